Background: an optimization exercise with open tools, aiming at small area, a short achievable clock period and few clock cycles per item. Do not read the settings as production practice.
Function was checked by simulation only, so behaviour that the tests miss may differ from the original.
The runs stand in the order in which they began. Some may have run side by side, so a run need not build on the results above it, and the first need not be the original design.
Not every run is shown, and edits may drop behaviour that the tests do not exercise.
Power is estimated from default activity; no workload was simulated.

==> design/flow/design.v <==
module glemi_alu (
    input  wire        clk,
    input  wire        rst,
    input  wire        in_valid,
    output wire        in_ready,
    input  wire [5:0]  in_fn,
    input  wire [31:0] in_a,
    input  wire [31:0] in_b,
    input  wire [3:0]  in_flags,
    output reg         out_valid,
    output reg  [31:0] out_rd,
    output reg  [31:0] out_rr,
    output reg         out_wr_rd,
    output reg         out_wr_rr,
    output reg  [3:0]  out_flags,
    output reg         out_dz,
    output reg         out_illegal
);
    localparam FN_ADD   = 6'h00, FN_ADC   = 6'h01, FN_SUB   = 6'h02, FN_SBC  = 6'h03;
    localparam FN_CMP   = 6'h04, FN_NEG   = 6'h05, FN_AND   = 6'h06, FN_OR   = 6'h07;
    localparam FN_XOR   = 6'h08, FN_ANDN  = 6'h09, FN_NOT   = 6'h0A, FN_TST  = 6'h0B;
    localparam FN_MOV   = 6'h0C;
    localparam FN_LSL   = 6'h10, FN_LSR   = 6'h11, FN_ASR   = 6'h12, FN_ROR  = 6'h13;
    localparam FN_MUL   = 6'h18, FN_MULHS = 6'h19, FN_MULHU = 6'h1A;
    localparam FN_DIVS  = 6'h1C, FN_DIVU  = 6'h1D;
    localparam FN_SEXTB = 6'h20, FN_SEXTH = 6'h21, FN_ZEXTB = 6'h22, FN_ZEXTH = 6'h23;
    localparam FN_CLZ   = 6'h24;
    localparam ST_IDLE = 2'd0, ST_MUL = 2'd1, ST_DIV = 2'd2, ST_DFIN = 2'd3;
    reg [1:0] state;
    assign in_ready = (state == ST_IDLE);
    wire take = in_valid && in_ready;
    wire fl_n = in_flags[3];
    wire fl_z = in_flags[2];
    wire fl_c = in_flags[1];
    wire fl_v = in_flags[0];
    reg  [31:0] add_x, add_y;
    reg         add_cin;
    always @(*) begin
        add_x   = in_a;
        add_y   = in_b;
        add_cin = 1'b0;
        case (in_fn)
            FN_ADC:         begin add_y = in_b;  add_cin = fl_c; end
            FN_SUB, FN_CMP: begin add_y = ~in_b; add_cin = 1'b1; end
            FN_SBC:         begin add_y = ~in_b; add_cin = fl_c; end
            FN_NEG:         begin add_x = 32'd0; add_y = ~in_a; add_cin = 1'b1; end
            default:        begin add_y = in_b;  add_cin = 1'b0; end
        endcase
    end
    wire [32:0] add_sum = {1'b0, add_x} + {1'b0, add_y} + {32'd0, add_cin};
    wire [31:0] add_res = add_sum[31:0];
    wire        add_c   = add_sum[32];
    wire        add_v   = (add_x[31] == add_y[31]) && (add_res[31] != add_x[31]);
    wire        k_zero  = (in_b == 32'd0);
    wire        k_big   = (in_b > 32'd32);                  
    wire [5:0]  k_sat   = (in_b >= 32'd32) ? 6'd32 : in_b[5:0];
    wire [63:0] lsl_w   = {32'd0, in_a} << k_sat;
    wire [63:0] lsr_w   = {in_a, 32'd0} >> k_sat;
    wire [63:0] asr_w   = $signed({in_a, 32'd0}) >>> k_sat;
    wire [4:0]  rot     = in_b[4:0];
    wire [31:0] ror_res = (in_a >> rot) | (in_a << (6'd32 - {1'b0, rot}));
    reg [5:0] clz_res;
    integer i;
    always @(*) begin
        clz_res = 6'd32;
        for (i = 0; i < 32; i = i + 1)
            if (in_a[i])
                clz_res = 6'd31 - i[5:0];
    end
    reg [31:0] s_res;
    reg [3:0]  s_flags;
    reg        s_wr;
    reg        s_ill;
    reg        s_nz;        
    always @(*) begin
        s_res   = 32'd0;
        s_flags = in_flags;
        s_wr    = 1'b1;
        s_ill   = 1'b0;
        s_nz    = 1'b0;
        case (in_fn)
            FN_ADD, FN_ADC, FN_SUB, FN_SBC, FN_NEG: begin
                s_res = add_res; s_nz = 1'b1;
                s_flags[1] = add_c; s_flags[0] = add_v;
            end
            FN_CMP: begin
                s_res = add_res; s_nz = 1'b1; s_wr = 1'b0;
                s_flags[1] = add_c; s_flags[0] = add_v;
            end
            FN_AND:  begin s_res = in_a & in_b;  s_nz = 1'b1; end
            FN_OR:   begin s_res = in_a | in_b;  s_nz = 1'b1; end
            FN_XOR:  begin s_res = in_a ^ in_b;  s_nz = 1'b1; end
            FN_ANDN: begin s_res = in_a & ~in_b; s_nz = 1'b1; end
            FN_NOT:  begin s_res = ~in_a;        s_nz = 1'b1; end
            FN_TST:  begin s_res = in_a & in_b;  s_nz = 1'b1; s_wr = 1'b0; end
            FN_MOV:  begin s_res = in_a; end
            FN_LSL: begin
                s_nz = 1'b1;
                if (k_zero)     s_res = in_a;
                else if (k_big) begin s_res = 32'd0; s_flags[1] = 1'b0; end
                else            begin s_res = lsl_w[31:0]; s_flags[1] = lsl_w[32]; end
            end
            FN_LSR: begin
                s_nz = 1'b1;
                if (k_zero)     s_res = in_a;
                else if (k_big) begin s_res = 32'd0; s_flags[1] = 1'b0; end
                else            begin s_res = lsr_w[63:32]; s_flags[1] = lsr_w[31]; end
            end
            FN_ASR: begin
                s_nz = 1'b1;
                if (k_zero)     s_res = in_a;
                else            begin s_res = asr_w[63:32]; s_flags[1] = asr_w[31]; end
            end
            FN_ROR: begin
                s_nz = 1'b1;
                if (k_zero)     s_res = in_a;
                else            begin s_res = ror_res; s_flags[1] = ror_res[31]; end
            end
            FN_SEXTB: s_res = {{24{in_a[7]}}, in_a[7:0]};
            FN_SEXTH: s_res = {{16{in_a[15]}}, in_a[15:0]};
            FN_ZEXTB: s_res = {24'd0, in_a[7:0]};
            FN_ZEXTH: s_res = {16'd0, in_a[15:0]};
            FN_CLZ:   s_res = {26'd0, clz_res};
            default: begin
                s_wr = 1'b0; s_ill = 1'b1;
            end
        endcase
        if (s_nz) begin
            s_flags[3] = s_res[31];
            s_flags[2] = (s_res == 32'd0);
        end
    end
    wire is_mul = (in_fn == FN_MUL) || (in_fn == FN_MULHS) || (in_fn == FN_MULHU);
    wire is_div = (in_fn == FN_DIVS) || (in_fn == FN_DIVU);
    reg [5:0]  op_fn;
    reg [31:0] op_a, op_b;
    reg [3:0]  op_flags;
    wire        mul_sgn = (op_fn != FN_MULHU);
    wire signed [32:0] mul_x = {mul_sgn & op_a[31], op_a};
    wire signed [32:0] mul_y = {mul_sgn & op_b[31], op_b};
    wire signed [65:0] mul_p = mul_x * mul_y;
    wire [31:0] mul_lo = mul_p[31:0];
    wire [31:0] mul_hi = mul_p[63:32];
    wire        mul_ovf = (mul_hi != {32{mul_lo[31]}});
    reg [31:0] dv_rem;
    reg [31:0] dv_quo;
    reg [31:0] dv_den;
    reg [5:0]  dv_cnt;
    reg        dv_qneg, dv_rneg, dv_ovf;
    wire [32:0] dv_shift = {dv_rem, dv_quo[31]};
    wire [33:0] dv_trial = {1'b0, dv_shift} - {2'b0, dv_den};
    wire        dv_ge    = !dv_trial[33];
    wire        in_signed = (in_fn == FN_DIVS);
    wire [31:0] in_a_mag  = (in_signed && in_a[31]) ? (32'd0 - in_a) : in_a;
    wire [31:0] in_b_mag  = (in_signed && in_b[31]) ? (32'd0 - in_b) : in_b;
    wire [31:0] dv_q_fin  = dv_qneg ? (32'd0 - dv_quo) : dv_quo;
    wire [31:0] dv_r_fin  = dv_rneg ? (32'd0 - dv_rem) : dv_rem;
    always @(posedge clk) begin
        if (rst) begin
            state     <= ST_IDLE;
            out_valid <= 1'b0;
        end else begin
            out_valid <= 1'b0;
            case (state)
                ST_IDLE: begin
                    if (take) begin
                        op_fn    <= in_fn;
                        op_a     <= in_a;
                        op_b     <= in_b;
                        op_flags <= in_flags;
                        if (is_mul) begin
                            state <= ST_MUL;
                        end else if (is_div && in_b == 32'd0) begin
                            out_valid   <= 1'b1;
                            out_rr      <= in_a;
                            if (in_fn == FN_DIVU)
                                out_rd  <= 32'hFFFF_FFFF;
                            else
                                out_rd  <= in_a[31] ? 32'h8000_0000 : 32'h7FFF_FFFF;
                            out_wr_rd   <= 1'b1;
                            out_wr_rr   <= 1'b1;
                            out_flags   <= {(in_fn == FN_DIVU) ? 1'b1 : in_a[31], 1'b0, fl_c, 1'b0};
                            out_dz      <= 1'b1;
                            out_illegal <= 1'b0;
                        end else if (is_div) begin
                            dv_rem  <= 32'd0;
                            dv_quo  <= in_a_mag;
                            dv_den  <= in_b_mag;
                            dv_cnt  <= 6'd0;
                            dv_qneg <= in_signed && (in_a[31] ^ in_b[31]);
                            dv_rneg <= in_signed && in_a[31];
                            dv_ovf  <= in_signed && (in_a == 32'h8000_0000) && (in_b == 32'hFFFF_FFFF);
                            state   <= ST_DIV;
                        end else begin
                            out_valid   <= 1'b1;
                            out_rd      <= s_res;
                            out_rr      <= 32'd0;
                            out_wr_rd   <= s_wr;
                            out_wr_rr   <= 1'b0;
                            out_flags   <= s_flags;
                            out_dz      <= 1'b0;
                            out_illegal <= s_ill;
                        end
                    end
                end
                ST_MUL: begin
                    out_valid   <= 1'b1;
                    out_rd      <= (op_fn == FN_MUL) ? mul_lo : mul_hi;
                    out_rr      <= 32'd0;
                    out_wr_rd   <= 1'b1;
                    out_wr_rr   <= 1'b0;
                    out_flags[3] <= (op_fn == FN_MUL) ? mul_lo[31] : mul_hi[31];
                    out_flags[2] <= (op_fn == FN_MUL) ? (mul_lo == 32'd0) : (mul_hi == 32'd0);
                    out_flags[1] <= op_flags[1];
                    out_flags[0] <= (op_fn == FN_MUL) ? mul_ovf : op_flags[0];
                    out_dz      <= 1'b0;
                    out_illegal <= 1'b0;
                    state       <= ST_IDLE;
                end
                ST_DIV: begin
                    if (dv_ge)
                        dv_rem <= dv_trial[31:0];
                    else
                        dv_rem <= dv_shift[31:0];
                    dv_quo <= {dv_quo[30:0], dv_ge};
                    dv_cnt <= dv_cnt + 6'd1;
                    if (dv_cnt == 6'd31)
                        state <= ST_DFIN;
                end
                ST_DFIN: begin
                    out_valid   <= 1'b1;
                    out_rd      <= dv_q_fin;
                    out_rr      <= dv_r_fin;
                    out_wr_rd   <= 1'b1;
                    out_wr_rr   <= 1'b1;
                    out_flags   <= {dv_q_fin[31], (dv_q_fin == 32'd0), op_flags[1], dv_ovf};
                    out_dz      <= 1'b0;
                    out_illegal <= 1'b0;
                    state       <= ST_IDLE;
                end
            endcase
        end
    end
endmodule
==> design/flow/run.sh <==
#!/bin/bash
# synth_recipe.tcl (not shown) runs the flow's synth.tcl, then flattens the netlist and writes it again
# the make line also repeats each setting of config.mk as NAME=value (left out here)
make -C /OpenROAD-flow-scripts/flow DESIGN_CONFIG=/design/flow/config.mk WORK_HOME=/design/flow/orfs CLKGATE_MAP_FILE= SYNTH_SCRIPT=/design/flow/synth_recipe.tcl finish
==> design/flow/config.mk <==
export PLATFORM = sky130hd
export DESIGN_NAME = glemi_alu
export DESIGN_NICKNAME = glemi_alu
export VERILOG_FILES = /design/flow/design.v
export SDC_FILE = /design/flow/constraint.sdc
export NUM_CORES = 4
export LEC_CHECK = 0
export CAP_MARGIN = 20
export CORE_MARGIN = 2
export CORE_UTILIZATION = 40
export SLEW_MARGIN = 20
==> design/flow/constraint.sdc <==
create_clock -name core_clock -period 11.0 [get_ports {clk}]
set_input_delay 2.2000 -clock core_clock [delete_from_list [all_inputs] [get_ports {clk}]]
set_output_delay 2.2000 -clock core_clock [all_outputs]
set_load 0.01 [all_outputs]
==> metrics.md, run 1 <==
| Metric | Value |
|---|---|
| Layout Skew | `about 0.031 ns` |
| Largest family of logic cells by synthesized area | `adder cells` |
| Clk sinks | `252` |
| Register bit total from synthesis | `252` |
| Clk slew on worst S/H paths | `0.07 ns` |
| FFs w/ async S/R, synth | `0%` |
| Inserted Clock Buffers | `30` |
| Status | `finished clean` |
| Via count | `~60000` |
| Element type at the critical path start | `register` |
| Netlist cell types | `101` |
| DRT antenna net count | `0` |
| CP Data Arrival Time | `roughly 11 ns` |
| Sequential cell area | `0.00754 mm^2` |
| Compound-Gate Fraction of Synth Area | `14.5%` |
| CP Capture Type | `register` |
| Hold Path Class | `register to register` |
| Root Buffer | `clkbuf_16` |
| RSZ-0062 raised after global routing | `no` |
| Post-synthesis xor/xnor area fraction | `3.27%` |
| # port buffers | `150` |
| Die footprint | `0.171 mm^2` |
| Worst slack, placed | `0.513 ns` |
| Part of the Yosys area used for sequential elements | `11.3%` |
| GP Congestion | `1.11` |
| Routed WL | `303000 um` |
| First-pass DRT Iterations | `7` |
| FF-to-FF setup slack | `around 0.54 ns` |
| Multiplexer area fraction after synthesis | `approximately 4.3%` |
| Class of the most critical setup path | `register to register` |
| Post-DP Area | `0.0717 mm^2` |
| Post-route cell area | `between 0.07 and 0.08 mm^2` |
| Req. time, crit path | `11.43 ns` |
| Rel. slew slack | `a little under an eighth` |
| Net count, final | `9318` |
| Hold Slack | `0.608 ns` |
| Simple-gate share of the synthesized area | `16.6%` |
| Post-CTS Hold Fix Bufs | `0` |
| Worst slew pin tran | `1.31 ns` |
| Final Max Slew Viols | `0` |
| Yosys top cell by area | `fa_1` |
| Io pins | `151` |
| Post-Synthesis Cells | `7843` |
| Synthesis Warnings | `1` |
| Tcrit/Tclk final | `around 95%` |
| Core Footprint | `0.167 mm^2` |
| Number of synthesized flops with an enable pin | `~250` |
| Main synth FF type | `edfxtp_1` |
| Initial antenna violation count | `28` |
| Share of cells above drive strength 1 | `7.44%` |
| CP peak stage delay | `0.82 ns` |
| Die Y | `413 um` |
| Largest net degree at the start of global routing | `99` |
| CTS Buffer Depth | `3` |
| Crit path max-delay family | `adder cells` |
| Filler Cells Inserted | `between 15000 and 20000` |
| Worst path slowest cell | `fa_1` |
| Area contributors post-synth | `fa_1, edfxtp_1, inv_1` |
| Overall routing resource usage | `between 30 and 40%` |
| Mapped Nets | `9366` |
| Setup violators final | `0` |
| Vias in the first global route | `62100` |
| Post-synthesis area per instance | `8.54 um^2` |
| Worst Path Max Fanout | `11` |
| Final WS setup | `around 0.54 ns` |
| DRC violation count after routing | `0` |
| Max cap viols | `0` |
| GRT Residual Overflow | `0` |
| H-Tree Depth | `1` |
| Clock latency on the worst-skew pair | `~0.61 ns` |
| Most used cell, CP | `fa_1` |
| Max Fclk | `95.6 MHz` |
| Global-route wire length before repair | `between 400000 and 500000 um` |
| Syn-to-layout area delta | `8.82%` |
| Initial Util | `40.2%` |
| Final hold violation count | `0` |
| DP HPWL | `238000 um` |
| 1st-iter DRT viols | `7578` |
| Post-synthesis cell area | `0.0669 mm^2` |
| Die width | `just over 400 um` |
| Area share of the largest cell type after synthesis | `roughly 34%` |
| Adder-cell area share of the yosys netlist | `approximately two fifths` |
| WP buf/inv | `7` |
| Routed length per instance | `30.2 um` |
| Period minus WS final | `10.46 ns` |
| Vias/cell | `6.12` |
| Row cnt | `150` |
| Multi-input logic area | `about 0.053 mm^2` |
| TritonCTS clock tree | `built` |
| Post-route setup TNS | `0 ns` |
## cells in the mapped netlist, types with 14 or more instances
| master | n |
|---|---|
| inv_1 | 1253 |
| nand2_1 | 1196 |
| fa_1 | 1128 |
| clkbuf_1 | 487 |
| o21ai_0 | 345 |
| nor2_1 | 326 |
| and2_1 | 323 |
| ha_1 | 318 |
| a21oi_1 | 298 |
| edfxtp_1 | 249 |
| xnor2_1 | 164 |
| mux2i_1 | 124 |
| nand3_1 | 115 |
| o211ai_1 | 92 |
| nor3_1 | 89 |
| xor2_1 | 86 |
| a31oi_1 | 82 |
| o221ai_1 | 73 |
| a211oi_1 | 64 |
| a21o_1 | 62 |
| mux4_2 | 57 |
| o31ai_1 | 57 |
| buf_1 | 51 |
| nand4_1 | 48 |
| and3_1 | 43 |
| nor4_1 | 39 |
| nor2b_1 | 38 |
| o41ai_1 | 35 |
| nand2b_1 | 33 |
| o22ai_1 | 33 |
| or3_1 | 33 |
| a221oi_1 | 29 |
| mux2_2 | 28 |
| o2111ai_1 | 27 |
| or4_1 | 25 |
| or2_2 | 23 |
| o21bai_1 | 21 |
| a2111oi_0 | 20 |
| a22oi_1 | 20 |
| a211o_1 | 18 |
| a21boi_0 | 17 |
| buf_2 | 17 |
| o21a_1 | 17 |
| a311oi_1 | 14 |
## per-stage QoR
step | instances | utilization, %
2_1_floorplan | 7843 | -
3_5_place_dp | 9965 | 43.0
4_1_cts | 10000 | 43.6
5_1_grt | 10000 | 43.7
3_3_place_gp | 9964 | 43.0
6_report | 10000 | 43.7
## worst paths after layout
check / start / end / cells past startpoint
worst min register to register: dv_cnt[0] / dv_cnt[0] / 1
worst min-delay path: dv_cnt[0] / dv_cnt[0] / 1
worst max-delay path: op_fn[2] / out_flags[2] / 33
worst max register to register: op_fn[2] / out_flags[2] / 33
## cells by family after synthesis
group,Yosys count
AOI/OAI and AO/OA,1458
DFF,252
xor gates and xnor gates,250
buffers and inverters,1832
and+or+nand+nor,2393
adders and majority gates,1447
muxes,211
## layout by cell type (no fill, tap or decap), types with 29 or more instances in the layout
cell / netlist / layout
inv_1: 1253 / 1252
nand2_1: 1196 / 1194
fa_1: 1128 / 1126
o21ai_0: 345 / 344
buf_4: 2 / 327
and2_1: 323 / 323
nor2_1: 326 / 320
ha_1: 318 / 318
a21oi_1: 298 / 297
edfxtp_1: 249 / 249
xnor2_1: 164 / 162
clkdlybuf4s50_1: 0 / 143
mux2i_1: 124 / 124
nand3_1: 115 / 115
o211ai_1: 92 / 92
xor2_1: 86 / 85
nor3_1: 89 / 84
a31oi_1: 82 / 81
o221ai_1: 73 / 73
a211oi_1: 64 / 64
a21o_1: 62 / 62
mux4_2: 57 / 57
o31ai_1: 57 / 55
nand4_1: 48 / 48
and3_1: 43 / 42
nor2b_1: 38 / 35
nor4_1: 39 / 35
o41ai_1: 35 / 35
or3_1: 33 / 33
o22ai_1: 33 / 33
nand2b_1: 33 / 33
clkbuf_16: 0 / 31
a221oi_1: 29 / 29
## area by class of cell
cell class,count,area share [%]
flip-flops and latches,252,10.3
inverters,1266,6.52
diodes,15,0.0515
clock inverters,21,0.309
repair buffers,486,5.65
multi-input cells,5759,72.3
clock buffers,34,1.08
well taps,2204,3.79
## repair_timing
action                                 CTS  global route
setup buffers                            0             0
endpoints found under the hold margin    0             0
setup endpoints to repair                0             2
gates resized for setup                  0             3
## metal layers
metal,track usage [%],routed length [um]
met5,0,126
met2,53.4,130000
met3,9.63,33500
met4,21.4,22700
met1,45.5,117000
## registers in the layout, summed over array words and instances, names as in the netlist, 4 cells and up
name / cells
dv_cnt: 6
dv_den: 32
dv_quo: 32
dv_rem: 32
op_a: 32
op_b: 32
op_fn: 6
out_flags: 4
out_rd: 32
out_rr: 32
Testbench counts, summed over its fixed seeds: cycles 74,927, ops 24,000.
Power of run 1 is left out: the tool's default activity adds up to more than one toggle a clock period on the data nets, which glitch-free logic cannot reach.
==> inputs of run 2 (changes only) <==
==> design/flow/design.v (replaced) <==
module glemi_alu (
    input  wire        clk,
    input  wire        rst,
    input  wire        in_valid,
    output wire        in_ready,
    input  wire [5:0]  in_fn,
    input  wire [31:0] in_a,
    input  wire [31:0] in_b,
    input  wire [3:0]  in_flags,
    output reg         out_valid,
    output reg  [31:0] out_rd,
    output wire [31:0] out_rr,
    output reg         out_wr_rd,
    output reg         out_wr_rr,
    output wire [3:0]  out_flags,
    output reg         out_dz,
    output reg         out_illegal
);
    localparam FN_ADD   = 6'h00, FN_ADC   = 6'h01, FN_SUB   = 6'h02, FN_SBC  = 6'h03;
    localparam FN_CMP   = 6'h04, FN_NEG   = 6'h05, FN_AND   = 6'h06, FN_OR   = 6'h07;
    localparam FN_XOR   = 6'h08, FN_ANDN  = 6'h09, FN_NOT   = 6'h0A, FN_TST  = 6'h0B;
    localparam FN_MOV   = 6'h0C;
    localparam FN_LSL   = 6'h10, FN_LSR   = 6'h11, FN_ASR   = 6'h12, FN_ROR  = 6'h13;
    localparam FN_MUL   = 6'h18, FN_MULHS = 6'h19, FN_MULHU = 6'h1A;
    localparam FN_DIVS  = 6'h1C, FN_DIVU  = 6'h1D;
    localparam FN_SEXTB = 6'h20, FN_SEXTH = 6'h21, FN_ZEXTB = 6'h22, FN_ZEXTH = 6'h23;
    localparam FN_CLZ   = 6'h24;
    localparam ST_EX   = 4'd0,    
               ST_MUL  = 4'd1,    
               ST_MALN = 4'd2,    
               ST_DNB  = 4'd3,    
               ST_DCLZ = 4'd4,    
               ST_DP2  = 4'd5,    
               ST_DIT  = 4'd6,    
               ST_DNR  = 4'd7,    
               ST_DNQ  = 4'd8;    
    localparam R_ADD = 0, R_AND = 1, R_OR = 2, R_XOR = 3, R_ANDN = 4, R_NOT = 5,
               R_MOV = 6, R_SH = 7, R_SEXTB = 8, R_SEXTH = 9, R_ZEXTB = 10,
               R_ZEXTH = 11, R_CLZ = 12, R_DIV = 13, R_N = 14;
    reg        v1;                
    reg [5:0]  fn1;
    reg [31:0] a1, b1;
    reg [3:0]  fl1;
    reg        mul1, div1;        
    reg        single1;           
    reg [R_N-1:0] rs1;            
    reg        nz1, wr1, ill1;    
    reg        c_sub1, c_neg1, c_cinc1;    
    reg        lt_hi1, eq_hi1, lt_lo1, bz1;
    reg [3:0]  st;
    reg [4:0]  cnt;
    reg [3:0]  kreg;              
    reg        mprev;             
    reg [4:0]  dsh;               
    reg        dsmall;            
    reg        qneg, rneg, dovf;
    reg [33:0] H;                 
    reg        nz_sel;
    reg [3:0]  fl_r;
    assign out_rr    = H[31:0];
    assign out_flags = {nz_sel ? out_rd[31] : fl_r[3],
                        nz_sel ? (out_rd == 32'd0) : fl_r[2],
                        fl_r[1:0]};
    wire fl_c = fl1[1];
    wire in_is_mul = (in_fn == FN_MUL) || (in_fn == FN_MULHS) || (in_fn == FN_MULHU);
    wire in_is_div = (in_fn == FN_DIVS) || (in_fn == FN_DIVU);
    wire in_d_abs  = (in_fn == FN_DIVS) && (in_a[31] || in_b[31]);
    wire in_bz     = (in_b == 32'd0);
    reg [R_N-1:0] in_rs;
    reg           in_nz, in_wr, in_ill;
    always @(*) begin
        in_rs  = {R_N{1'b0}};
        in_nz  = 1'b1;
        in_wr  = 1'b1;
        in_ill = 1'b0;
        case (in_fn)
            FN_ADD, FN_ADC, FN_SUB, FN_SBC, FN_NEG: in_rs[R_ADD] = 1'b1;
            FN_CMP:   begin in_rs[R_ADD] = 1'b1; in_wr = 1'b0; end
            FN_AND:   in_rs[R_AND]  = 1'b1;
            FN_OR:    in_rs[R_OR]   = 1'b1;
            FN_XOR:   in_rs[R_XOR]  = 1'b1;
            FN_ANDN:  in_rs[R_ANDN] = 1'b1;
            FN_NOT:   in_rs[R_NOT]  = 1'b1;
            FN_TST:   begin in_rs[R_AND] = 1'b1; in_wr = 1'b0; end
            FN_MOV:   begin in_rs[R_MOV] = 1'b1; in_nz = 1'b0; end
            FN_LSL, FN_LSR, FN_ASR, FN_ROR: in_rs[R_SH] = 1'b1;
            FN_SEXTB: begin in_rs[R_SEXTB] = 1'b1; in_nz = 1'b0; end
            FN_SEXTH: begin in_rs[R_SEXTH] = 1'b1; in_nz = 1'b0; end
            FN_ZEXTB: begin in_rs[R_ZEXTB] = 1'b1; in_nz = 1'b0; end
            FN_ZEXTH: begin in_rs[R_ZEXTH] = 1'b1; in_nz = 1'b0; end
            FN_CLZ:   begin in_rs[R_CLZ]   = 1'b1; in_nz = 1'b0; end
            FN_DIVS, FN_DIVU: in_rs[R_DIV] = 1'b1;
            FN_MUL, FN_MULHS, FN_MULHU: ;
            default:  begin in_nz = 1'b0; in_wr = 1'b0; in_ill = 1'b1; end
        endcase
    end
    wire st_ex   = (st == ST_EX);
    wire st_mul  = (st == ST_MUL);
    wire st_maln = (st == ST_MALN);
    wire st_dnb  = (st == ST_DNB);
    wire st_dclz = (st == ST_DCLZ);
    wire st_dp2  = (st == ST_DP2);
    wire st_dit  = (st == ST_DIT);
    wire st_dnr  = (st == ST_DNR);
    wire st_dnq  = (st == ST_DNQ);
    wire d_lt    = lt_hi1 | (eq_hi1 & lt_lo1);
    wire d_sgn   = (fn1 == FN_DIVS);
    wire a_neg   = d_sgn & a1[31];
    wire b_neg   = d_sgn & b1[31];
    wire d_fast  = bz1 | (!(a_neg | b_neg) & d_lt);
    wire ex_done = !mul1 && (!div1 || d_fast);
    wire done_now = (st_ex   && ex_done) ||
                    st_maln ||
                    (st_dit  && cnt == 5'd0 && !qneg && !rneg) ||
                    (st_dnr  && !qneg) ||
                    st_dnq;
    assign in_ready = !v1 || done_now;
    wire take = in_valid && in_ready;
    wire alu_neg_a  = (st_ex && (div1 || c_neg1)) || st_dnr;
    wire alu_neg_b  = st_dnb;
    wire alu_neg_h  = st_dnq;
    wire alu_sub    = st_dit || (st_ex && c_sub1);
    wire alu_zero_x = alu_neg_a || alu_neg_b || alu_neg_h;
    wire [31:0] add_x = alu_zero_x ? 32'd0 : a1;
    wire [31:0] add_y = alu_neg_a ? ~a1 :
                        alu_neg_h ? ~H[31:0] :
                        (alu_sub || alu_neg_b) ? ~b1 : b1;
    wire        add_cin = (st_ex && c_cinc1) ? fl_c : (alu_zero_x || alu_sub);
    wire [31:0] add_res;
    wire        add_c;
    glemi_pfx_add #(.W(32)) u_add (.x(add_x), .y(add_y), .ci(add_cin), .s(add_res), .co(add_c));
    wire        add_v   = (add_x[31] == add_y[31]) && (add_res[31] != add_x[31]);
    function [5:0] clz32(input [31:0] v);
        reg        z16, z8, z4, z2, z1;
        reg [15:0] h;
        reg [7:0]  q;
        reg [3:0]  n;
        reg [1:0]  p;
        begin
            z16 = ~|v[31:16];
            h   = z16 ? v[15:0] : v[31:16];
            z8  = ~|h[15:8];
            q   = z8 ? h[7:0] : h[15:8];
            z4  = ~|q[7:4];
            n   = z4 ? q[3:0] : q[7:4];
            z2  = ~|n[3:2];
            p   = z2 ? n[1:0] : n[3:2];
            z1  = ~p[1];
            clz32 = (v == 32'd0) ? 6'd32 : {1'b0, z16, z8, z4, z2, z1};
        end
    endfunction
    wire [5:0]  clz_a  = clz32(a1);
    wire [5:0]  clz_b  = clz32(b1);
    wire [4:0]  k5     = b1[4:0];
    wire        k_ge32 = |b1[31:5];
    wire        k_is32 = (b1 == 32'd32);
    wire [4:0]  m_s    = 5'd0 - {kreg[2:0], 2'b00};     
    wire        m_pb   = (fn1 == FN_MUL) || (kreg == 4'd9);  
    wire        sh_l   = (fn1[1:0] == 2'd0);            
    reg  [4:0]  t_amt, r_amt;
    reg  [31:0] r_p, r_q;
    always @(*) begin
        t_amt = k5;
        r_amt = sh_l ? (5'd0 - k5) : k5;
        r_p   = a1;
        r_q   = a1;
        if (st_maln) begin
            t_amt = m_s;
            r_amt = m_s;
            r_p   = m_pb ? b1 : H[31:0];
            r_q   = m_pb ? H[31:0] : {{31{H[33]}}, H[32]};
        end else if (st_dp2) begin
            t_amt = dsh;
            r_amt = 5'd0 - dsh;
            r_p   = b1;
            r_q   = b1;
        end
    end
    wire [31:0] tm  = 32'hFFFF_FFFF << t_amt;
    wire [31:0] r_x = (r_p & tm) | (r_q & ~tm);
    function [31:0] rotr32(input [31:0] v, input [4:0] s);
        reg [31:0] t;
        begin
            t = v;
            if (s[0]) t = {t[0],    t[31:1]};
            if (s[1]) t = {t[1:0],  t[31:2]};
            if (s[2]) t = {t[3:0],  t[31:4]};
            if (s[3]) t = {t[7:0],  t[31:8]};
            if (s[4]) t = {t[15:0], t[31:16]};
            rotr32 = t;
        end
    endfunction
    function [31:0] rev32(input [31:0] v);
        integer ri;
        begin
            for (ri = 0; ri < 32; ri = ri + 1)
                rev32[ri] = v[31 - ri];
        end
    endfunction
    wire [31:0] rot = rotr32(r_x, r_amt);
    reg [31:0] sh_res;
    reg        sh_c;
    always @(*) begin
        sh_res = rot;
        sh_c   = fl_c;
        case (fn1[1:0])
            2'd0: begin                                    
                sh_res = k_ge32 ? 32'd0 : (rot & tm);
                if (k_ge32)    sh_c = k_is32 & a1[0];
                else if (!bz1) sh_c = rot[0];
            end
            2'd1: begin                                    
                sh_res = k_ge32 ? 32'd0 : (rot & rev32(tm));
                if (k_ge32)    sh_c = k_is32 & a1[31];
                else if (!bz1) sh_c = rot[31];
            end
            2'd2: begin                                    
                sh_res = k_ge32 ? {32{a1[31]}} : ((rot & rev32(tm)) | ({32{a1[31]}} & ~rev32(tm)));
                if (k_ge32)    sh_c = a1[31];
                else if (!bz1) sh_c = rot[31];
            end
            default: begin                                 
                if (!bz1) sh_c = rot[31];
            end
        endcase
    end
    wire [31:0] dz_q  = (fn1 == FN_DIVU) ? 32'hFFFF_FFFF :
                        (a1[31] ? 32'h8000_0000 : 32'h7FFF_FFFF);
    wire [31:0] s_res =
        ({32{rs1[R_ADD]}}   & add_res) |
        ({32{rs1[R_AND]}}   & (a1 & b1)) |
        ({32{rs1[R_OR]}}    & (a1 | b1)) |
        ({32{rs1[R_XOR]}}   & (a1 ^ b1)) |
        ({32{rs1[R_ANDN]}}  & (a1 & ~b1)) |
        ({32{rs1[R_NOT]}}   & ~a1) |
        ({32{rs1[R_MOV]}}   & a1) |
        ({32{rs1[R_SH]}}    & sh_res) |
        ({32{rs1[R_SEXTB]}} & {{24{a1[7]}}, a1[7:0]}) |
        ({32{rs1[R_SEXTH]}} & {{16{a1[15]}}, a1[15:0]}) |
        ({32{rs1[R_ZEXTB]}} & {24'd0, a1[7:0]}) |
        ({32{rs1[R_ZEXTH]}} & {16'd0, a1[15:0]}) |
        ({32{rs1[R_CLZ]}}   & {26'd0, clz_a}) |
        ({32{rs1[R_DIV] & bz1}} & dz_q);
    wire [1:0]  s_cv  = rs1[R_ADD] ? {add_c, add_v} :
                        rs1[R_SH]  ? {sh_c, fl1[0]} :
                        rs1[R_DIV] ? {fl_c, 1'b0} : fl1[1:0];
    wire               m_sgn   = (fn1 != FN_MULHU);
    wire               m_ext   = st_mul && (kreg == 4'd9) && (cnt == 5'd1);     
    wire        [3:0]  m_y     = m_ext ? 4'd0 : b1[3:0];
    wire               m_yp    = st_ex ? 1'b0 : mprev;
    wire signed [32:0] m_x     = {m_sgn & a1[31], a1};
    wire        [33:0] m_h     = st_ex ? 34'd0 : H;
    function [34:0] booth(input [32:0] x, input [2:0] y);
        reg neg, one, two;
        reg [34:0] t;
        begin
            neg = y[2] & ~(y[1] & y[0]);
            one = y[1] ^ y[0];
            two = (y[2] & ~y[1] & ~y[0]) | (~y[2] & y[1] & y[0]);
            t = one ? {x[32], x[32], x} : two ? {x[32], x, 1'b0} : 35'd0;
            booth = neg ? ~t : t;                        
        end
    endfunction
    wire        [2:0]  m_d0y   = {m_y[1:0], m_yp};
    wire        [2:0]  m_d1y   = m_y[3:1];
    wire               m_n0    = m_d0y[2] & ~(m_d0y[1] & m_d0y[0]);
    wire               m_n1    = m_d1y[2] & ~(m_d1y[1] & m_d1y[0]);
    wire        [34:0] m_p0    = booth(m_x, m_d0y);
    wire        [34:0] m_p1    = booth(m_x, m_d1y);
    wire        [37:0] m_o1    = {{4{m_h[33]}}, m_h};
    wire        [37:0] m_o2    = {{3{m_p0[34]}}, m_p0};
    wire        [37:0] m_o3    = {m_p1[34], m_p1, m_n1, m_n1};       
    wire        [37:0] m_cs_s  = m_o1 ^ m_o2 ^ m_o3;
    wire        [37:0] m_cs_c  = (m_o1 & m_o2) | (m_o1 & m_o3) | (m_o2 & m_o3);
    wire        [37:0] m_sum;
    wire               m_co_unused;
    glemi_pfx_add #(.W(38)) u_madd (.x(m_cs_s), .y({m_cs_c[36:0], m_n1}), .ci(m_n0),
                                    .s(m_sum), .co(m_co_unused));
    wire        [33:0] m_hn    = m_sum[37:4];
    wire [31:0] m_e    = b1 ^ {32{b1[31]}};
    wire [7:0]  m_ok;
    genvar gk;
    generate
        for (gk = 1; gk <= 8; gk = gk + 1) begin : g_mok
            if (gk == 8)
                assign m_ok[gk-1] = 1'b1;
            else
                assign m_ok[gk-1] = (m_e[31:4*gk-1] == 0);
        end
    endgenerate
    reg [3:0] m_k;
    integer mk;
    always @(*) begin
        m_k = 4'd8;
        for (mk = 7; mk >= 1; mk = mk - 1)
            if (m_ok[mk-1]) m_k = mk[3:0];
        if (!m_sgn && b1[31]) m_k = 4'd9;
    end
    wire        m_k1   = m_ok[0] && (m_sgn || !b1[31]);
    wire [34:0] m_w    = {H, b1[31]};
    reg         m_vf;
    integer vi;
    always @(*) begin
        m_vf = 1'b0;
        for (vi = 0; vi < 35; vi = vi + 1)
            if (vi >= 32 - 4 * kreg && m_w[vi] != H[33]) m_vf = 1'b1;
    end
    wire        d_ge     = add_c;                          
    wire [31:0] d_q      = {H[30:0], d_ge};
    wire [31:0] d_rem    = d_ge ? add_res : a1;
    always @(posedge clk) begin
        if (rst) begin
            v1        <= 1'b0;
            st        <= ST_EX;
            out_valid <= 1'b0;
        end else begin
            out_valid <= 1'b0;
            if (v1) begin
                case (st)
                    ST_EX: begin
                        if (mul1) begin
                            H     <= m_hn;
                            b1    <= {m_sum[3:0], b1[31:4]};
                            mprev <= b1[3];
                            kreg  <= m_k;
                            cnt   <= {1'b0, m_k} - 5'd1;
                            st    <= m_k1 ? ST_MALN : ST_MUL;
                        end else if (!ex_done) begin
                            qneg   <= d_sgn & (a1[31] ^ b1[31]);
                            rneg   <= a_neg;
                            dovf   <= d_sgn & (a1 == 32'h8000_0000) & (b1 == 32'hFFFF_FFFF);
                            dsh    <= clz_b[4:0] - clz_a[4:0];
                            dsmall <= (clz_b < clz_a);
                            if (a_neg) a1 <= add_res;
                            st     <= b_neg ? ST_DNB : ((a_neg | b_neg) ? ST_DCLZ : ST_DP2);
                        end else begin
                            out_valid   <= 1'b1;
                            out_rd      <= s_res;
                            out_wr_rd   <= wr1;
                            out_wr_rr   <= div1;
                            nz_sel      <= nz1;
                            fl_r        <= {fl1[3:2], s_cv};
                            out_dz      <= div1 & bz1;
                            out_illegal <= ill1;
                            if (div1) H <= {2'b00, a1};
                            v1          <= 1'b0;
                        end
                    end
                    ST_MUL: begin
                        H     <= m_hn;
                        b1    <= {m_sum[3:0], b1[31:4]};
                        mprev <= b1[3];
                        cnt   <= cnt - 5'd1;
                        if (cnt == 5'd1) st <= ST_MALN;
                    end
                    ST_MALN: begin
                        out_valid   <= 1'b1;
                        out_rd      <= rot;
                        out_wr_rd   <= 1'b1;
                        out_wr_rr   <= 1'b0;
                        nz_sel      <= 1'b1;
                        fl_r[1]     <= fl1[1];
                        fl_r[0]     <= (fn1 == FN_MUL) ? m_vf : fl1[0];
                        out_dz      <= 1'b0;
                        out_illegal <= 1'b0;
                        st          <= ST_EX;
                        v1          <= 1'b0;
                    end
                    ST_DNB: begin
                        b1 <= add_res;
                        st <= ST_DCLZ;
                    end
                    ST_DCLZ: begin
                        dsh    <= clz_b[4:0] - clz_a[4:0];
                        dsmall <= (clz_b < clz_a);
                        st     <= ST_DP2;
                    end
                    ST_DP2: begin
                        H <= 34'd0;
                        if (dsmall) begin
                            st <= rneg ? ST_DNR : ST_DNQ;
                        end else begin
                            b1  <= rot & tm;
                            cnt <= dsh;
                            st  <= ST_DIT;
                        end
                    end
                    ST_DIT: begin
                        a1  <= d_rem;
                        b1  <= {1'b0, b1[31:1]};
                        H   <= {2'b00, d_q};
                        cnt <= cnt - 5'd1;
                        if (cnt == 5'd0) begin
                            if (rneg) begin
                                st <= ST_DNR;
                            end else if (qneg) begin
                                st <= ST_DNQ;
                            end else begin
                                out_valid   <= 1'b1;
                                out_rd      <= d_q;
                                H           <= {2'b00, d_rem};
                                out_wr_rd   <= 1'b1;
                                out_wr_rr   <= 1'b1;
                                nz_sel      <= 1'b1;
                                fl_r[1:0]   <= {fl_c, dovf};
                                out_dz      <= 1'b0;
                                out_illegal <= 1'b0;
                                st          <= ST_EX;
                                v1          <= 1'b0;
                            end
                        end
                    end
                    ST_DNR: begin
                        if (qneg) begin
                            a1 <= add_res;
                            st <= ST_DNQ;
                        end else begin
                            out_valid   <= 1'b1;
                            out_rd      <= H[31:0];
                            H           <= {2'b00, add_res};
                            out_wr_rd   <= 1'b1;
                            out_wr_rr   <= 1'b1;
                            nz_sel      <= 1'b1;
                            fl_r[1:0]   <= {fl_c, dovf};
                            out_dz      <= 1'b0;
                            out_illegal <= 1'b0;
                            st          <= ST_EX;
                            v1          <= 1'b0;
                        end
                    end
                    ST_DNQ: begin
                        out_valid   <= 1'b1;
                        out_rd      <= add_res;
                        H           <= {2'b00, a1};
                        out_wr_rd   <= 1'b1;
                        out_wr_rr   <= 1'b1;
                        nz_sel      <= 1'b1;
                        fl_r[1:0]   <= {fl_c, dovf};
                        out_dz      <= 1'b0;
                        out_illegal <= 1'b0;
                        st          <= ST_EX;
                        v1          <= 1'b0;
                    end
                    default: begin
                        st <= ST_EX;
                        v1 <= 1'b0;
                    end
                endcase
            end else begin
                st <= ST_EX;
            end
            if (take) begin
                v1      <= 1'b1;
                fn1     <= in_fn;
                a1      <= in_a;
                b1      <= in_b;
                fl1     <= in_flags;
                mul1    <= in_is_mul;
                div1    <= in_is_div;
                rs1     <= in_rs;
                nz1     <= in_nz;
                wr1     <= in_wr;
                ill1    <= in_ill;
                c_sub1  <= (in_fn == FN_SUB) || (in_fn == FN_CMP) || (in_fn == FN_SBC);
                c_neg1  <= (in_fn == FN_NEG);
                c_cinc1 <= (in_fn == FN_ADC) || (in_fn == FN_SBC);
                lt_hi1  <= (in_a[31:16] < in_b[31:16]);
                eq_hi1  <= (in_a[31:16] == in_b[31:16]);
                lt_lo1  <= (in_a[15:0] < in_b[15:0]);
                bz1     <= in_bz;
                st      <= ST_EX;
            end
        end
    end
endmodule
module glemi_pfx_add #(parameter W = 32) (
    input  wire [W-1:0] x,
    input  wire [W-1:0] y,
    input  wire         ci,
    output wire [W-1:0] s,
    output wire         co
);
    wire [W-1:0] p = x ^ y;
    wire [W-1:0] g0 = (x & y) | {{(W-1){1'b0}}, p[0] & ci};
    localparam L = (W <= 2) ? 1 : (W <= 4) ? 2 : (W <= 8) ? 3 : (W <= 16) ? 4 : (W <= 32) ? 5 : 6;
    wire [W-1:0] gg [0:L];
    wire [W-1:0] pp [0:L];
    assign gg[0] = g0;
    assign pp[0] = p;
    genvar lv, bi;
    generate
        for (lv = 0; lv < L; lv = lv + 1) begin : g_lv
            for (bi = 0; bi < W; bi = bi + 1) begin : g_bi
                if ((bi >> lv) & 1) begin : g_comb
                    localparam integer J = ((bi >> lv) << lv) - 1;
                    assign gg[lv+1][bi] = gg[lv][bi] | (pp[lv][bi] & gg[lv][J]);
                    assign pp[lv+1][bi] = pp[lv][bi] & pp[lv][J];
                end else begin : g_pass
                    assign gg[lv+1][bi] = gg[lv][bi];
                    assign pp[lv+1][bi] = pp[lv][bi];
                end
            end
        end
    endgenerate
    wire [W:0] c = {gg[L], ci};
    assign s  = p ^ c[W-1:0];
    assign co = c[W];
endmodule
--- a/design/flow/config.mk
+++ b/design/flow/config.mk
@@ -9,3 +9,4 @@
 export CORE_MARGIN = 2
 export CORE_UTILIZATION = 40
+export SETUP_SLACK_MARGIN = 5
 export SLEW_MARGIN = 20
==> metrics.md, run 2 <==
| Metric | Value |
|---|---|
| Initial antenna violation count | `18` |
| Most common cell in the netlist | `nor2_1` |
| Max reg flops | `34` |
| Class of the most critical setup path | `register to register` |
| Clk sinks | `200` |
| Most used cell, CP | `nor2_1` |
| Commonest cells after routing, fill and taps aside | `nor2_1, nand2_1, a21oi_1` |
| Share of cells above drive strength 1 | `11.7%` |
| Element type at the critical path start | `register` |
| Net count, final | `4210` |
| FFs w/ async S/R, synth | `0%` |
| Die Y | `277 um` |
| Io pins | `151` |
| Core Footprint | `between 0.07 and 0.08 mm^2` |
| Crit path cell chain | `or4b_2 > buf_4 > nor2_1 > a21oi_2 > o211ai_4 > mux2i_1 > o2111ai_1 > a211oi_1 > nor2_1 > mux2_2 > o21ai_1 > nand3_1 > a221oi_1` |
| Max IR drop VDD | `0.000114 V` |
| Hold Path Class | `register to register` |
| Setup violators final | `0` |
| Met2 WL | `79900 um` |
| CP Data Arrival Time | `6.38 ns` |
| Max Fclk | `165 MHz` |
| # port buffers | `150` |
| Row cnt | `100` |
| Rel. slew slack | `16.4%` |
| Main synth FF type | `edfxtp_1` |
| Tcrit/Tclk final | `55.2%` |
| Largest family of logic cells by synthesized area | `compound AO/OA/AOI/OAI gates` |
| Largest net degree at the start of global routing | `86` |
| Routed length per instance | `41.7 um` |
| M1 wire length | `75000 um` |
| Vias/cell | `7.31` |
| Worst Path Max Fanout | `42` |
| Core occupancy in the finished layout | `a little under half` |
| Worst slew pin tran | `1.25 ns` |
| Register bit total from synthesis | `200` |
| Final Max Slew Viols | `0` |
| Worst path slowest cell | `or4b_2` |
| GRT Residual Overflow | `0` |
| Number of synthesized flops with an enable pin | `194` |
| GP Congestion | `1.08` |
| Vias in the first global route | `32100` |
| Max Used Layer | `met5` |
| Inserted Clock Buffers | `17` |
| P_leak | `13.5 nW` |
| DP HPWL | `148000 um` |
| CP Capture Type | `register` |
| Multiplexer area fraction after synthesis | `6.94%` |
| Netlist cell types | `105` |
| Overall routing resource usage | `51.0%` |
| Post-route setup TNS | `0 ns` |
| Area contributors post-synth | `edfxtp_1, ha_1, mux2i_1` |
| WL met3 | `26600 um` |
| RSZ-0062 raised after global routing | `no` |
| Yosys top cell by area | `edfxtp_1` |
| Clock latency on the worst-skew pair | `0.52 ns` |
| Clk slew on worst S/H paths | `0.10 ns` |
| Die footprint | `0.0768 mm^2` |
| Adder-cell area share of the yosys netlist | `12.3%` |
| Via count | `35600` |
| Status | `finished clean` |
| Post-synthesis xor/xnor area fraction | `4.96%` |
| TritonCTS clock tree | `built` |
| CP peak stage delay | `0.99 ns` |
| H-Tree Depth | `4` |
| Root Buffer | `clkbuf_16` |
| First-pass DRT Iterations | `10` |
| Part of the Yosys area used for sequential elements | `19.9%` |
| Syn-to-layout area delta | `15.2%` |
| Area share of the largest cell type after synthesis | `19.5%` |
| Most flops, register | `H` |
| Final WS setup | `approximately 4.9 ns` |
| Final hold violation count | `0` |
| Post-synthesis cell area | `0.0299 mm^2` |
| DRC violation count after routing | `0` |
| Routed WL | `203000 um` |
| Post-Synthesis Cells | `3855` |
| Compound-Gate Fraction of Synth Area | `between 20% and 30%` |
| Initial Util | `40.2%` |
| Period minus WS final | `6.07 ns` |
| Req. time, crit path | `11.32 ns` |
| Worst slack, placed | `3.47 ns` |
| Post-synthesis area per instance | `~7.7 um^2` |
| Global-route wire length before repair | `around 270000 um` |
| 1st-iter DRT viols | `between 6000 and 7000` |
| Layout Skew | `0.0361 ns` |
| CTS Buffer Depth | `2` |
| Power per cell area | `133 mW/mm^2` |
| Mapped Nets | `4195` |
| Max cap viols | `0` |
| Post-CTS Hold Fix Bufs | `0` |
| Synthesis Warnings | `3` |
| Commonest non-fill, non-tap cell in the layout | `nor2_1` |
| Post-synth top cells | `nor2_1, nand2_1, a21oi_1` |
| DRT antenna net count | `0` |
| Die width | `approximately 280 um` |
| Simple-gate share of the synthesized area | `between 10% and 20%` |
run 2: changes by cell type in the layout (fill, tap and decap cells not counted), moves of 45 or more:
cell      previous run  this run
a222oi_1             1        49
edfxtp_1           249       194
a221oi_1            29        81
o21ai_0            344       219
xnor2_1            162       105
fa_1              1126        46
mux4_2              57         3
ha_1               318       211
and2_1             323        53
inv_1             1252       163
nand2_1           1194       345
buf_4              327       212
o31ai_1             55        10
run 2: final timing paths:
path | from | end | slack (ns) | cells past startpoint
hold / removal | fl1[2] | fl_r[2] | 0.45 | 0
hold reg to reg | fl1[2] | fl_r[2] | 0.45 | 0
setup / recovery | st[0] | b1[10] | 4.93 | 13
setup reg to reg | st[0] | b1[10] | 4.93 | 13
run 2: critical path, delay by kind of cell (launching register included):
kind | cells | cell delay [ns]
compound gates | 6 | 2.40
buf+inv | 1 | 0.44
flops | 1 | 0.43
mux | 2 | 0.55
simple gates | 4 | 2.02
run 2: cells by family after synthesis:
group	Yosys count
adders and majority gates	263
DFF	200
muxes	199
xor gates and xnor gates	169
buffers and inverters	556
and+or+nand+nor	1204
AOI/OAI and AO/OA	1264
run 2: cell type report:
| cell class | instances | area, um^2 |
|---|---|---|
| inverter | 167 | 631 |
| clock buffer | 17 | 425 |
| antenna | 12 | 30.0 |
| fill | 7456 | 39800 |
| clock inverter | 15 | 209 |
| tap | 969 | 1210 |
| sequential | 200 | 5960 |
| multi-input combinational | 3100 | 22400 |
| timing repair buffer | 384 | 3530 |
run 2: timing repair:
| action | CTS | global route |
|---|---|---|
| resized for setup | 51 | 56 |
| pin swaps | 6 | 19 |
| cloned | 2 | 3 |
| setup buffers | 14 | 23 |
| endpoints found under the setup margin | 126 | 83 |
run 2: routing by layer:
| metal | GRT usage (%) | vias to the layer above |
|---|---|---|
| met2 | 71.3 | 2979 |
| met3 | 17.4 | 855 |
| met1 | 63.0 | 17300 |
| met4 | 42.3 | 8 |
| li1 | - | 14400 |
| met5 | 0 | - |
run 2: report_power, final:
group / internal (W) / total, W / switching, W / leakage, nW
clock: 0.000320 / 0.000740 / 0.000421 / 0.307
combinational: 0.000964 / 0.00285 / 0.00189 / 11.3
sequential: 0.000917 / 0.000979 / 0.0000619 / 1.82
total: 0.00220 / 0.00457 / 0.00237 / 13.5
run 2: stage by stage:
| stage | hold slack, ns | total power (W) | instance area [um^2] | instances |
|---|---|---|---|---|
| after floorplan | 0.400 | 0.00250 | 29900 | 3855 |
| after global placement | 0.401 | 0.00357 | 32700 | 4777 |
| after detailed placement | 0.425 | 0.00357 | 32700 | 4777 |
| after CTS | 0.448 | 0.00435 | 33800 | 4825 |
| after global routing | 0.472 | 0.00467 | 34400 | 4853 |
| final | 0.446 | 0.00457 | 34400 | 4864 |
Testbench counts for the RTL of run 2, summed over its fixed seeds: cycles 47,611, ops 24,000.
==> inputs of run 3 (changes only) <==
--- a/design/flow/design.v
+++ b/design/flow/design.v
@@ -47,9 +47,11 @@
     reg        nz1, wr1, ill1;    
     reg        c_sub1, c_neg1, c_cinc1;    
-    reg        lt_hi1, eq_hi1, lt_lo1, bz1;
+    reg        bz1;
     reg [3:0]  st;
     reg [4:0]  cnt;
     reg [3:0]  kreg;              
     reg        mprev;             
+    reg        mx;                
+    reg        dlast;             
     reg [4:0]  dsh;               
     reg        dsmall;            
@@ -67,4 +69,10 @@
     wire in_d_abs  = (in_fn == FN_DIVS) && (in_a[31] || in_b[31]);
     wire in_bz     = (in_b == 32'd0);
+    wire in_a8     = (in_a[31:7]  == {25{in_a[31]}});
+    wire in_a16    = (in_a[31:15] == {17{in_a[31]}});
+    wire in_b8     = (in_b[31:7]  == {25{in_b[31]}});
+    wire in_b16    = (in_b[31:15] == {17{in_b[31]}});
+    wire in_swap   = in_is_mul && ((in_a8 && !in_b8) || (in_a16 && !in_b16)) &&
+                     !(in_fn == FN_MULHU && in_a[31]);
     reg [R_N-1:0] in_rs;
     reg           in_nz, in_wr, in_ill;
@@ -104,13 +112,11 @@
     wire st_dnr  = (st == ST_DNR);
     wire st_dnq  = (st == ST_DNQ);
-    wire d_lt    = lt_hi1 | (eq_hi1 & lt_lo1);
     wire d_sgn   = (fn1 == FN_DIVS);
     wire a_neg   = d_sgn & a1[31];
     wire b_neg   = d_sgn & b1[31];
-    wire d_fast  = bz1 | (!(a_neg | b_neg) & d_lt);
-    wire ex_done = !mul1 && (!div1 || d_fast);
+    wire ex_done = single1;
     wire done_now = (st_ex   && ex_done) ||
                     st_maln ||
-                    (st_dit  && cnt == 5'd0 && !qneg && !rneg) ||
+                    (st_dit  && dlast && !qneg && !rneg) ||
                     (st_dnr  && !qneg) ||
                     st_dnq;
@@ -246,6 +252,5 @@
                         rs1[R_DIV] ? {fl_c, 1'b0} : fl1[1:0];
     wire               m_sgn   = (fn1 != FN_MULHU);
-    wire               m_ext   = st_mul && (kreg == 4'd9) && (cnt == 5'd1);     
-    wire        [3:0]  m_y     = m_ext ? 4'd0 : b1[3:0];
+    wire        [3:0]  m_y     = (mx && st_mul) ? 4'd0 : b1[3:0];     
     wire               m_yp    = st_ex ? 1'b0 : mprev;
     wire signed [32:0] m_x     = {m_sgn & a1[31], a1};
@@ -323,4 +328,5 @@
                             b1    <= {m_sum[3:0], b1[31:4]};
                             mprev <= b1[3];
+                            mx    <= 1'b0;
                             kreg  <= m_k;
                             cnt   <= {1'b0, m_k} - 5'd1;
@@ -351,4 +357,5 @@
                         b1    <= {m_sum[3:0], b1[31:4]};
                         mprev <= b1[3];
+                        mx    <= (kreg == 4'd9) && (cnt == 5'd2);
                         cnt   <= cnt - 5'd1;
                         if (cnt == 5'd1) st <= ST_MALN;
@@ -381,7 +388,8 @@
                             st <= rneg ? ST_DNR : ST_DNQ;
                         end else begin
-                            b1  <= rot & tm;
-                            cnt <= dsh;
-                            st  <= ST_DIT;
+                            b1    <= rot & tm;
+                            cnt   <= dsh;
+                            dlast <= (dsh == 5'd0);
+                            st    <= ST_DIT;
                         end
                     end
@@ -390,6 +398,7 @@
                         b1  <= {1'b0, b1[31:1]};
                         H   <= {2'b00, d_q};
-                        cnt <= cnt - 5'd1;
-                        if (cnt == 5'd0) begin
+                        cnt   <= cnt - 5'd1;
+                        dlast <= (cnt == 5'd1);
+                        if (dlast) begin
                             if (rneg) begin
                                 st <= ST_DNR;
@@ -453,6 +462,6 @@
                 v1      <= 1'b1;
                 fn1     <= in_fn;
-                a1      <= in_a;
-                b1      <= in_b;
+                a1      <= in_swap ? in_b : in_a;
+                b1      <= in_swap ? in_a : in_b;
                 fl1     <= in_flags;
                 mul1    <= in_is_mul;
@@ -465,7 +474,5 @@
                 c_neg1  <= (in_fn == FN_NEG);
                 c_cinc1 <= (in_fn == FN_ADC) || (in_fn == FN_SBC);
-                lt_hi1  <= (in_a[31:16] < in_b[31:16]);
-                eq_hi1  <= (in_a[31:16] == in_b[31:16]);
-                lt_lo1  <= (in_a[15:0] < in_b[15:0]);
+                single1 <= !in_is_mul && (!in_is_div || in_bz || (!in_d_abs && (in_a < in_b)));
                 bz1     <= in_bz;
                 st      <= ST_EX;
==> metrics.md, run 3 <==
| Metric | Value |
|---|---|
| Inserted Clock Buffers | `17` |
| Number of synthesized flops with an enable pin | `194` |
| Element type at the critical path start | `register` |
| Layout Skew | `around 0.025 ns` |
| Clock latency on the worst-skew pair | `0.54 ns` |
| Part of the Yosys area used for sequential elements | `18.8%` |
| RSZ-0062 raised after global routing | `yes` |
| Main synth FF type | `edfxtp_1` |
| Final WS setup | `4.97 ns` |
| Hold Path Class | `register to register` |
| Share of cells above drive strength 1 | `12.0%` |
| Row cnt | `103` |
| Overall routing resource usage | `about half` |
| Die footprint | `0.0812 mm^2` |
| Max reg flops | `34` |
| Worst path slowest cell | `fa_1` |
| Most flops, register | `H` |
| Class of the most critical setup path | `register to register` |
| Global-route wire length before repair | `285000 um` |
| Initial Util | `40.2%` |
| First-pass DRT Iterations | `11` |
| CTS Buffer Depth | `2` |
| Vias/cell | `7.38` |
| Status | `finished clean` |
| Yosys top cell by area | `edfxtp_1` |
| P_leak | `13.7 nW` |
| Netlist cell types | `119` |
| Cells on Worst Hold Path | `0` |
| # port buffers | `150` |
| Final Max Slew Viols | `0` |
| Post-synthesis area per instance | `7.81 um^2` |
| Die width | `285 um` |
| FFs w/ async S/R, synth | `0%` |
| GRT Residual Overflow | `0` |
| Max Fclk | `166 MHz` |
| GP Congestion | `1.12` |
| TritonCTS clock tree | `built` |
| Post-route setup TNS | `0 ns` |
| H-Tree Depth | `4` |
| Commonest cells after routing, fill and taps aside | `nor2_1, a21oi_1, nand2_1` |
| Area contributors post-synth | `edfxtp_1, ha_1, mux2i_1` |
| Most used cell, CP | `buf_12` |
| Register bit total from synthesis | `200` |
| Post-Synthesis Cells | `between 4000 and 5000` |
| DP HPWL | `156000 um` |
| Clk slew on worst S/H paths | `0.09 ns` |
| Tcrit/Tclk final | `54.8%` |
| Core Footprint | `approximately 0.079 mm^2` |
| Worst slew pin tran | `1.45 ns` |
| Most common cell in the netlist | `nor2_1` |
| DRT antenna net count | `0` |
| Power per cell area | `131 mW/mm^2` |
| Post-synth top cells | `nor2_1, a21oi_1, nand2_1` |
| Req. time, crit path | `between 10 and 15 ns` |
| Syn-to-layout area delta | `14.7%` |
| Max IR drop VDD | `between 0.0001 and 0.00015 V` |
| Routed WL | `about 210000 um` |
| Setup violators final | `0` |
| Area share of the largest cell type after synthesis | `18.4%` |
| Die Y | `285 um` |
| Max cap viols | `0` |
| DRC violation count after routing | `0` |
| Post-synthesis cell area | `between 0.03 and 0.04 mm^2` |
| CP peak stage delay | `0.58 ns` |
| Worst slack, placed | `3.41 ns` |
| Mapped Nets | `roughly 4400` |
| Via count | `38000` |
| Root Buffer | `clkbuf_16` |
| CP Capture Type | `register` |
| Synthesis Warnings | `3` |
| Io pins | `about 150` |
| CP Data Arrival Time | `6.31 ns` |
| Clk sinks | `200` |
| 1st-iter DRT viols | `between 6000 and 7000` |
| Routed length per instance | `between 40 and 50 um` |
| Largest net degree at the start of global routing | `66` |
| Commonest non-fill, non-tap cell in the layout | `nor2_1` |
| Worst-case reg-to-reg path depth | `25` |
| Worst Path Max Fanout | `8` |
| Vias in the first global route | `33700` |
| Final hold violation count | `0` |
| Period minus WS final | `6.03 ns` |
| Net count, final | `4407` |
| Hold Slack | `around 0.42 ns` |
| Post-CTS Hold Fix Bufs | `0` |
| Rel. slew slack | `3.45%` |
| Initial antenna violation count | `22` |
## run 3: critical path: cells and delay by family (launching register included)
kind / cells / cell delay [ns]
fa+ha+maj: 4 / 1.60
compound gates: 9 / 1.49
simple gates: 5 / 1.24
buf+inv: 4 / 0.59
flops: 1 / 0.36
xor+xnor: 2 / 0.31
mux: 1 / 0.18
## run 3: final timing paths
kind | end | from | slack [ns]
min reg2reg | fl_r[2] | fl1[2] | 0.42
max reg2reg | H[29] | st[1] | 4.97
max | H[29] | st[1] | 4.97
min | fl_r[2] | fl1[2] | 0.42
## run 3: through the flow
stage | total power, W | cell area, um^2 | std cells | util, %
2_1_floorplan | 0.00259 | 31700 | 4045 | -
3_3_place_gp | 0.00368 | 34300 | 5032 | 43.7
3_5_place_dp | 0.00368 | 34400 | 5033 | 43.7
4_1_cts | 0.00447 | 35500 | 5088 | 45.2
5_1_grt | 0.00485 | 36100 | 5126 | 46.0
6_report | 0.00473 | 36200 | 5150 | 46.1
## run 3: repair_timing
item,CTS,global route
pin swaps,9,25
cloned,2,3
gates resized for setup,50,64
endpoints found under the setup margin,111,111
setup buffers,21,35
## run 3: cell type report
type | count | area (um^2)
Multi-Input combinational cell | 3265 | 23900
Clock inverter | 15 | 219
Inverter | 172 | 661
Antenna cell | 24 | 60.1
Clock buffer | 17 | 425
Sequential cell | 200 | 5950
Fill cell | 7865 | 42400
Timing Repair Buffer | 407 | 3710
Tap cell | 1050 | 1310
## run 3: cells by family (layout without fill, tap and decap cells)
family,count (synthesis),after routing,synth area share [%]
AO/OA/AOI/OAI,1370,1371,30.1
AND/OR/NAND/NOR,1205,1205,18.6
buffers and inverters,581,611,7.78
adder cells (fa/ha/maj),267,267,11.7
multiplexers,250,250,8.16
flip-flops,200,200,18.8
XOR/XNOR,172,172,4.77
other,0,24,0
## run 3: metal layers
metal | track usage (%) | part of all wire (%)
met1 | 64.6 | 38
met2 | 66.8 | 38
met3 | 19.5 | 15
met4 | 38.3 | 9.4
met5 | 0 | 0.022
## run 3: report_power, final
part           switching (W)  internal, W
Clock               0.000410     0.000320
Combinational        0.00200      0.00102
Sequential         0.0000626     0.000916
Total                0.00247      0.00226
Testbench counts for the RTL of run 3, summed over its fixed seeds: cycles 44,555, ops 24,000.
==> inputs of run 4 (changes only) <==
--- a/design/flow/design.v
+++ b/design/flow/design.v
@@ -26,13 +26,14 @@
     localparam FN_SEXTB = 6'h20, FN_SEXTH = 6'h21, FN_ZEXTB = 6'h22, FN_ZEXTH = 6'h23;
     localparam FN_CLZ   = 6'h24;
-    localparam ST_EX   = 4'd0,    
-               ST_MUL  = 4'd1,    
-               ST_MALN = 4'd2,    
-               ST_DNB  = 4'd3,    
-               ST_DCLZ = 4'd4,    
-               ST_DP2  = 4'd5,    
-               ST_DIT  = 4'd6,    
-               ST_DNR  = 4'd7,    
-               ST_DNQ  = 4'd8;    
+    localparam S_EX   = 0,    
+               S_MUL  = 1,    
+               S_MALN = 2,    
+               S_DNB  = 3,    
+               S_DCLZ = 4,    
+               S_DP2  = 5,    
+               S_DIT  = 6,    
+               S_DNR  = 7,    
+               S_DNQ  = 8,    
+               S_N    = 9;
     localparam R_ADD = 0, R_AND = 1, R_OR = 2, R_XOR = 3, R_ANDN = 4, R_NOT = 5,
                R_MOV = 6, R_SH = 7, R_SEXTB = 8, R_SEXTH = 9, R_ZEXTB = 10,
@@ -46,11 +47,11 @@
     reg [R_N-1:0] rs1;            
     reg        nz1, wr1, ill1;    
-    reg        c_sub1, c_neg1, c_cinc1;    
+    reg        ac_zx, ac_ya, ac_yh, ac_yinv, ac_cin1, ac_cinc;
     reg        bz1;
-    reg [3:0]  st;
+    reg [S_N-1:0] st;
+    reg        rdy;               
     reg [4:0]  cnt;
     reg [3:0]  kreg;              
-    reg        mprev;             
-    reg        mx;                
+    reg [1:0]  mb_one, mb_two, mb_neg;    
     reg        dlast;             
     reg [4:0]  dsh;               
@@ -103,34 +104,26 @@
         endcase
     end
-    wire st_ex   = (st == ST_EX);
-    wire st_mul  = (st == ST_MUL);
-    wire st_maln = (st == ST_MALN);
-    wire st_dnb  = (st == ST_DNB);
-    wire st_dclz = (st == ST_DCLZ);
-    wire st_dp2  = (st == ST_DP2);
-    wire st_dit  = (st == ST_DIT);
-    wire st_dnr  = (st == ST_DNR);
-    wire st_dnq  = (st == ST_DNQ);
+    wire st_ex   = st[S_EX];
+    wire st_mul  = st[S_MUL];
+    wire st_maln = st[S_MALN];
+    wire st_dnb  = st[S_DNB];
+    wire st_dclz = st[S_DCLZ];
+    wire st_dp2  = st[S_DP2];
+    wire st_dit  = st[S_DIT];
+    wire st_dnr  = st[S_DNR];
+    wire st_dnq  = st[S_DNQ];
     wire d_sgn   = (fn1 == FN_DIVS);
     wire a_neg   = d_sgn & a1[31];
     wire b_neg   = d_sgn & b1[31];
-    wire ex_done = single1;
-    wire done_now = (st_ex   && ex_done) ||
+    wire done_now = (st_ex   && single1) ||
                     st_maln ||
                     (st_dit  && dlast && !qneg && !rneg) ||
                     (st_dnr  && !qneg) ||
                     st_dnq;
-    assign in_ready = !v1 || done_now;
-    wire take = in_valid && in_ready;
-    wire alu_neg_a  = (st_ex && (div1 || c_neg1)) || st_dnr;
-    wire alu_neg_b  = st_dnb;
-    wire alu_neg_h  = st_dnq;
-    wire alu_sub    = st_dit || (st_ex && c_sub1);
-    wire alu_zero_x = alu_neg_a || alu_neg_b || alu_neg_h;
-    wire [31:0] add_x = alu_zero_x ? 32'd0 : a1;
-    wire [31:0] add_y = alu_neg_a ? ~a1 :
-                        alu_neg_h ? ~H[31:0] :
-                        (alu_sub || alu_neg_b) ? ~b1 : b1;
-    wire        add_cin = (st_ex && c_cinc1) ? fl_c : (alu_zero_x || alu_sub);
+    assign in_ready = rdy;
+    wire take = in_valid && rdy;
+    wire [31:0] add_x = ac_zx ? 32'd0 : a1;
+    wire [31:0] add_y = ac_ya ? ~a1 : ac_yh ? ~H[31:0] : (b1 ^ {32{ac_yinv}});
+    wire        add_cin = ac_cin1 | (ac_cinc & fl_c);
     wire [31:0] add_res;
     wire        add_c;
@@ -252,25 +245,24 @@
                         rs1[R_DIV] ? {fl_c, 1'b0} : fl1[1:0];
     wire               m_sgn   = (fn1 != FN_MULHU);
-    wire        [3:0]  m_y     = (mx && st_mul) ? 4'd0 : b1[3:0];     
-    wire               m_yp    = st_ex ? 1'b0 : mprev;
-    wire signed [32:0] m_x     = {m_sgn & a1[31], a1};
+    wire        [32:0] m_x     = {m_sgn & a1[31], a1};
     wire        [33:0] m_h     = st_ex ? 34'd0 : H;
-    function [34:0] booth(input [32:0] x, input [2:0] y);
-        reg neg, one, two;
+    function [34:0] booth_pp(input [32:0] x, input one, input two, input neg);
         reg [34:0] t;
         begin
-            neg = y[2] & ~(y[1] & y[0]);
-            one = y[1] ^ y[0];
-            two = (y[2] & ~y[1] & ~y[0]) | (~y[2] & y[1] & y[0]);
             t = one ? {x[32], x[32], x} : two ? {x[32], x, 1'b0} : 35'd0;
-            booth = neg ? ~t : t;                        
+            booth_pp = neg ? ~t : t;                     
         end
     endfunction
-    wire        [2:0]  m_d0y   = {m_y[1:0], m_yp};
-    wire        [2:0]  m_d1y   = m_y[3:1];
-    wire               m_n0    = m_d0y[2] & ~(m_d0y[1] & m_d0y[0]);
-    wire               m_n1    = m_d1y[2] & ~(m_d1y[1] & m_d1y[0]);
-    wire        [34:0] m_p0    = booth(m_x, m_d0y);
-    wire        [34:0] m_p1    = booth(m_x, m_d1y);
+    function [2:0] booth_dec(input [2:0] y);
+        begin
+            booth_dec[2] = y[1] ^ y[0];
+            booth_dec[1] = (y[2] & ~y[1] & ~y[0]) | (~y[2] & y[1] & y[0]);
+            booth_dec[0] = y[2] & ~(y[1] & y[0]);
+        end
+    endfunction
+    wire               m_n0    = mb_neg[0];
+    wire               m_n1    = mb_neg[1];
+    wire        [34:0] m_p0    = booth_pp(m_x, mb_one[0], mb_two[0], mb_neg[0]);
+    wire        [34:0] m_p1    = booth_pp(m_x, mb_one[1], mb_two[1], mb_neg[1]);
     wire        [37:0] m_o1    = {{4{m_h[33]}}, m_h};
     wire        [37:0] m_o2    = {{3{m_p0[34]}}, m_p0};
@@ -314,168 +306,164 @@
     wire [31:0] d_q      = {H[30:0], d_ge};
     wire [31:0] d_rem    = d_ge ? add_res : a1;
+    wire in_single = !in_is_mul && (!in_is_div || in_bz || (!in_d_abs && (in_a < in_b)));
+    wire mul_step  = v1 && ((st_ex && mul1) || st_mul);
+    reg [S_N-1:0] st_nx;
+    always @(*) begin
+        st_nx = {S_N{1'b0}};
+        case (1'b1)
+            st_ex: begin
+                if (mul1)
+                    st_nx[m_k1 ? S_MALN : S_MUL] = 1'b1;
+                else if (!single1)
+                    st_nx[b_neg ? S_DNB : (a_neg ? S_DCLZ : S_DP2)] = 1'b1;
+                else
+                    st_nx[S_EX] = 1'b1;
+            end
+            st_mul:  st_nx[(cnt == 5'd1) ? S_MALN : S_MUL] = 1'b1;
+            st_dnb:  st_nx[S_DCLZ] = 1'b1;
+            st_dclz: st_nx[S_DP2] = 1'b1;
+            st_dp2:  st_nx[dsmall ? (rneg ? S_DNR : S_DNQ) : S_DIT] = 1'b1;
+            st_dit:  st_nx[dlast ? (rneg ? S_DNR : (qneg ? S_DNQ : S_EX)) : S_DIT] = 1'b1;
+            st_dnr:  st_nx[qneg ? S_DNQ : S_EX] = 1'b1;
+            default: st_nx[S_EX] = 1'b1;
+        endcase
+        if (!v1 || take) st_nx = {{(S_N-1){1'b0}}, 1'b1};
+    end
+    wire v1_nx     = take || (v1 && !done_now);
+    wire single_nx = take ? in_single : single1;
+    wire dlast_nx  = (st_dp2 && !dsmall) ? (dsh == 5'd0) : st_dit ? (cnt == 5'd1) : dlast;
+    wire dset      = v1 && st_ex && div1 && !single1;      
+    wire qneg_nx   = dset ? (d_sgn & (a1[31] ^ b1[31])) : qneg;
+    wire rneg_nx   = dset ? a_neg : rneg;
+    wire done_nx   = (st_nx[S_EX]  && single_nx) ||
+                     st_nx[S_MALN] ||
+                     (st_nx[S_DIT] && dlast_nx && !qneg_nx && !rneg_nx) ||
+                     (st_nx[S_DNR] && !qneg_nx) ||
+                     st_nx[S_DNQ];
+    wire        mx_nx  = st_mul && (kreg == 4'd9) && (cnt == 5'd2);    
+    wire [31:0] in_y   = in_swap ? in_a : in_b;
+    wire [4:0]  nd     = take ? {in_y[3:0], 1'b0} :
+                         mx_nx ? {4'd0, b1[3]} : b1[7:3];
+    wire [2:0]  nd0    = booth_dec(nd[2:0]);
+    wire [2:0]  nd1    = booth_dec(nd[4:2]);
     always @(posedge clk) begin
         if (rst) begin
             v1        <= 1'b0;
-            st        <= ST_EX;
+            st        <= {{(S_N-1){1'b0}}, 1'b1};
+            rdy       <= 1'b1;
             out_valid <= 1'b0;
         end else begin
-            out_valid <= 1'b0;
-            if (v1) begin
-                case (st)
-                    ST_EX: begin
-                        if (mul1) begin
-                            H     <= m_hn;
-                            b1    <= {m_sum[3:0], b1[31:4]};
-                            mprev <= b1[3];
-                            mx    <= 1'b0;
-                            kreg  <= m_k;
-                            cnt   <= {1'b0, m_k} - 5'd1;
-                            st    <= m_k1 ? ST_MALN : ST_MUL;
-                        end else if (!ex_done) begin
-                            qneg   <= d_sgn & (a1[31] ^ b1[31]);
-                            rneg   <= a_neg;
-                            dovf   <= d_sgn & (a1 == 32'h8000_0000) & (b1 == 32'hFFFF_FFFF);
-                            dsh    <= clz_b[4:0] - clz_a[4:0];
-                            dsmall <= (clz_b < clz_a);
-                            if (a_neg) a1 <= add_res;
-                            st     <= b_neg ? ST_DNB : ((a_neg | b_neg) ? ST_DCLZ : ST_DP2);
-                        end else begin
-                            out_valid   <= 1'b1;
-                            out_rd      <= s_res;
-                            out_wr_rd   <= wr1;
-                            out_wr_rr   <= div1;
-                            nz_sel      <= nz1;
-                            fl_r        <= {fl1[3:2], s_cv};
-                            out_dz      <= div1 & bz1;
-                            out_illegal <= ill1;
-                            if (div1) H <= {2'b00, a1};
-                            v1          <= 1'b0;
-                        end
-                    end
-                    ST_MUL: begin
-                        H     <= m_hn;
-                        b1    <= {m_sum[3:0], b1[31:4]};
-                        mprev <= b1[3];
-                        mx    <= (kreg == 4'd9) && (cnt == 5'd2);
-                        cnt   <= cnt - 5'd1;
-                        if (cnt == 5'd1) st <= ST_MALN;
-                    end
-                    ST_MALN: begin
-                        out_valid   <= 1'b1;
-                        out_rd      <= rot;
-                        out_wr_rd   <= 1'b1;
-                        out_wr_rr   <= 1'b0;
-                        nz_sel      <= 1'b1;
-                        fl_r[1]     <= fl1[1];
-                        fl_r[0]     <= (fn1 == FN_MUL) ? m_vf : fl1[0];
-                        out_dz      <= 1'b0;
-                        out_illegal <= 1'b0;
-                        st          <= ST_EX;
-                        v1          <= 1'b0;
-                    end
-                    ST_DNB: begin
-                        b1 <= add_res;
-                        st <= ST_DCLZ;
-                    end
-                    ST_DCLZ: begin
-                        dsh    <= clz_b[4:0] - clz_a[4:0];
-                        dsmall <= (clz_b < clz_a);
-                        st     <= ST_DP2;
-                    end
-                    ST_DP2: begin
-                        H <= 34'd0;
-                        if (dsmall) begin
-                            st <= rneg ? ST_DNR : ST_DNQ;
-                        end else begin
-                            b1    <= rot & tm;
-                            cnt   <= dsh;
-                            dlast <= (dsh == 5'd0);
-                            st    <= ST_DIT;
-                        end
-                    end
-                    ST_DIT: begin
-                        a1  <= d_rem;
-                        b1  <= {1'b0, b1[31:1]};
-                        H   <= {2'b00, d_q};
-                        cnt   <= cnt - 5'd1;
-                        dlast <= (cnt == 5'd1);
-                        if (dlast) begin
-                            if (rneg) begin
-                                st <= ST_DNR;
-                            end else if (qneg) begin
-                                st <= ST_DNQ;
-                            end else begin
-                                out_valid   <= 1'b1;
-                                out_rd      <= d_q;
-                                H           <= {2'b00, d_rem};
-                                out_wr_rd   <= 1'b1;
-                                out_wr_rr   <= 1'b1;
-                                nz_sel      <= 1'b1;
-                                fl_r[1:0]   <= {fl_c, dovf};
-                                out_dz      <= 1'b0;
-                                out_illegal <= 1'b0;
-                                st          <= ST_EX;
-                                v1          <= 1'b0;
-                            end
-                        end
-                    end
-                    ST_DNR: begin
-                        if (qneg) begin
-                            a1 <= add_res;
-                            st <= ST_DNQ;
-                        end else begin
-                            out_valid   <= 1'b1;
-                            out_rd      <= H[31:0];
-                            H           <= {2'b00, add_res};
-                            out_wr_rd   <= 1'b1;
-                            out_wr_rr   <= 1'b1;
-                            nz_sel      <= 1'b1;
-                            fl_r[1:0]   <= {fl_c, dovf};
-                            out_dz      <= 1'b0;
-                            out_illegal <= 1'b0;
-                            st          <= ST_EX;
-                            v1          <= 1'b0;
-                        end
-                    end
-                    ST_DNQ: begin
-                        out_valid   <= 1'b1;
-                        out_rd      <= add_res;
-                        H           <= {2'b00, a1};
-                        out_wr_rd   <= 1'b1;
-                        out_wr_rr   <= 1'b1;
-                        nz_sel      <= 1'b1;
-                        fl_r[1:0]   <= {fl_c, dovf};
-                        out_dz      <= 1'b0;
-                        out_illegal <= 1'b0;
-                        st          <= ST_EX;
-                        v1          <= 1'b0;
-                    end
-                    default: begin
-                        st <= ST_EX;
-                        v1 <= 1'b0;
-                    end
-                endcase
-            end else begin
-                st <= ST_EX;
-            end
-            if (take) begin
-                v1      <= 1'b1;
-                fn1     <= in_fn;
-                a1      <= in_swap ? in_b : in_a;
-                b1      <= in_swap ? in_a : in_b;
-                fl1     <= in_flags;
-                mul1    <= in_is_mul;
-                div1    <= in_is_div;
-                rs1     <= in_rs;
-                nz1     <= in_nz;
-                wr1     <= in_wr;
-                ill1    <= in_ill;
-                c_sub1  <= (in_fn == FN_SUB) || (in_fn == FN_CMP) || (in_fn == FN_SBC);
-                c_neg1  <= (in_fn == FN_NEG);
-                c_cinc1 <= (in_fn == FN_ADC) || (in_fn == FN_SBC);
-                single1 <= !in_is_mul && (!in_is_div || in_bz || (!in_d_abs && (in_a < in_b)));
-                bz1     <= in_bz;
-                st      <= ST_EX;
+            v1        <= v1_nx;
+            st        <= st_nx;
+            rdy       <= !v1_nx || done_nx;
+            out_valid <= v1 && done_now;
+        end
+    end
+    always @(posedge clk) begin
+        if (take) begin
+            ac_zx   <= (in_fn == FN_NEG) || in_is_div;
+            ac_ya   <= (in_fn == FN_NEG) || in_is_div;
+            ac_yh   <= 1'b0;
+            ac_yinv <= (in_fn == FN_SUB) || (in_fn == FN_CMP) || (in_fn == FN_SBC);
+            ac_cin1 <= (in_fn == FN_NEG) || in_is_div || (in_fn == FN_SUB) || (in_fn == FN_CMP);
+            ac_cinc <= (in_fn == FN_ADC) || (in_fn == FN_SBC);
+        end else begin
+            ac_zx   <= st_nx[S_DNB] || st_nx[S_DNR] || st_nx[S_DNQ];
+            ac_ya   <= st_nx[S_DNR];
+            ac_yh   <= st_nx[S_DNQ];
+            ac_yinv <= st_nx[S_DIT] || st_nx[S_DNB];
+            ac_cin1 <= 1'b1;
+            ac_cinc <= 1'b0;
+        end
+    end
+    always @(posedge clk) begin
+        if (take || mul_step) begin
+            mb_one <= {nd1[2], nd0[2]};
+            mb_two <= {nd1[1], nd0[1]};
+            mb_neg <= {nd1[0], nd0[0]};
+        end
+        if (st_ex && mul1) begin
+            kreg <= m_k;
+            cnt  <= {1'b0, m_k} - 5'd1;
+        end else if (st_mul) begin
+            cnt  <= cnt - 5'd1;
+        end else if (st_dp2) begin
+            cnt  <= dsh;
+        end else if (st_dit) begin
+            cnt  <= cnt - 5'd1;
+        end
+        dlast <= dlast_nx;
+        qneg  <= qneg_nx;
+        rneg  <= rneg_nx;
+        if (dset)
+            dovf <= d_sgn & (a1 == 32'h8000_0000) & (b1 == 32'hFFFF_FFFF);
+        if ((st_ex && div1) || st_dclz) begin
+            dsh    <= clz_b[4:0] - clz_a[4:0];
+            dsmall <= (clz_b < clz_a);
+        end
+    end
+    always @(posedge clk) begin
+        if (take) begin
+            fn1     <= in_fn;
+            a1      <= in_swap ? in_b : in_a;
+            b1      <= in_swap ? in_a : in_b;
+            fl1     <= in_flags;
+            mul1    <= in_is_mul;
+            div1    <= in_is_div;
+            single1 <= in_single;
+            rs1     <= in_rs;
+            nz1     <= in_nz;
+            wr1     <= in_wr;
+            ill1    <= in_ill;
+            bz1     <= in_bz;
+        end else begin
+            if (mul_step)
+                b1 <= {m_sum[3:0], b1[31:4]};
+            if (dset && a_neg)
+                a1 <= add_res;
+            if (st_dnb)
+                b1 <= add_res;
+            if (st_dp2 && !dsmall)
+                b1 <= rot & tm;
+            if (st_dit) begin
+                a1 <= d_rem;
+                b1 <= {1'b0, b1[31:1]};
             end
+            if (st_dnr && qneg)
+                a1 <= add_res;
+        end
+    end
+    always @(posedge clk) begin
+        if (mul_step)
+            H <= m_hn;
+        else if (st_dp2)
+            H <= 34'd0;
+        else if (st_dit)
+            H <= {2'b00, (dlast && !qneg && !rneg) ? d_rem : d_q};
+        else if (st_dnr && !qneg)
+            H <= {2'b00, add_res};
+        else if (st_dnq || (v1 && st_ex && div1 && single1))
+            H <= {2'b00, a1};
+    end
+    always @(posedge clk) begin
+        out_rd <= ({32{st_ex}}   & s_res) |
+                  ({32{st_maln}} & rot) |
+                  ({32{st_dit}}  & d_q) |
+                  ({32{st_dnr}}  & H[31:0]) |
+                  ({32{st_dnq}}  & add_res);
+        if (st_ex) begin
+            out_wr_rd   <= wr1;
+            out_wr_rr   <= div1;
+            nz_sel      <= nz1;
+            fl_r        <= {fl1[3:2], s_cv};
+            out_dz      <= div1 & bz1;
+            out_illegal <= ill1;
+        end else begin
+            out_wr_rd   <= 1'b1;
+            out_wr_rr   <= !st_maln;
+            nz_sel      <= 1'b1;
+            fl_r        <= {2'b00, fl_c, st_maln ? ((fn1 == FN_MUL) ? m_vf : fl1[0]) : dovf};
+            out_dz      <= 1'b0;
+            out_illegal <= 1'b0;
         end
     end
==> metrics.md, run 4 <==
| Metric | Value |
|---|---|
| Placed cells | `5115` |
| Filler Cells Inserted | `around 8000` |
| Routed WL | `205000 um` |
| Initial antenna violation count | `33` |
| Clock group share of total power | `12.2%` |
| Final Max Slew Viols | `0` |
| P_leak | `13.5 nW` |
| Die footprint | `0.0809 mm^2` |
| Post-DP Area | `0.0338 mm^2` |
| GRT Residual Overflow | `0` |
| Sw Ratio | `58.0%` |
| DRT antenna net count | `0` |
| Die width | `284 um` |
| Initial Util | `between 40% and 50%` |
| Hold path start | `wr1` |
| Max IR drop VDD | `0.000180 V` |
| Die Y | `284 um` |
| Sequential Power Share | `15.2%` |
| Sw Pwr | `0.00460 W` |
| First-pass DRT Iterations | `12` |
| H-Tree Depth | `1` |
| Number of synthesized flops with an enable pin | `150` |
| CP peak stage delay | `0.99 ns` |
| Sequential cell area | `roughly 0.0058 mm^2` |
| Io pins | `151` |
| Worst Hold Endpoint | `out_wr_rd` |
| Crit path cell chain | `buf_4 > inv_1 > ha_1 > xor2_4 > a22oi_4 > a21oi_2 > o221ai_1 > o21ai_0 > nor3_1 > o32ai_1 > o211ai_1 > a221oi_1` |
| Synthesis Warnings | `3` |
| DRC violation count after routing | `0` |
| Max Fclk | `roughly 170 MHz` |
| Setup violators final | `0` |
| RSZ-0062 raised after global routing | `no` |
| FF-to-FF setup slack | `4.96 ns` |
| Clock latency on the worst-skew pair | `~0.63 ns` |
| Element type at the critical path start | `register` |
| Via count | `37600` |
| Hold Path Class | `register to register` |
| Root Buffer | `clkbuf_16` |
| Tcrit/Tclk final | `between 50 and 60%` |
| Yosys top cell by area | `edfxtp_1` |
| Rel. slew slack | `9.14%` |
| Max reg flops | `34` |
| WP buf/inv | `2` |
| Commonest cells after routing, fill and taps aside | `nand2_1, o21ai_0, nor2_1` |
| Power, Total | `0.00793 W` |
| Post-synthesis cell area | `0.0315 mm^2` |
| Clk slew on worst S/H paths | `0.06 ns` |
| Final hold violation count | `0` |
| CTS Buffer Depth | `3` |
| Worst slack, placed | `5.00 ns` |
| Post-CTS Hold Fix Bufs | `0` |
| # port buffers | `150` |
| Row cnt | `102` |
| Commonest non-fill, non-tap cell in the layout | `nand2_1` |
| Netlist cell types | `around 120` |
| Pint | `0.00333 W` |
| Layout Skew | `0.0302 ns` |
| Most common cell in the netlist | `nand2_1` |
| Area share of the largest cell type after synthesis | `14.3%` |
| Post-synthesis area per instance | `7.56 um^2` |
| Overall routing resource usage | `about half` |
| Post-synth top cells | `nand2_1, o21ai_0, nor2_1` |
| Req. time, crit path | `around 11 ns` |
| Worst Path Max Fanout | `24` |
| Worst path slowest cell | `a21oi_2` |
| Final WS setup | `slightly below 5 ns` |
| Crit path max-delay family | `compound AO/OA/AOI/OAI gates` |
| Routed length per instance | `39.6 um` |
| Register bit total from synthesis | `around 210` |
| CP Capture Type | `register` |
| Vias/cell | `7.24` |
| DP HPWL | `153000 um` |
| Share of cells above drive strength 1 | `under 10%` |
| Non-Filler Instances | `5186` |
| Reg-to-reg endpoint | `b1[6]` |
| Post-Synthesis Cells | `4159` |
| Inserted Clock Buffers | `28` |
| Worst slew pin tran | `1.36 ns` |
| Mapped Nets | `4504` |
| Most flops, register | `H` |
| Net count, final | `4453` |
| GP Congestion | `roughly 1.2` |
| Syn-to-layout area delta | `10.7%` |
| Power share of the combinational group | `72.5%` |
| 1st-iter DRT viols | `6582` |
| Cells on Worst Hold Path | `1` |
| Period minus WS final | `6.04 ns` |
| Core Footprint | `0.0776 mm^2` |
| Part of the Yosys area used for sequential elements | `18.3%` |
| Class of the most critical setup path | `register to register` |
| FFs w/ async S/R, synth | `0%` |
| Multi-input logic area | `roughly 0.023 mm^2` |
| Critical R2R Launch | `kreg[0]` |
| Area contributors post-synth | `edfxtp_1, ha_1, nand2_1` |
| Worst-case reg-to-reg path depth | `12` |
| TritonCTS clock tree | `built` |
| Post-route cell area | `~0.035 mm^2` |
| CP Data Arrival Time | `between 6 and 7 ns` |
| Global-route wire length before repair | `roughly 280000 um` |
| Clk sinks | `213` |
| Largest net degree at the start of global routing | `71` |
| Post-route setup TNS | `0 ns` |
| Vias in the first global route | `about 33000` |
| Max cap viols | `0` |
| Status | `finished clean` |
| Main synth FF type | `edfxtp_1` |
| Power per cell area | `roughly 230 mW/mm^2` |
-- run 4: changes by cell type after synthesis, moves of 35 or more --
cell and delta:
a211oi_1 -48, a21oi_1 -68, a221oi_1 -56, a31oi_1 +41, dfxtp_1 +57, edfxtp_1 -44, mux2i_1 -92, nand2_1 +233
nor2_1 -40, nor4_1 -41, o211ai_1 +46, o21ai_0 +95, xnor2_1 -44, xor2_1 +35
-- run 4: cell type report --
class                      count  area share (%)
antenna                       16           0.115
clock buffer                  43            2.41
clock inverter                 9           0.295
inverter                     173            1.88
multi-input combinational   3359            66.7
sequential                   213            16.6
tap                         1040            3.74
timing repair buffer         333            8.30
-- run 4: cell families (layout without fill, tap and decap cells) --
logic type | after synthesis | count (layout) | share of synthesized area [%]
other | 0 | 16 | 0
adders and majority gates | 269 | 269 | 11.9
xor gates and xnor gates | 164 | 164 | 4.63
and+or+nand+nor | 1338 | 1338 | 19.9
DFF | 213 | 213 | 18.3
AOI/OAI and AO/OA | 1419 | 1419 | 31.2
buffers and inverters | 587 | 558 | 8.30
muxes | 169 | 169 | 5.80
-- run 4: power groups by stage --
stage	Combinational, W	Clock (W)	Sequential (W)
6_report	0.00576	0.000970	0.00121
5_1_grt	0.00585	0.000997	0.00121
4_1_cts	0.00533	0.000969	0.00120
3_5_place_dp	0.00529	0	0.00121
3_3_place_gp	0.00529	0	0.00121
2_1_floorplan	0.00304	0	0.00116
-- run 4: worst max-delay path by stage --
| stage | startpoint | end | cells after the start |
|---|---|---|---|
| floorplan | in_a[9] | a1[13] | 10 |
| global placement | in_a[9] | b1[15] | 10 |
| detailed placement | in_a[9] | b1[15] | 10 |
| CTS | ac_yh | a1[24] | 15 |
| global route | a1[10] | H[16] | 13 |
| finish | kreg[0] | b1[6] | 12 |
-- run 4: through the flow --
stage	utilization (%)	hold slack (ns)
floorplan	-	0.401
global placement	43.5	0.405
detailed placement	43.5	0.412
CTS	44.7	0.426
global route	44.8	0.441
finish	44.9	0.423
-- run 4: per-layer routing --
layer	wire, um	track usage [%]	vias to the layer above	share of wire, %
met5	181	0	-	0.088
met4	20700	37.3	26	10
met3	31100	19.4	938	15
met2	77700	65.4	3295	38
met1	75800	61.6	18000	37
li1	-	-	15400	-
-- run 4: repair_timing --
item / CTS / global route
gates resized for setup: 0 / 2
setup endpoints to repair: 0 / 10
setup buffers: 0 / 0
Testbench counts for the RTL of run 4, summed over its fixed seeds: cycles 44,555, ops 24,000.
==> inputs of run 5 (changes only) <==
--- a/design/flow/design.v
+++ b/design/flow/design.v
@@ -56,4 +56,6 @@
     reg        dlast;             
     reg [4:0]  dsh;               
+    reg [4:0]  ta_r, ra_r;        
+    reg        mpb_r;             
     reg        dsmall;            
     reg        qneg, rneg, dovf;
@@ -154,22 +156,15 @@
     wire        k_ge32 = |b1[31:5];
     wire        k_is32 = (b1 == 32'd32);
-    wire [4:0]  m_s    = 5'd0 - {kreg[2:0], 2'b00};     
-    wire        m_pb   = (fn1 == FN_MUL) || (kreg == 4'd9);  
     wire        sh_l   = (fn1[1:0] == 2'd0);            
-    reg  [4:0]  t_amt, r_amt;
+    wire [4:0]  t_amt  = ta_r;
+    wire [4:0]  r_amt  = ra_r;
     reg  [31:0] r_p, r_q;
     always @(*) begin
-        t_amt = k5;
-        r_amt = sh_l ? (5'd0 - k5) : k5;
         r_p   = a1;
         r_q   = a1;
         if (st_maln) begin
-            t_amt = m_s;
-            r_amt = m_s;
-            r_p   = m_pb ? b1 : H[31:0];
-            r_q   = m_pb ? H[31:0] : {{31{H[33]}}, H[32]};
+            r_p   = mpb_r ? b1 : H[31:0];
+            r_q   = mpb_r ? H[31:0] : {{31{H[33]}}, H[32]};
         end else if (st_dp2) begin
-            t_amt = dsh;
-            r_amt = 5'd0 - dsh;
             r_p   = b1;
             r_q   = b1;
@@ -342,9 +337,11 @@
                      st_nx[S_DNQ];
     wire        mx_nx  = st_mul && (kreg == 4'd9) && (cnt == 5'd2);    
-    wire [31:0] in_y   = in_swap ? in_a : in_b;
-    wire [4:0]  nd     = take ? {in_y[3:0], 1'b0} :
-                         mx_nx ? {4'd0, b1[3]} : b1[7:3];
-    wire [2:0]  nd0    = booth_dec(nd[2:0]);
-    wire [2:0]  nd1    = booth_dec(nd[4:2]);
+    wire [4:0]  nd     = mx_nx ? {4'd0, b1[3]} : b1[7:3];
+    wire [2:0]  nda0   = booth_dec({in_a[1:0], 1'b0});
+    wire [2:0]  nda1   = booth_dec(in_a[3:1]);
+    wire [2:0]  ndb0   = booth_dec({in_b[1:0], 1'b0});
+    wire [2:0]  ndb1   = booth_dec(in_b[3:1]);
+    wire [2:0]  nd0    = take ? (in_swap ? nda0 : ndb0) : booth_dec(nd[2:0]);
+    wire [2:0]  nd1    = take ? (in_swap ? nda1 : ndb1) : booth_dec(nd[4:2]);
     always @(posedge clk) begin
         if (rst) begin
@@ -402,4 +399,15 @@
             dsmall <= (clz_b < clz_a);
         end
+        if (take) begin
+            ta_r <= in_b[4:0];
+            ra_r <= (in_fn[1:0] == 2'd0) ? (5'd0 - in_b[4:0]) : in_b[4:0];
+        end else if (st_ex && mul1) begin
+            ta_r  <= 5'd0 - {m_k[2:0], 2'b00};           
+            ra_r  <= 5'd0 - {m_k[2:0], 2'b00};
+            mpb_r <= (fn1 == FN_MUL) || (m_k == 4'd9);
+        end else if ((st_ex && div1) || st_dclz) begin
+            ta_r <= clz_b[4:0] - clz_a[4:0];
+            ra_r <= clz_a[4:0] - clz_b[4:0];
+        end
     end
     always @(posedge clk) begin
@@ -426,8 +434,8 @@
             if (st_dp2 && !dsmall)
                 b1 <= rot & tm;
-            if (st_dit) begin
-                a1 <= d_rem;
+            if (st_dit && d_ge)
+                a1 <= add_res;
+            if (st_dit)
                 b1 <= {1'b0, b1[31:1]};
-            end
             if (st_dnr && qneg)
                 a1 <= add_res;
--- a/design/flow/config.mk
+++ b/design/flow/config.mk
@@ -6,7 +6,8 @@
 export NUM_CORES = 4
 export LEC_CHECK = 0
+export ABC_AREA = 1
 export CAP_MARGIN = 20
 export CORE_MARGIN = 2
-export CORE_UTILIZATION = 40
+export CORE_UTILIZATION = 55
 export SETUP_SLACK_MARGIN = 5
 export SLEW_MARGIN = 20
==> metrics.md, run 5 <==
| Metric | Value |
|---|---|
| Vias/cell | `7.23` |
| First-pass DRT Iterations | `17` |
| Root Buffer | `clkbuf_16` |
| Post-CTS resize count | `0` |
| Max cap viols | `0` |
| DRC violation count after routing | `0` |
| RSZ-0062 raised after global routing | `no` |
| Yosys top cell by area | `edfxtp_1` |
| Vias in the first global route | `35400` |
| Io pins | `151` |
| Core occupancy in the finished layout | `60.3%` |
| Clk slew on worst S/H paths | `0.07 ns` |
| TritonCTS clock tree | `built` |
| Final Max Slew Viols | `0` |
| Worst Hold Endpoint | `out_wr_rd` |
| Die footprint | `0.0577 mm^2` |
| Post-Synthesis Cells | `between 4000 and 5000` |
| Crit path cell chain | `buf_4 > clkinv_1 > fa_1 > inv_1 > fa_1 > nand3_1 > nand2_1 > nand3_1 > nand2_1 > nand2_1 > nand2_1 > nand2_1 > nand2_1 > a21oi_1 > o21ai_0 > nand2_1 > nand2_1 > nand2_1 > nand2_1 > fa_1 > o21ai_0 > a21o_1 > nand2_1` |
| FFs w/ async S/R, synth | `0%` |
| Hold Path Class | `register to register` |
| Part of the Yosys area used for sequential elements | `19.8%` |
| CP Capture Type | `register` |
| Netlist cell types | `68` |
| 1st-iter DRT viols | `9526` |
| Worst slew pin tran | `~1.3 ns` |
| Post-synthesis area per instance | `6.30 um^2` |
| Initial Util | `a little under three fifths` |
| Routed length per instance | `32.3 um` |
| Element type at the critical path start | `register` |
| Multi-input logic area | `about 0.021 mm^2` |
| Largest net degree at the start of global routing | `between 70 and 80` |
| Worst-case reg-to-reg path depth | `23` |
| Synthesis Warnings | `3` |
| H-Tree Depth | `1` |
| Worst slack, placed | `between 5 and 6 ns` |
| Status | `finished clean` |
| Overall routing resource usage | `61.6%` |
| WP buf/inv | `3` |
| CP peak stage delay | `0.80 ns` |
| Global-route wire length before repair | `between 200000 and 300000 um` |
| Clock latency on the worst-skew pair | `about 0.65 ns` |
| Most used cell, CP | `nand2_1` |
| Hold path start | `wr1` |
| Most common cell in the netlist | `nand2_1` |
| P_leak | `about 15 nW` |
| Non-Filler Instances | `roughly 5600` |
| FF-to-FF setup slack | `5.14 ns` |
| Number of synthesized flops with an enable pin | `160` |
| Setup violators final | `0` |
| GRT Residual Overflow | `0` |
| CP Data Arrival Time | `6.25 ns` |
| Critical R2R Launch | `mb_neg[1]` |
| Max Fclk | `171 MHz` |
| CTS Buffer Depth | `3` |
| GP Congestion | `1.23` |
| Via count | `40500` |
| Syn-to-layout area delta | `8.37%` |
| Clk sinks | `223` |
| Routed WL | `approximately 180000 um` |
| Period minus WS final | `5.86 ns` |
| DP HPWL | `131000 um` |
| Area contributors post-synth | `edfxtp_1, nand2_1, nand3_1` |
| Core Footprint | `0.0552 mm^2` |
| Worst path slowest cell | `clkinv_1` |
| Post-synthesis cell area | `about 0.03 mm^2` |
| Main synth FF type | `edfxtp_1` |
| Initial antenna violation count | `36` |
| Power per cell area | `233 mW/mm^2` |
| Layout Skew | `0.0241 ns` |
| Max reg flops | `34` |
| Max IR drop VDD | `0.000199 V` |
| Class of the most critical setup path | `register to register` |
| Net count, final | `between 5000 and 6000` |
| Area share of the largest cell type after synthesis | `15.6%` |
| Die width | `240 um` |
| Tcrit/Tclk final | `53.2%` |
| Filler Cells Inserted | `5379` |
| Mapped Nets | `5228` |
| Placed cells | `between 5000 and 6000` |
| Reg-to-reg endpoint | `H[29]` |
| Share of cells above drive strength 1 | `about 4.7%` |
| DRT antenna net count | `0` |
| Final WS setup | `slightly above 5 ns` |
| Crit path max-delay family | `adder cells` |
| Final hold violation count | `0` |
| Post-CTS Hold Fix Bufs | `0` |
| Setup bufs post-CTS | `0` |
| Die Y | `around 240 um` |
| Inserted Clock Buffers | `29` |
| Req. time, crit path | `approximately 11 ns` |
| Row cnt | `86` |
| Rel. slew slack | `14.8%` |
| Commonest cells after routing, fill and taps aside | `nand2_1, nand3_1, o21ai_0` |
| Register bit total from synthesis | `223` |
| Worst Path Max Fanout | `25` |
| # port buffers | `150` |
| Sequential cell area | `approximately 0.006 mm^2` |
| Commonest non-fill, non-tap cell in the layout | `nand2_1` |
| Cells on Worst Hold Path | `1` |
| Post-synth top cells | `nand2_1, nand3_1, o21ai_0` |
| Post-route setup TNS | `0 ns` |
| Most flops, register | `H` |
==> run 5: cell type report <==
class                           count  area share [%]
Inverter                          497            5.61
Timing Repair Buffer              219            6.09
Clock inverter                     21           0.587
Antenna cell                       30           0.226
Sequential cell                   223            18.3
Clock buffer                       32            2.31
Tap cell                          748            2.81
Multi-Input combinational cell   3825            64.1
==> run 5: layer usage <==
metal,part of all wire (%),vias to the layer above,routed length [um],track usage (%)
met5,0.35,-,625,9.78
li1,-,16500,-,-
met4,12,30,22100,51.5
met1,32,18100,58000,68.4
met3,20,1581,35800,41.0
met2,35,4233,64000,78.9
==> run 5: how the worst max path moves through the flow <==
stage	from	to	slack, ns	depth (start not counted)
finish	mb_neg[1]	H[29]	5.14	23
global route	ac_ya	out_rd[16]	5.07	26
CTS	ac_yinv	b1[17]	5.46	26
detailed placement	in_fn[0]	mb_neg[1]	5.27	13
global placement	in_fn[0]	mb_neg[1]	5.32	13
floorplan	ac_yinv	a1[0]	6.02	27
==> run 5: through the flow <==
step                total power (W)  hold WS [ns]  cell area, um^2
floorplan                   0.00432         0.406            30700
global placement            0.00609         0.411            32200
detailed placement          0.00614         0.418            32200
CTS                         0.00715         0.436            33200
global route                0.00793         0.456            33200
finish                      0.00777         0.435            33300
==> run 5: cell families (layout without fill, tap and decap cells) <==
kind of cell	Yosys count	after routing	synth area share [%]
other cells	0	30	0
fa+ha+maj	276	276	12.5
flops	223	223	19.8
mux	1	1	0.0326
xor+xnor	96	96	2.74
buf+inv	827	769	11.0
compound gates	1193	1193	22.3
simple gates	2259	2259	31.7
==> run 5: power by group <==
part           switching, W  internal, W
Sequential         0.000380      0.00110
Combinational       0.00385      0.00142
Clock              0.000474     0.000540
Total               0.00471      0.00306
Testbench counts for the RTL of run 5, summed over its fixed seeds: cycles 44,555, ops 24,000.
==> inputs of run 6 (changes only) <==
==> design/flow/flow/run.sh (new file) <==
#!/bin/bash
set -e
export BUFFER_PORTS_ARGS="-buffer_cell sky130_fd_sc_hd__buf_1"
bash standard.sh > standard.log 2>&1
==> design/flow/standard.sh (new file) <==
#!/bin/bash
# synth_recipe.tcl (not shown) runs the flow's synth.tcl, then flattens the netlist and writes it again
# the make line also repeats each setting of config.mk as NAME=value (left out here)
make -C /OpenROAD-flow-scripts/flow DESIGN_CONFIG=/design/flow/config.mk WORK_HOME=/design/flow/orfs CLKGATE_MAP_FILE= SYNTH_SCRIPT=/design/flow/synth_recipe.tcl "${@:-finish}"
--- a/design/flow/config.mk
+++ b/design/flow/config.mk
@@ -9,5 +9,5 @@
 export CAP_MARGIN = 20
 export CORE_MARGIN = 2
-export CORE_UTILIZATION = 55
+export CORE_UTILIZATION = 45
 export SETUP_SLACK_MARGIN = 5
 export SLEW_MARGIN = 20
removed: design/flow/run.sh
==> metrics.md, run 6 <==
| Metric | Value |
|---|---|
| Die width | `265 um` |
| Post-synthesis cell area | `between 0.03 and 0.04 mm^2` |
| CTS Buffer Depth | `3` |
| Area contributors post-synth | `edfxtp_1, nand2_1, nand3_1` |
| Post-Synthesis Cells | `around 4900` |
| Final Max Slew Viols | `0` |
| Overall routing resource usage | `53.3%` |
| DP HPWL | `roughly 150000 um` |
| Register bit total from synthesis | `223` |
| FFs w/ async S/R, synth | `0%` |
| Setup bufs post-CTS | `0` |
| Io pins | `151` |
| Number of synthesized flops with an enable pin | `160` |
| RSZ-0062 raised after global routing | `no` |
| FF-to-FF setup slack | `around 5.4 ns` |
| Die footprint | `0.0703 mm^2` |
| Vias in the first global route | `35000` |
| Share of cells above drive strength 1 | `under 10%` |
| DRC violation count after routing | `0` |
| Post-synthesis area per instance | `6.30 um^2` |
| Largest net degree at the start of global routing | `73` |
| Tcrit/Tclk final | `51.0%` |
| Most common cell in the netlist | `nand2_1` |
| TritonCTS clock tree | `built` |
| Post-route setup TNS | `0 ns` |
| Post-CTS resize count | `0` |
| Clk slew on worst S/H paths | `0.06 ns` |
| Netlist cell types | `68` |
| Setup violators final | `0` |
| Area share of the largest cell type after synthesis | `~16%` |
| Max Fclk | `178 MHz` |
| Worst slew pin tran | `1.27 ns` |
| Via count | `39200` |
| Max reg flops | `34` |
| 1st-iter DRT viols | `approximately 7500` |
| Initial antenna violation count | `28` |
| CP Data Arrival Time | `6.10 ns` |
| WL met3 | `32700 um` |
| Commonest cells after routing, fill and taps aside | `nand2_1, nand3_1, o21ai_0` |
| Max IR drop VDD | `between 0.0001 and 0.00015 V` |
| CP Capture Type | `register` |
| P_leak | `14.7 nW` |
| Routed WL | `193000 um` |
| Mapped Nets | `~5200` |
| Clock latency on the worst-skew pair | `between 0.6 and 0.7 ns` |
| Global-route wire length before repair | `266000 um` |
| Class of the most critical setup path | `register to register` |
| Net count, final | `roughly 5200` |
| Non-Filler Instances | `5738` |
| Vias/cell | `6.83` |
| GRT Residual Overflow | `0` |
| Syn-to-layout area delta | `6.52%` |
| Max cap viols | `0` |
| Layout Skew | `0.0433 ns` |
| Max Used Layer | `met5` |
| # port buffers | `150` |
| M1 wire length | `69200 um` |
| GP Congestion | `1.17` |
| Main synth FF type | `edfxtp_1` |
| DRT antenna net count | `0` |
| Rel. slew slack | `14.9%` |
| Yosys top cell by area | `edfxtp_1` |
| Met2 WL | `71400 um` |
| Worst Path Max Fanout | `23` |
| Core Footprint | `0.0674 mm^2` |
| Status | `finished clean` |
| Commonest non-fill, non-tap cell in the layout | `nand2_1` |
| Inserted Clock Buffers | `29` |
| H-Tree Depth | `1` |
| Post-CTS Hold Fix Bufs | `0` |
| Row cnt | `between 90 and 100` |
| Placed cells | `5665` |
| Req. time, crit path | `11.49 ns` |
| Hold Path Class | `register to register` |
| Die Y | `around 270 um` |
| Synthesis Warnings | `3` |
| Root Buffer | `clkbuf_16` |
| Part of the Yosys area used for sequential elements | `19.8%` |
| First-pass DRT Iterations | `12` |
| Final hold violation count | `0` |
| Initial Util | `45.6%` |
| Clk sinks | `223` |
| Power per cell area | `240 mW/mm^2` |
| Element type at the critical path start | `register` |
| Post-synth top cells | `nand2_1, nand3_1, o21ai_0` |
| Routed length per instance | `33.6 um` |
| Most flops, register | `H` |
| Period minus WS final | `5.61 ns` |
-- run 6: path summary, 6_finish.rpt --
kind                              from  endpoint  cells after the start
worst max-delay path             H[33]    b1[14]                     16
worst min register to register  fl1[3]   fl_r[3]                      2
worst max register to register   H[33]    b1[14]                     16
worst min-delay path            fl1[3]   fl_r[3]                      2
-- run 6: area by class of cell --
class                      count  area (um^2)
fill                        7138        34700
timing repair buffer         247         1290
multi-input combinational   3825        21300
clock inverter                23          272
clock buffer                  31          753
tap                          873         1090
antenna                       19         47.5
sequential                   223         6070
inverter                     497         1870
-- run 6: layer usage --
metal  track usage, %  vias up
met4             42.1       14
li1                 -    16600
met5            0.416        -
met3             25.7     1008
met2             70.8     3629
met1             64.9    18000
-- run 6: report_power, final --
part           switching, W  internal, W
sequential         0.000301      0.00110
combinational       0.00400      0.00136
clock              0.000458     0.000616
-- run 6: cell families after synthesis --
| family | after synthesis | share of synthesized area (%) |
|---|---|---|
| adder cells (fa/ha/maj) | 276 | 12.5 |
| XOR/XNOR | 96 | 2.74 |
| AND/OR/NAND/NOR | 2259 | 31.7 |
| flip-flops | 223 | 19.8 |
| multiplexers | 1 | 0.0326 |
| AO/OA/AOI/OAI | 1193 | 22.3 |
| buffers and inverters | 827 | 11.0 |
-- run 6: critical path: stages, from the launching register on --
cell and delay [ns]:
edfxtp_1 0.82, inv_2 0.27, nand2_1 1.00, nand2_1 0.11, nand2_1 0.10, nand2_1 0.25
nand2_1 0.24, nand3_1 0.16, nand3_1 0.16, nand3_1 0.09, nand2_1 0.14, o21ai_0 0.08
o21ai_0 0.87, nand3_1 0.43, nand3_1 0.42, o211ai_1 0.20, nand2_1 0.12
-- run 6: per-stage QoR --
| step | util, % | instance area [um^2] | setup WS (ns) | power (W) | hold WS, ns |
|---|---|---|---|---|---|
| after global routing | 48.5 | 32700 | 5.14 | 0.00805 | 0.451 |
| after CTS | 48.5 | 32700 | 5.74 | 0.00737 | 0.431 |
| final | 48.5 | 32700 | 5.39 | 0.00783 | 0.430 |
| after global placement | 46.9 | 31600 | 5.59 | 0.00629 | 0.411 |
| after floorplan | - | 30700 | 6.02 | 0.00432 | 0.406 |
| after detailed placement | 46.9 | 31600 | 5.61 | 0.00630 | 0.420 |
==> inputs of run 7 (changes only) <==
==> design/flow/flow/run.sh (replaced) <==
#!/bin/bash
set -e
export BUFFER_PORTS_ARGS="-buffer_cell sky130_fd_sc_hd__buf_1"
export SETUP_SLACK_MARGIN=6.5
bash standard.sh > standard.log 2>&1
--- a/design/flow/config.mk
+++ b/design/flow/config.mk
@@ -10,4 +10,3 @@
 export CORE_MARGIN = 2
 export CORE_UTILIZATION = 45
-export SETUP_SLACK_MARGIN = 5
 export SLEW_MARGIN = 20
==> metrics.md, run 7 <==
| Metric | Value |
|---|---|
| Post-synth top cells | `nand2_1, nand3_1, o21ai_0` |
| Status | `finished clean` |
| Post-synthesis area per instance | `approximately 6.3 um^2` |
| Die Y | `265 um` |
| Die footprint | `0.0703 mm^2` |
| Final Max Slew Viols | `0` |
| DRT antenna net count | `0` |
| Power per cell area | `~240 mW/mm^2` |
| Post-route setup TNS | `0 ns` |
| Power, Total | `0.00835 W` |
| CTS Buffer Depth | `3` |
| Overall routing resource usage | `a little over half` |
| Initial antenna violation count | `29` |
| Most flops, register | `H` |
| GRT Residual Overflow | `0` |
| Hold Slack | `approximately 0.43 ns` |
| Initial Util | `45.6%` |
| P_leak | `between 15 and 20 nW` |
| Worst slew pin tran | `1.39 ns` |
| CP Capture Type | `register` |
| FFs w/ async S/R, synth | `0%` |
| Commonest cells after routing, fill and taps aside | `nand2_1, nand3_1, o21ai_0` |
| Post-CTS Hold Fix Bufs | `0` |
| Clk slew on worst S/H paths | `0.07 ns` |
| Routed length per instance | `33.9 um` |
| Hold path start | `fl1[2]` |
| Area contributors post-synth | `edfxtp_1, nand2_1, nand3_1` |
| Largest net degree at the start of global routing | `75` |
| Period minus WS final | `around 4.7 ns` |
| Most common cell in the netlist | `nand2_1` |
| Reg-to-reg endpoint | `out_rd[25]` |
| Row cnt | `95` |
| Layout Skew | `0.0501 ns` |
| Hold Path Class | `register to register` |
| First-pass DRT Iterations | `17` |
| Max reg flops | `34` |
| Syn-to-layout area delta | `13.8%` |
| Commonest non-fill, non-tap cell in the layout | `nand2_1` |
| Vias/cell | `6.92` |
| Post-Synthesis Cells | `4875` |
| Critical R2R Launch | `a1[25]` |
| Number of synthesized flops with an enable pin | `160` |
| DP HPWL | `approximately 150000 um` |
| GP Congestion | `1.13` |
| Area share of the largest cell type after synthesis | `15.6%` |
| Worst Hold Endpoint | `fl_r[2]` |
| Clock latency on the worst-skew pair | `0.67 ns` |
| Part of the Yosys area used for sequential elements | `about a fifth` |
| # port buffers | `150` |
| H-Tree Depth | `1` |
| Class of the most critical setup path | `register to register` |
| Global-route wire length before repair | `269000 um` |
| Root Buffer | `clkbuf_16` |
| 1st-iter DRT viols | `7900` |
| Worst Path Max Fanout | `11` |
| Max Fclk | `about 220 MHz` |
| TritonCTS clock tree | `built` |
| Routed WL | `199000 um` |
| Netlist cell types | `68` |
| Mapped Nets | `roughly 5200` |
| Post-synthesis cell area | `0.0307 mm^2` |
| Post-route cell area | `0.0349 mm^2` |
| CP Data Arrival Time | `5.19 ns` |
| Non-Filler Instances | `5887` |
| Placed cells | `5657` |
| Vias in the first global route | `35600` |
| Register bit total from synthesis | `approximately 220` |
| Post-DP Area | `approximately 0.032 mm^2` |
| Max cap viols | `0` |
| DRC violation count after routing | `0` |
| Element type at the critical path start | `register` |
| Final hold violation count | `0` |
| Die width | `approximately 270 um` |
| Req. time, crit path | `11.54 ns` |
| Clk sinks | `roughly 220` |
| Net count, final | `5323` |
| Rel. slew slack | `6.09%` |
| FF-to-FF setup slack | `6.35 ns` |
| Worst-case reg-to-reg path depth | `15` |
| Via count | `40800` |
| Filler Cells Inserted | `6992` |
| Tcrit/Tclk final | `between 40% and 50%` |
| Cells on Worst Hold Path | `2` |
| Io pins | `~150` |
| Main synth FF type | `edfxtp_1` |
| Share of cells above drive strength 1 | `10.7%` |
| Max IR drop VDD | `0.000143 V` |
| Core Footprint | `0.0674 mm^2` |
| Synthesis Warnings | `3` |
| Yosys top cell by area | `edfxtp_1` |
| Inserted Clock Buffers | `30` |
| Setup violators final | `0` |
| RSZ-0062 raised after global routing | `yes` |
-- run 7: area by class of cell --
class	count	area, um^2	area share, %
well taps	873	1090	3.13
repair buffers	387	2760	7.89
diodes	21	52.6	0.150
repair inverters	5	38.8	0.111
multi-input cells	3826	21900	62.6
clock inverters	11	166	0.476
flip-flops and latches	223	6090	17.4
clock buffers	44	866	2.48
inverters	497	1990	5.70
-- run 7: per-layer routing --
layer	vias to the layer above	routed length, um	part of all wire (%)	GRT usage (%)
met2	3983	73200	37	71.6
met5	-	331	0.17	1.94
met4	22	20900	11	42.7
met1	18700	69100	35	65.1
li1	16900	-	-	-
met3	1172	35800	18	26.7
-- run 7: power breakdown --
| group | switching [W] | total [W] | internal (W) |
|---|---|---|---|
| clock | 0.000447 | 0.00106 | 0.000617 |
| sequential | 0.000237 | 0.00133 | 0.00110 |
| combinational | 0.00434 | 0.00596 | 0.00161 |
| total | 0.00503 | 0.00835 | 0.00333 |
-- run 7: kinds of logic (layout without fill, tap and decap cells) --
family / Yosys count / after routing / share of synthesized area, %
AOI/OAI and AO/OA: 1193 / 1193 / 22.3
xor gates and xnor gates: 96 / 96 / 2.74
adders and majority gates: 276 / 276 / 12.5
buffers and inverters: 827 / 944 / 11.0
DFF: 223 / 223 / 19.8
muxes: 1 / 1 / 0.0326
other: 0 / 21 / 0
and+or+nand+nor: 2259 / 2260 / 31.7
-- run 7: how the worst max path moves through the flow --
stage,startpoint,endpoint,slack (ns),cells after the start
after floorplan,ac_yinv,a1[0],6.38,27
after global placement,in_fn[1],b1[3],5.38,15
after detailed placement,in_fn[1],b1[3],5.33,15
after CTS,ac_yh,b1[30],6.38,28
after global routing,ac_yinv,out_rd[31],6.30,27
final,a1[25],out_rd[25],6.35,15
-- run 7: stage by stage --
| step | util [%] | setup WS, ns |
|---|---|---|
| floorplan | - | 6.38 |
| global route | 51.8 | 6.30 |
| global placement | 46.9 | 5.38 |
| detailed placement | 46.9 | 5.33 |
| finish | 51.8 | 6.35 |
| CTS | 49.8 | 6.38 |
-- run 7: repair_timing --
| action | 4_1_cts | 5_1_grt |
|---|---|---|
| endpoints found under the setup margin | 135 | 141 |
| setup buffers | 65 | 77 |
| cloned | 6 | 6 |
| pin swaps | 7 | 46 |
| resized for setup | 100 | 160 |
-- run 7: worst max-delay path: stages, from the launching register on --
cell and delay [ns]:
edfxtp_1 0.32, buf_4 0.22, inv_1 0.26, o21ai_0 1.15
nand2_1 0.26, nand2_1 0.16, nand3_1 0.10, nand3_1 0.12
nand3_1 0.11, nand3_1 0.17, nand3_1 0.09, nand2_1 0.42
nand3_1 0.12, a21oi_1 0.68, o21ai_1 0.16, nand2_1 0.18
==> inputs of run 8 (changes only) <==
==> design/flow/flow/run.sh (replaced) <==
#!/bin/bash
set -e
export BUFFER_PORTS_ARGS="-buffer_cell sky130_fd_sc_hd__buf_1"
export SETUP_SLACK_MARGIN=7
bash standard.sh > standard.log 2>&1
--- a/design/flow/config.mk
+++ b/design/flow/config.mk
@@ -9,4 +9,4 @@
 export CAP_MARGIN = 20
 export CORE_MARGIN = 2
-export CORE_UTILIZATION = 45
+export CORE_UTILIZATION = 50
 export SLEW_MARGIN = 20
==> metrics.md, run 8 <==
| Metric | Value |
|---|---|
| Status | `finished clean` |
| Power per cell area | `about 250 mW/mm^2` |
| Core Footprint | `roughly 0.06 mm^2` |
| Sequential cell area | `0.00609 mm^2` |
| Inserted Clock Buffers | `30` |
| Rel. slew slack | `24.5%` |
| First-pass DRT Iterations | `17` |
| Setup violators final | `0` |
| Root Buffer | `clkbuf_16` |
| Multi-input logic area | `between 0.02 and 0.025 mm^2` |
| Row cnt | `90` |
| CP Capture Type | `register` |
| Syn-to-layout area delta | `24.3%` |
| Commonest cells after routing, fill and taps aside | `nand2_1, nand3_1, inv_1` |
| Critical R2R Launch | `H[15]` |
| Post-synthesis area per instance | `~6.3 um^2` |
| Max reg flops | `34` |
| Die footprint | `0.0634 mm^2` |
| FFs w/ async S/R, synth | `0%` |
| RSZ-0062 raised after global routing | `yes` |
| Post-Synthesis Cells | `4875` |
| Net count, final | `5480` |
| Post-route cell area | `approximately 0.038 mm^2` |
| Pint | `0.00390 W` |
| Share of cells above drive strength 1 | `about a fifth` |
| DRC violation count after routing | `0` |
| Initial antenna violation count | `30` |
| Io pins | `151` |
| Final hold violation count | `0` |
| GP Congestion | `1.18` |
| Die width | `252 um` |
| Synthesis Warnings | `3` |
| Final Max Slew Viols | `0` |
| Clock latency on the worst-skew pair | `0.66 ns` |
| Netlist cell types | `slightly below 70` |
| Clk sinks | `223` |
| Tcrit/Tclk final | `41.3%` |
| Post-synthesis cell area | `just over 0.03 mm^2` |
| Clock group share of total power | `10.5%` |
| Routed length per instance | `34.1 um` |
| Period minus WS final | `between 4 and 5 ns` |
| P_leak | `approximately 17 nW` |
| Hold path start | `nz1` |
| DP HPWL | `approximately 140000 um` |
| Commonest non-fill, non-tap cell in the layout | `nand2_1` |
| Filler Cells Inserted | `5591` |
| Final WS setup | `6.45 ns` |
| Area share of the largest cell type after synthesis | `between 15 and 20%` |
| Worst Path Max Fanout | `6` |
| Sequential Power Share | `13.4%` |
| Sw Ratio | `59.1%` |
| Mapped Nets | `5228` |
| TritonCTS clock tree | `built` |
| Max cap viols | `0` |
| Yosys top cell by area | `edfxtp_1` |
| Max IR drop VDD | `0.000173 V` |
| Clk slew on worst S/H paths | `approximately 0.08 ns` |
| Post-DP Area | `0.0315 mm^2` |
| Via count | `approximately 43000` |
| Post-synth top cells | `nand2_1, nand3_1, o21ai_0` |
| Worst slack, placed | `5.71 ns` |
| DRT antenna net count | `0` |
| 1st-iter DRT viols | `9222` |
| Worst slew pin tran | `approximately 1.1 ns` |
| Global-route wire length before repair | `270000 um` |
| Post-CTS Hold Fix Bufs | `0` |
| # port buffers | `150` |
| Max Fclk | `220 MHz` |
| Most common cell in the netlist | `nand2_1` |
| CTS Buffer Depth | `3` |
| Largest net degree at the start of global routing | `82` |
| Die Y | `252 um` |
| Req. time, crit path | `11.19 ns` |
| Power share of the combinational group | `76.1%` |
| Core occupancy in the finished layout | `63.0%` |
| Area contributors post-synth | `edfxtp_1, nand2_1, nand3_1` |
| Routed WL | `between 200000 and 250000 um` |
| Class of the most critical setup path | `register to register` |
| Initial Util | `between 50% and 60%` |
| Crit path from | `H[15]` |
| Layout Skew | `approximately 0.03 ns` |
| GRT Residual Overflow | `0` |
| Hold Path Class | `register to register` |
| CP Data Arrival Time | `between 4 and 5 ns` |
| Vias/cell | `~7.2` |
| Overall routing resource usage | `59.9%` |
| Element type at the critical path start | `register` |
| Vias in the first global route | `roughly 36000` |
| Main synth FF type | `edfxtp_1` |
| Part of the Yosys area used for sequential elements | `19.8%` |
| H-Tree Depth | `1` |
| Number of synthesized flops with an enable pin | `160` |
| Register bit total from synthesis | `223` |
| Sw Pwr | `0.00565 W` |
| Post-route setup TNS | `0 ns` |
| Power, Total | `0.00955 W` |
| Most flops, register | `H` |
[run 8: cell counts after synthesis]
No cell type changed its count.
[run 8: layout make-up]
| cell class | count | share of cell area (%) |
|---|---|---|
| sequential | 223 | 16.0 |
| tap | 782 | 2.56 |
| inverter | 497 | 5.42 |
| timing repair buffer | 536 | 11.5 |
| timing repair inverter | 6 | 0.108 |
| clock inverter | 14 | 0.357 |
| multi-input combinational | 3833 | 61.8 |
| antenna | 25 | 0.164 |
| clock buffer | 42 | 2.11 |
[run 8: kinds of logic after synthesis]
family	after synthesis	synth area share, %
and+or+nand+nor	2259	31.7
AOI/OAI and AO/OA	1193	22.3
buffers and inverters	827	11.0
adders and majority gates	276	12.5
DFF	223	19.8
xor gates and xnor gates	96	2.74
muxes	1	0.0326
[run 8: path summary, 6_finish.rpt]
check               end  slack (ns)  depth (start not counted)
max          out_rd[30]        6.45                         12
min              nz_sel        0.43                          1
max reg2reg  out_rd[30]        6.45                         12
min reg2reg      nz_sel        0.43                          1
[run 8: critical path, stage by stage (launching register included)]
cell and delay (ns):
edfxtp_1 0.89, inv_1 0.58, o211ai_1 0.30, o21ai_0 0.12
ha_1 0.38, nand3_1 0.14, o21ai_4 0.24, buf_8 0.18
nand3_4 0.08, nand2_1 0.11, nand2_2 0.14, nand3_2 0.11
nand4_1 0.79
[run 8: metrics by stage]
stage               hold WS (ns)  std cells
detailed placement         0.416       5557
CTS                        0.430       5791
finish                     0.429       5958
global route               0.453       5945
global placement           0.413       5557
floorplan                  0.406       4875
[run 8: power by group through the flow]
stage / clock [W] / combinational, W / sequential (W)
final: 0.00100 / 0.00727 / 0.00128
after global routing: 0.00101 / 0.00734 / 0.00127
after CTS: 0.000985 / 0.00554 / 0.00129
after detailed placement: 0 / 0.00480 / 0.00138
after global placement: 0 / 0.00476 / 0.00138
after floorplan: 0 / 0.00311 / 0.00123
[run 8: layer usage]
layer	track usage (%)	share of wire, %	vias to the layer above	wire (um)
li1	-	-	17200	-
met4	47.8	12	42	23900
met2	75.5	35	4652	71200
met1	69.3	33	19600	66400
met5	6.80	0.65	-	1320
met3	38.8	20	1618	40300
[run 8: what timing repair did]
action	in CTS	in global routing
pin swaps	69	158
cloned	18	15
gates resized for setup	315	479
setup buffers	160	127
endpoints found under the hold margin	0	0
setup endpoints to repair	214	200
==> inputs of run 9 (changes only) <==
==> design/flow/flow/run.sh (replaced) <==
#!/bin/bash
set -e
export BUFFER_PORTS_ARGS="-buffer_cell sky130_fd_sc_hd__buf_1"
export SETUP_SLACK_MARGIN=6.25
bash standard.sh > standard.log 2>&1
--- a/design/flow/config.mk
+++ b/design/flow/config.mk
@@ -9,4 +9,4 @@
 export CAP_MARGIN = 20
 export CORE_MARGIN = 2
-export CORE_UTILIZATION = 50
+export CORE_UTILIZATION = 45
 export SLEW_MARGIN = 20
==> metrics.md, run 9 <==
| Metric | Value |
|---|---|
| Worst slack, placed | `5.61 ns` |
| Clock latency on the worst-skew pair | `0.66 ns` |
| Global-route wire length before repair | `261000 um` |
| Final hold violation count | `0` |
| Commonest cells after routing, fill and taps aside | `nand2_1, nand3_1, o21ai_0` |
| Final Max Slew Viols | `0` |
| Max IR drop VDD | `0.000157 V` |
| Crit path cell chain | `nand2_1 > nand2_1 > nor2_2 > nand2_1 > nand3_1 > nand3_1 > nand3_1 > nand3_1 > nand3_1 > nand2_1 > nand3_1 > nand2_1 > o21ai_0 > nand2_1` |
| H-Tree Depth | `1` |
| Area share of the largest cell type after synthesis | `15.6%` |
| Status | `finished clean` |
| Post-synthesis cell area | `0.0307 mm^2` |
| Req. time, crit path | `roughly 11 ns` |
| Worst slew pin tran | `1.14 ns` |
| CP peak stage delay | `0.62 ns` |
| Post-CTS Hold Fix Bufs | `0` |
| Sw Pwr | `0.00477 W` |
| Period minus WS final | `just under 5 ns` |
| Max cap viols | `0` |
| Row cnt | `95` |
| Sequential Power Share | `16.6%` |
| Non-Filler Instances | `a little under 6000` |
| Rel. slew slack | `23.4%` |
| Core Footprint | `slightly below 0.07 mm^2` |
| Crit path max-delay family | `simple AND/OR/NAND/NOR gates` |
| Root Buffer | `clkbuf_16` |
| Pint | `0.00324 W` |
| Netlist cell types | `68` |
| Die width | `265 um` |
| Most flops, register | `H` |
| Io pins | `151` |
| Post-synthesis area per instance | `6.30 um^2` |
| Sw Ratio | `59.6%` |
| Routed WL | `roughly 190000 um` |
| P_leak | `roughly 15 nW` |
| Largest net degree at the start of global routing | `80` |
| Clk sinks | `between 200 and 250` |
| Die Y | `265 um` |
| Placed cells | `5669` |
| Vias/cell | `about 6.8` |
| Max reg flops | `34` |
| RSZ-0062 raised after global routing | `no` |
| Area contributors post-synth | `edfxtp_1, nand2_1, nand3_1` |
| CP Capture Type | `register` |
| GP Congestion | `1.16` |
| FFs w/ async S/R, synth | `0%` |
| Routed length per instance | `32.8 um` |
| Yosys top cell by area | `edfxtp_1` |
| CTS Buffer Depth | `3` |
| Final WS setup | `between 6 and 7 ns` |
| DRC violation count after routing | `0` |
| Mapped Nets | `5228` |
| Vias in the first global route | `34500` |
| Post-route setup TNS | `0 ns` |
| CP Data Arrival Time | `5.28 ns` |
| Initial antenna violation count | `22` |
| GRT Residual Overflow | `0` |
| Main synth FF type | `edfxtp_1` |
| Hold Path Class | `register to register` |
| # port buffers | `150` |
| Max Fclk | `between 200 and 250 MHz` |
| Tcrit/Tclk final | `around 45%` |
| Post-synth top cells | `nand2_1, nand3_1, o21ai_0` |
| Inserted Clock Buffers | `30` |
| Layout Skew | `~0.039 ns` |
| DP HPWL | `143000 um` |
| Overall routing resource usage | `52.2%` |
| Syn-to-layout area delta | `10.6%` |
| Number of synthesized flops with an enable pin | `160` |
| TritonCTS clock tree | `built` |
| Most common cell in the netlist | `nand2_1` |
| Clk slew on worst S/H paths | `0.06 ns` |
| Power per cell area | `around 240 mW/mm^2` |
| First-pass DRT Iterations | `9` |
| Initial Util | `45.6%` |
| Commonest non-fill, non-tap cell in the layout | `nand2_1` |
| Die footprint | `0.0703 mm^2` |
| Element type at the critical path start | `register` |
| Filler Cells Inserted | `7095` |
| Register bit total from synthesis | `roughly 220` |
| Class of the most critical setup path | `register to register` |
| 1st-iter DRT viols | `7295` |
| Setup violators final | `0` |
| Share of cells above drive strength 1 | `8.17%` |
| Post-Synthesis Cells | `4875` |
| Clock group share of total power | `13.9%` |
| Net count, final | `~5300` |
| WP buf/inv | `0` |
| Worst path slowest cell | `edfxtp_1` |
| DRT antenna net count | `0` |
| Power share of the combinational group | `between 60% and 70%` |
| Worst Path Max Fanout | `8` |
| Synthesis Warnings | `3` |
| Via count | `between 30000 and 40000` |
| Part of the Yosys area used for sequential elements | `19.8%` |
==> run 9: changes by cell type in the layout (fill, tap and decap cells not counted), sizes merged <==
cell      before   now
buf          518   335
clkinv        26    25
nand2       1153  1145
bufbuf         4     0
clkbuf        56    38
clkinvlp      27    16
bufinv         1     6
inv          463   476
diode         25    20
==> run 9: through the flow <==
stage                     total power [W]  util [%]  area (um^2)  hold WS, ns
after floorplan                   0.00433         -        30700        0.406
after global placement            0.00620      47.0        31700        0.414
after detailed placement          0.00622      47.0        31700        0.420
after CTS                         0.00736      48.8        32900        0.428
after global routing              0.00826      50.3        33900        0.449
final                             0.00801      50.4        34000        0.425
==> run 9: cells by family after synthesis <==
family / Yosys count / share of synthesized area, %
AO/OA/AOI/OAI: 1193 / 22.3
AND/OR/NAND/NOR: 2259 / 31.7
XOR/XNOR: 96 / 2.74
multiplexers: 1 / 0.0326
buffers and inverters: 827 / 11.0
flip-flops: 223 / 19.8
adder cells (fa/ha/maj): 276 / 12.5
==> run 9: layout make-up <==
| type | instances | area, um^2 | share of cell area, % |
|---|---|---|---|
| antenna | 20 | 50.0 | 0.147 |
| inverter | 497 | 1930 | 5.68 |
| clock inverter | 24 | 313 | 0.921 |
| tap | 873 | 1090 | 3.22 |
| clock buffer | 32 | 758 | 2.23 |
| timing repair buffer | 341 | 2260 | 6.65 |
| timing repair inverter | 2 | 15.0 | 0.0442 |
| multi-input combinational | 3825 | 21500 | 63.2 |
| sequential | 223 | 6080 | 17.9 |
==> run 9: worst paths after layout <==
kind / end / slack (ns) / depth (start not counted) / from
worst max-delay path: b1[28] / 6.09 / 14 / ta_r[3]
worst max register to register: b1[28] / 6.09 / 14 / ta_r[3]
worst min register to register: out_wr_rr / 0.43 / 1 / st[2]
worst min-delay path: out_wr_rr / 0.43 / 1 / st[2]
==> run 9: power by group through the flow <==
stage / registers [W] / logic (W) / clock network [W]
floorplan: 0.00122 / 0.00310 / 0
global placement: 0.00136 / 0.00483 / 0
detailed placement: 0.00137 / 0.00485 / 0
CTS: 0.00135 / 0.00491 / 0.00110
global route: 0.00132 / 0.00581 / 0.00113
finish: 0.00133 / 0.00557 / 0.00111
==> run 9: repair_timing <==
item	4_1_cts	5_1_grt
gates resized for setup	23	96
endpoints found under the setup margin	66	107
setup buffers	13	70
gates cloned	2	5
pin swaps	1	14
==> run 9: metal layers <==
| metal | vias up | track usage [%] | wire (um) |
|---|---|---|---|
| met1 | 18300 | 65.3 | 68300 |
| met5 | - | 1.80 | 271 |
| li1 | 16800 | - | - |
| met3 | 928 | 23.9 | 33000 |
| met4 | 16 | 39.4 | 18900 |
| met2 | 3615 | 69.0 | 71200 |
==> inputs of run 10 (changes only) <==
==> design/flow/flow/run.sh (replaced) <==
#!/bin/bash
set -e
export BUFFER_PORTS_ARGS="-buffer_cell sky130_fd_sc_hd__buf_1"
export SETUP_SLACK_MARGIN=6.75
bash standard.sh > standard.log 2>&1
==> metrics.md, run 10 <==
| Metric | Value |
|---|---|
| Final hold violation count | `0` |
| FFs w/ async S/R, synth | `0%` |
| Tcrit/Tclk final | `41.4%` |
| Reg-to-reg endpoint | `b1[20]` |
| Hold Path Class | `register to register` |
| Die Y | `265 um` |
| Element type at the critical path start | `register` |
| Worst Hold Endpoint | `out_wr_rd` |
| Initial antenna violation count | `22` |
| Die footprint | `0.0703 mm^2` |
| # port buffers | `150` |
| Non-Filler Instances | `~6000` |
| Worst Path Max Fanout | `60` |
| Max Fclk | `between 200 and 250 MHz` |
| P_leak | `roughly 16 nW` |
| TritonCTS clock tree | `built` |
| CP Data Arrival Time | `~5.1 ns` |
| Routed length per instance | `34.4 um` |
| Root Buffer | `clkbuf_16` |
| Hold path start | `wr1` |
| Post-route setup TNS | `0 ns` |
| Placed cells | `5656` |
| Routed WL | `204000 um` |
| Req. time, crit path | `11.50 ns` |
| Via count | `41000` |
| Number of synthesized flops with an enable pin | `160` |
| Net count, final | `5384` |
| Main synth FF type | `edfxtp_1` |
| Status | `finished clean` |
| DRT antenna net count | `0` |
| Power, Total | `0.00904 W` |
| DRC violation count after routing | `0` |
| Netlist cell types | `68` |
| Io pins | `around 150` |
| Final Max Slew Viols | `0` |
| Die width | `265 um` |
| Most flops, register | `H` |
| Power share of the combinational group | `73.2%` |
| Syn-to-layout area delta | `19.8%` |
| Pint | `0.00371 W` |
| H-Tree Depth | `1` |
| Sw Pwr | `0.00534 W` |
| Row cnt | `95` |
| Register bit total from synthesis | `223` |
| CTS Buffer Depth | `3` |
| Critical R2R Launch | `mpb_r` |
| Post-Synthesis Cells | `~4900` |
| Sw Ratio | `between 50% and 60%` |
| Core Footprint | `0.0674 mm^2` |
| Setup violators final | `0` |
| Max cap viols | `0` |
| Class of the most critical setup path | `register to register` |
| Post-synth top cells | `nand2_1, nand3_1, o21ai_0` |
| Commonest cells after routing, fill and taps aside | `nand2_1, nand3_1, o21ai_0` |
| Vias/cell | `6.90` |
| Area share of the largest cell type after synthesis | `15.6%` |
| CP Capture Type | `register` |
| First-pass DRT Iterations | `15` |
| Initial Util | `around 46%` |
| Worst slew pin tran | `1.30 ns` |
| Vias in the first global route | `between 30000 and 40000` |
| Commonest non-fill, non-tap cell in the layout | `nand2_1` |
| Layout Skew | `0.0470 ns` |
| Power per cell area | `246 mW/mm^2` |
| Clock latency on the worst-skew pair | `approximately 0.66 ns` |
| Largest net degree at the start of global routing | `80` |
| Max IR drop VDD | `between 0.00015 and 0.0002 V` |
| GP Congestion | `1.13` |
| Overall routing resource usage | `55.1%` |
| GRT Residual Overflow | `0` |
| Clk slew on worst S/H paths | `0.07 ns` |
| Post-CTS Hold Fix Bufs | `0` |
| DP HPWL | `146000 um` |
| Worst-case reg-to-reg path depth | `15` |
| Global-route wire length before repair | `between 200000 and 300000 um` |
| Yosys top cell by area | `edfxtp_1` |
| Most common cell in the netlist | `nand2_1` |
| Share of cells above drive strength 1 | `15.4%` |
| Cells on Worst Hold Path | `1` |
| Clock group share of total power | `between 10% and 20%` |
| Rel. slew slack | `13.1%` |
| Clk sinks | `223` |
| Post-synthesis cell area | `~0.031 mm^2` |
| Period minus WS final | `about 4.6 ns` |
| FF-to-FF setup slack | `about 6.4 ns` |
| Core occupancy in the finished layout | `a little over half` |
| RSZ-0062 raised after global routing | `yes` |
| Max reg flops | `34` |
| Sequential Power Share | `14.5%` |
| Mapped Nets | `roughly 5200` |
| 1st-iter DRT viols | `7673` |
| Part of the Yosys area used for sequential elements | `19.8%` |
| Post-synthesis area per instance | `6.30 um^2` |
| Inserted Clock Buffers | `29` |
| Area contributors post-synth | `edfxtp_1, nand2_1, nand3_1` |
| Synthesis Warnings | `3` |
## run 10: metrics by stage
stage / hold WS, ns / cell area [um^2] / setup WS [ns]
after global routing: 0.453 / 36700 / 6.49
after global placement: 0.410 / 31600 / 5.61
after CTS: 0.432 / 34500 / 6.65
after detailed placement: 0.419 / 31600 / 5.63
after floorplan: 0.406 / 30800 / 6.38
final: 0.430 / 36800 / 6.44
## run 10: logic make-up after synthesis
kind of cell | count (synthesis) | synth area share [%]
flops | 223 | 19.8
fa+ha+maj | 276 | 12.5
compound gates | 1193 | 22.3
xor+xnor | 96 | 2.74
simple gates | 2259 | 31.7
buf+inv | 827 | 11.0
mux | 1 | 0.0326
## run 10: worst max-delay path by stage
stage	slack (ns)	from	depth (start not counted)	to
4_1_cts	6.65	ac_yh	29	out_rd[16]
3_5_place_dp	5.63	ac_yinv	28	out_rd[16]
2_1_floorplan	6.38	ac_yinv	27	a1[0]
5_1_grt	6.49	mb_two[0]	23	H[29]
3_3_place_gp	5.61	in_a[31]	15	rdy
6_report	6.44	mpb_r	15	b1[20]
## run 10: worst max-delay path, stage by stage, from the launching register on
cell	delay (ns)
edfxtp_1	0.41
clkbuf_8	0.45
nor2_1	0.26
o21ai_1	0.54
nand2_1	0.20
nand2_1	0.15
nand3_1	0.10
nand3_1	0.26
nand3_1	0.16
nand3_1	0.14
nand3_1	0.13
nand2_1	0.32
nand3_1	0.72
nand3_2	0.32
nand2_1	0.10
nand2_1	0.06
## run 10: cell type report
class	count	area, um^2
inverter	497	2060
tap	873	1090
timing repair buffer	447	3370
sequential	223	6090
timing repair inverter	4	37.5
clock buffer	32	757
antenna	20	50.0
fill	6763	30600
multi-input combinational	3829	23000
clock inverter	22	317
## run 10: power by group through the flow
stage          registers, W  logic [W]  clock network, W
4_1_cts             0.00129    0.00541           0.00110
2_1_floorplan       0.00123    0.00311                 0
3_3_place_gp        0.00138    0.00492                 0
6_report            0.00131    0.00662           0.00112
3_5_place_dp        0.00138    0.00493                 0
5_1_grt             0.00130    0.00677           0.00113
## run 10: metal layers
layer  GRT usage [%]  wire length (um)  up-vias
met5            1.25               252        -
met4            41.4             21800       10
met3            28.6             36500     1207
met1            66.8             71100    18900
li1                -                 -    17000
met2            72.9             74600     3934
## run 10: what timing repair did
action                                  in CTS  in global routing
resized for setup                          223                372
setup buffers                              102                 96
gates cloned                                10                  7
pin swaps                                   38                129
endpoints found under the setup margin     196                182
==> inputs of run 11 (changes only) <==
==> design/flow/flow/run.sh (replaced) <==
#!/bin/bash
set -e
export BUFFER_PORTS_ARGS="-buffer_cell sky130_fd_sc_hd__buf_1"
export ADDER_MAP_FILE=
export SETUP_SLACK_MARGIN=6.75
bash standard.sh > standard.log 2>&1
==> metrics.md, run 11 <==
| Metric | Value |
|---|---|
| Area contributors post-synth | `nand2_1, edfxtp_1, nand3_1` |
| DRT antenna net count | `0` |
| Max Fclk | `224 MHz` |
| Post-CTS Hold Fix Bufs | `0` |
| Root Buffer | `clkbuf_16` |
| Period minus WS final | `about 4.5 ns` |
| Net count, final | `5291` |
| CP Capture Type | `register` |
| Syn-to-layout area delta | `9.50%` |
| Largest net degree at the start of global routing | `80` |
| Crit path cell chain | `nand2_1 > nor2_2 > nand2_1 > o21ai_0 > o21a_1 > nand2_1 > nand3_1 > nand3_1 > nand3_1 > nand3_1 > nand2_1 > nand3_1 > nand2_1 > inv_1 > nand2_1 > nand2_1 > nand2_1` |
| Power per cell area | `around 220 mW/mm^2` |
| TritonCTS clock tree | `built` |
| Routed length per instance | `31.2 um` |
| Post-route cell area | `0.0325 mm^2` |
| # port buffers | `150` |
| GRT Residual Overflow | `0` |
| GP Congestion | `~1.2` |
| P_leak | `roughly 15 nW` |
| Most used cell, CP | `nand2_1` |
| Final Max Slew Viols | `0` |
| Max reg flops | `34` |
| Max cap viols | `0` |
| Netlist cell types | `68` |
| DRC violation count after routing | `0` |
| Clock latency on the worst-skew pair | `a little under 0.7 ns` |
| Commonest non-fill, non-tap cell in the layout | `nand2_1` |
| Routed WL | `191000 um` |
| Most flops, register | `H` |
| DP HPWL | `~140000 um` |
| Tcrit/Tclk final | `between 40% and 50%` |
| Die width | `261 um` |
| First-pass DRT Iterations | `15` |
| Most common cell in the netlist | `nand2_1` |
| 1st-iter DRT viols | `7165` |
| Yosys top cell by area | `nand2_1` |
| Req. time, crit path | `~12 ns` |
| Clk sinks | `roughly 220` |
| Post-Synthesis Cells | `5208` |
| Commonest cells after routing, fill and taps aside | `nand2_1, nand3_1, inv_1` |
| Worst Path Max Fanout | `5` |
| CP peak stage delay | `approximately 0.6 ns` |
| Initial antenna violation count | `31` |
| Post-synthesis cell area | `around 0.030 mm^2` |
| Die Y | `261 um` |
| Share of cells above drive strength 1 | `8.23%` |
| H-Tree Depth | `1` |
| Worst path slowest cell | `edfxtp_1` |
| Global-route wire length before repair | `262000 um` |
| Post-DP Area | `0.0306 mm^2` |
| Element type at the critical path start | `register` |
| Hold Path Class | `register to register` |
| Overall routing resource usage | `53.9%` |
| Main synth FF type | `edfxtp_1` |
| Max IR drop VDD | `0.000199 V` |
| Post-route setup TNS | `0 ns` |
| Final hold violation count | `0` |
| Mapped Nets | `approximately 5300` |
| Placed cells | `5993` |
| Post-synth top cells | `nand2_1, nand3_1, inv_1` |
| Filler Cells Inserted | `7051` |
| Die footprint | `around 0.068 mm^2` |
| Io pins | `151` |
| Inserted Clock Buffers | `31` |
| RSZ-0062 raised after global routing | `yes` |
| Worst slew pin tran | `1.25 ns` |
| Synthesis Warnings | `3` |
| Setup violators final | `0` |
| Non-Filler Instances | `~6100` |
| Clk slew on worst S/H paths | `0.07 ns` |
| CP Data Arrival Time | `around 5.0 ns` |
| Initial Util | `45.4%` |
| Status | `finished clean` |
| Part of the Yosys area used for sequential elements | `20.4%` |
| Row cnt | `94` |
| Layout Skew | `0.0370 ns` |
| Class of the most critical setup path | `register to register` |
| Via count | `between 40000 and 50000` |
| Power, Total | `about 0.0070 W` |
| Number of synthesized flops with an enable pin | `160` |
| Rel. slew slack | `16.4%` |
| Area share of the largest cell type after synthesis | `roughly 17%` |
| Vias/cell | `6.73` |
| Vias in the first global route | `35600` |
| Register bit total from synthesis | `223` |
| Post-synthesis area per instance | `5.71 um^2` |
| Core Footprint | `roughly 0.066 mm^2` |
| CTS Buffer Depth | `3` |
| FFs w/ async S/R, synth | `0%` |
-- run 11: changes by cell type after synthesis, moves of 17 or more --
cell / previous run / this run
clkbuf_1: 184 / 163
nand3_1: 585 / 680
nand3b_1: 3 / 29
inv_2: 30 / 52
o21ai_1: 48 / 141
buf_1: 55 / 33
a221oi_1: 45 / 13
nand2_1: 1135 / 1338
ha_1: 226 / 0
inv_1: 448 / 530
nand2_2: 8 / 31
a21oi_1: 339 / 386
buf_2: 39 / 56
fa_1: 50 / 0
-- run 11: path summary, 6_finish.rpt --
path	start	end	slack, ns	depth (start not counted)
worst min-delay path	nz1	nz_sel	0.43	1
worst min register to register	nz1	nz_sel	0.43	1
worst max register to register	ta_r[2]	b1[23]	6.53	17
worst max-delay path	ta_r[2]	b1[23]	6.53	17
-- run 11: timing repair --
item | 4_1_cts | 5_1_grt
resized for setup | 42 | 90
setup buffers | 16 | 32
setup endpoints to repair | 138 | 163
gates cloned | 0 | 2
pin swaps | 4 | 6
-- run 11: kinds of logic (layout without fill, tap and decap cells) --
group | count (synthesis) | after routing | share of synthesized area, %
and+or+nand+nor | 2671 | 2671 | 39.5
AOI/OAI and AO/OA | 1310 | 1310 | 24.8
buffers and inverters | 911 | 942 | 12.6
DFF | 223 | 223 | 20.4
xor gates and xnor gates | 91 | 91 | 2.68
muxes | 2 | 2 | 0.0674
other | 0 | 8 | 0
-- run 11: critical path, delay by kind of cell, from the launching register on --
family / cells / cell delay (ns)
simple gates: 14 / 3.04
buf+inv: 1 / 0.06
compound gates: 2 / 0.61
flops: 1 / 0.61
-- run 11: cell type report --
| class | count | area (um^2) | share of cell area [%] |
|---|---|---|---|
| repair buffers | 283 | 1740 | 5.35 |
| well taps | 864 | 1080 | 3.32 |
| diodes | 8 | 20.0 | 0.0615 |
| clock inverters | 23 | 274 | 0.842 |
| repair inverters | 1 | 5.00 | 0.0154 |
| inverters | 600 | 2300 | 7.06 |
| clock buffers | 35 | 791 | 2.43 |
| flip-flops and latches | 223 | 6080 | 18.7 |
| multi-input cells | 4074 | 20200 | 62.2 |
-- run 11: power by group --
part | switching [W] | leakage [nW] | internal [W]
Clock | 0.000499 | 0.507 | 0.000619
Combinational | 0.00343 | 11.9 | 0.00115
Sequential | 0.000264 | 2.09 | 0.00108
Total | 0.00419 | 14.5 | 0.00285
-- run 11: layer usage --
metal / part of all wire [%] / global-route usage, % / up-vias
met4: 11 / 42.4 / 46
met1: 35 / 61.9 / 18600
met3: 17 / 29.7 / 1224
met2: 37 / 73.2 / 3543
li1: - / - / 17700
met5: 0.41 / 3.33 / -
-- run 11: metrics by stage --
stage          hold WS (ns)  setup slack, ns  util, %
2_1_floorplan         0.406             6.75        -
3_3_place_gp          0.408             5.49     46.7
3_5_place_dp          0.418             5.52     46.7
4_1_cts               0.432             6.56     48.7
5_1_grt               0.462             6.49     49.7
6_report              0.431             6.53     49.7
==> inputs of run 12 (changes only) <==
==> design/flow/flow/run.sh (replaced) <==
#!/bin/bash
set -e
export BUFFER_PORTS_ARGS="-buffer_cell sky130_fd_sc_hd__buf_1"
export ADDER_MAP_FILE=
export SETUP_SLACK_MARGIN=7
bash standard.sh > standard.log 2>&1
==> metrics.md, run 12 <==
| Metric | Value |
|---|---|
| CP Data Arrival Time | `2.31 ns` |
| DRT antenna net count | `0` |
| Mapped Nets | `5285` |
| Commonest cells after routing, fill and taps aside | `nand2_1, nand3_1, inv_1` |
| Element type at the critical path start | `register` |
| Post-synth top cells | `nand2_1, nand3_1, inv_1` |
| Max IR drop VDD | `around 0.00016 V` |
| Worst-case reg-to-reg path depth | `18` |
| Worst Path Max Fanout | `2` |
| Tcrit/Tclk final | `41.0%` |
| Number of synthesized flops with an enable pin | `160` |
| Max Fclk | `222 MHz` |
| WP buf/inv | `1` |
| Die Y | `261 um` |
| Global-route wire length before repair | `roughly 260000 um` |
| WP depth | `4` |
| # port buffers | `150` |
| Final Max Slew Viols | `0` |
| Max cap viols | `0` |
| RSZ-0062 raised after global routing | `yes` |
| Part of the Yosys area used for sequential elements | `between 20% and 30%` |
| GP Congestion | `1.22` |
| Area share of the largest cell type after synthesis | `between 15 and 20%` |
| Via count | `between 40000 and 50000` |
| Initial antenna violation count | `29` |
| Syn-to-layout area delta | `14.3%` |
| CP Capture Type | `output port` |
| Most common cell in the netlist | `nand2_1` |
| Clock group share of total power | `between 10 and 15%` |
| 1st-iter DRT viols | `7393` |
| Max reg flops | `34` |
| Initial Util | `45.4%` |
| Post-synthesis area per instance | `5.71 um^2` |
| DP HPWL | `138000 um` |
| Rel. slew slack | `between 10% and 20%` |
| FFs w/ async S/R, synth | `0%` |
| Sequential cell area | `0.00608 mm^2` |
| Sw Pwr | `0.00428 W` |
| Post-Synthesis Cells | `roughly 5200` |
| Hold Path Class | `register to register` |
| Clk slew on worst S/H paths | `0.06 ns` |
| Crit path max-delay family | `simple AND/OR/NAND/NOR gates` |
| Die width | `261 um` |
| DRC violation count after routing | `0` |
| Synthesis Warnings | `3` |
| Netlist cell types | `68` |
| Overall routing resource usage | `52.7%` |
| Root Buffer | `clkbuf_16` |
| Core Footprint | `roughly 0.066 mm^2` |
| Row cnt | `94` |
| Setup violators final | `0` |
| Yosys top cell by area | `nand2_1` |
| Share of cells above drive strength 1 | `11.5%` |
| Final hold violation count | `0` |
| Crit path cell chain | `nor4_4 > nand4_1 > o32ai_1 > buf_2` |
| Vias/cell | `slightly below 7` |
| Die footprint | `0.0681 mm^2` |
| CP peak stage delay | `0.49 ns` |
| Commonest non-fill, non-tap cell in the layout | `nand2_1` |
| Clock latency on the worst-skew pair | `0.67 ns` |
| Sequential Power Share | `17.9%` |
| Worst path slowest cell | `nor4_4` |
| Pint | `0.00291 W` |
| P_leak | `roughly 15 nW` |
| CTS Buffer Depth | `3` |
| Class of the most critical setup path | `register to output port` |
| Inserted Clock Buffers | `28` |
| Clk sinks | `223` |
| Status | `finished clean` |
| Layout Skew | `0.0666 ns` |
| TritonCTS clock tree | `built` |
| Post-route setup TNS | `0 ns` |
| Cells on Worst Hold Path | `1` |
| Sw Ratio | `59.5%` |
| Net count, final | `5358` |
| Power share of the combinational group | `68.2%` |
| Power per cell area | `212 mW/mm^2` |
| Req. time, crit path | `8.80 ns` |
| Post-synthesis cell area | `a little under 0.03 mm^2` |
| Most flops, register | `H` |
| First-pass DRT Iterations | `15` |
| Filler Cells Inserted | `6940` |
| Routed WL | `191000 um` |
| Area contributors post-synth | `nand2_1, edfxtp_1, nand3_1` |
| Period minus WS final | `4.51 ns` |
| Routed length per instance | `approximately 30 um` |
| GRT Residual Overflow | `0` |
| Register bit total from synthesis | `223` |
| Io pins | `151` |
| Power, Total | `0.00719 W` |
| Largest net degree at the start of global routing | `88` |
| Vias in the first global route | `34900` |
| Multi-input logic area | `0.0207 mm^2` |
| H-Tree Depth | `1` |
| Worst slew pin tran | `about 1.2 ns` |
| Main synth FF type | `edfxtp_1` |
[run 12: cell types whose count changed in the layout (fill, tap and decap cells not counted), moves of 16 or more]
cell,delta
buf_4,+50
nand2_1,-27
o21ai_1,+32
o21ai_0,-41
inv_1,-18
nand2_2,+16
buf_1,-23
[run 12: final timing paths]
| path | from | endpoint | slack (ns) |
|---|---|---|---|
| worst min-delay path | wr1 | out_wr_rd | 0.42 |
| worst max-delay path | out_rd[16] | out_flags[2] | 6.49 |
| worst max register to register | ta_r[2] | b1[29] | 6.75 |
| worst min register to register | wr1 | out_wr_rd | 0.42 |
[run 12: cell type report]
class / count / area share [%]
multi-input combinational: 4075 / 61.0
sequential: 223 / 17.9
timing repair buffer: 352 / 7.95
inverter: 600 / 6.94
tap: 864 / 3.18
clock buffer: 33 / 2.12
clock inverter: 19 / 0.692
antenna: 21 / 0.155
timing repair inverter: 1 / 0.0221
[run 12: kinds of logic (layout without fill, tap and decap cells)]
kind of cell	after synthesis	in the layout	share of synthesized area, %
mux	2	2	0.0674
buf+inv	911	1005	12.6
xor+xnor	91	91	2.68
other cells	0	21	0
simple gates	2671	2672	39.5
compound gates	1310	1310	24.8
flops	223	223	20.4
[run 12: routing by layer]
metal	vias to the layer above	global-route usage, %	wire length (um)	share of wire [%]
met3	1166	27.3	31800	17
li1	17900	-	-	-
met4	32	43.0	20700	11
met1	18900	61.6	66200	35
met2	3695	70.9	71800	38
met5	-	2.50	416	0.22
[run 12: metrics by stage]
step / utilization [%] / cells / setup WS [ns] / hold WS (ns) / cell area [um^2]
final: 51.9 / 6188 / 6.49 / 0.417 / 34000
after global routing: 51.8 / 6169 / 6.51 / 0.446 / 33900
after CTS: 48.9 / 6063 / 6.51 / 0.420 / 32000
after detailed placement: 46.8 / 5999 / 6.00 / 0.417 / 30600
after global placement: 46.8 / 5999 / 6.06 / 0.410 / 30600
after floorplan: - / 5208 / 6.96 / 0.406 / 29800
[run 12: worst register-to-register path: cells and delay by family (launching register included)]
kind            cells  cell delay, ns
compound gates      4            1.14
simple gates       11            1.69
buf+inv             3            0.58
flops               1            0.55
[run 12: power by group through the flow]
stage                     sequential [W]  clock [W]  combinational [W]
after global placement           0.00131          0            0.00413
final                            0.00129   0.000999            0.00491
after floorplan                  0.00119          0            0.00276
after CTS                        0.00130   0.000994            0.00424
after global routing             0.00128    0.00103            0.00511
after detailed placement         0.00131          0            0.00415
[run 12: what timing repair did]
item,CTS,global route
pin swaps,5,34
hold endpoints to repair,0,0
cloned,1,13
setup endpoints to repair,149,172
hold buffers,0,0
setup buffers,11,90
resized for setup,91,316
==> inputs of run 13 (changes only) <==
==> design/flow/flow/run.sh (replaced) <==
#!/bin/bash
set -e
export BUFFER_PORTS_ARGS="-buffer_cell sky130_fd_sc_hd__buf_1"
export ADDER_MAP_FILE=
export SETUP_SLACK_MARGIN=7.25
bash standard.sh > standard.log 2>&1
==> metrics.md, run 13 <==
| Metric | Value |
|---|---|
| Post-Synthesis Cells | `5208` |
| FFs w/ async S/R, synth | `0%` |
| Max Fclk | `approximately 220 MHz` |
| CTS Buffer Depth | `3` |
| P_leak | `15.6 nW` |
| Most flops, register | `H` |
| Pint | `0.00302 W` |
| Clock group share of total power | `around 14%` |
| Class of the most critical setup path | `register to output port` |
| Max reg flops | `34` |
| Worst-case reg-to-reg path depth | `16` |
| Core occupancy in the finished layout | `about 54%` |
| Global-route wire length before repair | `256000 um` |
| Worst slew pin tran | `between 1 and 1.5 ns` |
| Worst slack, placed | `about 5.9 ns` |
| Commonest non-fill, non-tap cell in the layout | `nand2_1` |
| # port buffers | `150` |
| Final WS setup | `6.51 ns` |
| Clock latency on the worst-skew pair | `0.63 ns` |
| Post-CTS Hold Fix Bufs | `0` |
| First-pass DRT Iterations | `12` |
| Worst Path Max Fanout | `2` |
| GP Congestion | `1.22` |
| Inserted Clock Buffers | `29` |
| Power share of the combinational group | `69.7%` |
| Hold Path Class | `register to register` |
| Syn-to-layout area delta | `18.9%` |
| Max cap viols | `0` |
| Post-synthesis area per instance | `5.71 um^2` |
| Netlist cell types | `68` |
| CP peak stage delay | `roughly 0.62 ns` |
| Clk sinks | `223` |
| Critical R2R Launch | `b1[15]` |
| Row cnt | `94` |
| Crit path cell chain | `nor4_4 > nand4_1 > o32ai_1 > buf_1` |
| Die Y | `261 um` |
| Number of synthesized flops with an enable pin | `160` |
| Period minus WS final | `approximately 4.5 ns` |
| Routed WL | `191000 um` |
| Main synth FF type | `edfxtp_1` |
| Area share of the largest cell type after synthesis | `16.9%` |
| Post-route setup TNS | `0 ns` |
| Hold path start | `ill1` |
| Post-synth top cells | `nand2_1, nand3_1, inv_1` |
| H-Tree Depth | `1` |
| Initial antenna violation count | `19` |
| Final Max Slew Viols | `0` |
| DRT antenna net count | `0` |
| Clk slew on worst S/H paths | `0.06 ns` |
| Register bit total from synthesis | `223` |
| CP Data Arrival Time | `2.29 ns` |
| Element type at the critical path start | `register` |
| Rel. slew slack | `24.9%` |
| GRT Residual Overflow | `0` |
| Root Buffer | `clkbuf_16` |
| Worst path slowest cell | `nor4_4` |
| Mapped Nets | `5285` |
| Largest net degree at the start of global routing | `75` |
| Die footprint | `around 0.068 mm^2` |
| RSZ-0062 raised after global routing | `yes` |
| Tcrit/Tclk final | `40.8%` |
| Max IR drop VDD | `0.000140 V` |
| Synthesis Warnings | `3` |
| Net count, final | `around 5400` |
| Post-route cell area | `0.0353 mm^2` |
| Status | `finished clean` |
| Worst Hold Endpoint | `out_illegal` |
| Most common cell in the netlist | `nand2_1` |
| Setup violators final | `0` |
| Commonest cells after routing, fill and taps aside | `nand2_1, nand3_1, inv_1` |
| Part of the Yosys area used for sequential elements | `between 20% and 30%` |
| Vias/cell | `about 6.7` |
| Share of cells above drive strength 1 | `15.2%` |
| Overall routing resource usage | `a little over half` |
| Via count | `42100` |
| Layout Skew | `between 0.02 and 0.025 ns` |
| 1st-iter DRT viols | `6756` |
| Post-synthesis cell area | `0.0297 mm^2` |
| Routed length per instance | `30.6 um` |
| DRC violation count after routing | `0` |
| Yosys top cell by area | `nand2_1` |
| Area contributors post-synth | `nand2_1, edfxtp_1, nand3_1` |
| Reg-to-reg endpoint | `out_rd[12]` |
| Sequential Power Share | `16.7%` |
| Core Footprint | `0.0655 mm^2` |
| Die width | `261 um` |
| TritonCTS clock tree | `built` |
| Vias in the first global route | `35400` |
| Initial Util | `45.4%` |
| Req. time, crit path | `8.80 ns` |
| Power per cell area | `around 210 mW/mm^2` |
| Io pins | `about 150` |
| Cells on Worst Hold Path | `2` |
| Post-DP Area | `around 0.031 mm^2` |
| Sw Ratio | `59.0%` |
| CP Capture Type | `output port` |
| Sw Pwr | `0.00435 W` |
| DP HPWL | `137000 um` |
| Final hold violation count | `0` |
| FF-to-FF setup slack | `7.02 ns` |
-- run 13: cell count changes in the layout (fill, tap and decap cells not counted), moves of 18 or more --
cell	before	now
a21oi_2	10	41
clkinvlp_4	11	34
nand3_2	16	34
o21ai_1	182	238
nand3_1	665	645
a21oi_1	381	351
o21ai_0	427	365
inv_1	503	475
buf_4	159	208
nand2_1	1293	1269
-- run 13: cell families (layout without fill, tap and decap cells) --
logic type             count (synthesis)  in the layout  synth area share [%]
buffers and inverters                911           1083                  12.6
multiplexers                           2              2                0.0674
AND/OR/NAND/NOR                     2671           2675                  39.5
other                                  0             15                     0
flip-flops                           223            223                  20.4
AO/OA/AOI/OAI                       1310           1310                  24.8
XOR/XNOR                              91             91                  2.68
-- run 13: layout make-up --
cell class,count,area [um^2]
clock inverters,12,111
clock buffers,42,847
repair inverters,2,16.3
inverters,600,2480
well taps,864,1080
fillers,6864,30200
diodes,15,37.5
multi-input cells,4078,21200
repair buffers,427,3460
flip-flops and latches,223,6070
-- run 13: metrics by stage --
step	hold WS, ns	std cells	total power (W)
detailed placement	0.420	6000	0.00549
finish	0.427	6263	0.00738
global route	0.444	6249	0.00760
CTS	0.431	6104	0.00660
floorplan	0.406	5208	0.00397
global placement	0.413	6000	0.00546
-- run 13: worst max-delay path by stage --
stage / from / to / slack [ns]
final: out_rd[17] / out_flags[2] / 6.51
after global routing: out_rd[17] / out_flags[2] / 6.51
after CTS: out_rd[17] / out_flags[2] / 6.54
after detailed placement: in_b[16] / mb_two[1] / 5.87
after global placement: in_b[16] / mb_two[1] / 5.97
after floorplan: in_valid / a1[0] / 6.96
-- run 13: timing repair --
item	CTS	global route
cloned	4	15
resized for setup	146	362
pin swaps	4	53
endpoints found under the setup margin	219	188
hold endpoints to repair	0	0
setup buffers	46	127
-- run 13: power by group through the flow --
| stage | Combinational, W | Sequential [W] | Clock, W |
|---|---|---|---|
| 4_1_cts | 0.00436 | 0.00125 | 0.000994 |
| 6_report | 0.00514 | 0.00123 | 0.00100 |
| 5_1_grt | 0.00535 | 0.00123 | 0.00102 |
| 3_3_place_gp | 0.00415 | 0.00131 | 0 |
| 2_1_floorplan | 0.00278 | 0.00119 | 0 |
| 3_5_place_dp | 0.00418 | 0.00131 | 0 |
-- run 13: critical path: cells and delay by family (launching register included) --
kind | cells | cell delay [ns]
and+or+nand+nor | 2 | 0.87
AOI/OAI and AO/OA | 1 | 0.27
DFF | 1 | 0.35
buffers and inverters | 1 | 0.18
-- run 13: metal layers --
layer	track usage [%]	routed length (um)	vias to the layer above
met1	61.4	66500	19200
met5	0.694	406	-
met2	72.3	72600	3694
met4	40.3	19600	20
met3	27.2	32400	1094
li1	-	-	18000

static timing again, ports no longer ideal:
The flow's constraints put no driver on any port. The routed layouts listed below were extracted and timed again, unchanged, in two steps. Step 1 assumes that a clkbuf_16 drives the clock port and a buf_2 every other input. Step 2 times the ports against the registers' clock, not the clock port: input delays grow and output delays shrink by t, the midpoint of the rising clock arrivals with the driver on. Slacks: ideal / step 1 / step 2; pairs: ideal / step 1.
| run | t, ns | setup slack, ns | hold slack, ns | worst setup path after step 2 | worst register clock-pin slew, ns |
|---|---|---|---|---|---|
| run 1 | 0.651 | 0.535 / 0.535 / 0.535 | 0.608 / 0.608 / 0.608 | register to register | 0.08 / 0.08 |
| run 2 | 0.567 | 4.932 / 4.932 / 4.932 | 0.446 / 0.446 / 0.446 | register to register | 0.11 / 0.11 |
| run 3 | 0.605 | 4.972 / 4.972 / 4.742 | 0.423 / 0.423 / 0.423 | input to register | 0.10 / 0.10 |
| run 4 | 0.700 | 4.960 / 4.960 / 4.887 | 0.423 / 0.423 / 0.423 | input to register | 0.07 / 0.07 |
| run 5 | 0.703 | 5.144 / 5.144 / 5.090 | 0.435 / 0.435 / 0.435 | input to register | 0.08 / 0.08 |
| run 6 | 0.706 | 5.392 / 5.392 / 5.392 | 0.430 / 0.430 / 0.430 | register to register | 0.08 / 0.08 |
| run 7 | 0.720 | 6.349 / 6.349 / 5.936 | 0.425 / 0.425 / 0.425 | input to register | 0.07 / 0.07 |
| run 8 | 0.718 | 6.452 / 6.452 / 6.272 | 0.429 / 0.429 / 0.429 | input to register | 0.08 / 0.08 |
| run 9 | 0.716 | 6.085 / 6.085 / 5.796 | 0.425 / 0.425 / 0.425 | input to register | 0.07 / 0.07 |
| run 10 | 0.707 | 6.441 / 6.441 / 6.186 | 0.430 / 0.430 / 0.430 | input to register | 0.07 / 0.07 |
| run 11 | 0.730 | 6.531 / 6.489 / 6.195 | 0.431 / 0.431 / 0.431 | input to register | 0.08 / 0.08 |
| run 12 | 0.711 | 6.490 / 6.415 / 6.239 | 0.417 / 0.417 / 0.417 | input to register | 0.07 / 0.07 |
| run 13 | 0.696 | 6.513 / 6.437 / 6.560 | 0.427 / 0.427 / 0.427 | input to register | 0.08 / 0.08 |
After both steps setup and hold are still met in every run listed. For run 7, which loses most, drivers alone change the setup slack by 0.000 ns; drivers and shift together by -0.413 ns.
